Source: an optimization exercise on an open RTL-to-GDS flow (aim: small area, a short achievable clock period and few clock cycles per item). Production flows keep margins and buffers that such runs may drop.
Where RTL was checked, it was by simulation tests only, not by an equivalence proof against the original.
The runs stand in the order in which they began. Some may have run side by side, so a run need not build on the results above it, and the first need not be the original design.
Not every run is shown, and edits may drop behaviour that the tests do not exercise.
For runs 3 to 6, 12, 14, 16, 20 and 22, only the layout was checked, not whether the RTL still works.

## flow/design.v

```verilog
module sha256_blk (
    input  wire         clk,
    input  wire         rst,           
    input  wire         in_valid,
    output wire         in_ready,
    input  wire         in_first,      
    input  wire [511:0] in_block,      
    output reg          out_valid,     
    output wire [255:0] digest         
);
    function [31:0] rotr;
        input [31:0] x;
        input integer n;
        begin
            rotr = (x >> n) | (x << (32 - n));
        end
    endfunction
    localparam [255:0] IV = {32'h6a09e667, 32'hbb67ae85, 32'h3c6ef372, 32'ha54ff53a,
                             32'h510e527f, 32'h9b05688c, 32'h1f83d9ab, 32'h5be0cd19};
    reg         busy;
    reg  [5:0]  t;
    reg  [31:0] H [0:7];           
    reg  [31:0] a, b, c, d, e, f, g, h;
    reg  [31:0] W [0:15];          
    reg         last;              
    assign in_ready = !busy;
    assign digest = {H[0], H[1], H[2], H[3], H[4], H[5], H[6], H[7]};
    reg [31:0] k_t;
    always @(*) begin
        case (t)
            6'd0: k_t = 32'h428a2f98;
            6'd1: k_t = 32'h71374491;
            6'd2: k_t = 32'hb5c0fbcf;
            6'd3: k_t = 32'he9b5dba5;
            6'd4: k_t = 32'h3956c25b;
            6'd5: k_t = 32'h59f111f1;
            6'd6: k_t = 32'h923f82a4;
            6'd7: k_t = 32'hab1c5ed5;
            6'd8: k_t = 32'hd807aa98;
            6'd9: k_t = 32'h12835b01;
            6'd10: k_t = 32'h243185be;
            6'd11: k_t = 32'h550c7dc3;
            6'd12: k_t = 32'h72be5d74;
            6'd13: k_t = 32'h80deb1fe;
            6'd14: k_t = 32'h9bdc06a7;
            6'd15: k_t = 32'hc19bf174;
            6'd16: k_t = 32'he49b69c1;
            6'd17: k_t = 32'hefbe4786;
            6'd18: k_t = 32'h0fc19dc6;
            6'd19: k_t = 32'h240ca1cc;
            6'd20: k_t = 32'h2de92c6f;
            6'd21: k_t = 32'h4a7484aa;
            6'd22: k_t = 32'h5cb0a9dc;
            6'd23: k_t = 32'h76f988da;
            6'd24: k_t = 32'h983e5152;
            6'd25: k_t = 32'ha831c66d;
            6'd26: k_t = 32'hb00327c8;
            6'd27: k_t = 32'hbf597fc7;
            6'd28: k_t = 32'hc6e00bf3;
            6'd29: k_t = 32'hd5a79147;
            6'd30: k_t = 32'h06ca6351;
            6'd31: k_t = 32'h14292967;
            6'd32: k_t = 32'h27b70a85;
            6'd33: k_t = 32'h2e1b2138;
            6'd34: k_t = 32'h4d2c6dfc;
            6'd35: k_t = 32'h53380d13;
            6'd36: k_t = 32'h650a7354;
            6'd37: k_t = 32'h766a0abb;
            6'd38: k_t = 32'h81c2c92e;
            6'd39: k_t = 32'h92722c85;
            6'd40: k_t = 32'ha2bfe8a1;
            6'd41: k_t = 32'ha81a664b;
            6'd42: k_t = 32'hc24b8b70;
            6'd43: k_t = 32'hc76c51a3;
            6'd44: k_t = 32'hd192e819;
            6'd45: k_t = 32'hd6990624;
            6'd46: k_t = 32'hf40e3585;
            6'd47: k_t = 32'h106aa070;
            6'd48: k_t = 32'h19a4c116;
            6'd49: k_t = 32'h1e376c08;
            6'd50: k_t = 32'h2748774c;
            6'd51: k_t = 32'h34b0bcb5;
            6'd52: k_t = 32'h391c0cb3;
            6'd53: k_t = 32'h4ed8aa4a;
            6'd54: k_t = 32'h5b9cca4f;
            6'd55: k_t = 32'h682e6ff3;
            6'd56: k_t = 32'h748f82ee;
            6'd57: k_t = 32'h78a5636f;
            6'd58: k_t = 32'h84c87814;
            6'd59: k_t = 32'h8cc70208;
            6'd60: k_t = 32'h90befffa;
            6'd61: k_t = 32'ha4506ceb;
            6'd62: k_t = 32'hbef9a3f7;
            6'd63: k_t = 32'hc67178f2;
        endcase
    end
    wire [31:0] S1  = rotr(e, 6) ^ rotr(e, 11) ^ rotr(e, 25);
    wire [31:0] ch  = (e & f) ^ (~e & g);
    wire [31:0] S0  = rotr(a, 2) ^ rotr(a, 13) ^ rotr(a, 22);
    wire [31:0] maj = (a & b) ^ (a & c) ^ (b & c);
    wire [31:0] T1  = h + S1 + ch + k_t + W[0];
    wire [31:0] T2  = S0 + maj;
    wire [31:0] s0  = rotr(W[1], 7) ^ rotr(W[1], 18) ^ (W[1] >> 3);
    wire [31:0] s1  = rotr(W[14], 17) ^ rotr(W[14], 19) ^ (W[14] >> 10);
    wire [31:0] Wn  = s1 + W[9] + s0 + W[0];
    integer k;
    always @(posedge clk) begin
        if (rst) begin
            busy      <= 1'b0;
            last      <= 1'b0;
            out_valid <= 1'b0;
        end else begin
            out_valid <= 1'b0;
            if (!busy) begin
                if (in_valid) begin
                    busy <= 1'b1;
                    t    <= 6'd0;
                    for (k = 0; k < 16; k = k + 1)
                        W[k] <= in_block[511 - 32*k -: 32];
                    if (in_first) begin
                        for (k = 0; k < 8; k = k + 1)
                            H[k] <= IV[255 - 32*k -: 32];
                        {a, b, c, d, e, f, g, h} <= IV;
                    end else begin
                        {a, b, c, d, e, f, g, h} <= digest;
                    end
                end
            end else if (last) begin
                H[0] <= H[0] + a;
                H[1] <= H[1] + b;
                H[2] <= H[2] + c;
                H[3] <= H[3] + d;
                H[4] <= H[4] + e;
                H[5] <= H[5] + f;
                H[6] <= H[6] + g;
                H[7] <= H[7] + h;
                last      <= 1'b0;
                busy      <= 1'b0;
                out_valid <= 1'b1;
            end else begin
                h <= g;
                g <= f;
                f <= e;
                e <= d + T1;
                d <= c;
                c <= b;
                b <= a;
                a <= T1 + T2;
                for (k = 0; k < 15; k = k + 1)
                    W[k] <= W[k + 1];
                W[15] <= Wn;
                t <= t + 6'd1;
                if (t == 6'd63)
                    last <= 1'b1;
            end
        end
    end
endmodule
```

## flow/run.sh

```bash
#!/bin/bash
# synth_recipe.tcl (not shown) runs the flow's synth.tcl, then flattens the netlist and writes it again
# the make line also repeats each setting of config.mk as NAME=value (left out here)
make -C /OpenROAD-flow-scripts/flow DESIGN_CONFIG=/design/flow/config.mk WORK_HOME=/design/flow/orfs CLKGATE_MAP_FILE= SYNTH_SCRIPT=/design/flow/synth_recipe.tcl finish
```

## flow/config.mk

```make
export PLATFORM = sky130hd
export DESIGN_NAME = sha256_blk
export DESIGN_NICKNAME = sha256_blk
export VERILOG_FILES = /design/flow/design.v
export SDC_FILE = /design/flow/constraint.sdc
export NUM_CORES = 4
export LEC_CHECK = 0
export CAP_MARGIN = 20
export CORE_MARGIN = 2
export CORE_UTILIZATION = 40
export SLEW_MARGIN = 20
```

## flow/constraint.sdc

```tcl
create_clock -name core_clock -period 12.0 [get_ports {clk}]
set_input_delay 2.4000 -clock core_clock [delete_from_list [all_inputs] [get_ports {clk}]]
set_output_delay 2.4000 -clock core_clock [all_outputs]
set_load 0.01 [all_outputs]
```

==> results.json, run 1 <==
{
  "crit_family": "compound AO/OA/AOI/OAI gates",
  "synth_ff_type": "edfxtp_1",
  "hold_viol_final": 0,
  "drv_cap": 0,
  "cts_tree": "built",
  "netlist_instances": 6323,
  "initial_core_util_pct": 40.2,
  "detail_route.wl_per_cell_um": 28.8,
  "cts_buffer_depth": 3,
  "fin_ws_ns": 3.94,
  "clock.fmax_mhz": 124,
  "yosysSeqAreaShare_pct": 45.4,
  "die_h_um": 421,
  "cp_max_fo": 6,
  "cts.sink_count": 1065,
  "drt_iter0_markers": 5949,
  "routed_wl_um": 271000,
  "setup-tns-final_ns": 0,
  "gp_congestion": 1.03,
  "dp_hpwl_um": 211000,
  "arrival_ns": 8.69,
  "ioPinCount": 774,
  "hold_path.class": "register to register",
  "htree_levels": 4,
  "grt_pass1_wl_um": 380000,
  "maxSlewViolCount": 0,
  "path_class": "register to register",
  "post-route-period-util_pct": 67.1,
  "core_area_sq_um": 173000,
  "synth_cell_types": 78,
  "finalSetupViolCount": 0,
  "routed_via_density": 5.72,
  "final_antenna_net_count": 0,
  "clock_latency_ns": 0.81,
  "synth_edf_count": 1030,
  "cts_buffers": 130,
  "remaining_drc_errors": 0,
  "start_kind": "register",
  "relSlewSlack_pct": 25.0,
  "cp_data_required_time_ns": 12.63,
  "min_period_ns": 8.06,
  "fill_cells": 15900,
  "critical_path.most_common_cell": "a21oi_1",
  "track_usage_pct": 29.7,
  "io_buffers": 773,
  "rows": 153,
  "status": "timing/DRC/antenna clean",
  "first_pass_iters": 6,
  "mostFrequentLayoutCell": "edfxtp_1",
  "final_util_pct": 48.4,
  "ctsResizeCount": 0,
  "grt_overflow": 0,
  "drive_above_1_share_pct": 10.9,
  "finClkSkew_ns": 0.0337,
  "fin_nets": 8086,
  "synthesis.area_sq_um": 69700,
  "cts_setup_buffers": 0,
  "syn_area_per_cell_sq_um": 11.0,
  "async_reset_ff_share_pct": 0,
  "grt_pass1_vias": 52100,
  "rsz0062_at_grt": "false",
  "synth_nets": 7423,
  "antenna_found_initial": 40,
  "die-area_sq_um": 178000,
  "cts_root_buf": "clkbuf_16",
  "post-place-ws_ns": 4.14,
  "fp.dieW_um": 421,
  "grt_max_degree": 197,
  "slowest_stage": "edfxtp_1",
  "worst_pin_slew_ns": 1.13,
  "ys_ff_latch": 1065,
  "clk_pin_slew_worst_paths_ns": 0.06,
  "final_cell_mix": "1030 x edfxtp_1, 772 x clkdlybuf4s50_1, 631 x a21oi_1",
  "slowest_delay_ns": 0.56,
  "ys.warnings.count": 3,
  "hold_buffers": 0,
  "worstSetupEndpointType": "register",
  "syn2layout_area_growth_pct": 20.4,
  "path_buf_inv": 2,
  "vias": 53900
}
[final cells by class]
type	count	area (sq um)	area share (%)
clock inverters	59	571	0.680
flip-flops and latches	1065	31600	37.7
well taps	2325	2910	3.46
multi-input cells	4586	35700	42.5
repair buffers	814	8160	9.72
inverters	389	1470	1.75
diodes	18	45.0	0.0536
clock buffers	169	3490	4.16
[state kept, by name, summed over array words and instances, names as in the netlist]
signal,flops
H,256
W,512
a,32
b,32
busy,1
c,32
d,32
e,32
f,32
g,32
h,32
k_t,32
last,1
out_valid,1
t,6
[metrics by stage]
stage / hold slack (ns) / instances / area (sq um)
floorplan: 0.475 / 6323 / 69800
global placement: 0.503 / 9179 / 79800
detailed placement: 0.515 / 9179 / 79800
CTS: 0.523 / 9407 / 83900
global route: 0.550 / 9412 / 83900
finish: 0.527 / 9425 / 84000
[worst reg2reg max path, delay by kind of cell (launching register included)]
kind / cells / cell delay [ns]
AO/OA/AOI/OAI: 14 / 3.31
adder cells (fa/ha/maj): 6 / 2.69
XOR/XNOR: 3 / 1.02
flip-flops: 1 / 0.56
AND/OR/NAND/NOR: 1 / 0.22
buffers and inverters: 2 / 0.10
[cell usage after synthesis (28+ instances only)]
cell | n | area [sq um]
edfxtp_1 | 1030 | 30900
a21oi_1 | 634 | 3170
mux2_2 | 521 | 5870
nand2_1 | 484 | 1820
xnor2_1 | 396 | 3470
ha_1 | 389 | 4870
inv_1 | 387 | 1450
o21ai_0 | 384 | 1920
nor2_1 | 326 | 1220
clkbuf_1 | 252 | 946
fa_1 | 195 | 3900
xor2_1 | 171 | 1500
a21o_1 | 166 | 1250
nor3_1 | 90 | 450
nand3_1 | 79 | 395
nand2b_1 | 78 | 488
o21bai_1 | 49 | 368
a22o_1 | 39 | 342
a211oi_1 | 38 | 285
nor2b_1 | 36 | 225
dfxtp_1 | 35 | 701
a31oi_1 | 34 | 213
o211ai_1 | 34 | 255
o31ai_1 | 34 | 255
o21a_1 | 28 | 210
or3_1 | 28 | 175
[worst paths after layout]
kind / start / end / slack (ns) / cells after the start
setup / recovery: e[20]$_DFFE_PP_ / a[31]$_DFFE_PP_ / 3.94 / 26
hold / removal: last$_SDFFE_PP0P_ / last$_SDFFE_PP0P_ / 0.53 / 2
setup reg to reg: e[20]$_DFFE_PP_ / a[31]$_DFFE_PP_ / 3.94 / 26
hold reg to reg: last$_SDFFE_PP0P_ / last$_SDFFE_PP0P_ / 0.53 / 2
[per-layer routing]
layer  routed length (um)  GRT usage (%)  share of wire (%)
met1               109000           38.3                 40
met3                21800           6.37                8.0
met2               128000           48.1                 47
met5                  271              0               0.10
met4                12800           13.2                4.7
[kinds of logic (layout without fill, tap and decap cells)]
group	count (synthesis)	in the layout	synth area share, %
DFF	1065	1065	45.4
AOI/OAI and AO/OA	1645	1645	14.4
buffers and inverters	672	1431	3.63
adders and majority gates	602	602	12.8
muxes	535	535	8.62
and+or+nand+nor	1236	1236	7.95
xor gates and xnor gates	568	568	7.16
other	0	18	0
Testbench counts, summed over its fixed seeds: cycles 38,288, blocks 580.
Power of run 1 is not shown: default switching activity piles up to over one toggle a cycle in this logic, so the estimate is an artifact.
==> run 2, diff against run 1 <==
==> flow/design.v (replaced) <==
module sha256_blk (
    input  wire         clk,
    input  wire         rst,           
    input  wire         in_valid,
    output reg          in_ready,
    input  wire         in_first,      
    input  wire [511:0] in_block,      
    output reg          out_valid,     
    output wire [255:0] digest         
);
    function [31:0] rotr;
        input [31:0] x;
        input integer n;
        begin
            rotr = (x >> n) | (x << (32 - n));
        end
    endfunction
    localparam [255:0] IV = {32'h6a09e667, 32'hbb67ae85, 32'h3c6ef372, 32'ha54ff53a,
                             32'h510e527f, 32'h9b05688c, 32'h1f83d9ab, 32'h5be0cd19};
    reg  [31:0] a, b, c, d, e, f, g, h;
    reg  [31:0] HA0, HA1, HA2, HA3;    
    reg  [31:0] HE0, HE1, HE2, HE3;    
    reg  [31:0] W [0:15];              
    reg  [31:0] hkw;                   
    reg  [31:0] dk;                    
    reg  [6:0]  cnt;
    reg         pre;        
    reg         rnd;        
    reg         run;        
    reg         fin;        
    reg         ldiv;       
    reg         curfirst;   
    reg         finfirst;   
    reg  [1:0]  ph;         
    assign digest = {HA3, HA2, HA1, HA0, HE3, HE2, HE1, HE0};
    reg [31:0] k_c;
    always @(*) begin
        case (cnt)
            7'd1: k_c = 32'h428a2f98;
            7'd2: k_c = 32'h71374491;
            7'd3: k_c = 32'hb5c0fbcf;
            7'd4: k_c = 32'he9b5dba5;
            7'd5: k_c = 32'h3956c25b;
            7'd6: k_c = 32'h59f111f1;
            7'd7: k_c = 32'h923f82a4;
            7'd8: k_c = 32'hab1c5ed5;
            7'd9: k_c = 32'hd807aa98;
            7'd10: k_c = 32'h12835b01;
            7'd11: k_c = 32'h243185be;
            7'd12: k_c = 32'h550c7dc3;
            7'd13: k_c = 32'h72be5d74;
            7'd14: k_c = 32'h80deb1fe;
            7'd15: k_c = 32'h9bdc06a7;
            7'd16: k_c = 32'hc19bf174;
            7'd17: k_c = 32'he49b69c1;
            7'd18: k_c = 32'hefbe4786;
            7'd19: k_c = 32'h0fc19dc6;
            7'd20: k_c = 32'h240ca1cc;
            7'd21: k_c = 32'h2de92c6f;
            7'd22: k_c = 32'h4a7484aa;
            7'd23: k_c = 32'h5cb0a9dc;
            7'd24: k_c = 32'h76f988da;
            7'd25: k_c = 32'h983e5152;
            7'd26: k_c = 32'ha831c66d;
            7'd27: k_c = 32'hb00327c8;
            7'd28: k_c = 32'hbf597fc7;
            7'd29: k_c = 32'hc6e00bf3;
            7'd30: k_c = 32'hd5a79147;
            7'd31: k_c = 32'h06ca6351;
            7'd32: k_c = 32'h14292967;
            7'd33: k_c = 32'h27b70a85;
            7'd34: k_c = 32'h2e1b2138;
            7'd35: k_c = 32'h4d2c6dfc;
            7'd36: k_c = 32'h53380d13;
            7'd37: k_c = 32'h650a7354;
            7'd38: k_c = 32'h766a0abb;
            7'd39: k_c = 32'h81c2c92e;
            7'd40: k_c = 32'h92722c85;
            7'd41: k_c = 32'ha2bfe8a1;
            7'd42: k_c = 32'ha81a664b;
            7'd43: k_c = 32'hc24b8b70;
            7'd44: k_c = 32'hc76c51a3;
            7'd45: k_c = 32'hd192e819;
            7'd46: k_c = 32'hd6990624;
            7'd47: k_c = 32'hf40e3585;
            7'd48: k_c = 32'h106aa070;
            7'd49: k_c = 32'h19a4c116;
            7'd50: k_c = 32'h1e376c08;
            7'd51: k_c = 32'h2748774c;
            7'd52: k_c = 32'h34b0bcb5;
            7'd53: k_c = 32'h391c0cb3;
            7'd54: k_c = 32'h4ed8aa4a;
            7'd55: k_c = 32'h5b9cca4f;
            7'd56: k_c = 32'h682e6ff3;
            7'd57: k_c = 32'h748f82ee;
            7'd58: k_c = 32'h78a5636f;
            7'd59: k_c = 32'h84c87814;
            7'd60: k_c = 32'h8cc70208;
            7'd61: k_c = 32'h90befffa;
            7'd62: k_c = 32'ha4506ceb;
            7'd63: k_c = 32'hbef9a3f7;
            7'd64: k_c = 32'hc67178f2;
            default: k_c = 32'h0;
        endcase
    end
    reg [31:0] w_in;
    integer j;
    always @(*) begin
        w_in = 32'h0;
        for (j = 0; j < 16; j = j + 1)
            if (cnt[3:0] == j) w_in = in_block[511 - 32*j -: 32];
    end
    wire [1:0]  k4 = {~cnt[1], cnt[0]};
    reg  [31:0] iva, ive;
    always @(*) begin
        case (k4)
            2'd0: begin iva = IV[159:128]; ive = IV[31:0];  end
            2'd1: begin iva = IV[191:160]; ive = IV[63:32]; end
            2'd2: begin iva = IV[223:192]; ive = IV[95:64]; end
            default: begin iva = IV[255:224]; ive = IV[127:96]; end
        endcase
    end
    wire        addh = pre & fin;
    wire [31:0] ha_in = addh ? (finfirst ? iva : HA0) : 32'h0;
    wire [31:0] he_in = addh ? (finfirst ? ive : HE0) : 32'h0;
    wire [31:0] fa = ha_in + d;
    wire [31:0] fe = he_in + h;
    wire [31:0] S1  = rotr(e, 6) ^ rotr(e, 11) ^ rotr(e, 25);
    wire [31:0] ch  = (e & f) ^ (~e & g);
    wire [31:0] S0  = rotr(a, 2) ^ rotr(a, 13) ^ rotr(a, 22);
    wire [31:0] maj = (a & b) ^ (a & c) ^ (b & c);
    wire [31:0] an  = hkw + S1 + ch + S0 + maj;
    wire [31:0] en  = dk + S1 + ch;
    wire [31:0] s0  = rotr(W[1], 7) ^ rotr(W[1], 18) ^ (W[1] >> 3);
    wire [31:0] s1  = rotr(W[14], 17) ^ rotr(W[14], 19) ^ (W[14] >> 10);
    wire [31:0] wn  = s1 + W[9] + s0 + W[0];
    integer k;
    always @(posedge clk) begin
        if (rnd) begin
            a <= an;
            e <= en;
        end else if (pre & ldiv) begin
            a <= iva;
            e <= ive;
        end else begin
            a <= fa;
            e <= fe;
        end
        b <= a; c <= b; d <= c;
        f <= e; g <= f; h <= g;
        HA3 <= addh ? fa : HA0;
        HA2 <= HA3; HA1 <= HA2; HA0 <= HA1;
        HE3 <= addh ? fe : HE0;
        HE2 <= HE3; HE1 <= HE2; HE0 <= HE1;
        for (k = 0; k < 15; k = k + 1)
            W[k] <= W[k + 1];
        W[15] <= (cnt[6:4] == 3'd0) ? w_in : wn;
        hkw <= g + k_c + W[15];
        dk  <= c + g + k_c + W[15];
        cnt <= cnt + 7'd1;
        if (rst) begin
            pre       <= 1'b0;
            rnd       <= 1'b0;
            run       <= 1'b0;
            fin       <= 1'b0;
            ldiv      <= 1'b0;
            ph        <= 2'd0;
            in_ready  <= 1'b0;
            out_valid <= 1'b0;
        end else begin
            out_valid <= addh & (cnt == 7'd1);
            in_ready  <= rnd & (cnt == 7'd14);
            if (pre) begin
                if (cnt == 7'd1) begin
                    pre <= 1'b0;
                    fin <= 1'b0;
                    rnd <= run;
                    ph  <= 2'd0;
                end
            end else if (rnd) begin
                if (cnt == 7'd65) begin
                    rnd      <= 1'b0;
                    pre      <= 1'b1;
                    fin      <= 1'b1;
                    finfirst <= curfirst;
                    run      <= in_valid;
                    ldiv     <= in_valid & in_first;
                    curfirst <= in_first;
                    cnt      <= 7'd126;
                end
            end else begin
                ph <= ph + 2'd1;
                if (in_valid && (in_first || ph == 2'd3)) begin
                    pre      <= 1'b1;
                    run      <= 1'b1;
                    ldiv     <= in_first;
                    curfirst <= in_first;
                    cnt      <= 7'd126;
                end
            end
        end
    end
endmodule
==> run 2 against run 1 <==
  * Synthesized cell count is 19% lower
  * First-iteration DRC count is 12% lower
  * Global-route usage is 3.2 points higher
  * Final cell count is 18% lower
  * Die area is 25% lower
  * Critical path depth is 10 lower
  * Sequential cell count is 73 higher
  * Design area is 21% lower
  * Clock skew is 0.049 ns higher
  * Worst hold slack worse by 0.26 ns
  * Critical path type unchanged
  * Critical endpoint is now k_c[27]$_SDFF_PP0_
  * Largest cell class unchanged
  * Highest routed layer unchanged
==> results.json, run 2 <==
{
  "die-area_sq_um": 134000,
  "fin_nets": 6916,
  "drive_above_1_share_pct": 6.31,
  "regMostFlops": "W",
  "core_area_sq_um": 130000,
  "die_h_um": 366,
  "cts_tree": "built",
  "drt_iter0_markers": 5237,
  "vias": 43000,
  "first_pass_iters": 9,
  "cts_buffers": 113,
  "syn2layout_area_growth_pct": 26.6,
  "yosysSeqAreaShare_pct": 43.5,
  "start_kind": "register",
  "async_reset_ff_share_pct": 0,
  "netlist_instances": 5139,
  "fp.dieW_um": 366,
  "holdWs_ns": 0.265,
  "final_cell_mix": "1135 x dfxtp_1, 773 x clkdlybuf4s50_1, 378 x inv_1",
  "grt_max_degree": 75,
  "grt_overflow": 0,
  "cts.sink_count": 1138,
  "synth_common_cells": "1136 x dfxtp_1, 378 x inv_1, 318 x a21oi_1",
  "cts_buffer_depth": 3,
  "post-route-period-util_pct": 54.2,
  "ioPinCount": 774,
  "dp_cells": 7502,
  "synth_cell_types": 90,
  "synth_xor_area_share_pct": 7.48,
  "detail_route.wl_per_cell_um": 29.3,
  "synth.area.mux_share_pct": 1.84,
  "routed_via_density": 5.56,
  "largest_reg_flops": 512,
  "worst_pin_slew_ns": 1.29,
  "routed_wl_um": 227000,
  "synth_comb_area_leader": "adder cells",
  "min_period_ns": 6.50,
  "hold_path.class": "register to register",
  "arrival_ns": 7.08,
  "finClkSkew_ns": 0.0830,
  "worstPathCellList": "inv_1 -> ha_1 -> buf_4 -> nor3b_4 -> buf_4 -> a21o_2 -> nand3_2 -> inv_2 -> nor2_1 -> inv_1 -> ha_1 -> nand2_1 -> nand2_1 -> nor2_1 -> a2111oi_0 -> a211oi_1",
  "synth_most_common_cell": "dfxtp_1",
  "grt_pass1_wl_um": 315000,
  "clk_pin_slew_worst_paths_ns": 0.07,
  "remaining_drc_errors": 0,
  "grt_pass1_vias": 41400,
  "synth_nets": 6178,
  "final_antenna_net_count": 0,
  "rows": 132,
  "clock_latency_ns": 0.78,
  "ys_ff_latch": 1138,
  "cp_data_required_time_ns": 12.58,
  "cts_root_buf": "clkbuf_16",
  "post-place-ws_ns": 5.12,
  "fin_ws_ns": 5.50,
  "worstSetupEndpointType": "register",
  "synthAdderAreaFrac_pct": 17.1,
  "ctsResizeCount": 0,
  "drv_cap": 0,
  "cp_max_fo": 24,
  "yosys.area.top_type_share_pct": 43.4,
  "synth_edf_count": 2,
  "mostFrequentLayoutCell": "dfxtp_1",
  "initial_core_util_pct": 40.4,
  "cts_setup_buffers": 0,
  "setup-tns-final_ns": 0,
  "antenna_found_initial": 21,
  "htree_levels": 3,
  "syn_area_per_cell_sq_um": 10.2,
  "synth_ff_type": "dfxtp_1",
  "relSlewSlack_pct": 13.5,
  "slowest_stage": "nor3b_4",
  "gp_congestion": 0.992,
  "finalSetupViolCount": 0,
  "hold_viol_final": 0,
  "yosys-top-cells-area": "dfxtp_1 43%, fa_1 11%, ha_1 5.8%, xnor2_1 5.1%, a21oi_1 3.0%",
  "clock.fmax_mhz": 154,
  "maxSlewViolCount": 0,
  "ys.warnings.count": 2,
  "synth_top_area_cell": "dfxtp_1",
  "synthSimpleGateAreaFrac_pct": 8.57,
  "dp_hpwl_um": 185000,
  "synthesis.area_sq_um": 52400,
  "status": "timing/DRC/antenna clean",
  "io_buffers": 773,
  "path_class": "register to register",
  "track_usage_pct": 33.0,
  "rsz0062_at_grt": "false",
  "slowest_delay_ns": 0.94,
  "synth_compound_area_share_pct": 17.1,
  "hold_buffers": 0,
  "instances_no_fill": 7730
}
-- run 2: worst paths after layout --
kind,slack [ns],start,cells after the start,to
max,5.50,cnt[1]$_DFF_P_,16,k_c[27]$_SDFF_PP0_
min,0.26,W[11][25]$_DFF_P_,0,W[10][25]$_DFF_P_
max reg2reg,5.50,cnt[1]$_DFF_P_,16,k_c[27]$_SDFF_PP0_
min reg2reg,0.26,W[11][25]$_DFF_P_,0,W[10][25]$_DFF_P_
-- run 2: final cells by class --
class / count / area [sq um]
diodes: 13 / 32.5
multi-input cells: 3394 / 27400
clock buffers: 142 / 3060
flip-flops and latches: 1138 / 22800
inverters: 383 / 1440
repair buffers: 847 / 8300
well taps: 1742 / 2180
fillers: 12000 / 63400
clock inverters: 71 / 1200
-- run 2: logic make-up after synthesis --
group,after synthesis
compound gates,1325
flops,1138
simple gates,977
buf+inv,607
fa+ha+maj,554
xor+xnor,448
mux,90
-- run 2: per-stage QoR --
stage	util [%]	area, sq um
after floorplan	-	52400
after global placement	47.8	62100
after detailed placement	47.8	62100
after CTS	51.1	66300
after global routing	51.1	66400
final	51.1	66400
-- run 2: critical path, delay by kind of cell (launching register included) --
family	cells	cell delay, ns
buffers and inverters	5	1.71
AO/OA/AOI/OAI	3	0.92
flip-flops	1	0.50
adder cells (fa/ha/maj)	2	0.99
AND/OR/NAND/NOR	6	2.18
-- run 2: per-layer routing --
metal | wire, um | track usage [%] | up-vias
li1 | - | - | 19400
met1 | 106000 | 49.2 | 21300
met2 | 94100 | 47.4 | 1968
met3 | 22000 | 8.47 | 228
met4 | 4850 | 7.21 | 6
met5 | 37 | 0 | -
Testbench counts for the RTL of run 2, summed over its fixed seeds: cycles 39,488, blocks 580.
Power of run 2 is left out for the same reason.
==> run 3, diff against run 2 <==
--- a/flow/design.v
+++ b/flow/design.v
@@ -22,7 +22,7 @@
     reg  [31:0] HE0, HE1, HE2, HE3;    
     reg  [31:0] W [0:15];              
     reg  [31:0] hkw;                   
-    reg  [31:0] dk;                    
+    reg  [31:0] kreg;                  
     reg  [6:0]  cnt;
     reg         pre;        
     reg         rnd;        
@@ -36,70 +36,70 @@
     reg [31:0] k_c;
     always @(*) begin
         case (cnt)
-            7'd1: k_c = 32'h428a2f98;
-            7'd2: k_c = 32'h71374491;
-            7'd3: k_c = 32'hb5c0fbcf;
-            7'd4: k_c = 32'he9b5dba5;
-            7'd5: k_c = 32'h3956c25b;
-            7'd6: k_c = 32'h59f111f1;
-            7'd7: k_c = 32'h923f82a4;
-            7'd8: k_c = 32'hab1c5ed5;
-            7'd9: k_c = 32'hd807aa98;
-            7'd10: k_c = 32'h12835b01;
-            7'd11: k_c = 32'h243185be;
-            7'd12: k_c = 32'h550c7dc3;
-            7'd13: k_c = 32'h72be5d74;
-            7'd14: k_c = 32'h80deb1fe;
-            7'd15: k_c = 32'h9bdc06a7;
-            7'd16: k_c = 32'hc19bf174;
-            7'd17: k_c = 32'he49b69c1;
-            7'd18: k_c = 32'hefbe4786;
-            7'd19: k_c = 32'h0fc19dc6;
-            7'd20: k_c = 32'h240ca1cc;
-            7'd21: k_c = 32'h2de92c6f;
-            7'd22: k_c = 32'h4a7484aa;
-            7'd23: k_c = 32'h5cb0a9dc;
-            7'd24: k_c = 32'h76f988da;
-            7'd25: k_c = 32'h983e5152;
-            7'd26: k_c = 32'ha831c66d;
-            7'd27: k_c = 32'hb00327c8;
-            7'd28: k_c = 32'hbf597fc7;
-            7'd29: k_c = 32'hc6e00bf3;
-            7'd30: k_c = 32'hd5a79147;
-            7'd31: k_c = 32'h06ca6351;
-            7'd32: k_c = 32'h14292967;
-            7'd33: k_c = 32'h27b70a85;
-            7'd34: k_c = 32'h2e1b2138;
-            7'd35: k_c = 32'h4d2c6dfc;
-            7'd36: k_c = 32'h53380d13;
-            7'd37: k_c = 32'h650a7354;
-            7'd38: k_c = 32'h766a0abb;
-            7'd39: k_c = 32'h81c2c92e;
-            7'd40: k_c = 32'h92722c85;
-            7'd41: k_c = 32'ha2bfe8a1;
-            7'd42: k_c = 32'ha81a664b;
-            7'd43: k_c = 32'hc24b8b70;
-            7'd44: k_c = 32'hc76c51a3;
-            7'd45: k_c = 32'hd192e819;
-            7'd46: k_c = 32'hd6990624;
-            7'd47: k_c = 32'hf40e3585;
-            7'd48: k_c = 32'h106aa070;
-            7'd49: k_c = 32'h19a4c116;
-            7'd50: k_c = 32'h1e376c08;
-            7'd51: k_c = 32'h2748774c;
-            7'd52: k_c = 32'h34b0bcb5;
-            7'd53: k_c = 32'h391c0cb3;
-            7'd54: k_c = 32'h4ed8aa4a;
-            7'd55: k_c = 32'h5b9cca4f;
-            7'd56: k_c = 32'h682e6ff3;
-            7'd57: k_c = 32'h748f82ee;
-            7'd58: k_c = 32'h78a5636f;
-            7'd59: k_c = 32'h84c87814;
-            7'd60: k_c = 32'h8cc70208;
-            7'd61: k_c = 32'h90befffa;
-            7'd62: k_c = 32'ha4506ceb;
-            7'd63: k_c = 32'hbef9a3f7;
-            7'd64: k_c = 32'hc67178f2;
+            7'd0: k_c = 32'h428a2f98;
+            7'd1: k_c = 32'h71374491;
+            7'd2: k_c = 32'hb5c0fbcf;
+            7'd3: k_c = 32'he9b5dba5;
+            7'd4: k_c = 32'h3956c25b;
+            7'd5: k_c = 32'h59f111f1;
+            7'd6: k_c = 32'h923f82a4;
+            7'd7: k_c = 32'hab1c5ed5;
+            7'd8: k_c = 32'hd807aa98;
+            7'd9: k_c = 32'h12835b01;
+            7'd10: k_c = 32'h243185be;
+            7'd11: k_c = 32'h550c7dc3;
+            7'd12: k_c = 32'h72be5d74;
+            7'd13: k_c = 32'h80deb1fe;
+            7'd14: k_c = 32'h9bdc06a7;
+            7'd15: k_c = 32'hc19bf174;
+            7'd16: k_c = 32'he49b69c1;
+            7'd17: k_c = 32'hefbe4786;
+            7'd18: k_c = 32'h0fc19dc6;
+            7'd19: k_c = 32'h240ca1cc;
+            7'd20: k_c = 32'h2de92c6f;
+            7'd21: k_c = 32'h4a7484aa;
+            7'd22: k_c = 32'h5cb0a9dc;
+            7'd23: k_c = 32'h76f988da;
+            7'd24: k_c = 32'h983e5152;
+            7'd25: k_c = 32'ha831c66d;
+            7'd26: k_c = 32'hb00327c8;
+            7'd27: k_c = 32'hbf597fc7;
+            7'd28: k_c = 32'hc6e00bf3;
+            7'd29: k_c = 32'hd5a79147;
+            7'd30: k_c = 32'h06ca6351;
+            7'd31: k_c = 32'h14292967;
+            7'd32: k_c = 32'h27b70a85;
+            7'd33: k_c = 32'h2e1b2138;
+            7'd34: k_c = 32'h4d2c6dfc;
+            7'd35: k_c = 32'h53380d13;
+            7'd36: k_c = 32'h650a7354;
+            7'd37: k_c = 32'h766a0abb;
+            7'd38: k_c = 32'h81c2c92e;
+            7'd39: k_c = 32'h92722c85;
+            7'd40: k_c = 32'ha2bfe8a1;
+            7'd41: k_c = 32'ha81a664b;
+            7'd42: k_c = 32'hc24b8b70;
+            7'd43: k_c = 32'hc76c51a3;
+            7'd44: k_c = 32'hd192e819;
+            7'd45: k_c = 32'hd6990624;
+            7'd46: k_c = 32'hf40e3585;
+            7'd47: k_c = 32'h106aa070;
+            7'd48: k_c = 32'h19a4c116;
+            7'd49: k_c = 32'h1e376c08;
+            7'd50: k_c = 32'h2748774c;
+            7'd51: k_c = 32'h34b0bcb5;
+            7'd52: k_c = 32'h391c0cb3;
+            7'd53: k_c = 32'h4ed8aa4a;
+            7'd54: k_c = 32'h5b9cca4f;
+            7'd55: k_c = 32'h682e6ff3;
+            7'd56: k_c = 32'h748f82ee;
+            7'd57: k_c = 32'h78a5636f;
+            7'd58: k_c = 32'h84c87814;
+            7'd59: k_c = 32'h8cc70208;
+            7'd60: k_c = 32'h90befffa;
+            7'd61: k_c = 32'ha4506ceb;
+            7'd62: k_c = 32'hbef9a3f7;
+            7'd63: k_c = 32'hc67178f2;
             default: k_c = 32'h0;
         endcase
     end
@@ -130,7 +130,7 @@
     wire [31:0] S0  = rotr(a, 2) ^ rotr(a, 13) ^ rotr(a, 22);
     wire [31:0] maj = (a & b) ^ (a & c) ^ (b & c);
     wire [31:0] an  = hkw + S1 + ch + S0 + maj;
-    wire [31:0] en  = dk + S1 + ch;
+    wire [31:0] en  = d + hkw + S1 + ch;
     wire [31:0] s0  = rotr(W[1], 7) ^ rotr(W[1], 18) ^ (W[1] >> 3);
     wire [31:0] s1  = rotr(W[14], 17) ^ rotr(W[14], 19) ^ (W[14] >> 10);
     wire [31:0] wn  = s1 + W[9] + s0 + W[0];
@@ -155,8 +155,8 @@
         for (k = 0; k < 15; k = k + 1)
             W[k] <= W[k + 1];
         W[15] <= (cnt[6:4] == 3'd0) ? w_in : wn;
-        hkw <= g + k_c + W[15];
-        dk  <= c + g + k_c + W[15];
+        kreg <= k_c;
+        hkw  <= g + kreg + W[15];
         cnt <= cnt + 7'd1;
         if (rst) begin
             pre       <= 1'b0;
--- a/flow/config.mk
+++ b/flow/config.mk
@@ -7,5 +7,5 @@
 export LEC_CHECK = 0
 export CAP_MARGIN = 20
 export CORE_MARGIN = 2
-export CORE_UTILIZATION = 40
+export CORE_UTILIZATION = 65
 export SLEW_MARGIN = 20
==> run 3 against run 2 <==
  * The flow now stops in global routing (5_1_grt)
  * Area after synthesis down 4.8%
  * Synthesized cell count shrank 3.7%
==> results.json, run 3 <==
{
  "stop_stage": "global routing (5_1_grt)",
  "async_reset_ff_share_pct": 0,
  "placedInstanceArea_sq_um": 58700,
  "cts_setup_buffers": 0,
  "synthesis.area_sq_um": 49900,
  "synth_ff_type": "dfxtp_1",
  "io_buffers": 773,
  "rows": 101,
  "status": "did not finish",
  "yosysSeqAreaShare_pct": 44.4,
  "cts_buffers": 104,
  "synth_top_area_cell": "dfxtp_1",
  "synth_common_cells": "1104 x dfxtp_1, 393 x inv_1, 356 x a21oi_1",
  "synth_edf_count": 2,
  "die_h_um": 281,
  "ioPinCount": 774,
  "initial_core_util_pct": 65.8,
  "yosys.area.top_type_share_pct": 44.3,
  "syn_area_per_cell_sq_um": 10.1,
  "htree_levels": 3,
  "cts_root_buf": "clkbuf_16",
  "synth_nets": 5921,
  "cts_buffer_depth": 3,
  "grt_max_degree": 97,
  "grt_overflow": 5,
  "synth_most_common_cell": "dfxtp_1",
  "netlist_instances": 4947,
  "track_usage_pct": 76.1,
  "ctsResizeCount": 0,
  "synth_cell_types": 91,
  "cts.sink_count": 1106,
  "gp_congestion": 1.18,
  "ys_ff_latch": 1106,
  "hold_buffers": 0,
  "ys.warnings.count": 2,
  "fp.dieW_um": 281,
  "dp_hpwl_um": 185000,
  "yosys-top-cells-area": "dfxtp_1 44%, fa_1 10%, xnor2_1 5.3%, ha_1 5.2%, a21oi_1 3.6%",
  "tool.error": "[ERROR GRT-0232] Routing congestion too high. Check the congestion heatmap in the GUI."
}
run 3: cell count changes after synthesis, moves of 31 or more:
cell / before / now
a221oi_1: 32 / 72
fa_1: 282 / 250
a21oi_1: 318 / 356
a222oi_1: 31 / 0
o211ai_1: 86 / 42
nand3_1: 115 / 62
dfxtp_1: 1136 / 1104
nor2_1: 268 / 316
o22ai_1: 25 / 60
ha_1: 241 / 208
run 3: metal layers:
layer / overflow / track usage [%]
met1: 0 / 77.4
met5: 0 / 42.7
met3: 0 / 61.9
met2: 1 / 90.9
met4: 4 / 72.0
run 3: how the worst min path moves through the flow:
stage	startpoint	endpoint
3_5_place_dp	W[11][16]$_DFF_P_	W[10][16]$_DFF_P_
3_3_place_gp	W[3][19]$_DFF_P_	W[2][19]$_DFF_P_
4_1_cts	W[12][21]$_DFF_P_	W[11][21]$_DFF_P_
2_1_floorplan	W[11][0]$_DFF_P_	W[10][0]$_DFF_P_
run 3: kinds of logic after synthesis:
group / Yosys count / share of synthesized area, %
AO/OA/AOI/OAI: 1291 / 17.2
XOR/XNOR: 419 / 7.35
adder cells (fa/ha/maj): 489 / 15.9
buffers and inverters: 613 / 4.64
flip-flops: 1106 / 44.4
multiplexers: 87 / 1.91
AND/OR/NAND/NOR: 942 / 8.64
run 3: stage by stage:
| stage | worst slack (ns) | utilization, % | std cells |
|---|---|---|---|
| CTS | 5.39 | 82.3 | 6791 |
| floorplan | 7.18 | - | 4947 |
| global placement | 6.19 | 77.3 | 6598 |
| detailed placement | 6.04 | 77.3 | 6599 |
==> run 4, diff against run 3 <==
--- a/flow/config.mk
+++ b/flow/config.mk
@@ -8,4 +8,6 @@
 export CAP_MARGIN = 20
 export CORE_MARGIN = 2
 export CORE_UTILIZATION = 65
+export CTS_BUF_LIST = sky130_fd_sc_hd__clkbuf_4
+export SETUP_SLACK_MARGIN = 5
 export SLEW_MARGIN = 20
==> run 4 against run 3 <==
  * The flow again stops in global routing (5_1_grt)
  * Synthesized cell count did not move
  * Area after synthesis stayed put
==> results.json, run 4 <==
{
  "ys_ff_latch": 1106,
  "synth_most_common_cell": "dfxtp_1",
  "synth_nets": 5921,
  "grt_overflow": 153,
  "cts_buffer_depth": 4,
  "ctsResizeCount": 0,
  "cts_root_buf": "clkbuf_4",
  "synthesis.area_sq_um": 49900,
  "ioPinCount": 774,
  "track_usage_pct": 77.3,
  "die_h_um": 281,
  "placedInstanceArea_sq_um": 58700,
  "hold_buffers": 0,
  "io_buffers": 773,
  "synth_cell_types": 91,
  "synth_common_cells": "1104 x dfxtp_1, 393 x inv_1, 356 x a21oi_1",
  "rows": 101,
  "status": "did not finish",
  "gp_congestion": 1.18,
  "yosysSeqAreaShare_pct": 44.4,
  "netlist_instances": 4947,
  "cts.sink_count": 1106,
  "fp.dieW_um": 281,
  "tool.error": "[ERROR GRT-0232] Routing congestion too high. Check the congestion heatmap in the GUI.",
  "yosys-top-cells-area": "dfxtp_1 44%, fa_1 10%, xnor2_1 5.3%, ha_1 5.2%, a21oi_1 3.6%",
  "syn_area_per_cell_sq_um": 10.1,
  "cts_setup_buffers": 0,
  "ys.warnings.count": 2,
  "stop_stage": "global routing (5_1_grt)",
  "worstEndpointType": "sequential cell input",
  "async_reset_ff_share_pct": 0,
  "synth_ff_type": "dfxtp_1",
  "postGrtWorstEndpoint": "a[31]$_DFF_P_/D",
  "synth_top_area_cell": "dfxtp_1",
  "dp_hpwl_um": 185000,
  "htree_levels": 5,
  "synth_edf_count": 2,
  "initial_core_util_pct": 65.8,
  "grt_max_degree": 97,
  "yosys.area.top_type_share_pct": 44.3,
  "cts_buffers": 285
}
-- run 4: cell counts after synthesis --
No cell type changed its count.
-- run 4: how the worst max path moves through the flow --
| stage | from | endpoint | depth (start not counted) |
|---|---|---|---|
| floorplan | e[12]$_DFF_P_ | a[31]$_DFF_P_ | 21 |
| global placement | in_block[490] | W[15][10]$_DFF_P_ | 10 |
| detailed placement | cnt[1]$_DFF_P_ | e[27]$_DFF_P_ | 17 |
| CTS | cnt[1]$_DFF_P_ | e[28]$_DFF_P_ | 16 |
-- run 4: cells by family after synthesis --
logic type,synth area share [%]
compound gates,17.2
flops,44.4
simple gates,8.64
buf+inv,4.64
fa+ha+maj,15.9
xor+xnor,7.35
mux,1.91
-- run 4: metrics by stage --
stage               cells  hold slack [ns]  setup slack (ns)
floorplan            4947            0.310              7.18
global placement     6598            0.310              6.19
detailed placement   6599            0.312              6.04
CTS                  7049            0.266              5.56
-- run 4: metal layers --
metal / GRT usage [%] / GRT overflow
met5: 38.4 / 2
met1: 79.0 / 15
met2: 92.1 / 73
met3: 63.4 / 13
met4: 72.5 / 50
==> run 5, diff against run 4 <==
--- a/flow/config.mk
+++ b/flow/config.mk
@@ -7,7 +7,7 @@
 export LEC_CHECK = 0
 export CAP_MARGIN = 20
 export CORE_MARGIN = 2
-export CORE_UTILIZATION = 65
+export CORE_UTILIZATION = 50
 export CTS_BUF_LIST = sky130_fd_sc_hd__clkbuf_4
 export SETUP_SLACK_MARGIN = 5
 export SLEW_MARGIN = 20
==> run 5 against run 4 <==
  * Now clean on timing, DRC and antenna
  * Area after synthesis is the same
  * Synthesized cell count is the same
==> results.json, run 5 <==
{
  "htree_levels": 5,
  "synth_nets": 5921,
  "fp.dieW_um": 320,
  "finClkSkew_ns": 0.142,
  "fin_nets": 6837,
  "routed_wl_um": 245000,
  "grt_overflow": 0,
  "worstSetupEndpointType": "register",
  "post-route-period-util_pct": 54.5,
  "core_area_sq_um": 98700,
  "synthesis.area_sq_um": 49900,
  "yosys-top-cells-area": "dfxtp_1 44%, fa_1 10%, xnor2_1 5.3%, ha_1 5.2%, a21oi_1 3.6%",
  "remaining_drc_errors": 0,
  "cts.sink_count": 1106,
  "synth_most_common_cell": "dfxtp_1",
  "grt_util_met1_pct": 62.2,
  "antenna_found_initial": 39,
  "cp_data_required_time_ns": 13.05,
  "arrival_ns": 7.59,
  "cts_buffers": 293,
  "first_pass_iters": 7,
  "rsz0062_at_grt": "false",
  "relSlewSlack_pct": 13.8,
  "synth_edf_count": 2,
  "setup-tns-final_ns": 0,
  "start_kind": "register",
  "maxSlewViolCount": 0,
  "status": "timing/DRC/antenna clean",
  "netlist_instances": 4947,
  "vias": 44800,
  "ioPinCount": 774,
  "min_period_ns": 6.54,
  "rows": 115,
  "largest_reg_flops": 512,
  "die_h_um": 320,
  "grt_pass1_vias": 44600,
  "drive_above_1_share_pct": 10.5,
  "detail_route.wl_per_cell_um": 33.2,
  "initial_core_util_pct": 50.6,
  "synth_cell_types": 91,
  "drv_cap": 0,
  "cp_max_fo": 34,
  "ctsResizeCount": 0,
  "track_usage_pct": 46.9,
  "clk_pin_slew_worst_paths_ns": 0.07,
  "yosysSeqAreaShare_pct": 44.4,
  "cts_tree": "built",
  "grtUsageMet2_pct": 65.0,
  "top_usage_layer": "met2",
  "path_class": "register to register",
  "gp_congestion": 1.10,
  "ys_ff_latch": 1106,
  "drt_iter0_markers": 6437,
  "syn_area_per_cell_sq_um": 10.1,
  "hold_buffers": 0,
  "hold_path.class": "register to register",
  "clock.fmax_mhz": 153,
  "clock_latency_ns": 1.19,
  "mostFrequentLayoutCell": "dfxtp_1",
  "hold_viol_final": 0,
  "worst_pin_slew_ns": 1.28,
  "routed_via_density": 6.08,
  "synth_top_area_cell": "dfxtp_1",
  "die-area_sq_um": 102000,
  "async_reset_ff_share_pct": 0,
  "yosys.area.top_type_share_pct": 44.3,
  "dp_hpwl_um": 195000,
  "synth_ff_type": "dfxtp_1",
  "synth_common_cells": "1104 x dfxtp_1, 393 x inv_1, 356 x a21oi_1",
  "finalSetupViolCount": 0,
  "ys.warnings.count": 2,
  "final_antenna_net_count": 0,
  "cts_setup_buffers": 0,
  "cts_root_buf": "clkbuf_4",
  "io_buffers": 773,
  "cts_buffer_depth": 4,
  "grt_pass1_wl_um": 336000,
  "regMostFlops": "W",
  "grt_max_degree": 70,
  "syn2layout_area_growth_pct": 25.3,
  "final_cell_mix": "1099 x dfxtp_1, 773 x clkdlybuf4s50_1, 414 x clkbuf_4",
  "use_met3_pct": 19.5
}
-- run 5: final cells by class --
cell class | instances | area [sq um]
antenna | 17 | 42.5
fill | 8044 | 36100
inverter | 396 | 1490
timing repair buffer | 838 | 8220
multi-input combinational | 3228 | 25500
clock inverter | 82 | 395
tap | 1287 | 1610
sequential | 1106 | 22200
clock buffer | 413 | 3100
-- run 5: cells by family after synthesis --
| group | synth area share [%] |
|---|---|
| AO/OA/AOI/OAI | 17.2 |
| flip-flops | 44.4 |
| AND/OR/NAND/NOR | 8.64 |
| adder cells (fa/ha/maj) | 15.9 |
| buffers and inverters | 4.64 |
| XOR/XNOR | 7.35 |
| multiplexers | 1.91 |
-- run 5: final timing paths --
path | cells after the start | slack, ns | from | end
worst max-delay path | 14 | 5.46 | cnt[0]$_DFF_P_ | W[15][6]$_DFF_P_
worst min-delay path | 0 | 0.24 | W[7][15]$_DFF_P_ | W[6][15]$_DFF_P_
worst max register to register | 14 | 5.46 | cnt[0]$_DFF_P_ | W[15][6]$_DFF_P_
worst min register to register | 0 | 0.24 | W[7][15]$_DFF_P_ | W[6][15]$_DFF_P_
-- run 5: per-stage QoR --
stage / cell area, sq um / worst slack, ns / cells / hold WS [ns] / utilization, %
5_1_grt: 62600 / 5.43 / 7364 / 0.240 / 63.4
6_report: 62600 / 5.46 / 7367 / 0.237 / 63.4
4_1_cts: 62500 / 5.93 / 7349 / 0.243 / 63.3
3_5_place_dp: 59000 / 5.81 / 6854 / 0.312 / 59.8
2_1_floorplan: 49900 / 7.18 / 4947 / 0.310 / -
3_3_place_gp: 59000 / 5.14 / 6852 / 0.310 / 59.8
-- run 5: layer usage --
metal / part of all wire (%) / up-vias
li1: - / 19100
met1: 40 / 21900
met2: 40 / 3205
met3: 14 / 525
met4: 5.4 / 10
met5: 0.086 / -
-- run 5: worst max-delay path, cell delays in order (launching register included) --
cell	delay [ns]
dfxtp_1	0.85
inv_1	0.55
ha_2	0.34
buf_4	0.33
inv_1	0.16
buf_4	0.49
nor2_1	0.13
o31ai_2	0.88
a221o_1	0.28
o21ai_0	0.11
o21ai_0	0.40
a31oi_1	0.36
a2111oi_1	1.06
a21oi_1	0.14
a21oi_1	0.31
Power of run 5 is left out for the same reason.
==> run 6, diff against run 5 <==
--- a/flow/config.mk
+++ b/flow/config.mk
@@ -8,6 +8,4 @@
 export CAP_MARGIN = 20
 export CORE_MARGIN = 2
 export CORE_UTILIZATION = 50
-export CTS_BUF_LIST = sky130_fd_sc_hd__clkbuf_4
-export SETUP_SLACK_MARGIN = 5
 export SLEW_MARGIN = 20
==> run 6 against run 5 <==
  * Critical path depth unchanged
  * Final cell count decreased by 4.0%
  * Global-route usage decreased by 0.17 points
  * Highest routed layer unchanged
==> results.json, run 6 <==
{
  "yosysSeqAreaShare_pct": 44.4,
  "r2r_start": "cnt[0]$_DFF_P_",
  "finClkSkew_ns": 0.0840,
  "cp_data_required_time_ns": 12.63,
  "seqCellArea_sq_um": 22200,
  "arrival_ns": 7.17,
  "yosys.area.top_type_share_pct": 44.3,
  "drt_iter0_markers": 6304,
  "fin_ws_ns": 5.46,
  "vias": 44100,
  "routed_wl_um": 245000,
  "placedInstanceArea_sq_um": 59000,
  "ioPinCount": 774,
  "dp_hpwl_um": 195000,
  "synthesis.area_sq_um": 49900,
  "drv_cap": 0,
  "ctsResizeCount": 0,
  "synth_cell_types": 91,
  "path_class": "register to register",
  "dp_cells": 6854,
  "ys_ff_latch": 1106,
  "rows": 115,
  "start_kind": "register",
  "final_cell_mix": "1099 x dfxtp_1, 773 x clkdlybuf4s50_1, 393 x inv_1",
  "netlist_instances": 4947,
  "regMostFlops": "W",
  "cts_setup_buffers": 0,
  "rsz0062_at_grt": "false",
  "ys.warnings.count": 2,
  "gp_congestion": 1.10,
  "hold_buffers": 0,
  "stdcell_area_sq_um": 62900,
  "syn_area_per_cell_sq_um": 10.1,
  "synth_common_cells": "1104 x dfxtp_1, 393 x inv_1, 356 x a21oi_1",
  "clk_pin_slew_worst_paths_ns": 0.07,
  "relSlewSlack_pct": 18.4,
  "cts_buffer_depth": 3,
  "status": "timing/DRC/antenna clean",
  "synth_most_common_cell": "dfxtp_1",
  "synth_top_area_cell": "dfxtp_1",
  "yosys-top-cells-area": "dfxtp_1 44%, fa_1 10%, xnor2_1 5.3%, ha_1 5.2%, a21oi_1 3.6%",
  "cts_buffers": 106,
  "drive_above_1_share_pct": 6.62,
  "fin_nets": 6650,
  "die-area_sq_um": 102000,
  "initial_core_util_pct": 50.6,
  "post-place-ws_ns": 5.81,
  "post-route-period-util_pct": 54.5,
  "worstSetupEndpointType": "register",
  "critical_path.startpoint": "cnt[0]$_DFF_P_",
  "synth_nets": 5921,
  "remaining_drc_errors": 0,
  "instances_no_fill": 7075,
  "htree_levels": 3,
  "clock_latency_ns": 0.75,
  "cp_max_fo": 34,
  "grt_max_degree": 70,
  "final_antenna_net_count": 0,
  "cts_tree": "built",
  "grt_overflow": 0,
  "hold_viol_final": 0,
  "hold_path.class": "register to register",
  "multi_input_comb_area_sq_um": 25500,
  "antenna_found_initial": 35,
  "grt_pass1_vias": 43100,
  "io_buffers": 773,
  "async_reset_ff_share_pct": 0,
  "core_area_sq_um": 98700,
  "die_h_um": 320,
  "syn2layout_area_growth_pct": 25.9,
  "mostFrequentLayoutCell": "dfxtp_1",
  "grt_pass1_wl_um": 334000,
  "maxSlewViolCount": 0,
  "synth_ff_type": "dfxtp_1",
  "routed_via_density": 6.24,
  "cts.sink_count": 1106,
  "largest_reg_flops": 512,
  "cts_root_buf": "clkbuf_16",
  "min_period_ns": 6.54,
  "fill_cells": 7838,
  "detail_route.wl_per_cell_um": 34.6,
  "clock.fmax_mhz": 153,
  "setup-tns-final_ns": 0,
  "synth_edf_count": 2,
  "first_pass_iters": 8,
  "hold_start": "W[11][14]$_DFF_P_",
  "track_usage_pct": 46.7,
  "fp.dieW_um": 320,
  "finalSetupViolCount": 0,
  "worst_pin_slew_ns": 1.21
}
==> run 6: cell counts after synthesis <==
No cell type changed its count.
==> run 6: critical path, cell delays in order, from the launching register on <==
cell	delay, ns
dfxtp_1	0.84
inv_1	0.54
ha_2	0.33
buf_4	0.33
inv_1	0.16
buf_4	0.47
nor2_1	0.13
o31ai_2	0.94
a221o_1	0.29
o21ai_0	0.11
o21ai_0	0.40
a31oi_1	0.37
a2111oi_1	0.95
a21oi_1	0.13
a21oi_1	0.35
==> run 6: metal layers <==
| layer | GRT usage [%] | wire length, um | vias to the layer above |
|---|---|---|---|
| met5 | 0 | 64 | - |
| met4 | 22.7 | 13500 | 10 |
| met3 | 18.1 | 34000 | 528 |
| met2 | 65.2 | 98900 | 3219 |
| met1 | 62.9 | 98200 | 21700 |
| li1 | - | - | 18600 |
==> run 6: final timing paths <==
path,slack [ns],to,cells after the start
max reg2reg,5.46,W[15][6]$_DFF_P_,14
min,0.29,W[10][14]$_DFF_P_,0
max,5.46,W[15][6]$_DFF_P_,14
min reg2reg,0.29,W[10][14]$_DFF_P_,0
==> run 6: kinds of logic (layout without fill, tap and decap cells) <==
logic type / count (synthesis) / in the layout / synth area share, %
mux: 87 / 87 / 1.91
fa+ha+maj: 489 / 489 / 15.9
compound gates: 1291 / 1291 / 17.2
xor+xnor: 419 / 419 / 7.35
buf+inv: 613 / 1434 / 4.64
flops: 1106 / 1106 / 44.4
other cells: 0 / 20 / 0
simple gates: 942 / 942 / 8.64
==> run 6: area by class of cell <==
cell class,instances,area share [%]
Inverter,396,2.36
Clock inverter,66,1.37
Sequential cell,1106,35.3
Tap cell,1287,2.56
Antenna cell,20,0.0796
Timing Repair Buffer,838,13.1
Multi-Input combinational cell,3228,40.6
Clock buffer,134,4.65
==> run 6: stage by stage <==
step,utilization [%],hold WS [ns]
3_3_place_gp,59.8,0.310
2_1_floorplan,-,0.310
3_5_place_dp,59.8,0.312
5_1_grt,63.7,0.314
4_1_cts,63.6,0.299
6_report,63.7,0.291
Power of run 6 is left out for the same reason.
==> run 7, diff against run 6 <==
--- a/flow/design.v
+++ b/flow/design.v
@@ -129,8 +129,16 @@
     wire [31:0] ch  = (e & f) ^ (~e & g);
     wire [31:0] S0  = rotr(a, 2) ^ rotr(a, 13) ^ rotr(a, 22);
     wire [31:0] maj = (a & b) ^ (a & c) ^ (b & c);
-    wire [31:0] an  = hkw + S1 + ch + S0 + maj;
-    wire [31:0] en  = d + hkw + S1 + ch;
+    wire [31:0] p_s = hkw ^ S1 ^ ch;
+    wire [31:0] p_c = {(hkw[30:0] & S1[30:0]) | (hkw[30:0] & ch[30:0]) | (S1[30:0] & ch[30:0]), 1'b0};
+    wire [31:0] q_s = p_s ^ p_c ^ S0;
+    wire [31:0] q_c = {(p_s[30:0] & p_c[30:0]) | (p_s[30:0] & S0[30:0]) | (p_c[30:0] & S0[30:0]), 1'b0};
+    wire [31:0] r_s = q_s ^ q_c ^ maj;
+    wire [31:0] r_c = {(q_s[30:0] & q_c[30:0]) | (q_s[30:0] & maj[30:0]) | (q_c[30:0] & maj[30:0]), 1'b0};
+    wire [31:0] u_s = p_s ^ p_c ^ d;
+    wire [31:0] u_c = {(p_s[30:0] & p_c[30:0]) | (p_s[30:0] & d[30:0]) | (p_c[30:0] & d[30:0]), 1'b0};
+    wire [31:0] an  = r_s + r_c;
+    wire [31:0] en  = u_s + u_c;
     wire [31:0] s0  = rotr(W[1], 7) ^ rotr(W[1], 18) ^ (W[1] >> 3);
     wire [31:0] s1  = rotr(W[14], 17) ^ rotr(W[14], 19) ^ (W[14] >> 10);
     wire [31:0] wn  = s1 + W[9] + s0 + W[0];
==> flow/flow/run.sh (new file) <==
#!/bin/bash
# Standard ORFS flow (standard.sh, unchanged synthesis), with:
#  - the port buffers made from the smallest buffer cell (buf_1) instead of
#    the default choice; every input and output still gets its own buffer;
set -euo pipefail
export BUFFER_PORTS_ARGS="-buffer_cell sky130_fd_sc_hd__buf_1"
export SETUP_SLACK_MARGIN=${MARGIN:-6.5}
bash standard.sh > standard.log 2>&1
==> flow/standard.sh (new file) <==
#!/bin/bash
# synth_recipe.tcl (not shown) runs the flow's synth.tcl, then flattens the netlist and writes it again
# the make line also repeats each setting of config.mk as NAME=value (left out here)
make -C /OpenROAD-flow-scripts/flow DESIGN_CONFIG=/design/flow/config.mk WORK_HOME=/design/flow/orfs CLKGATE_MAP_FILE= SYNTH_SCRIPT=/design/flow/synth_recipe.tcl "${@:-finish}"
removed: flow/run.sh
==> run 7 against run 6 <==
  * Worst hold slack worse by 0.043 ns
  * Count of clock-buffer cells in the layout is 3 higher
  * Setup slack improved by 1.1 ns
  * First-iteration DRC count decreased by 4.7%
  * Synthesized cell count shrank 2.6%
  * Non-clock buffer count up 10
  * Global-route usage shrank 4.8 points
  * Routed wire length down 11%
  * Critical endpoint is now e[29]$_DFF_P_
  * Largest cell class unchanged
  * Highest routed layer unchanged
==> results.json, run 7 <==
{
  "synth_common_cells": "1104 x dfxtp_1, 363 x inv_1, 342 x a21oi_1",
  "drt_iter0_markers": 6009,
  "holdWs_ns": 0.248,
  "slowest_delay_ns": 0.60,
  "netlist_instances": 4820,
  "fp.dieW_um": 317,
  "cp_data_required_time_ns": 12.57,
  "mostFrequentLayoutCell": "dfxtp_1",
  "synth_compound_area_share_pct": 17.2,
  "largest_reg_flops": 512,
  "fin_ws_ns": 6.61,
  "slowest_stage": "fa_2",
  "dp_cells": 6735,
  "initial_core_util_pct": 50.5,
  "cts.sink_count": 1106,
  "routed_via_density": 6.08,
  "min_period_ns": 5.39,
  "io_buffers": 773,
  "detail_route.wl_per_cell_um": 31.2,
  "fill_cells": 8330,
  "synth_top_area_cell": "dfxtp_1",
  "path_class": "register to register",
  "worst_pin_slew_ns": 1.26,
  "async_reset_ff_share_pct": 0,
  "clock_latency_ns": 0.74,
  "synth.area.mux_share_pct": 2.22,
  "rsz0062_at_grt": "true",
  "status": "timing/DRC/antenna clean",
  "relSlewSlack_pct": 13.8,
  "cts_tree": "built",
  "finalSetupViolCount": 0,
  "final_antenna_net_count": 0,
  "drv_cap": 0,
  "cts_buffers": 104,
  "start_kind": "register",
  "die-area_sq_um": 100000,
  "die_h_um": 317,
  "hold_viol_final": 0,
  "setup-tns-final_ns": 0,
  "synthAdderAreaFrac_pct": 14.8,
  "synthesis.area_sq_um": 48800,
  "worstSetupEndpointType": "register",
  "dp_hpwl_um": 176000,
  "drive_above_1_share_pct": 7.58,
  "grt_pass1_vias": 39200,
  "routed_wl_um": 217000,
  "core_area_sq_um": 96700,
  "synthSimpleGateAreaFrac_pct": 8.38,
  "remaining_drc_errors": 0,
  "cp_max_fo": 5,
  "ys.warnings.count": 2,
  "antenna_found_initial": 48,
  "post-route-period-util_pct": 44.9,
  "synth_cell_types": 85,
  "finClkSkew_ns": 0.0897,
  "htree_levels": 3,
  "clk_pin_slew_worst_paths_ns": 0.07,
  "fin_nets": 6509,
  "cts_buffer_depth": 3,
  "hold_buffers": 0,
  "instances_no_fill": 6961,
  "first_pass_iters": 6,
  "post-place-ws_ns": 5.89,
  "ys_ff_latch": 1106,
  "yosysSeqAreaShare_pct": 45.4,
  "grt_pass1_wl_um": 294000,
  "seqCellArea_sq_um": 22200,
  "arrival_ns": 5.96,
  "clock.fmax_mhz": 185,
  "synth_most_common_cell": "dfxtp_1",
  "synth_ff_type": "dfxtp_1",
  "grt_overflow": 0,
  "worstPathCellList": "mux2_2 -> fa_2 -> inv_1 -> fa_1 -> inv_1 -> ha_1 -> fa_1 -> a211o_1 -> a2111o_1 -> a2111o_1 -> a31o_2 -> a21oi_4 -> o31a_2 -> nor2_2 -> a211oi_2 -> xnor2_1 -> a22o_1",
  "synth_nets": 5759,
  "track_usage_pct": 41.9,
  "syn2layout_area_growth_pct": 17.2,
  "regMostFlops": "W",
  "hold_path.class": "register to register",
  "maxSlewViolCount": 0,
  "synth_edf_count": 2,
  "syn_area_per_cell_sq_um": 10.1,
  "yosys-top-cells-area": "dfxtp_1 45%, fa_1 9.0%, xnor2_1 5.5%, ha_1 5.2%, a21oi_1 3.5%",
  "multi_input_comb_area_sq_um": 24800,
  "grt_max_degree": 69,
  "ioPinCount": 774,
  "gp_congestion": 1.09,
  "yosys.area.top_type_share_pct": 45.3,
  "final_cell_mix": "1089 x dfxtp_1, 773 x buf_1, 363 x inv_1",
  "rrSetupSlack_ns": 6.61,
  "cts_root_buf": "clkbuf_16",
  "vias": 42300,
  "rows": 114,
  "synth_xor_area_share_pct": 7.62,
  "synth_comb_area_leader": "compound AO/OA/AOI/OAI gates"
}
run 7: cell types whose count changed after synthesis, moves of 9 or more:
| cell | previous run | this run |
|---|---|---|
| mux2_2 | 65 | 75 |
| o22ai_1 | 60 | 45 |
| buf_2 | 11 | 2 |
| a31oi_1 | 29 | 42 |
| a21oi_1 | 356 | 342 |
| fa_1 | 250 | 219 |
| inv_1 | 393 | 363 |
| a211oi_1 | 77 | 66 |
| nand2b_1 | 65 | 42 |
| o21ai_0 | 227 | 248 |
| nand4_1 | 23 | 14 |
| nor2_1 | 316 | 275 |
| nor2b_1 | 31 | 53 |
run 7: area by class of cell:
| class | instances | share of cell area, % |
|---|---|---|
| diodes | 24 | 0.105 |
| clock buffers | 137 | 5.04 |
| clock inverters | 60 | 1.44 |
| inverters | 367 | 2.41 |
| multi-input cells | 3143 | 43.4 |
| flip-flops and latches | 1106 | 38.8 |
| well taps | 1276 | 2.79 |
| repair buffers | 848 | 6.08 |
run 7: per-stage QoR:
step / utilization [%] / area (sq um)
floorplan: - / 48800
global placement: 55.0 / 53200
detailed placement: 55.0 / 53200
CTS: 58.9 / 57000
global route: 59.2 / 57200
finish: 59.2 / 57200
run 7: critical path: cells and delay by family, from the launching register on:
family	cells	cell delay, ns
buffers and inverters	2	0.13
AO/OA/AOI/OAI	8	2.41
XOR/XNOR	1	0.14
multiplexers	1	0.35
AND/OR/NAND/NOR	1	0.05
flip-flops	1	0.38
adder cells (fa/ha/maj)	4	1.80
run 7: cells by family after synthesis:
logic type | after synthesis
buffers and inverters | 571
flip-flops | 1106
multiplexers | 94
AO/OA/AOI/OAI | 1272
AND/OR/NAND/NOR | 898
adder cells (fa/ha/maj) | 454
XOR/XNOR | 425
run 7: what timing repair did:
item / in CTS / in global routing
pin swaps: 0 / 6
resized for setup: 9 / 39
setup endpoints to repair: 40 / 47
setup buffers: 2 / 3
run 7: metal layers:
layer / track usage [%] / vias to the layer above / part of all wire (%)
li1: - / 18300 / -
met1: 59.3 / 20600 / 41
met2: 57.0 / 2892 / 40
met3: 15.5 / 477 / 14
met4: 17.6 / 24 / 4.7
met5: 1.56 / - / 0.16
run 7: worst paths after layout:
check                        from         endpoint  cells past startpoint
setup reg to reg     e[1]$_DFF_P_    e[29]$_DFF_P_                     17
hold / removal    W[3][1]$_DFF_P_  W[2][1]$_DFF_P_                      0
setup / recovery     e[1]$_DFF_P_    e[29]$_DFF_P_                     17
hold reg to reg   W[3][1]$_DFF_P_  W[2][1]$_DFF_P_                      0
Testbench counts for the RTL of run 7, summed over its fixed seeds: cycles 39,488, blocks 580.
Power of run 7 is left out for the same reason.
==> run 8, diff against run 7 <==
--- a/flow/flow/run.sh
+++ b/flow/flow/run.sh
@@ -4,5 +4,5 @@
 #    the default choice; every input and output still gets its own buffer;
 set -euo pipefail
 export BUFFER_PORTS_ARGS="-buffer_cell sky130_fd_sc_hd__buf_1"
-export SETUP_SLACK_MARGIN=${MARGIN:-6.5}
+export SETUP_SLACK_MARGIN=${MARGIN:-7.5}
 bash standard.sh > standard.log 2>&1
==> run 8 against run 7 <==
  * First-iteration DRC count up 17%
  * Design area rose by 3.5%
  * Via count up 1.3%
  * Global-route usage increased by 0.45 points
  * Highest routed layer unchanged
  * Final cell count increased by 1.4%
  * Routed wire length rose by 1.1%
  * Worst hold slack worse by 0.0052 ns
  * Still clean on timing, DRC and antenna
==> results.json, run 8 <==
{
  "status": "timing/DRC/antenna clean",
  "dp_hpwl_um": 174000,
  "cts_buffers": 105,
  "min_period_ns": 5.00,
  "hold_path.class": "register to register",
  "ys.warnings.count": 2,
  "rsz0062_at_grt": "true",
  "whs_endpoint": "W[12][23]$_DFF_P_",
  "relSlewSlack_pct": 11.7,
  "critical_path.most_common_cell": "fa_1",
  "post-route-period-util_pct": 41.6,
  "final_antenna_net_count": 0,
  "hold_viol_final": 0,
  "post-place-ws_ns": 5.89,
  "arrival_ns": 5.53,
  "largest_reg_flops": 512,
  "initial_core_util_pct": 50.5,
  "fin_ws_ns": 7.00,
  "slowest_delay_ns": 0.52,
  "remaining_drc_errors": 0,
  "syn2layout_area_growth_pct": 21.3,
  "clk_pin_slew_worst_paths_ns": 0.06,
  "synth_top_area_cell": "dfxtp_1",
  "track_usage_pct": 42.4,
  "fill_cells": 8133,
  "synth_nets": 5759,
  "cts_root_buf": "clkbuf_16",
  "synth_most_common_cell": "dfxtp_1",
  "finalSetupViolCount": 0,
  "fp.dieW_um": 317,
  "yosysSeqAreaShare_pct": 45.4,
  "grt_pass1_wl_um": 297000,
  "yosys.area.top_type_share_pct": 45.3,
  "cts_buffer_depth": 3,
  "grt_pass1_vias": 39300,
  "die_h_um": 317,
  "io_buffers": 773,
  "worstSetupEndpointType": "register",
  "htree_levels": 3,
  "syn_area_per_cell_sq_um": 10.1,
  "ioPinCount": 774,
  "clock_latency_ns": 0.75,
  "netlist_instances": 4820,
  "cp_max_fo": 3,
  "hold_start": "W[13][23]$_DFF_P_",
  "setup-tns-final_ns": 0,
  "r2r-end": "a[21]$_DFF_P_",
  "reg2reg_depth": 22,
  "hold_depth": 0,
  "routed_via_density": 6.07,
  "synth_edf_count": 2,
  "detail_route.wl_per_cell_um": 31.1,
  "gp_congestion": 1.04,
  "async_reset_ff_share_pct": 0,
  "slowest_stage": "fa_1",
  "synthesis.area_sq_um": 48800,
  "holdWs_ns": 0.243,
  "yosys-top-cells-area": "dfxtp_1 45%, fa_1 9.0%, xnor2_1 5.5%, ha_1 5.2%, a21oi_1 3.5%",
  "synth_ff_type": "dfxtp_1",
  "vias": 42900,
  "routed_wl_um": 220000,
  "path_class": "register to register",
  "r2r_start": "e[26]$_DFF_P_",
  "start_kind": "register",
  "rows": 114,
  "drive_above_1_share_pct": 12.0,
  "final_cell_mix": "1043 x dfxtp_1, 773 x buf_1, 354 x inv_1",
  "core_area_sq_um": 96700,
  "mostFrequentLayoutCell": "dfxtp_1",
  "grt_max_degree": 79,
  "ys_ff_latch": 1106,
  "drv_cap": 0,
  "cts_tree": "built",
  "finClkSkew_ns": 0.0958,
  "first_pass_iters": 8,
  "cp_data_required_time_ns": 12.54,
  "drt_iter0_markers": 7015,
  "rrSetupSlack_ns": 7.00,
  "synth_cell_types": 85,
  "cts.sink_count": 1106,
  "worst_pin_slew_ns": 1.32,
  "maxSlewViolCount": 0,
  "grt_overflow": 0,
  "synth_common_cells": "1104 x dfxtp_1, 363 x inv_1, 342 x a21oi_1",
  "clock.fmax_mhz": 200,
  "regMostFlops": "W",
  "die-area_sq_um": 100000,
  "worstPathCellList": "xnor2_4 -> xnor2_2 -> fa_1 -> inv_2 -> fa_1 -> fa_1 -> inv_1 -> ha_2 -> inv_2 -> fa_2 -> nor2b_2 -> o21a_1 -> o21ai_2 -> a211o_1 -> and2_4 -> a31oi_4 -> buf_6 -> buf_4 -> a21oi_4 -> o21bai_1 -> xnor2_1 -> o221ai_1",
  "fin_nets": 6600,
  "antenna_found_initial": 47
}
==> run 8: per-stage QoR <==
stage | utilization [%] | cells | cell area, sq um
2_1_floorplan | - | 4820 | 48900
6_report | 61.2 | 7056 | 59200
5_1_grt | 61.2 | 7045 | 59200
3_3_place_gp | 55.1 | 6738 | 53300
4_1_cts | 60.2 | 6985 | 58200
3_5_place_dp | 55.1 | 6738 | 53300
==> run 8: cell families after synthesis <==
kind of cell,synth area share [%]
mux,2.22
simple gates,8.38
fa+ha+maj,14.8
buf+inv,4.39
flops,45.4
xor+xnor,7.62
compound gates,17.2
==> run 8: what timing repair did <==
action,CTS,global route
setup buffers,47,44
endpoints found under the setup margin,131,77
hold buffers,0,0
gates resized for setup,187,135
pin swaps,62,69
==> run 8: area by class of cell <==
cell class                      count  area (sq um)  share of cell area, %
Clock inverter                     59           828                   1.40
Multi-Input combinational cell   3143         25800                   43.6
Antenna cell                       26          65.1                  0.110
Sequential cell                  1106         22300                   37.6
Tap cell                         1276          1600                   2.70
Clock buffer                      141          2960                   5.00
Timing Repair Buffer              938          4260                   7.18
Inverter                          367          1390                   2.34
==> run 8: critical path, delay by kind of cell, from the launching register on <==
| family | cells | cell delay, ns |
|---|---|---|
| compound gates | 7 | 1.21 |
| simple gates | 2 | 0.32 |
| xor+xnor | 3 | 0.48 |
| fa+ha+maj | 5 | 1.97 |
| buf+inv | 5 | 0.45 |
| flops | 1 | 0.39 |
==> run 8: how the worst max path moves through the flow <==
stage	from	end	slack [ns]	cells past startpoint
2_1_floorplan	e[1]$_DFF_P_	a[29]$_DFF_P_	7.45	19
3_3_place_gp	cnt[0]$_DFF_P_	HE3[30]$_DFF_P_	6.03	18
4_1_cts	e[26]$_DFF_P_	a[29]$_DFF_P_	7.10	20
6_report	e[26]$_DFF_P_	a[21]$_DFF_P_	7.00	22
5_1_grt	e[26]$_DFF_P_	a[31]$_DFF_P_	6.83	21
3_5_place_dp	cnt[0]$_DFF_P_	HE3[30]$_DFF_P_	5.89	18
==> run 8: metal layers <==
metal,GRT usage (%),vias up,share of wire (%)
met4,14.8,18,4.0
met5,0,-,0.14
met3,15.8,434,15
met1,61.0,20900,41
li1,-,18500,-
met2,57.7,3079,40
Power of run 8 is left out for the same reason.
==> run 9, diff against run 8 <==
--- a/flow/flow/run.sh
+++ b/flow/flow/run.sh
@@ -4,5 +4,5 @@
 #    the default choice; every input and output still gets its own buffer;
 set -euo pipefail
 export BUFFER_PORTS_ARGS="-buffer_cell sky130_fd_sc_hd__buf_1"
-export SETUP_SLACK_MARGIN=${MARGIN:-7.5}
+export SETUP_SLACK_MARGIN=${MARGIN:-9}
 bash standard.sh > standard.log 2>&1
--- a/flow/config.mk
+++ b/flow/config.mk
@@ -8,4 +8,6 @@
 export CAP_MARGIN = 20
 export CORE_MARGIN = 2
 export CORE_UTILIZATION = 50
+export CTS_CLUSTER_DIAMETER = 100
+export CTS_CLUSTER_SIZE = 30
 export SLEW_MARGIN = 20
==> run 9 against run 8 <==
  * Still clean on timing, DRC and antenna
  * Area after synthesis is the same
  * Worst hold slack gained 0.043 ns
  * Synthesized cell count stayed put
  * Non-clock buffer count increased by 187
  * First-iteration DRC count fell by 14%
  * Via count is 1.3% higher
  * Register-to-register slack hardly changed
  * Highest routed layer unchanged
==> results.json, run 9 <==
{
  "status": "timing/DRC/antenna clean",
  "grt_overflow": 0,
  "vias": 43400,
  "min_period_ns": 4.99,
  "fin_nets": 6728,
  "regMostFlops": "W",
  "synth_most_common_cell": "dfxtp_1",
  "hold_depth": 0,
  "syn2layout_area_growth_pct": 31.1,
  "remaining_drc_errors": 0,
  "dp_hpwl_um": 172000,
  "rsz0062_at_grt": "true",
  "drv_cap": 0,
  "grt_max_degree": 83,
  "finalSetupViolCount": 0,
  "syn_area_per_cell_sq_um": 10.1,
  "ioPinCount": 774,
  "final_antenna_net_count": 0,
  "yosys.area.top_type_share_pct": 45.3,
  "rows": 114,
  "synthesis.area_sq_um": 48800,
  "clock_latency_ns": 0.71,
  "drt_iter0_markers": 6067,
  "initial_core_util_pct": 50.5,
  "arrival_ns": 5.51,
  "core_area_sq_um": 96700,
  "worstSetupEndpointType": "register",
  "htree_levels": 2,
  "grt_pass1_wl_um": 302000,
  "fp.dieW_um": 317,
  "cts_root_buf": "clkbuf_16",
  "instances_no_fill": 7098,
  "maxSlewViolCount": 0,
  "synth_nets": 5759,
  "drive_above_1_share_pct": 28.9,
  "antenna_found_initial": 33,
  "netlist_instances": 4820,
  "mostFrequentLayoutCell": "dfxtp_1",
  "io_buffers": 773,
  "routed_via_density": 6.12,
  "finClkSkew_ns": 0.0784,
  "synth_cell_types": 85,
  "cts_buffer_depth": 3,
  "path_class": "register to register",
  "ys_ff_latch": 1106,
  "cp_max_fo": 5,
  "ys.warnings.count": 2,
  "yosysSeqAreaShare_pct": 45.4,
  "synth_top_area_cell": "dfxtp_1",
  "cp_data_required_time_ns": 12.52,
  "die_h_um": 317,
  "die-area_sq_um": 100000,
  "hold_path.class": "register to register",
  "async_reset_ff_share_pct": 0,
  "dp_cells": 6723,
  "worst_pin_slew_ns": 1.17,
  "reg2reg_depth": 19,
  "detail_route.wl_per_cell_um": 31.7,
  "cts_tree": "built",
  "hold_viol_final": 0,
  "fin_ws_ns": 7.01,
  "largest_reg_flops": 512,
  "synth_common_cells": "1104 x dfxtp_1, 363 x inv_1, 342 x a21oi_1",
  "post-place-ws_ns": 6.74,
  "cts.sink_count": 1106,
  "clk_pin_slew_worst_paths_ns": 0.12,
  "setup-tns-final_ns": 0,
  "first_pass_iters": 8,
  "relSlewSlack_pct": 21.4,
  "track_usage_pct": 43.0,
  "grt_pass1_vias": 40300,
  "cts_buffers": 44,
  "post-route-period-util_pct": 41.6,
  "synth_ff_type": "dfxtp_1",
  "routed_wl_um": 225000,
  "yosys-top-cells-area": "dfxtp_1 45%, fa_1 9.0%, xnor2_1 5.5%, ha_1 5.2%, a21oi_1 3.5%",
  "synth_edf_count": 2,
  "final_cell_mix": "753 x dfxtp_1, 499 x buf_1, 338 x inv_1",
  "start_kind": "register",
  "gp_congestion": 1.08,
  "clock.fmax_mhz": 200
}
-- run 9: changes by cell type in the layout (fill, tap and decap cells not counted), sizes merged --
cell      before   now
bufinv        12     1
nor2b         53    54
clkinv        35     5
diode         26    19
nand2        285   286
buf          938  1120
clkinvlp       8     0
inv          371   369
clkbuf       141    53
bufbuf         0     4
-- run 9: path summary, 6_finish.rpt --
kind                            slack (ns)         startpoint           endpoint
worst max-delay path                  7.01      e[12]$_DFF_P_      e[23]$_DFF_P_
worst min-delay path                  0.29  W[13][19]$_DFF_P_  W[12][19]$_DFF_P_
worst max register to register        7.01      e[12]$_DFF_P_      e[23]$_DFF_P_
worst min register to register        0.29  W[13][19]$_DFF_P_  W[12][19]$_DFF_P_
-- run 9: per-stage QoR --
step | area [sq um] | hold slack, ns | util (%)
floorplan | 49900 | 0.310 | -
global placement | 54000 | 0.310 | 55.8
detailed placement | 54000 | 0.312 | 55.8
CTS | 62000 | 0.275 | 64.1
global route | 64000 | 0.290 | 66.2
finish | 64000 | 0.286 | 66.2
-- run 9: final cells by class --
| cell class | instances | area (sq um) |
|---|---|---|
| diodes | 19 | 47.5 |
| repair buffers | 1125 | 8200 |
| flip-flops and latches | 1106 | 22800 |
| multi-input cells | 3145 | 28700 |
| clock buffers | 52 | 1170 |
| well taps | 1276 | 1600 |
| fillers | 7548 | 32700 |
| inverters | 367 | 1410 |
| clock inverters | 8 | 155 |
-- run 9: per-layer routing --
metal / vias up / share of wire [%] / wire (um) / track usage, %
li1: 18600 / - / - / -
met1: 21400 / 40 / 90800 / 59.6
met2: 2879 / 40 / 90000 / 58.5
met3: 484 / 14 / 32400 / 17.2
met4: 18 / 5.1 / 11400 / 18.1
met5: - / 0.33 / 753 / 4.92
-- run 9: cells by family after synthesis --
family	count (synthesis)	synth area share, %
simple gates	898	8.38
buf+inv	571	4.39
fa+ha+maj	454	14.8
xor+xnor	425	7.62
mux	94	2.22
compound gates	1272	17.2
flops	1106	45.4
-- run 9: worst max-delay path: stages, from the launching register on --
cell and delay [ns]:
dfxtp_4 0.40, xnor2_4 0.16, xnor2_2 0.16, fa_2 0.57
inv_2 0.05, buf_4 0.13, fa_1 0.49, inv_2 0.05
ha_4 0.16, fa_2 0.34, a211o_1 0.28, a2111o_1 0.41
a2111o_1 0.44, a31o_4 0.28, a21bo_4 0.24, a21o_1 0.17
a21oi_2 0.13, xnor2_1 0.09, a21oi_2 0.15, o21ai_1 0.08
-- run 9: repair_timing --
item / CTS / global route
gates cloned: 6 / 0
pin swaps: 257 / 204
hold buffers: 0 / 0
setup endpoints to repair: 459 / 424
setup buffers: 200 / 90
resized for setup: 1357 / 272
Power of run 9 is left out for the same reason.
==> run 10, diff against run 9 <==
--- a/flow/design.v
+++ b/flow/design.v
@@ -103,12 +103,13 @@
             default: k_c = 32'h0;
         endcase
     end
-    reg [31:0] w_in;
+    reg  [15:0] wsel;
+    reg  [31:0] w_in;
     integer j;
     always @(*) begin
         w_in = 32'h0;
         for (j = 0; j < 16; j = j + 1)
-            if (cnt[3:0] == j) w_in = in_block[511 - 32*j -: 32];
+            w_in = w_in | (in_block[511 - 32*j -: 32] & {32{wsel[j]}});
     end
     wire [1:0]  k4 = {~cnt[1], cnt[0]};
     reg  [31:0] iva, ive;
@@ -163,6 +164,7 @@
         for (k = 0; k < 15; k = k + 1)
             W[k] <= W[k + 1];
         W[15] <= (cnt[6:4] == 3'd0) ? w_in : wn;
+        wsel  <= (cnt == 7'd127) ? 16'h0001 : {wsel[14:0], 1'b0};
         kreg <= k_c;
         hkw  <= g + kreg + W[15];
         cnt <= cnt + 7'd1;
--- a/flow/flow/run.sh
+++ b/flow/flow/run.sh
@@ -4,5 +4,5 @@
 #    the default choice; every input and output still gets its own buffer;
 set -euo pipefail
 export BUFFER_PORTS_ARGS="-buffer_cell sky130_fd_sc_hd__buf_1"
-export SETUP_SLACK_MARGIN=${MARGIN:-9}
+export SETUP_SLACK_MARGIN=${MARGIN:-8}
 bash standard.sh > standard.log 2>&1
--- a/flow/config.mk
+++ b/flow/config.mk
@@ -7,7 +7,7 @@
 export LEC_CHECK = 0
 export CAP_MARGIN = 20
 export CORE_MARGIN = 2
-export CORE_UTILIZATION = 50
-export CTS_CLUSTER_DIAMETER = 100
-export CTS_CLUSTER_SIZE = 30
+export CORE_UTILIZATION = 55
+export CTS_CLUSTER_DIAMETER = 80
+export CTS_CLUSTER_SIZE = 24
 export SLEW_MARGIN = 20
==> run 10 against run 9 <==
  * First-iteration DRC count shrank 0.38%
  * Global-route usage grew 4.5 points
  * Utilization increased by 0.57 points
  * Sequential share of layout area up 3.5 points
  * Routed wire length is 0.58% higher
  * Still clean on timing, DRC and antenna
  * Synthesized cell count is 4.1% lower
  * Worst hold slack got worse by 0.00054 ns
  * Register-to-register slack gained 0.06 ns
  * Non-clock buffer count decreased by 143
==> results.json, run 10 <==
{
  "worstSetupEndpointType": "register",
  "start_kind": "register",
  "first_pass_iters": 7,
  "synthesis.area_sq_um": 48400,
  "status": "timing/DRC/antenna clean",
  "async_reset_ff_share_pct": 0,
  "min_period_ns": 4.93,
  "cp_max_fo": 4,
  "holdWs_ns": 0.285,
  "path_class": "register to register",
  "core_area_sq_um": 87000,
  "syn2layout_area_growth_pct": 20.1,
  "regMostFlops": "W",
  "synth_edf_count": 2,
  "clock_latency_ns": 0.71,
  "drt_iter0_markers": 6044,
  "finalSetupViolCount": 0,
  "ys.warnings.count": 2,
  "arrival_ns": 5.52,
  "largest_reg_flops": 512,
  "htree_levels": 2,
  "antenna_found_initial": 51,
  "routed_wl_um": 227000,
  "gp_congestion": 1.11,
  "cts_root_buf": "clkbuf_16",
  "syn_area_per_cell_sq_um": 10.5,
  "detail_route.wl_per_cell_um": 33.9,
  "grt_max_degree": 92,
  "synth_common_cells": "1120 x dfxtp_1, 359 x inv_1, 300 x a21oi_1",
  "worst_pin_slew_ns": 1.17,
  "hold_buffers": 0,
  "rsz0062_at_grt": "true",
  "cts_buffers": 57,
  "hold_viol_final": 0,
  "vias": 43100,
  "rows": 108,
  "ioPinCount": 774,
  "synth_ff_type": "dfxtp_1",
  "cp_data_required_time_ns": 12.59,
  "ys_ff_latch": 1122,
  "final_antenna_net_count": 0,
  "io_buffers": 773,
  "cts_tree": "built",
  "die-area_sq_um": 90300,
  "remaining_drc_errors": 0,
  "dp_hpwl_um": 171000,
  "synth_cell_types": 93,
  "relSlewSlack_pct": 21.6,
  "grt_overflow": 0,
  "grt_pass1_wl_um": 302000,
  "hold_path.class": "register to register",
  "die_h_um": 301,
  "fin_nets": 6414,
  "yosys.area.top_type_share_pct": 46.4,
  "yosysSeqAreaShare_pct": 46.5,
  "finClkSkew_ns": 0.0744,
  "initial_core_util_pct": 55.6,
  "cts_buffer_depth": 3,
  "synth_nets": 5560,
  "netlist_instances": 4621,
  "cts.sink_count": 1122,
  "setup-tns-final_ns": 0,
  "clock.fmax_mhz": 203,
  "clk_pin_slew_worst_paths_ns": 0.10,
  "yosys-top-cells-area": "dfxtp_1 46%, fa_1 9.1%, ha_1 5.3%, xnor2_1 5.3%, a21oi_1 3.1%",
  "final_cell_mix": "1032 x dfxtp_1, 773 x buf_1, 330 x inv_1",
  "grt_pass1_vias": 40500,
  "maxSlewViolCount": 0,
  "drive_above_1_share_pct": 14.3,
  "synth_top_area_cell": "dfxtp_1",
  "drv_cap": 0,
  "track_usage_pct": 47.5,
  "post-route-period-util_pct": 41.1,
  "routed_via_density": 6.45,
  "synth_most_common_cell": "dfxtp_1",
  "fp.dieW_um": 301,
  "mostFrequentLayoutCell": "dfxtp_1"
}
run 10: routing by layer:
layer | GRT usage [%] | vias to the layer above | share of wire, %
li1 | - | 17700 | -
met1 | 61.8 | 21000 | 37
met2 | 67.3 | 3505 | 41
met3 | 20.3 | 822 | 15
met4 | 24.2 | 20 | 6.9
met5 | 0 | - | 0.11
run 10: through the flow:
step / std cells / cell area [sq um] / worst slack, ns / utilization, %
after global routing: 6662 / 58100 / 7.01 / 66.7
final: 6681 / 58100 / 7.07 / 66.8
after floorplan: 4621 / 48600 / 7.62 / -
after global placement: 6409 / 52600 / 6.08 / 60.4
after detailed placement: 6410 / 52600 / 6.37 / 60.5
after CTS: 6582 / 56400 / 7.16 / 64.8
run 10: logic make-up after synthesis:
logic type,synth area share (%)
adder cells (fa/ha/maj),15.0
flip-flops,46.5
XOR/XNOR,7.48
multiplexers,2.15
buffers and inverters,4.28
AO/OA/AOI/OAI,16.6
AND/OR/NAND/NOR,8.06
run 10: path summary, 6_finish.rpt:
path / from / endpoint / slack, ns / cells past startpoint
setup / recovery: e[6]$_DFF_P_ / a[28]$_DFF_P_ / 7.07 / 17
hold / removal: W[12][15]$_DFF_P_ / W[11][15]$_DFF_P_ / 0.29 / 0
setup reg to reg: e[6]$_DFF_P_ / a[28]$_DFF_P_ / 7.07 / 17
hold reg to reg: W[12][15]$_DFF_P_ / W[11][15]$_DFF_P_ / 0.29 / 0
run 10: layout make-up:
type                            instances  area (sq um)
Multi-Input combinational cell       2951         26100
Fill cell                            6404         28900
Sequential cell                      1122         22700
Clock buffer                           62          1470
Antenna cell                           36          90.1
Timing Repair Buffer                  982          4710
Inverter                              361          1380
Tap cell                             1155          1450
Clock inverter                         12           201
run 10: worst max-delay path, stage by stage (launching register included):
cell	delay (ns)
dfxtp_4	0.37
mux2_4	0.30
fa_1	0.62
inv_2	0.07
fa_1	0.59
inv_2	0.06
fa_1	0.53
ha_4	0.32
o21ai_1	0.06
nand2b_1	0.20
nand4_1	0.18
nand2_2	0.16
a31oi_4	0.15
a31o_4	0.28
or3_4	0.41
a21oi_4	0.15
xor2_1	0.08
mux2_2	0.28
run 10: timing repair:
item	4_1_cts	5_1_grt
setup endpoints to repair	154	102
pin swaps	151	145
gates cloned	1	2
gates resized for setup	316	217
setup buffers	97	60
Testbench counts for the RTL of run 10, summed over its fixed seeds: cycles 39,488, blocks 580.
Power of run 10 is left out for the same reason.
==> run 11, diff against run 10 <==
--- a/flow/flow/run.sh
+++ b/flow/flow/run.sh
@@ -4,5 +4,5 @@
 #    the default choice; every input and output still gets its own buffer;
 set -euo pipefail
 export BUFFER_PORTS_ARGS="-buffer_cell sky130_fd_sc_hd__buf_1"
-export SETUP_SLACK_MARGIN=${MARGIN:-8}
+export SETUP_SLACK_MARGIN=${MARGIN:-7.5}
 bash standard.sh > standard.log 2>&1
--- a/flow/config.mk
+++ b/flow/config.mk
@@ -7,7 +7,7 @@
 export LEC_CHECK = 0
 export CAP_MARGIN = 20
 export CORE_MARGIN = 2
-export CORE_UTILIZATION = 55
+export CORE_UTILIZATION = 50
 export CTS_CLUSTER_DIAMETER = 80
 export CTS_CLUSTER_SIZE = 24
 export SLEW_MARGIN = 20
==> run 11 against run 10 <==
  * Critical path type unchanged
  * Final cell count is 0.12% higher
  * Utilization fell by 8.6 points
  * Die area rose by 9.9%
  * Design area decreased by 3.6%
  * Count of clock-buffer cells in the layout fell by 2
  * Worst hold slack improved by 0.033 ns
  * Still clean
  * Routed wire length fell by 4.6%
  * Sequential cell count unchanged
==> results.json, run 11 <==
{
  "fill_cells": 8080,
  "dp_cells": 6528,
  "min_period_ns": 4.92,
  "syn2layout_area_growth_pct": 15.8,
  "synthAdderAreaFrac_pct": 15.0,
  "antenna_found_initial": 35,
  "relSlewSlack_pct": 13.2,
  "vias": 40600,
  "hold_path.class": "register to register",
  "cp_max_fo": 4,
  "track_usage_pct": 42.0,
  "synth_cell_types": 93,
  "start_kind": "register",
  "die_h_um": 315,
  "mostFrequentLayoutCell": "dfxtp_1",
  "drive_above_1_share_pct": 10.2,
  "remaining_drc_errors": 0,
  "path_class": "register to register",
  "instances_no_fill": 6689,
  "die-area_sq_um": 99300,
  "fp.dieW_um": 315,
  "initial_core_util_pct": 50.2,
  "hold_viol_final": 0,
  "ioPinCount": 774,
  "final_cell_mix": "1044 x dfxtp_1, 773 x buf_1, 330 x inv_1",
  "fin_nets": 6317,
  "multi_input_comb_area_sq_um": 24900,
  "cts_tree": "built",
  "detail_route.wl_per_cell_um": 32.3,
  "routed_via_density": 6.07,
  "synth_most_common_cell": "dfxtp_1",
  "dp_hpwl_um": 173000,
  "finClkSkew_ns": 0.0604,
  "grt_pass1_wl_um": 293000,
  "cts.sink_count": 1122,
  "clk_pin_slew_worst_paths_ns": 0.10,
  "rows": 114,
  "syn_area_per_cell_sq_um": 10.5,
  "synthSimpleGateAreaFrac_pct": 8.06,
  "synth_top_area_cell": "dfxtp_1",
  "netlist_instances": 4621,
  "synth_comb_area_leader": "compound AO/OA/AOI/OAI gates",
  "synth.area.mux_share_pct": 2.15,
  "core_area_sq_um": 96300,
  "cts_root_buf": "clkbuf_16",
  "ys.warnings.count": 2,
  "synth_compound_area_share_pct": 16.6,
  "gp_congestion": 1.07,
  "yosysSeqAreaShare_pct": 46.5,
  "grt_overflow": 0,
  "maxSlewViolCount": 0,
  "worst_pin_slew_ns": 1.30,
  "setup-tns-final_ns": 0,
  "drt_iter0_markers": 5443,
  "finalSetupViolCount": 0,
  "final_antenna_net_count": 0,
  "first_pass_iters": 6,
  "seqCellArea_sq_um": 22600,
  "status": "timing/DRC/antenna clean",
  "reg2reg_depth": 21,
  "htree_levels": 2,
  "synth_xor_area_share_pct": 7.48,
  "worstSetupEndpointType": "register",
  "async_reset_ff_share_pct": 0,
  "hold_depth": 0,
  "ys_ff_latch": 1122,
  "arrival_ns": 5.52,
  "synth_edf_count": 2,
  "largest_reg_flops": 512,
  "drv_cap": 0,
  "grt_pass1_vias": 38800,
  "post-route-period-util_pct": 41.0,
  "synth_nets": 5560,
  "synthesis.area_sq_um": 48400,
  "synth_ff_type": "dfxtp_1",
  "io_buffers": 773,
  "clock.fmax_mhz": 203,
  "routed_wl_um": 216000,
  "synth_common_cells": "1120 x dfxtp_1, 359 x inv_1, 300 x a21oi_1",
  "yosys-top-cells-area": "dfxtp_1 46%, fa_1 9.1%, ha_1 5.3%, xnor2_1 5.3%, a21oi_1 3.1%",
  "cts_buffer_depth": 3,
  "clock_latency_ns": 0.69,
  "cp_data_required_time_ns": 12.60,
  "yosys.area.top_type_share_pct": 46.4,
  "rsz0062_at_grt": "true",
  "grt_max_degree": 86,
  "cts_buffers": 56,
  "regMostFlops": "W"
}
-- run 11: final cells by class --
type	count	area share, %
Clock inverter	12	0.362
Antenna cell	21	0.0938
Sequential cell	1122	40.4
Inverter	361	2.44
Clock buffer	60	2.56
Timing Repair Buffer	885	6.74
Tap cell	1276	2.85
Multi-Input combinational cell	2952	44.5
-- run 11: per-stage QoR --
| stage | hold WS (ns) | setup slack [ns] | utilization, % | cell area (sq um) |
|---|---|---|---|---|
| 6_report | 0.318 | 7.08 | 58.2 | 56000 |
| 5_1_grt | 0.325 | 6.98 | 58.2 | 56000 |
| 4_1_cts | 0.316 | 7.20 | 57.3 | 55100 |
| 3_5_place_dp | 0.312 | 6.39 | 54.6 | 52600 |
| 3_3_place_gp | 0.310 | 6.61 | 54.6 | 52600 |
| 2_1_floorplan | 0.310 | 7.50 | - | 48400 |
-- run 11: path summary, 6_finish.rpt --
path | from | end | slack, ns
min reg2reg | f[5]$_DFF_P_ | g[5]$_DFF_P_ | 0.32
max reg2reg | e[26]$_DFF_P_ | a[31]$_DFF_P_ | 7.08
max | e[26]$_DFF_P_ | a[31]$_DFF_P_ | 7.08
min | f[5]$_DFF_P_ | g[5]$_DFF_P_ | 0.32
-- run 11: worst max-delay path, cell delays in order, from the launching register on --
cell and delay, ns:
dfxtp_4 0.38, xnor2_4 0.14, xnor2_2 0.17, fa_1 0.59, inv_2 0.07, fa_1 0.52
fa_1 0.56, inv_2 0.05, ha_4 0.16, inv_2 0.05, fa_2 0.23, nor2b_4 0.06
o31ai_4 0.28, a32oi_2 0.20, nor4_4 0.22, buf_4 0.18, nor4_4 0.05, o21ai_2 0.25
o21ai_2 0.12, a221oi_2 0.29, xnor2_1 0.10, a21o_1 0.18
-- run 11: cell families (layout without fill, tap and decap cells) --
group,count (synthesis),in the layout
fa+ha+maj,454,454
xor+xnor,413,413
compound gates,1179,1179
mux,91,91
buf+inv,548,1318
other cells,0,21
flops,1122,1122
simple gates,814,815
-- run 11: what timing repair did --
item | 4_1_cts | 5_1_grt
hold buffers | 0 | 0
hold endpoints to repair | 0 | 0
setup buffers | 35 | 31
cloned | 1 | 0
setup endpoints to repair | 112 | 53
gates resized for setup | 194 | 122
pin swaps | 79 | 84
-- run 11: layer usage --
metal,track usage [%],up-vias,wire length [um]
li1,-,17500,-
met1,58.6,20000,89900
met2,62.0,2584,92000
met3,10.4,519,23000
met4,18.0,2,11200
met5,0,-,11
Power of run 11 is left out for the same reason.
==> run 12, diff against run 11 <==
--- a/flow/design.v
+++ b/flow/design.v
@@ -130,16 +130,20 @@
     wire [31:0] ch  = (e & f) ^ (~e & g);
     wire [31:0] S0  = rotr(a, 2) ^ rotr(a, 13) ^ rotr(a, 22);
     wire [31:0] maj = (a & b) ^ (a & c) ^ (b & c);
-    wire [31:0] p_s = hkw ^ S1 ^ ch;
-    wire [31:0] p_c = {(hkw[30:0] & S1[30:0]) | (hkw[30:0] & ch[30:0]) | (S1[30:0] & ch[30:0]), 1'b0};
-    wire [31:0] q_s = p_s ^ p_c ^ S0;
-    wire [31:0] q_c = {(p_s[30:0] & p_c[30:0]) | (p_s[30:0] & S0[30:0]) | (p_c[30:0] & S0[30:0]), 1'b0};
-    wire [31:0] r_s = q_s ^ q_c ^ maj;
-    wire [31:0] r_c = {(q_s[30:0] & q_c[30:0]) | (q_s[30:0] & maj[30:0]) | (q_c[30:0] & maj[30:0]), 1'b0};
-    wire [31:0] u_s = p_s ^ p_c ^ d;
-    wire [31:0] u_c = {(p_s[30:0] & p_c[30:0]) | (p_s[30:0] & d[30:0]) | (p_c[30:0] & d[30:0]), 1'b0};
-    wire [31:0] an  = r_s + r_c;
-    wire [31:0] en  = u_s + u_c;
+    wire [31:0] S1b  = rotr(e, 25) ^ rotr(e, 6) ^ rotr(e, 11);
+    wire [31:0] S0b  = rotr(a, 22) ^ rotr(a, 2) ^ rotr(a, 13);
+    wire [31:0] majb = (a & (b | c)) | (b & c);
+    wire [31:0] p_s  = hkw ^ S1 ^ ch;
+    wire [31:0] p_sb = hkw ^ S1b ^ ch;
+    wire [31:0] p_c  = {(hkw[30:0] & S1b[30:0]) | (hkw[30:0] & ch[30:0]) | (S1b[30:0] & ch[30:0]), 1'b0};
+    wire [31:0] q_s  = p_s ^ p_c ^ S0;
+    wire [31:0] q_c  = {(p_s[30:0] & p_c[30:0]) | (p_s[30:0] & S0b[30:0]) | (p_c[30:0] & S0b[30:0]), 1'b0};
+    wire [31:0] r_s  = q_s ^ q_c ^ maj;
+    wire [31:0] r_c  = {(q_s[30:0] & q_c[30:0]) | (q_s[30:0] & majb[30:0]) | (q_c[30:0] & majb[30:0]), 1'b0};
+    wire [31:0] u_s  = p_s ^ p_c ^ d;
+    wire [31:0] u_c  = {(p_sb[30:0] & p_c[30:0]) | (p_sb[30:0] & d[30:0]) | (p_c[30:0] & d[30:0]), 1'b0};
+    wire [31:0] an   = r_s + r_c;
+    wire [31:0] en   = u_s + u_c;
     wire [31:0] s0  = rotr(W[1], 7) ^ rotr(W[1], 18) ^ (W[1] >> 3);
     wire [31:0] s1  = rotr(W[14], 17) ^ rotr(W[14], 19) ^ (W[14] >> 10);
     wire [31:0] wn  = s1 + W[9] + s0 + W[0];
==> run 12 against run 11 <==
  * First-iteration DRC count up 26%
  * Still clean on timing, DRC and antenna
  * Count of clock-buffer cells in the layout shrank 2
  * Sequential cell count is the same
  * Critical path depth down 2
  * Clock skew up 0.011 ns
  * Register-to-register slack gained 0.17 ns
  * Via count is 8.9% higher
  * Largest cell class unchanged
  * Final cell count rose by 3.3%
  * Global-route usage rose by 3.9 points
==> results.json, run 12 <==
{
  "hold_viol_final": 0,
  "reg2reg_depth": 19,
  "synth_common_cells": "1120 x dfxtp_1, 370 x xnor2_1, 315 x a21oi_1",
  "drv_cap": 0,
  "io_buffers": 773,
  "die-area_sq_um": 101000,
  "synth_top_area_cell": "dfxtp_1",
  "relSlewSlack_pct": 19.3,
  "cts_buffer_depth": 3,
  "grt_max_degree": 80,
  "routed_wl_um": 247000,
  "instances_no_fill": 6907,
  "finalSetupViolCount": 0,
  "r2r-end": "a[21]$_DFF_P_",
  "remaining_drc_errors": 0,
  "fin_nets": 6483,
  "clk_pin_slew_worst_paths_ns": 0.10,
  "netlist_instances": 4798,
  "grtUsageMet2_pct": 64.4,
  "arrival_ns": 5.33,
  "antenna_found_initial": 66,
  "ys.warnings.count": 2,
  "fp.dieW_um": 318,
  "first_pass_iters": 10,
  "worstPathCellList": "xor2_2 -> xnor2_2 -> fa_2 -> inv_2 -> ha_1 -> xnor2_2 -> ha_1 -> xor2_1 -> ha_1 -> a21o_1 -> a21o_1 -> a21oi_2 -> o32a_1 -> nand3b_1 -> a21o_1 -> a21o_1 -> a21oi_2 -> xor2_2 -> mux2i_1",
  "track_usage_pct": 46.0,
  "setup-tns-final_ns": 0,
  "whs_endpoint": "d[12]$_DFF_P_",
  "synth_nets": 5707,
  "cp_max_fo": 3,
  "drive_above_1_share_pct": 12.5,
  "grt_overflow": 0,
  "seqCellArea_sq_um": 22700,
  "path_buf_inv": 1,
  "synth_xor_area_share_pct": 10.4,
  "vias": 44200,
  "status": "timing/DRC/antenna clean",
  "dp_hpwl_um": 193000,
  "hold_path.class": "register to register",
  "finClkSkew_ns": 0.0711,
  "start_kind": "register",
  "min_period_ns": 4.75,
  "synth_cell_types": 83,
  "async_reset_ff_share_pct": 0,
  "synthSimpleGateAreaFrac_pct": 8.67,
  "drt_iter0_markers": 6858,
  "clock_latency_ns": 0.73,
  "core_area_sq_um": 98000,
  "grt_pass1_vias": 41400,
  "path_class": "register to register",
  "routed_via_density": 6.40,
  "gp_congestion": 1.13,
  "regMostFlops": "W",
  "synth_most_common_cell": "dfxtp_1",
  "grt_util_met1_pct": 61.8,
  "detail_route.wl_per_cell_um": 35.8,
  "rows": 115,
  "maxSlewViolCount": 0,
  "hold_start": "c[12]$_DFF_P_",
  "initial_core_util_pct": 50.3,
  "yosysSeqAreaShare_pct": 45.7,
  "final_util_pct": 59.4,
  "ys_ff_latch": 1122,
  "fill_cells": 7859,
  "yosys.area.top_type_share_pct": 45.5,
  "cp_data_required_time_ns": 12.58,
  "syn2layout_area_growth_pct": 18.1,
  "crit_family": "compound AO/OA/AOI/OAI gates",
  "cts_tree": "built",
  "syn_area_per_cell_sq_um": 10.3,
  "synthesis.area_sq_um": 49200,
  "rsz0062_at_grt": "true",
  "post-route-period-util_pct": 39.6,
  "slowest_delay_ns": 0.45,
  "r2r_start": "e[19]$_DFF_P_",
  "yosys-top-cells-area": "dfxtp_1 46%, ha_1 6.7%, xnor2_1 6.6%, fa_1 5.2%, xor2_1 3.8%",
  "mostFrequentLayoutCell": "dfxtp_1",
  "synthAdderAreaFrac_pct": 13.2,
  "multi_input_comb_area_sq_um": 27300,
  "cts.sink_count": 1122,
  "top_usage_layer": "met2",
  "dp_cells": 6722,
  "cts_root_buf": "clkbuf_16",
  "synth_edf_count": 2,
  "htree_levels": 2,
  "synth_compound_area_share_pct": 16.8,
  "ioPinCount": 774,
  "final_antenna_net_count": 0,
  "rrSetupSlack_ns": 7.25,
  "die_h_um": 318,
  "largest_reg_flops": 512,
  "final_cell_mix": "1039 x dfxtp_1, 773 x buf_1, 295 x a21oi_1",
  "worst_pin_slew_ns": 1.21,
  "slowest_stage": "xnor2_2",
  "grt_pass1_wl_um": 325000,
  "synth_ff_type": "dfxtp_1",
  "cts_buffers": 55,
  "worstSetupEndpointType": "register",
  "critical_path.most_common_cell": "a21o_1",
  "clock.fmax_mhz": 210,
  "synth.area.mux_share_pct": 1.96,
  "synth_comb_area_leader": "compound AO/OA/AOI/OAI gates",
  "use_met3_pct": 17.4,
  "hold_depth": 0
}
## run 12: cell types whose count changed after synthesis, moves of 22 or more
cell	delta
fa_1	-90
ha_1	+60
inv_1	-106
maj3_1	+29
mux2_2	-27
mux2i_1	+27
nand2b_1	+22
nor2_1	+23
o21ai_0	+47
o21ai_1	-24
o21ba_2	+31
or2_2	+36
xnor2_1	+79
xor2_1	+92
## run 12: logic make-up (layout without fill, tap and decap cells)
family                     after synthesis  count (layout)
muxes                                   88              88
xor gates and xnor gates               584             584
buffers and inverters                  440            1230
adders and majority gates              453             453
and+or+nand+nor                        877             877
DFF                                   1122            1122
other                                    0              32
AOI/OAI and AO/OA                     1234            1234
## run 12: layout make-up
class	instances	share of cell area, %
multi-input combinational	3236	46.9
sequential	1122	39.0
clock buffer	58	2.40
tap	1287	2.77
clock inverter	13	0.387
timing repair buffer	904	6.78
antenna	32	0.138
inverter	255	1.68
## run 12: routing by layer
| layer | part of all wire (%) | vias up | wire length, um |
|---|---|---|---|
| li1 | - | 18300 | - |
| met1 | 39 | 21500 | 97100 |
| met2 | 40 | 3531 | 98500 |
| met3 | 14 | 810 | 34800 |
| met4 | 6.7 | 48 | 16600 |
| met5 | 0.14 | - | 340 |
## run 12: what timing repair did
action | 4_1_cts | 5_1_grt
setup buffers | 37 | 44
hold endpoints to repair | 0 | 0
hold buffers | 0 | 0
endpoints found under the setup margin | 107 | 57
pin swaps | 57 | 131
gates resized for setup | 201 | 265
## run 12: how the worst max path moves through the flow
stage                     cells after the start               to           start  slack [ns]
after global routing                         19    a[21]$_DFF_P_   e[19]$_DFF_P_        7.07
after floorplan                              20  HE3[29]$_DFF_P_  cnt[1]$_DFF_P_        7.49
after detailed placement                     16  HA3[24]$_DFF_P_  cnt[1]$_DFF_P_        6.48
after CTS                                    18    e[31]$_DFF_P_   e[25]$_DFF_P_        7.47
final                                        19    a[21]$_DFF_P_   e[19]$_DFF_P_        7.25
after global placement                       16    a[22]$_DFF_P_  cnt[1]$_DFF_P_        6.67
## run 12: metrics by stage
stage               hold WS [ns]  setup WS [ns]  instance area (sq um)
floorplan                  0.310           7.49                  49300
global placement           0.310           6.67                  53500
detailed placement         0.312           6.48                  53500
CTS                        0.316           7.47                  56200
global route               0.310           7.07                  58100
finish                     0.316           7.25                  58200
Power of run 12 is left out for the same reason.
==> run 13, diff against run 12 <==
--- a/flow/design.v
+++ b/flow/design.v
@@ -130,20 +130,16 @@
     wire [31:0] ch  = (e & f) ^ (~e & g);
     wire [31:0] S0  = rotr(a, 2) ^ rotr(a, 13) ^ rotr(a, 22);
     wire [31:0] maj = (a & b) ^ (a & c) ^ (b & c);
-    wire [31:0] S1b  = rotr(e, 25) ^ rotr(e, 6) ^ rotr(e, 11);
-    wire [31:0] S0b  = rotr(a, 22) ^ rotr(a, 2) ^ rotr(a, 13);
-    wire [31:0] majb = (a & (b | c)) | (b & c);
-    wire [31:0] p_s  = hkw ^ S1 ^ ch;
-    wire [31:0] p_sb = hkw ^ S1b ^ ch;
-    wire [31:0] p_c  = {(hkw[30:0] & S1b[30:0]) | (hkw[30:0] & ch[30:0]) | (S1b[30:0] & ch[30:0]), 1'b0};
-    wire [31:0] q_s  = p_s ^ p_c ^ S0;
-    wire [31:0] q_c  = {(p_s[30:0] & p_c[30:0]) | (p_s[30:0] & S0b[30:0]) | (p_c[30:0] & S0b[30:0]), 1'b0};
-    wire [31:0] r_s  = q_s ^ q_c ^ maj;
-    wire [31:0] r_c  = {(q_s[30:0] & q_c[30:0]) | (q_s[30:0] & majb[30:0]) | (q_c[30:0] & majb[30:0]), 1'b0};
-    wire [31:0] u_s  = p_s ^ p_c ^ d;
-    wire [31:0] u_c  = {(p_sb[30:0] & p_c[30:0]) | (p_sb[30:0] & d[30:0]) | (p_c[30:0] & d[30:0]), 1'b0};
-    wire [31:0] an   = r_s + r_c;
-    wire [31:0] en   = u_s + u_c;
+    wire [31:0] p_s = hkw ^ S1 ^ ch;
+    wire [31:0] p_c = {(hkw[30:0] & S1[30:0]) | (hkw[30:0] & ch[30:0]) | (S1[30:0] & ch[30:0]), 1'b0};
+    wire [31:0] q_s = p_s ^ p_c ^ S0;
+    wire [31:0] q_c = {(p_s[30:0] & p_c[30:0]) | (p_s[30:0] & S0[30:0]) | (p_c[30:0] & S0[30:0]), 1'b0};
+    wire [31:0] r_s = q_s ^ q_c ^ maj;
+    wire [31:0] r_c = {(q_s[30:0] & q_c[30:0]) | (q_s[30:0] & maj[30:0]) | (q_c[30:0] & maj[30:0]), 1'b0};
+    wire [31:0] u_s = p_s ^ p_c ^ d;
+    wire [31:0] u_c = {(p_s[30:0] & p_c[30:0]) | (p_s[30:0] & d[30:0]) | (p_c[30:0] & d[30:0]), 1'b0};
+    wire [31:0] an  = r_s + r_c;
+    wire [31:0] en  = u_s + u_c;
     wire [31:0] s0  = rotr(W[1], 7) ^ rotr(W[1], 18) ^ (W[1] >> 3);
     wire [31:0] s1  = rotr(W[14], 17) ^ rotr(W[14], 19) ^ (W[14] >> 10);
     wire [31:0] wn  = s1 + W[9] + s0 + W[0];
--- a/flow/flow/run.sh
+++ b/flow/flow/run.sh
@@ -4,5 +4,5 @@
 #    the default choice; every input and output still gets its own buffer;
 set -euo pipefail
 export BUFFER_PORTS_ARGS="-buffer_cell sky130_fd_sc_hd__buf_1"
-export SETUP_SLACK_MARGIN=${MARGIN:-7.5}
+export SETUP_SLACK_MARGIN=${MARGIN:-7}
 bash standard.sh > standard.log 2>&1
==> run 13 against run 12 <==
  * Global-route usage is 4.7 points lower
  * Critical path depth is 1 lower
  * Synthesized cell count is 3.7% lower
  * Maximum frequency is 4.1% lower
  * Register-to-register slack worse by 0.20 ns
  * Critical endpoint is now e[15]$_DFF_P_
  * Largest cell class unchanged
==> results.json, run 13 <==
{
  "clock.fmax_mhz": 202,
  "clock_latency_ns": 0.71,
  "gp_congestion": 1.09,
  "instances_no_fill": 6637,
  "crit_cells": 18,
  "path_class": "register to register",
  "status": "timing/DRC/antenna clean",
  "crit_family": "compound AO/OA/AOI/OAI gates",
  "worst_pin_slew_ns": 1.44,
  "netlist_instances": 4621,
  "io_buffers": 773,
  "grt_pass1_vias": 38100,
  "hold_buffers": 0,
  "remaining_drc_errors": 0,
  "min_period_ns": 4.95,
  "core_area_sq_um": 96300,
  "yosys-top-cells-area": "dfxtp_1 46%, fa_1 9.1%, ha_1 5.3%, xnor2_1 5.3%, a21oi_1 3.1%",
  "regMostFlops": "W",
  "drt_iter0_markers": 4681,
  "setup-tns-final_ns": 0,
  "antenna_found_initial": 40,
  "track_usage_pct": 41.3,
  "synth_nets": 5560,
  "slowest_stage": "fa_1",
  "synth_top_area_cell": "dfxtp_1",
  "syn_area_per_cell_sq_um": 10.5,
  "mostFrequentLayoutCell": "dfxtp_1",
  "synth_cell_types": 93,
  "yosysSeqAreaShare_pct": 46.5,
  "first_pass_iters": 7,
  "arrival_ns": 5.49,
  "die_h_um": 315,
  "relSlewSlack_pct": 3.97,
  "rsz0062_at_grt": "true",
  "detail_route.wl_per_cell_um": 31.9,
  "cts.sink_count": 1122,
  "cts_buffers": 55,
  "maxSlewViolCount": 0,
  "synth_edf_count": 2,
  "worstPathCellList": "xnor2_4 -> xnor2_2 -> fa_1 -> inv_2 -> fa_1 -> inv_1 -> ha_1 -> fa_1 -> a211o_1 -> o211ai_1 -> o211ai_1 -> a21oi_1 -> o21bai_1 -> a21oi_1 -> o21bai_1 -> xor2_1 -> a22oi_1 -> nand2_1",
  "grt_max_degree": 79,
  "post-route-period-util_pct": 41.3,
  "reg2reg_depth": 18,
  "fin_nets": 6264,
  "ys_ff_latch": 1122,
  "ys.warnings.count": 2,
  "clk_pin_slew_worst_paths_ns": 0.10,
  "finClkSkew_ns": 0.0813,
  "synth_most_common_cell": "dfxtp_1",
  "htree_levels": 2,
  "fp.dieW_um": 315,
  "cp_max_fo": 4,
  "ioPinCount": 774,
  "slowest_delay_ns": 0.56,
  "routed_via_density": 6.00,
  "worstSetupEndpointType": "register",
  "final_cell_mix": "1075 x dfxtp_1, 773 x buf_1, 352 x inv_1",
  "hold_viol_final": 0,
  "cts_buffer_depth": 3,
  "cp_data_required_time_ns": 12.54,
  "yosys.area.top_type_share_pct": 46.4,
  "path_buf_inv": 2,
  "grt_overflow": 0,
  "hold_depth": 0,
  "final_antenna_net_count": 0,
  "drive_above_1_share_pct": 6.16,
  "synth_ff_type": "dfxtp_1",
  "cts_root_buf": "clkbuf_16",
  "drv_cap": 0,
  "finalSetupViolCount": 0,
  "critical_path.most_common_cell": "fa_1",
  "async_reset_ff_share_pct": 0,
  "die-area_sq_um": 99300,
  "syn2layout_area_growth_pct": 13.0,
  "routed_wl_um": 211000,
  "hold_path.class": "register to register",
  "grt_pass1_wl_um": 287000,
  "largest_reg_flops": 512,
  "dp_cells": 6532,
  "dp_hpwl_um": 172000,
  "cts_tree": "built",
  "initial_core_util_pct": 50.2,
  "start_kind": "register",
  "synthesis.area_sq_um": 48400,
  "synth_common_cells": "1120 x dfxtp_1, 359 x inv_1, 300 x a21oi_1",
  "rows": 114,
  "vias": 39800
}
## run 13: cell count changes after synthesis, sizes merged, moves of 22 or more
cell	before	now
xor2	214	122
o21ai	214	191
nor2	216	194
inv	253	359
nand2b	95	73
mux2i	40	13
o21ba	32	1
maj3	60	31
mux2	46	75
or2	41	7
ha	264	204
xnor2	370	291
fa	129	219
## run 13: through the flow
| stage | area, sq um | hold WS [ns] | setup slack [ns] | utilization, % |
|---|---|---|---|---|
| global placement | 52600 | 0.309 | 6.56 | 54.6 |
| detailed placement | 52600 | 0.312 | 6.43 | 54.6 |
| global route | 54600 | 0.311 | 6.93 | 56.7 |
| finish | 54600 | 0.293 | 7.05 | 56.8 |
| floorplan | 48400 | 0.310 | 7.20 | - |
| CTS | 54300 | 0.306 | 7.01 | 56.4 |
## run 13: final timing paths
kind	startpoint	to	slack, ns
max	e[12]$_DFF_P_	e[15]$_DFF_P_	7.05
min	b[9]$_DFF_P_	c[9]$_DFF_P_	0.29
max reg2reg	e[12]$_DFF_P_	e[15]$_DFF_P_	7.05
min reg2reg	b[9]$_DFF_P_	c[9]$_DFF_P_	0.29
## run 13: routing by layer
layer,track usage [%],vias up,routed length [um]
met5,0.338,-,85
met4,17.9,14,10900
met3,12.6,482,22900
met2,60.9,2293,90100
met1,55.8,19600,87500
li1,-,17400,-
## run 13: kinds of logic (layout without fill, tap and decap cells)
kind of cell | after synthesis | count (layout) | synth area share [%]
buffers and inverters | 548 | 1267 | 4.28
AO/OA/AOI/OAI | 1179 | 1179 | 16.6
adder cells (fa/ha/maj) | 454 | 454 | 15.0
multiplexers | 91 | 91 | 2.15
XOR/XNOR | 413 | 413 | 7.48
flip-flops | 1122 | 1122 | 46.5
AND/OR/NAND/NOR | 814 | 814 | 8.06
other | 0 | 21 | 0
## run 13: layout make-up
class,count,area [sq um]
inverter,361,1360
fill,8452,41600
sequential,1122,22600
tap,1276,1600
timing repair buffer,834,3360
multi-input combinational,2951,24100
antenna,21,52.6
clock buffer,59,1400
clock inverter,13,229
## run 13: repair_timing
| action | in CTS | in global routing |
|---|---|---|
| setup buffers | 1 | 10 |
| endpoints found under the setup margin | 51 | 38 |
| pin swaps | 3 | 24 |
| gates resized for setup | 21 | 73 |
Testbench counts for the RTL of run 13, summed over its fixed seeds: cycles 39,488, blocks 580.
Power of run 13 is left out for the same reason.
==> run 14, diff against run 13 <==
--- a/flow/design.v
+++ b/flow/design.v
@@ -130,16 +130,20 @@
     wire [31:0] ch  = (e & f) ^ (~e & g);
     wire [31:0] S0  = rotr(a, 2) ^ rotr(a, 13) ^ rotr(a, 22);
     wire [31:0] maj = (a & b) ^ (a & c) ^ (b & c);
-    wire [31:0] p_s = hkw ^ S1 ^ ch;
-    wire [31:0] p_c = {(hkw[30:0] & S1[30:0]) | (hkw[30:0] & ch[30:0]) | (S1[30:0] & ch[30:0]), 1'b0};
-    wire [31:0] q_s = p_s ^ p_c ^ S0;
-    wire [31:0] q_c = {(p_s[30:0] & p_c[30:0]) | (p_s[30:0] & S0[30:0]) | (p_c[30:0] & S0[30:0]), 1'b0};
-    wire [31:0] r_s = q_s ^ q_c ^ maj;
-    wire [31:0] r_c = {(q_s[30:0] & q_c[30:0]) | (q_s[30:0] & maj[30:0]) | (q_c[30:0] & maj[30:0]), 1'b0};
-    wire [31:0] u_s = p_s ^ p_c ^ d;
-    wire [31:0] u_c = {(p_s[30:0] & p_c[30:0]) | (p_s[30:0] & d[30:0]) | (p_c[30:0] & d[30:0]), 1'b0};
-    wire [31:0] an  = r_s + r_c;
-    wire [31:0] en  = u_s + u_c;
+    wire [31:0] S1b  = rotr(e, 25) ^ rotr(e, 6) ^ rotr(e, 11);
+    wire [31:0] S0b  = rotr(a, 22) ^ rotr(a, 2) ^ rotr(a, 13);
+    wire [31:0] majb = (a & (b | c)) | (b & c);
+    wire [31:0] p_s  = hkw ^ S1 ^ ch;
+    wire [31:0] p_sb = hkw ^ S1b ^ ch;
+    wire [31:0] p_c  = {(hkw[30:0] & S1b[30:0]) | (hkw[30:0] & ch[30:0]) | (S1b[30:0] & ch[30:0]), 1'b0};
+    wire [31:0] q_s  = p_s ^ p_c ^ S0;
+    wire [31:0] q_c  = {(p_s[30:0] & p_c[30:0]) | (p_s[30:0] & S0b[30:0]) | (p_c[30:0] & S0b[30:0]), 1'b0};
+    wire [31:0] r_s  = q_s ^ q_c ^ maj;
+    wire [31:0] r_c  = {(q_s[30:0] & q_c[30:0]) | (q_s[30:0] & majb[30:0]) | (q_c[30:0] & majb[30:0]), 1'b0};
+    wire [31:0] u_s  = p_s ^ p_c ^ d;
+    wire [31:0] u_c  = {(p_sb[30:0] & p_c[30:0]) | (p_sb[30:0] & d[30:0]) | (p_c[30:0] & d[30:0]), 1'b0};
+    wire [31:0] an   = r_s + r_c;
+    wire [31:0] en   = u_s + u_c;
     wire [31:0] s0  = rotr(W[1], 7) ^ rotr(W[1], 18) ^ (W[1] >> 3);
     wire [31:0] s1  = rotr(W[14], 17) ^ rotr(W[14], 19) ^ (W[14] >> 10);
     wire [31:0] wn  = s1 + W[9] + s0 + W[0];
==> run 14 against run 13 <==
  * Worst hold slack gained 0.025 ns
  * Utilization rose by 0.17 points
  * Global-route usage rose by 3.2 points
  * First-iteration DRC count is 16% higher
  * Sequential share of layout area down 0.88 points
  * Clock skew fell by 0.037 ns
  * Largest cell class unchanged
  * Non-clock buffer count is 4 lower
  * Area after synthesis is 1.8% higher
  * Still clean
  * Register-to-register slack got worse by 0.02 ns
==> results.json, run 14 <==
{
  "relSlewSlack_pct": 14.6,
  "clock.fmax_mhz": 201,
  "synth_edf_count": 2,
  "synth_xor_area_share_pct": 10.4,
  "ys.warnings.count": 2,
  "netlist_instances": 4798,
  "drv_cap": 0,
  "r2r_start": "e[2]$_DFF_P_",
  "htree_levels": 2,
  "async_reset_ff_share_pct": 0,
  "die_h_um": 318,
  "track_usage_pct": 44.4,
  "cts_buffers": 56,
  "status": "timing/DRC/antenna clean",
  "routed_via_density": 6.20,
  "dp_hpwl_um": 189000,
  "largest_reg_flops": 512,
  "worstPathCellList": "mux2i_2 -> fa_2 -> inv_1 -> ha_1 -> xnor2_2 -> ha_1 -> xor2_1 -> ha_1 -> a21oi_2 -> a31oi_2 -> o41ai_4 -> buf_4 -> o2111ai_2 -> a41oi_2 -> o21bai_1 -> a21o_1 -> a2111oi_4 -> a41o_1 -> a21oi_1",
  "cts_buffer_depth": 3,
  "grt_max_degree": 80,
  "cp_max_fo": 5,
  "fp.dieW_um": 318,
  "vias": 42300,
  "antenna_found_initial": 70,
  "synth_nets": 5707,
  "instances_no_fill": 6821,
  "routed_wl_um": 233000,
  "initial_core_util_pct": 50.3,
  "synth_most_common_cell": "dfxtp_1",
  "maxSlewViolCount": 0,
  "final_antenna_net_count": 0,
  "synth_comb_area_leader": "compound AO/OA/AOI/OAI gates",
  "worst_pin_slew_ns": 1.28,
  "multi_input_comb_area_sq_um": 25700,
  "cts_tree": "built",
  "regMostFlops": "W",
  "first_pass_iters": 6,
  "io_buffers": 773,
  "crit_family": "compound AO/OA/AOI/OAI gates",
  "path_class": "register to register",
  "core_area_sq_um": 98000,
  "setup-tns-final_ns": 0,
  "ys_ff_latch": 1122,
  "synthesis.area_sq_um": 49200,
  "yosys.area.top_type_share_pct": 45.5,
  "grt_pass1_wl_um": 313000,
  "synth_common_cells": "1120 x dfxtp_1, 370 x xnor2_1, 315 x a21oi_1",
  "finClkSkew_ns": 0.0441,
  "grt_overflow": 0,
  "min_period_ns": 4.97,
  "seqCellArea_sq_um": 22500,
  "clk_pin_slew_worst_paths_ns": 0.10,
  "syn_area_per_cell_sq_um": 10.3,
  "syn2layout_area_growth_pct": 13.3,
  "fin_nets": 6410,
  "arrival_ns": 5.49,
  "drive_above_1_share_pct": 7.00,
  "remaining_drc_errors": 0,
  "synthSimpleGateAreaFrac_pct": 8.67,
  "mostFrequentLayoutCell": "dfxtp_1",
  "drt_iter0_markers": 5446,
  "synth_top_area_cell": "dfxtp_1",
  "synth_ff_type": "dfxtp_1",
  "clock_latency_ns": 0.69,
  "slowest_delay_ns": 0.46,
  "cts.sink_count": 1122,
  "yosys-top-cells-area": "dfxtp_1 46%, ha_1 6.7%, xnor2_1 6.6%, fa_1 5.2%, xor2_1 3.8%",
  "post-route-period-util_pct": 41.4,
  "finalSetupViolCount": 0,
  "critical_path.startpoint": "e[2]$_DFF_P_",
  "critical_path.most_common_cell": "ha_1",
  "hold_start": "W[4][1]$_DFF_P_",
  "gp_congestion": 1.13,
  "worstSetupEndpointType": "register",
  "synth.area.mux_share_pct": 1.96,
  "synth_compound_area_share_pct": 16.8,
  "die-area_sq_um": 101000,
  "grt_pass1_vias": 40200,
  "detail_route.wl_per_cell_um": 34.1,
  "hold_viol_final": 0,
  "synthAdderAreaFrac_pct": 13.2,
  "fill_cells": 8421,
  "cts_root_buf": "clkbuf_16",
  "cp_data_required_time_ns": 12.51,
  "rsz0062_at_grt": "true",
  "rows": 115,
  "ioPinCount": 774,
  "final_cell_mix": "1085 x dfxtp_1, 773 x buf_1, 357 x xnor2_1",
  "hold_buffers": 0,
  "dp_cells": 6719,
  "path_buf_inv": 2,
  "start_kind": "register",
  "slowest_stage": "dfxtp_2",
  "hold_path.class": "register to register",
  "synth_cell_types": 83,
  "yosysSeqAreaShare_pct": 45.7
}
-- run 14: changes by cell type in the layout (fill, tap and decap cells not counted), moves of 18 or more --
| cell | before | now |
|---|---|---|
| fa_1 | 217 | 126 |
| ha_1 | 199 | 259 |
| inv_1 | 352 | 250 |
| maj3_1 | 31 | 60 |
| mux2_2 | 73 | 46 |
| mux2i_1 | 13 | 31 |
| nand2b_1 | 72 | 93 |
| nor2_1 | 189 | 212 |
| o21ai_0 | 158 | 199 |
| o21ai_1 | 30 | 10 |
| o21ba_2 | 0 | 31 |
| or2_2 | 5 | 41 |
| xnor2_1 | 287 | 357 |
| xor2_1 | 121 | 207 |
-- run 14: layout make-up --
cell class,instances,area share (%)
Sequential cell,1122,40.4
Clock inverter,11,0.289
Antenna cell,20,0.0897
Inverter,255,1.73
Timing Repair Buffer,830,5.99
Tap cell,1287,2.89
Clock buffer,60,2.60
Multi-Input combinational cell,3236,46.0
-- run 14: kinds of logic (layout without fill, tap and decap cells) --
family | Yosys count | in the layout
xor+xnor | 584 | 584
compound gates | 1234 | 1234
buf+inv | 440 | 1156
simple gates | 877 | 877
other cells | 0 | 20
mux | 88 | 88
flops | 1122 | 1122
fa+ha+maj | 453 | 453
-- run 14: through the flow --
step                      util, %  worst slack (ns)  hold WS [ns]  area (sq um)
after global placement       54.5              6.27         0.310         53400
after CTS                    56.4              6.91         0.321         55300
after detailed placement     54.5              6.24         0.312         53400
final                        56.9              7.03         0.319         55800
after global routing         56.9              6.85         0.328         55800
after floorplan                 -              7.19         0.310         49200
-- run 14: final timing paths --
path	slack (ns)	cells past startpoint	endpoint
hold / removal	0.32	0	W[3][1]$_DFF_P_
setup / recovery	7.03	19	a[30]$_DFF_P_
hold reg to reg	0.32	0	W[3][1]$_DFF_P_
setup reg to reg	7.03	19	a[30]$_DFF_P_
-- run 14: metal layers --
metal | GRT usage (%) | up-vias | part of all wire [%]
met1 | 60.8 | 20700 | 42
li1 | - | 18200 | -
met5 | 1.09 | - | 0.16
met3 | 16.2 | 489 | 13
met4 | 18.8 | 34 | 4.9
met2 | 62.9 | 2930 | 40
-- run 14: what timing repair did --
item / CTS / global route
pin swaps: 4 / 18
setup endpoints to repair: 49 / 46
gates cloned: 0 / 0
setup buffers: 3 / 8
resized for setup: 41 / 102
-- run 14: worst register-to-register path, stage by stage (launching register included) --
cell and delay, ns:
dfxtp_2 0.46, mux2i_2 0.37, fa_2 0.27, inv_1 0.07, ha_1 0.36, xnor2_2 0.18
ha_1 0.33, xor2_1 0.18, ha_1 0.36, a21oi_2 0.21, a31oi_2 0.16, o41ai_4 0.30
buf_4 0.21, o2111ai_2 0.16, a41oi_2 0.28, o21bai_1 0.11, a21o_1 0.24, a2111oi_4 0.35
a41o_1 0.15, a21oi_1 0.07
Power of run 14 is left out for the same reason.
==> run 15, diff against run 14 <==
--- a/flow/design.v
+++ b/flow/design.v
@@ -130,20 +130,16 @@
     wire [31:0] ch  = (e & f) ^ (~e & g);
     wire [31:0] S0  = rotr(a, 2) ^ rotr(a, 13) ^ rotr(a, 22);
     wire [31:0] maj = (a & b) ^ (a & c) ^ (b & c);
-    wire [31:0] S1b  = rotr(e, 25) ^ rotr(e, 6) ^ rotr(e, 11);
-    wire [31:0] S0b  = rotr(a, 22) ^ rotr(a, 2) ^ rotr(a, 13);
-    wire [31:0] majb = (a & (b | c)) | (b & c);
-    wire [31:0] p_s  = hkw ^ S1 ^ ch;
-    wire [31:0] p_sb = hkw ^ S1b ^ ch;
-    wire [31:0] p_c  = {(hkw[30:0] & S1b[30:0]) | (hkw[30:0] & ch[30:0]) | (S1b[30:0] & ch[30:0]), 1'b0};
-    wire [31:0] q_s  = p_s ^ p_c ^ S0;
-    wire [31:0] q_c  = {(p_s[30:0] & p_c[30:0]) | (p_s[30:0] & S0b[30:0]) | (p_c[30:0] & S0b[30:0]), 1'b0};
-    wire [31:0] r_s  = q_s ^ q_c ^ maj;
-    wire [31:0] r_c  = {(q_s[30:0] & q_c[30:0]) | (q_s[30:0] & majb[30:0]) | (q_c[30:0] & majb[30:0]), 1'b0};
-    wire [31:0] u_s  = p_s ^ p_c ^ d;
-    wire [31:0] u_c  = {(p_sb[30:0] & p_c[30:0]) | (p_sb[30:0] & d[30:0]) | (p_c[30:0] & d[30:0]), 1'b0};
-    wire [31:0] an   = r_s + r_c;
-    wire [31:0] en   = u_s + u_c;
+    wire [31:0] p_s = hkw ^ S1 ^ ch;
+    wire [31:0] p_c = {(hkw[30:0] & S1[30:0]) | (hkw[30:0] & ch[30:0]) | (S1[30:0] & ch[30:0]), 1'b0};
+    wire [31:0] q_s = p_s ^ p_c ^ S0;
+    wire [31:0] q_c = {(p_s[30:0] & p_c[30:0]) | (p_s[30:0] & S0[30:0]) | (p_c[30:0] & S0[30:0]), 1'b0};
+    wire [31:0] r_s = q_s ^ q_c ^ maj;
+    wire [31:0] r_c = {(q_s[30:0] & q_c[30:0]) | (q_s[30:0] & maj[30:0]) | (q_c[30:0] & maj[30:0]), 1'b0};
+    wire [31:0] u_s = p_s ^ p_c ^ d;
+    wire [31:0] u_c = {(p_s[30:0] & p_c[30:0]) | (p_s[30:0] & d[30:0]) | (p_c[30:0] & d[30:0]), 1'b0};
+    wire [31:0] an  = r_s + r_c;
+    wire [31:0] en  = u_s + u_c;
     wire [31:0] s0  = rotr(W[1], 7) ^ rotr(W[1], 18) ^ (W[1] >> 3);
     wire [31:0] s1  = rotr(W[14], 17) ^ rotr(W[14], 19) ^ (W[14] >> 10);
     wire [31:0] wn  = s1 + W[9] + s0 + W[0];
--- a/flow/config.mk
+++ b/flow/config.mk
@@ -5,6 +5,7 @@
 export SDC_FILE = /design/flow/constraint.sdc
 export NUM_CORES = 4
 export LEC_CHECK = 0
+export ABC_AREA = 1
 export CAP_MARGIN = 20
 export CORE_MARGIN = 2
 export CORE_UTILIZATION = 50
==> run 15 against run 14 <==
  * Utilization shrank 0.58 points
  * Critical path depth shrank 4
  * Register-to-register slack gained 0.12 ns
  * Area after synthesis up 5.9%
  * Global-route usage decreased by 1.9 points
  * Routed wire length is 0.99% higher
  * Critical endpoint is now a[18]$_DFF_P_
==> results.json, run 15 <==
{
  "netlist_instances": 6215,
  "status": "timing/DRC/antenna clean",
  "core_area_sq_um": 103000,
  "async_reset_ff_share_pct": 0,
  "routed_wl_um": 235000,
  "antenna_found_initial": 31,
  "cts_setup_buffers": 0,
  "cp_max_fo": 11,
  "ys.warnings.count": 2,
  "synth_edf_count": 2,
  "grt_pass1_wl_um": 325000,
  "largest_reg_flops": 512,
  "yosys-top-cells-area": "dfxtp_1 43%, nand2_1 10%, fa_1 8.4%, inv_1 5.7%, ha_1 4.9%",
  "cts_buffers": 61,
  "final_antenna_net_count": 0,
  "syn_area_per_cell_sq_um": 8.39,
  "synth_most_common_cell": "nand2_1",
  "remaining_drc_errors": 0,
  "hold_path.class": "register to register",
  "track_usage_pct": 42.6,
  "synth_ff_type": "dfxtp_1",
  "yosys.area.top_type_share_pct": 43.0,
  "multi_input_comb_area_sq_um": 25900,
  "path_class": "register to register",
  "grt_overflow": 0,
  "post-route-period-util_pct": 40.4,
  "hold_buffers": 0,
  "ys_ff_latch": 1122,
  "grt_pass1_vias": 45600,
  "start_kind": "register",
  "die_h_um": 327,
  "drive_above_1_share_pct": 3.74,
  "first_pass_iters": 10,
  "synth_common_cells": "1450 x nand2_1, 1120 x dfxtp_1, 797 x inv_1",
  "vias": 48500,
  "fill_cells": 9597,
  "relSlewSlack_pct": 17.6,
  "worst_pin_slew_ns": 1.24,
  "grt_max_degree": 61,
  "initial_core_util_pct": 50.4,
  "drt_iter0_markers": 6911,
  "syn2layout_area_growth_pct": 11.8,
  "finClkSkew_ns": 0.0401,
  "synthesis.area_sq_um": 52200,
  "arrival_ns": 5.42,
  "cts.sink_count": 1122,
  "worstSetupEndpointType": "register",
  "final_cell_mix": "1450 x nand2_1, 1114 x dfxtp_1, 797 x inv_1",
  "rows": 118,
  "hold_viol_final": 0,
  "synth_nets": 7154,
  "io_buffers": 773,
  "clock.fmax_mhz": 206,
  "synth_cell_types": 74,
  "clk_pin_slew_worst_paths_ns": 0.09,
  "seqCellArea_sq_um": 22500,
  "setup-tns-final_ns": 0,
  "drv_cap": 0,
  "detail_route.wl_per_cell_um": 28.1,
  "rsz0062_at_grt": "false",
  "dp_hpwl_um": 196000,
  "cts_root_buf": "clkbuf_16",
  "mostFrequentLayoutCell": "nand2_1",
  "cts_tree": "built",
  "maxSlewViolCount": 0,
  "fin_nets": 7873,
  "clock_latency_ns": 0.71,
  "cp_data_required_time_ns": 12.57,
  "regMostFlops": "W",
  "yosysSeqAreaShare_pct": 43.1,
  "gp_congestion": 1.19,
  "finalSetupViolCount": 0,
  "cts_buffer_depth": 3,
  "fp.dieW_um": 327,
  "synth_top_area_cell": "dfxtp_1",
  "ioPinCount": 774,
  "routed_via_density": 5.80,
  "htree_levels": 2,
  "min_period_ns": 4.85,
  "die-area_sq_um": 107000
}
[run 15: changes by cell type in the layout (fill, tap and decap cells not counted), moves of 51 or more]
cell / change
a21o_1: -62
ha_1: -55
nand2b_1: -90
inv_1: +547
xnor2_1: -184
nand3_1: +232
nand2_1: +1234
fa_1: +93
o21ai_0: +51
a211oi_1: -59
a22oi_1: -177
nor2_1: +219
[run 15: cells by family after synthesis]
logic type / after synthesis / share of synthesized area, %
and+or+nand+nor: 2439 / 19.6
DFF: 1122 / 43.1
buffers and inverters: 971 / 7.22
AOI/OAI and AO/OA: 869 / 9.97
adders and majority gates: 453 / 13.9
xor gates and xnor gates: 331 / 5.56
muxes: 30 / 0.643
[run 15: path summary, 6_finish.rpt]
check	startpoint	end	cells after the start	slack (ns)
worst min register to register	W[8][10]$_DFF_P_	W[7][10]$_DFF_P_	0	0.31
worst max register to register	cnt[0]$_DFF_P_	a[18]$_DFF_P_	15	7.15
worst min-delay path	W[8][10]$_DFF_P_	W[7][10]$_DFF_P_	0	0.31
worst max-delay path	cnt[0]$_DFF_P_	a[18]$_DFF_P_	15	7.15
[run 15: per-stage QoR]
stage | hold slack (ns) | instance area (sq um) | std cells | setup WS, ns | util (%)
2_1_floorplan | 0.310 | 52200 | 6215 | 8.18 | -
3_3_place_gp | 0.310 | 56400 | 8250 | 7.30 | 54.5
3_5_place_dp | 0.312 | 56400 | 8250 | 7.22 | 54.5
4_1_cts | 0.299 | 58300 | 8336 | 7.20 | 56.3
5_1_grt | 0.309 | 58300 | 8339 | 7.03 | 56.3
6_report | 0.314 | 58300 | 8349 | 7.15 | 56.3
[run 15: layout make-up]
class	instances	share of cell area [%]
antenna	12	0.0515
clock buffer	64	2.67
clock inverter	22	0.581
inverter	813	5.24
multi-input combinational	4122	44.4
sequential	1122	38.6
tap	1380	2.96
timing repair buffer	814	5.51
[run 15: repair_timing]
action | CTS | global route
resized for setup | 0 | 1
setup endpoints to repair | 0 | 15
hold endpoints to repair | 0 | 0
[run 15: worst max-delay path: stages, from the launching register on]
cell,delay (ns)
dfxtp_1,0.76
inv_2,0.30
ha_1,0.59
nor2_1,0.29
nand3b_1,0.52
nand2_1,0.14
ha_1,0.39
nand2_1,0.18
o21ai_0,0.42
a21oi_1,0.13
nand2_2,0.20
nand2_1,0.11
nand3_1,0.10
nand3_1,0.18
nand2_1,0.28
nand2_1,0.12
[run 15: routing by layer]
layer  track usage [%]  wire [um]  up-vias
li1                  -          -    21300
met1              57.9      93800    22900
met2              60.0      93600     3554
met3              15.0      33400      648
met4              20.8      14100       28
met5                 0        179        -
Testbench counts for the RTL of run 15, summed over its fixed seeds: cycles 39,488, blocks 580.
Power of run 15 is left out for the same reason.
==> run 16, diff against run 15 <==
--- a/flow/design.v
+++ b/flow/design.v
@@ -130,16 +130,19 @@
     wire [31:0] ch  = (e & f) ^ (~e & g);
     wire [31:0] S0  = rotr(a, 2) ^ rotr(a, 13) ^ rotr(a, 22);
     wire [31:0] maj = (a & b) ^ (a & c) ^ (b & c);
-    wire [31:0] p_s = hkw ^ S1 ^ ch;
-    wire [31:0] p_c = {(hkw[30:0] & S1[30:0]) | (hkw[30:0] & ch[30:0]) | (S1[30:0] & ch[30:0]), 1'b0};
-    wire [31:0] q_s = p_s ^ p_c ^ S0;
-    wire [31:0] q_c = {(p_s[30:0] & p_c[30:0]) | (p_s[30:0] & S0[30:0]) | (p_c[30:0] & S0[30:0]), 1'b0};
-    wire [31:0] r_s = q_s ^ q_c ^ maj;
-    wire [31:0] r_c = {(q_s[30:0] & q_c[30:0]) | (q_s[30:0] & maj[30:0]) | (q_c[30:0] & maj[30:0]), 1'b0};
-    wire [31:0] u_s = p_s ^ p_c ^ d;
-    wire [31:0] u_c = {(p_s[30:0] & p_c[30:0]) | (p_s[30:0] & d[30:0]) | (p_c[30:0] & d[30:0]), 1'b0};
-    wire [31:0] an  = r_s + r_c;
-    wire [31:0] en  = u_s + u_c;
+    function [63:0] csa;
+        input [31:0] x, y, z;
+        begin
+            csa = {x ^ y ^ z, (x[30:0] & y[30:0]) | (x[30:0] & z[30:0]) | (y[30:0] & z[30:0]), 1'b0};
+        end
+    endfunction
+    wire [63:0] p  = csa(hkw, ch, maj);
+    wire [63:0] q  = csa(p[63:32], p[31:0], S1);
+    wire [63:0] r  = csa(q[63:32], q[31:0], S0);
+    wire [63:0] u  = csa(hkw, ch, d);
+    wire [63:0] v  = csa(u[63:32], u[31:0], S1);
+    wire [31:0] an = r[63:32] + r[31:0];
+    wire [31:0] en = v[63:32] + v[31:0];
     wire [31:0] s0  = rotr(W[1], 7) ^ rotr(W[1], 18) ^ (W[1] >> 3);
     wire [31:0] s1  = rotr(W[14], 17) ^ rotr(W[14], 19) ^ (W[14] >> 10);
     wire [31:0] wn  = s1 + W[9] + s0 + W[0];
--- a/flow/config.mk
+++ b/flow/config.mk
@@ -5,7 +5,6 @@
 export SDC_FILE = /design/flow/constraint.sdc
 export NUM_CORES = 4
 export LEC_CHECK = 0
-export ABC_AREA = 1
 export CAP_MARGIN = 20
 export CORE_MARGIN = 2
 export CORE_UTILIZATION = 50
==> run 16 against run 15 <==
  * Area after synthesis decreased by 6.2%
  * Register-to-register slack got worse by 0.09 ns
  * First-iteration DRC count decreased by 20%
  * Final cell count decreased by 20%
  * Clock skew decreased by 0.0021 ns
  * Maximum frequency decreased by 1.8%
  * Worst hold slack got worse by 0.0092 ns
  * Still clean on timing, DRC and antenna
  * Critical endpoint is now a[16]$_DFF_P_
==> results.json, run 16 <==
{
  "status": "timing/DRC/antenna clean",
  "regMostFlops": "W",
  "critical_path.startpoint": "e[5]$_DFF_P_",
  "io_buffers": 773,
  "cts_buffer_depth": 3,
  "r2r-end": "a[16]$_DFF_P_",
  "fp.dieW_um": 317,
  "vias": 41000,
  "hold_depth": 0,
  "cts_root_buf": "clkbuf_16",
  "setup-tns-final_ns": 0,
  "die_h_um": 317,
  "wl_met3_um": 30900,
  "dp_hpwl_um": 178000,
  "cts_tree": "built",
  "rows": 114,
  "syn_area_per_cell_sq_um": 10.5,
  "yosysSeqAreaShare_pct": 45.9,
  "path_class": "register to register",
  "synthesis.area_sq_um": 48900,
  "syn2layout_area_growth_pct": 13.1,
  "hold_buffers": 0,
  "hold_path.class": "register to register",
  "arrival_ns": 5.50,
  "drt_iter0_markers": 5556,
  "synth_common_cells": "1120 x dfxtp_1, 352 x inv_1, 344 x a21oi_1",
  "die-area_sq_um": 100000,
  "netlist_instances": 4666,
  "mostFrequentLayoutCell": "dfxtp_1",
  "finClkSkew_ns": 0.0380,
  "synth_top_area_cell": "dfxtp_1",
  "final_antenna_net_count": 0,
  "remaining_drc_errors": 0,
  "final_cell_mix": "1071 x dfxtp_1, 773 x buf_1, 348 x inv_1",
  "synth_cell_types": 78,
  "met1_length_um": 93400,
  "synth_ff_type": "dfxtp_1",
  "relSlewSlack_pct": 18.8,
  "highest_layer": "met5",
  "core_area_sq_um": 96900,
  "largest_reg_flops": 512,
  "met2WireLength_um": 85000,
  "fin_nets": 6352,
  "rrSetupSlack_ns": 7.06,
  "routed_wl_um": 218000,
  "ioPinCount": 774,
  "stdcell_area_sq_um": 55300,
  "whs_endpoint": "W[11][29]$_DFF_P_",
  "maxSlewViolCount": 0,
  "ys_ff_latch": 1122,
  "fill_cells": 8396,
  "yosys.area.top_type_share_pct": 45.8,
  "synth_edf_count": 2,
  "grt_max_degree": 98,
  "placedInstanceArea_sq_um": 53200,
  "htree_levels": 2,
  "start_kind": "register",
  "detail_route.wl_per_cell_um": 32.5,
  "drive_above_1_share_pct": 6.35,
  "routed_via_density": 6.13,
  "yosys-top-cells-area": "dfxtp_1 46%, fa_1 10%, ha_1 5.2%, xnor2_1 5.0%, a21oi_1 3.5%",
  "antenna_found_initial": 62,
  "clk_pin_slew_worst_paths_ns": 0.11,
  "synth_nets": 5636,
  "first_pass_iters": 9,
  "cp_max_fo": 5,
  "grt_pass1_vias": 38500,
  "clock.fmax_mhz": 202,
  "worstSetupEndpointType": "register",
  "synth_most_common_cell": "dfxtp_1",
  "rsz0062_at_grt": "true",
  "grt_overflow": 0,
  "cp_data_required_time_ns": 12.56,
  "cts_buffers": 53,
  "min_period_ns": 4.94,
  "r2r_start": "e[5]$_DFF_P_",
  "track_usage_pct": 42.3,
  "post-route-period-util_pct": 41.2,
  "hold_viol_final": 0,
  "async_reset_ff_share_pct": 0,
  "hold_start": "W[12][29]$_DFF_P_",
  "clock_latency_ns": 0.70,
  "ys.warnings.count": 2,
  "initial_core_util_pct": 50.5,
  "grt_pass1_wl_um": 296000,
  "finalSetupViolCount": 0,
  "drv_cap": 0,
  "cts.sink_count": 1122,
  "gp_congestion": 1.08,
  "reg2reg_depth": 17,
  "worst_pin_slew_ns": 1.22
}
-- run 16: through the flow --
step | utilization (%) | worst slack [ns] | instances | hold slack [ns]
6_report | 57.1 | 7.06 | 6691 | 0.304
3_3_place_gp | 54.9 | 6.21 | 6584 | 0.310
3_5_place_dp | 54.9 | 6.06 | 6584 | 0.312
2_1_floorplan | - | 7.30 | 4666 | 0.310
4_1_cts | 56.6 | 6.97 | 6650 | 0.302
5_1_grt | 57.1 | 6.85 | 6677 | 0.319
-- run 16: cell type report --
type	count	area (sq um)	area share, %
Tap cell	1276	1600	2.89
Sequential cell	1122	22600	40.8
Timing Repair Buffer	847	3480	6.30
Multi-Input combinational cell	3005	24800	44.8
Clock buffer	57	1350	2.44
Antenna cell	25	62.6	0.113
Inverter	353	1330	2.41
Clock inverter	6	143	0.258
-- run 16: timing repair --
action | 4_1_cts | 5_1_grt
pin swaps | 3 | 17
setup buffers | 3 | 16
gates cloned | 0 | 0
gates resized for setup | 29 | 93
setup endpoints to repair | 90 | 57
-- run 16: logic make-up after synthesis --
family | after synthesis | synth area share [%]
muxes | 85 | 1.98
xor gates and xnor gates | 420 | 7.52
and+or+nand+nor | 805 | 7.89
adders and majority gates | 484 | 16.1
AOI/OAI and AO/OA | 1211 | 16.5
DFF | 1122 | 45.9
buffers and inverters | 539 | 4.14
-- run 16: worst max-delay path by stage --
stage | endpoint | slack, ns | depth (start not counted)
after floorplan | a[31]$_DFF_P_ | 7.30 | 19
after global placement | a[30]$_DFF_P_ | 6.21 | 21
after detailed placement | a[30]$_DFF_P_ | 6.06 | 21
after CTS | a[30]$_DFF_P_ | 6.97 | 20
after global routing | a[30]$_DFF_P_ | 6.85 | 17
final | a[16]$_DFF_P_ | 7.06 | 17
-- run 16: layer usage --
layer,vias up,track usage (%)
met5,-,0
met4,40,13.3
met3,463,16.1
met2,2815,56.5
met1,20100,62.2
li1,17600,-
-- run 16: worst max-delay path, cell delays in order, from the launching register on --
cell and delay, ns:
dfxtp_1 0.57, mux2_2 0.45, fa_1 0.50, inv_1 0.05, fa_1 0.48, inv_1 0.06, fa_1 0.44, ha_1 0.35
and4_1 0.24, a21oi_1 0.17, nand3_2 0.17, a21oi_1 0.33, o31ai_1 0.14, a21o_1 0.22, a21o_1 0.18, a21oi_1 0.18
xor2_1 0.20, a21oi_1 0.09
Power of run 16 is left out for the same reason.
==> run 17, diff against run 16 <==
--- a/flow/design.v
+++ b/flow/design.v
@@ -130,19 +130,16 @@
     wire [31:0] ch  = (e & f) ^ (~e & g);
     wire [31:0] S0  = rotr(a, 2) ^ rotr(a, 13) ^ rotr(a, 22);
     wire [31:0] maj = (a & b) ^ (a & c) ^ (b & c);
-    function [63:0] csa;
-        input [31:0] x, y, z;
-        begin
-            csa = {x ^ y ^ z, (x[30:0] & y[30:0]) | (x[30:0] & z[30:0]) | (y[30:0] & z[30:0]), 1'b0};
-        end
-    endfunction
-    wire [63:0] p  = csa(hkw, ch, maj);
-    wire [63:0] q  = csa(p[63:32], p[31:0], S1);
-    wire [63:0] r  = csa(q[63:32], q[31:0], S0);
-    wire [63:0] u  = csa(hkw, ch, d);
-    wire [63:0] v  = csa(u[63:32], u[31:0], S1);
-    wire [31:0] an = r[63:32] + r[31:0];
-    wire [31:0] en = v[63:32] + v[31:0];
+    wire [31:0] p_s = hkw ^ S1 ^ ch;
+    wire [31:0] p_c = {(hkw[30:0] & S1[30:0]) | (hkw[30:0] & ch[30:0]) | (S1[30:0] & ch[30:0]), 1'b0};
+    wire [31:0] q_s = p_s ^ p_c ^ S0;
+    wire [31:0] q_c = {(p_s[30:0] & p_c[30:0]) | (p_s[30:0] & S0[30:0]) | (p_c[30:0] & S0[30:0]), 1'b0};
+    wire [31:0] r_s = q_s ^ q_c ^ maj;
+    wire [31:0] r_c = {(q_s[30:0] & q_c[30:0]) | (q_s[30:0] & maj[30:0]) | (q_c[30:0] & maj[30:0]), 1'b0};
+    wire [31:0] u_s = p_s ^ p_c ^ d;
+    wire [31:0] u_c = {(p_s[30:0] & p_c[30:0]) | (p_s[30:0] & d[30:0]) | (p_c[30:0] & d[30:0]), 1'b0};
+    wire [31:0] an  = r_s + r_c;
+    wire [31:0] en  = u_s + u_c;
     wire [31:0] s0  = rotr(W[1], 7) ^ rotr(W[1], 18) ^ (W[1] >> 3);
     wire [31:0] s1  = rotr(W[14], 17) ^ rotr(W[14], 19) ^ (W[14] >> 10);
     wire [31:0] wn  = s1 + W[9] + s0 + W[0];
--- a/flow/flow/run.sh
+++ b/flow/flow/run.sh
@@ -4,5 +4,5 @@
 #    the default choice; every input and output still gets its own buffer;
 set -euo pipefail
 export BUFFER_PORTS_ARGS="-buffer_cell sky130_fd_sc_hd__buf_1"
-export SETUP_SLACK_MARGIN=${MARGIN:-7}
+export SETUP_SLACK_MARGIN=${MARGIN:-7.5}
 bash standard.sh > standard.log 2>&1
--- a/flow/config.mk
+++ b/flow/config.mk
@@ -11,3 +11,4 @@
 export CTS_CLUSTER_DIAMETER = 80
 export CTS_CLUSTER_SIZE = 24
 export SLEW_MARGIN = 20
+export TNS_END_PERCENT = 20
==> run 17 against run 16 <==
  * Sequential share of layout area is 0.061 points higher
  * Synthesized cell count down 0.96%
  * First-iteration DRC count down 6.3%
  * Register-to-register slack better by 0.06 ns
  * Final cell count down 0.52%
  * Critical path depth is the same
  * Count of clock-buffer cells in the layout increased by 3
  * Global-route usage down 0.39 points
  * Maximum frequency rose by 1.2%
  * Largest cell class unchanged
==> results.json, run 17 <==
{
  "status": "timing/DRC/antenna clean",
  "path_class": "register to register",
  "clock.fmax_mhz": 205,
  "synth_ff_type": "dfxtp_1",
  "cts_root_buf": "clkbuf_16",
  "cts_buffers": 56,
  "synth_top_area_cell": "dfxtp_1",
  "worst_pin_slew_ns": 1.23,
  "core_area_sq_um": 96300,
  "track_usage_pct": 41.9,
  "drt_iter0_markers": 5207,
  "clk_pin_slew_worst_paths_ns": 0.10,
  "first_pass_iters": 9,
  "arrival_ns": 5.49,
  "drive_above_1_share_pct": 8.67,
  "final_cell_mix": "1042 x dfxtp_1, 773 x buf_1, 342 x inv_1",
  "syn_area_per_cell_sq_um": 10.5,
  "yosys-top-cells-area": "dfxtp_1 46%, fa_1 9.1%, ha_1 5.3%, xnor2_1 5.3%, a21oi_1 3.1%",
  "r2r-end": "a[31]$_DFF_P_",
  "yosysSeqAreaShare_pct": 46.5,
  "worstSetupEndpointType": "register",
  "die_h_um": 315,
  "cts_buffer_depth": 3,
  "async_reset_ff_share_pct": 0,
  "cts_tree": "built",
  "synth_nets": 5560,
  "dp_hpwl_um": 173000,
  "drv_cap": 0,
  "hold_depth": 0,
  "hold_viol_final": 0,
  "setup-tns-final_ns": 0,
  "maxSlewViolCount": 0,
  "whs_endpoint": "W[6][26]$_DFF_P_",
  "mostFrequentLayoutCell": "dfxtp_1",
  "routed_via_density": 6.05,
  "detail_route.wl_per_cell_um": 32.3,
  "synthesis.area_sq_um": 48400,
  "largest_reg_flops": 512,
  "clock_latency_ns": 0.70,
  "grt_max_degree": 86,
  "yosys.area.top_type_share_pct": 46.4,
  "start_kind": "register",
  "ioPinCount": 774,
  "synth_common_cells": "1120 x dfxtp_1, 359 x inv_1, 300 x a21oi_1",
  "fin_nets": 6289,
  "remaining_drc_errors": 0,
  "placedInstanceArea_sq_um": 52600,
  "synth_most_common_cell": "dfxtp_1",
  "cp_data_required_time_ns": 12.61,
  "ys.warnings.count": 2,
  "reg2reg_depth": 17,
  "htree_levels": 2,
  "hold_start": "W[7][26]$_DFF_P_",
  "post-route-period-util_pct": 40.7,
  "ys_ff_latch": 1122,
  "die-area_sq_um": 99300,
  "relSlewSlack_pct": 17.7,
  "vias": 40300,
  "rows": 114,
  "rrSetupSlack_ns": 7.12,
  "r2r_start": "e[12]$_DFF_P_",
  "cts.sink_count": 1122,
  "grt_overflow": 0,
  "min_period_ns": 4.88,
  "final_util_pct": 57.6,
  "finalSetupViolCount": 0,
  "antenna_found_initial": 36,
  "io_buffers": 773,
  "netlist_instances": 4621,
  "hold_buffers": 0,
  "grt_pass1_vias": 38700,
  "stdcell_area_sq_um": 55400,
  "routed_wl_um": 215000,
  "fp.dieW_um": 315,
  "initial_core_util_pct": 50.2,
  "synth_edf_count": 2,
  "grt_pass1_wl_um": 292000,
  "synth_cell_types": 93,
  "final_antenna_net_count": 0,
  "rsz0062_at_grt": "true",
  "gp_congestion": 1.07,
  "cp_max_fo": 7,
  "hold_path.class": "register to register",
  "syn2layout_area_growth_pct": 14.6,
  "finClkSkew_ns": 0.0654,
  "regMostFlops": "W"
}
[run 17: logic make-up (layout without fill, tap and decap cells)]
logic type	Yosys count	in the layout	share of synthesized area [%]
adder cells (fa/ha/maj)	454	454	15.0
multiplexers	91	91	2.15
AO/OA/AOI/OAI	1179	1179	16.6
AND/OR/NAND/NOR	814	815	8.06
XOR/XNOR	413	413	7.48
other	0	16	0
flip-flops	1122	1122	46.5
buffers and inverters	548	1290	4.28
[run 17: metrics by stage]
step                      setup slack [ns]  cells  hold slack, ns
after global routing                  6.97   6651           0.315
final                                 7.12   6656           0.324
after detailed placement              6.39   6528           0.312
after floorplan                       7.50   4621           0.310
after CTS                             7.20   6629           0.316
after global placement                6.61   6528           0.310
[run 17: area by class of cell]
| class | count | area, sq um |
|---|---|---|
| clock buffer | 60 | 1440 |
| inverter | 361 | 1360 |
| multi-input combinational | 2952 | 24600 |
| timing repair buffer | 857 | 3540 |
| sequential | 1122 | 22600 |
| antenna | 16 | 40.0 |
| tap | 1276 | 1600 |
| clock inverter | 12 | 203 |
| fill | 8187 | 40900 |
[run 17: worst max-delay path: stages, from the launching register on]
cell	delay [ns]
dfxtp_4	0.42
mux2_4	0.32
fa_2	0.63
inv_2	0.07
fa_1	0.60
inv_2	0.07
fa_1	0.56
ha_4	0.23
a211o_1	0.31
o211ai_1	0.23
o21ai_1	0.13
a21boi_2	0.26
nor4_4	0.09
o21ai_2	0.25
o21ai_2	0.10
a221oi_2	0.27
xnor2_1	0.11
a21o_1	0.18
[run 17: how the worst max path moves through the flow]
stage / endpoint / startpoint / slack, ns / cells after the start
2_1_floorplan: a[31]$_DFF_P_ / e[12]$_DFF_P_ / 7.50 / 18
3_3_place_gp: a[28]$_DFF_P_ / cnt[1]$_DFF_P_ / 6.61 / 19
3_5_place_dp: a[28]$_DFF_P_ / cnt[1]$_DFF_P_ / 6.39 / 19
4_1_cts: W[15][29]$_DFF_P_ / W[14][21]$_DFF_P_ / 7.20 / 17
5_1_grt: a[29]$_DFF_P_ / e[26]$_DFF_P_ / 6.97 / 21
6_report: a[31]$_DFF_P_ / e[12]$_DFF_P_ / 7.12 / 17
[run 17: timing repair]
action,4_1_cts,5_1_grt
pin swaps,54,44
setup endpoints to repair,112,59
gates cloned,1,0
gates resized for setup,143,90
setup buffers,28,10
[run 17: per-layer routing]
layer	wire length (um)	up-vias	global-route usage, %
met3	22500	509	10.2
met4	11100	8	17.4
met1	89700	19800	58.6
li1	-	17400	-
met2	91400	2572	61.9
met5	76	-	0
Testbench counts for the RTL of run 17, summed over its fixed seeds: cycles 39,488, blocks 580.
Power of run 17 is left out for the same reason.
==> run 18, diff against run 17 <==
==> flow/config.mk (replaced) <==
export PLATFORM = sky130hd
export DESIGN_NAME = sha256_blk
export DESIGN_NICKNAME = sha256_blk
export VERILOG_FILES = /design/flow/design.v
export SDC_FILE = /design/flow/constraint.sdc
export NUM_CORES = 4
export LEC_CHECK = 0
export CAP_MARGIN = 5
export CORE_MARGIN = 2
export CORE_UTILIZATION = 50
export CTS_CLUSTER_DIAMETER = 80
export CTS_CLUSTER_SIZE = 24
export SLEW_MARGIN = 5
==> run 18 against run 17 <==
  * Still clean
  * Utilization is 0.61 points higher
  * First-iteration DRC count is 1.1% higher
  * Design area up 1.1%
  * Critical endpoint unchanged
  * Largest cell class unchanged
==> results.json, run 18 <==
{
  "status": "timing/DRC/antenna clean",
  "r2r_start": "e[26]$_DFF_P_",
  "drv_cap": 0,
  "hold_path.class": "register to register",
  "htree_levels": 2,
  "synthAdderAreaFrac_pct": 15.0,
  "rows": 114,
  "gp_congestion": 1.07,
  "cts_buffer_depth": 3,
  "worst_pin_slew_ns": 1.39,
  "setup-tns-final_ns": 0,
  "maxSlewViolCount": 0,
  "min_period_ns": 4.91,
  "finalSetupViolCount": 0,
  "largest_reg_flops": 512,
  "final_cell_mix": "1044 x dfxtp_1, 773 x buf_1, 330 x inv_1",
  "mostFrequentLayoutCell": "dfxtp_1",
  "routed_via_density": 6.07,
  "crit_family": "adder cells",
  "synth_comb_area_leader": "compound AO/OA/AOI/OAI gates",
  "routed_wl_um": 216000,
  "path_class": "register to register",
  "final_antenna_net_count": 0,
  "cts_tree": "built",
  "hold_start": "f[5]$_DFF_P_",
  "synth_edf_count": 2,
  "vias": 40600,
  "synth.area.mux_share_pct": 2.15,
  "clock_latency_ns": 0.70,
  "hold_depth": 0,
  "yosysSeqAreaShare_pct": 46.5,
  "fp.dieW_um": 315,
  "grt_pass1_vias": 38800,
  "hold_buffers": 0,
  "r2r-end": "a[31]$_DFF_P_",
  "grt_pass1_wl_um": 293000,
  "relSlewSlack_pct": 6.23,
  "synth_xor_area_share_pct": 7.48,
  "cts_root_buf": "clkbuf_16",
  "synth_top_area_cell": "dfxtp_1",
  "clock.fmax_mhz": 204,
  "core_area_sq_um": 96300,
  "synthesis.area_sq_um": 48400,
  "cp_data_required_time_ns": 12.60,
  "dp_cells": 6528,
  "first_pass_iters": 8,
  "die_h_um": 315,
  "synth_nets": 5560,
  "ys_ff_latch": 1122,
  "fill_cells": 8080,
  "rrSetupSlack_ns": 7.09,
  "cts_buffers": 56,
  "drt_iter0_markers": 5266,
  "path_buf_inv": 4,
  "rsz0062_at_grt": "true",
  "io_buffers": 773,
  "track_usage_pct": 42.0,
  "reg2reg_depth": 21,
  "regMostFlops": "W",
  "synthSimpleGateAreaFrac_pct": 8.06,
  "slowest_delay_ns": 0.59,
  "final_util_pct": 58.2,
  "netlist_instances": 4621,
  "synth_common_cells": "1120 x dfxtp_1, 359 x inv_1, 300 x a21oi_1",
  "instances_no_fill": 6690,
  "slowest_stage": "fa_1",
  "syn_area_per_cell_sq_um": 10.5,
  "remaining_drc_errors": 0,
  "syn2layout_area_growth_pct": 15.8,
  "dp_hpwl_um": 173000,
  "worstPathCellList": "xnor2_4 -> xnor2_2 -> fa_1 -> inv_2 -> fa_1 -> fa_1 -> inv_2 -> ha_4 -> inv_2 -> fa_2 -> nor2b_4 -> o31ai_4 -> a32oi_2 -> nor4_4 -> buf_4 -> nor4_4 -> o21ai_2 -> o21ai_2 -> a221oi_2 -> xnor2_1 -> a21o_1",
  "synth_ff_type": "dfxtp_1",
  "cp_max_fo": 4,
  "synth_cell_types": 93,
  "synth_compound_area_share_pct": 16.6,
  "fin_nets": 6316,
  "yosys.area.top_type_share_pct": 46.4,
  "async_reset_ff_share_pct": 0,
  "ioPinCount": 774,
  "cts.sink_count": 1122,
  "drive_above_1_share_pct": 10.1,
  "die-area_sq_um": 99300,
  "worstSetupEndpointType": "register",
  "yosys-top-cells-area": "dfxtp_1 46%, fa_1 9.1%, ha_1 5.3%, xnor2_1 5.3%, a21oi_1 3.1%",
  "ys.warnings.count": 2,
  "finClkSkew_ns": 0.0621,
  "whs_endpoint": "g[5]$_DFF_P_",
  "clk_pin_slew_worst_paths_ns": 0.10,
  "post-route-period-util_pct": 40.9,
  "grt_max_degree": 86,
  "holdWs_ns": 0.317,
  "arrival_ns": 5.52,
  "detail_route.wl_per_cell_um": 32.3,
  "antenna_found_initial": 36,
  "start_kind": "register",
  "synth_most_common_cell": "dfxtp_1",
  "hold_viol_final": 0,
  "initial_core_util_pct": 50.2,
  "grt_overflow": 0
}
run 18: cell counts after synthesis:
No cell type changed its count.
run 18: per-layer routing:
metal,up-vias,part of all wire (%),GRT usage [%]
met5,-,0.012,0
met4,4,5.2,18.0
met3,508,11,10.4
met2,2660,42,62.0
met1,19900,41,58.6
li1,17500,-,-
run 18: cell type report:
type	instances	area (sq um)	area share, %
clock buffers	60	1440	2.56
clock inverters	12	203	0.362
diodes	23	57.6	0.103
inverters	361	1370	2.44
repair buffers	884	3770	6.73
flip-flops and latches	1122	22600	40.4
well taps	1276	1600	2.85
multi-input cells	2952	24900	44.5
run 18: worst max-delay path by stage:
| stage | end | start | slack [ns] | depth (start not counted) |
|---|---|---|---|---|
| floorplan | a[31]$_DFF_P_ | e[12]$_DFF_P_ | 7.50 | 18 |
| global placement | a[28]$_DFF_P_ | cnt[1]$_DFF_P_ | 6.61 | 19 |
| detailed placement | a[28]$_DFF_P_ | cnt[1]$_DFF_P_ | 6.39 | 19 |
| CTS | a[31]$_DFF_P_ | e[26]$_DFF_P_ | 7.20 | 21 |
| global route | a[31]$_DFF_P_ | e[26]$_DFF_P_ | 6.98 | 21 |
| finish | a[31]$_DFF_P_ | e[26]$_DFF_P_ | 7.09 | 21 |
run 18: metrics by stage:
stage | worst slack (ns) | area [sq um]
5_1_grt | 6.98 | 56000
3_3_place_gp | 6.61 | 52600
4_1_cts | 7.20 | 55100
3_5_place_dp | 6.39 | 52600
6_report | 7.09 | 56000
2_1_floorplan | 7.50 | 48400
run 18: timing repair:
action,CTS,global route
gates resized for setup,194,122
setup buffers,35,31
gates cloned,1,0
endpoints found under the setup margin,112,53
pin swaps,79,84
run 18: worst register-to-register path, stage by stage, from the launching register on:
cell and delay, ns:
dfxtp_4 0.38, xnor2_4 0.14, xnor2_2 0.18, fa_1 0.59
inv_2 0.07, fa_1 0.52, fa_1 0.56, inv_2 0.05
ha_4 0.16, inv_2 0.05, fa_2 0.23, nor2b_4 0.06
o31ai_4 0.27, a32oi_2 0.20, nor4_4 0.23, buf_4 0.18
nor4_4 0.05, o21ai_2 0.24, o21ai_2 0.12, a221oi_2 0.30
xnor2_1 0.10, a21o_1 0.17
run 18: cell families (layout without fill, tap and decap cells):
group / after synthesis / in the layout
AO/OA/AOI/OAI: 1179 / 1179
flip-flops: 1122 / 1122
AND/OR/NAND/NOR: 814 / 815
buffers and inverters: 548 / 1317
adder cells (fa/ha/maj): 454 / 454
XOR/XNOR: 413 / 413
multiplexers: 91 / 91
other: 0 / 23
Power of run 18 is left out for the same reason.
==> run 19, diff against run 18 <==
--- a/flow/design.v
+++ b/flow/design.v
@@ -30,7 +30,6 @@
     reg         fin;        
     reg         ldiv;       
     reg         curfirst;   
-    reg         finfirst;   
     reg  [1:0]  ph;         
     assign digest = {HA3, HA2, HA1, HA0, HE3, HE2, HE1, HE0};
     reg [31:0] k_c;
@@ -122,24 +121,26 @@
         endcase
     end
     wire        addh = pre & fin;
-    wire [31:0] ha_in = addh ? (finfirst ? iva : HA0) : 32'h0;
-    wire [31:0] he_in = addh ? (finfirst ? ive : HE0) : 32'h0;
-    wire [31:0] fa = ha_in + d;
-    wire [31:0] fe = he_in + h;
+    wire [31:0] fa = (HA0 & {32{addh}}) + d;
+    wire [31:0] fe = (HE0 & {32{addh}}) + h;
+    wire        ivw = rnd & curfirst & (cnt[6:3] == 4'd0) & (cnt[2:0] >= 3'd2) & (cnt[2:0] <= 3'd5);
     wire [31:0] S1  = rotr(e, 6) ^ rotr(e, 11) ^ rotr(e, 25);
     wire [31:0] ch  = (e & f) ^ (~e & g);
     wire [31:0] S0  = rotr(a, 2) ^ rotr(a, 13) ^ rotr(a, 22);
     wire [31:0] maj = (a & b) ^ (a & c) ^ (b & c);
-    wire [31:0] p_s = hkw ^ S1 ^ ch;
-    wire [31:0] p_c = {(hkw[30:0] & S1[30:0]) | (hkw[30:0] & ch[30:0]) | (S1[30:0] & ch[30:0]), 1'b0};
-    wire [31:0] q_s = p_s ^ p_c ^ S0;
-    wire [31:0] q_c = {(p_s[30:0] & p_c[30:0]) | (p_s[30:0] & S0[30:0]) | (p_c[30:0] & S0[30:0]), 1'b0};
-    wire [31:0] r_s = q_s ^ q_c ^ maj;
-    wire [31:0] r_c = {(q_s[30:0] & q_c[30:0]) | (q_s[30:0] & maj[30:0]) | (q_c[30:0] & maj[30:0]), 1'b0};
-    wire [31:0] u_s = p_s ^ p_c ^ d;
-    wire [31:0] u_c = {(p_s[30:0] & p_c[30:0]) | (p_s[30:0] & d[30:0]) | (p_c[30:0] & d[30:0]), 1'b0};
-    wire [31:0] an  = r_s + r_c;
-    wire [31:0] en  = u_s + u_c;
+    function [63:0] csa;
+        input [31:0] x, y, z;
+        begin
+            csa = {x ^ y ^ z, (x[30:0] & y[30:0]) | (x[30:0] & z[30:0]) | (y[30:0] & z[30:0]), 1'b0};
+        end
+    endfunction
+    wire [63:0] p  = csa(hkw, ch, maj);
+    wire [63:0] q  = csa(p[63:32], p[31:0], S1);
+    wire [63:0] r  = csa(q[63:32], q[31:0], S0);
+    wire [63:0] u  = csa(hkw, ch, d);
+    wire [63:0] v  = csa(u[63:32], u[31:0], S1);
+    wire [31:0] an = r[63:32] + r[31:0];
+    wire [31:0] en = v[63:32] + v[31:0];
     wire [31:0] s0  = rotr(W[1], 7) ^ rotr(W[1], 18) ^ (W[1] >> 3);
     wire [31:0] s1  = rotr(W[14], 17) ^ rotr(W[14], 19) ^ (W[14] >> 10);
     wire [31:0] wn  = s1 + W[9] + s0 + W[0];
@@ -157,9 +158,9 @@
         end
         b <= a; c <= b; d <= c;
         f <= e; g <= f; h <= g;
-        HA3 <= addh ? fa : HA0;
+        HA3 <= addh ? fa : (ivw ? iva : HA0);
         HA2 <= HA3; HA1 <= HA2; HA0 <= HA1;
-        HE3 <= addh ? fe : HE0;
+        HE3 <= addh ? fe : (ivw ? ive : HE0);
         HE2 <= HE3; HE1 <= HE2; HE0 <= HE1;
         for (k = 0; k < 15; k = k + 1)
             W[k] <= W[k + 1];
@@ -192,7 +193,6 @@
                     rnd      <= 1'b0;
                     pre      <= 1'b1;
                     fin      <= 1'b1;
-                    finfirst <= curfirst;
                     run      <= in_valid;
                     ldiv     <= in_valid & in_first;
                     curfirst <= in_first;
--- a/flow/config.mk
+++ b/flow/config.mk
@@ -5,9 +5,10 @@
 export SDC_FILE = /design/flow/constraint.sdc
 export NUM_CORES = 4
 export LEC_CHECK = 0
-export CAP_MARGIN = 5
+export CAP_MARGIN = 20
 export CORE_MARGIN = 2
 export CORE_UTILIZATION = 50
 export CTS_CLUSTER_DIAMETER = 80
 export CTS_CLUSTER_SIZE = 24
-export SLEW_MARGIN = 5
+export SLEW_MARGIN = 20
+export TNS_END_PERCENT = 20
==> run 19 against run 18 <==
  * Register-to-register slack improved by 0.28 ns
  * Worst hold slack improved by 0.0012 ns
  * Utilization shrank 0.65 points
  * Critical path depth down 6
  * Sequential cell count is 1 lower
==> results.json, run 19 <==
{
  "status": "timing/DRC/antenna clean",
  "critical_path.startpoint": "fin$_SDFFE_PP0P_",
  "r2r_start": "fin$_SDFFE_PP0P_",
  "yosysSeqAreaShare_pct": 46.2,
  "synth_top_area_cell": "dfxtp_1",
  "syn2layout_area_growth_pct": 14.2,
  "slowest_delay_ns": 0.69,
  "grt_pass1_vias": 39000,
  "synth_ff_type": "dfxtp_1",
  "rrSetupSlack_ns": 7.36,
  "dp_hpwl_um": 184000,
  "slowest_stage": "a211oi_1",
  "first_pass_iters": 6,
  "regMostFlops": "W",
  "grt_util_met1_pct": 57.3,
  "crit_cells": 15,
  "ioPinCount": 774,
  "remaining_drc_errors": 0,
  "fill_cells": 8499,
  "largest_reg_flops": 512,
  "die-area_sq_um": 99800,
  "drt_iter0_markers": 5462,
  "rsz0062_at_grt": "true",
  "hold_viol_final": 0,
  "cts.sink_count": 1121,
  "fp.dieW_um": 316,
  "clock.fmax_mhz": 216,
  "min_period_ns": 4.64,
  "use_met3_pct": 16.8,
  "clk_pin_slew_worst_paths_ns": 0.10,
  "finalSetupViolCount": 0,
  "worstSetupEndpointType": "register",
  "yosys.area.top_type_share_pct": 46.1,
  "final_cell_mix": "1045 x dfxtp_1, 773 x buf_1, 359 x inv_1",
  "hold_depth": 0,
  "final_antenna_net_count": 0,
  "track_usage_pct": 44.8,
  "whs_endpoint": "W[5][1]$_DFF_P_",
  "synth_common_cells": "1120 x dfxtp_1, 362 x inv_1, 323 x a21oi_1",
  "routed_via_density": 6.11,
  "core_area_sq_um": 96600,
  "cts_buffer_depth": 3,
  "setup-tns-final_ns": 0,
  "drv_cap": 0,
  "ys_ff_latch": 1121,
  "yosys-top-cells-area": "dfxtp_1 46%, fa_1 10%, ha_1 5.2%, xnor2_1 5.0%, a21oi_1 3.3%",
  "grt_overflow": 0,
  "vias": 41100,
  "async_reset_ff_share_pct": 0,
  "routed_wl_um": 227000,
  "cts_buffers": 57,
  "worst_pin_slew_ns": 1.17,
  "worstPathCellList": "buf_6 -> and2_4 -> buf_6 -> nand2_1 -> fa_1 -> nor2b_1 -> o31ai_1 -> a21oi_1 -> a41oi_1 -> a221o_1 -> nand3_1 -> nand2_1 -> xnor2_1 -> a211oi_1 -> a21oi_1",
  "gp_congestion": 1.07,
  "cts_root_buf": "clkbuf_16",
  "start_kind": "register",
  "initial_core_util_pct": 50.4,
  "multi_input_comb_area_sq_um": 24700,
  "seqCellArea_sq_um": 22600,
  "synth_nets": 5652,
  "path_class": "register to register",
  "rows": 114,
  "synthesis.area_sq_um": 48600,
  "ys.warnings.count": 2,
  "hold_buffers": 0,
  "antenna_found_initial": 67,
  "detail_route.wl_per_cell_um": 33.8,
  "path_buf_inv": 2,
  "die_h_um": 316,
  "r2r-end": "e[18]$_DFF_P_",
  "netlist_instances": 4682,
  "arrival_ns": 5.19,
  "hold_start": "W[6][1]$_DFF_P_",
  "grt_pass1_wl_um": 307000,
  "top_usage_layer": "met2",
  "maxSlewViolCount": 0,
  "htree_levels": 2,
  "cp_max_fo": 68,
  "synth_cell_types": 70,
  "syn_area_per_cell_sq_um": 10.4,
  "grt_max_degree": 79,
  "synth_most_common_cell": "dfxtp_1",
  "cp_data_required_time_ns": 12.56,
  "finClkSkew_ns": 0.0538,
  "fin_nets": 6368,
  "cts_tree": "built",
  "reg2reg_depth": 15,
  "post-route-period-util_pct": 38.6,
  "clock_latency_ns": 0.74,
  "mostFrequentLayoutCell": "dfxtp_1",
  "hold_path.class": "register to register",
  "io_buffers": 773,
  "synth_edf_count": 1,
  "drive_above_1_share_pct": 7.00,
  "relSlewSlack_pct": 21.8,
  "grtUsageMet2_pct": 65.5,
  "crit_family": "compound AO/OA/AOI/OAI gates"
}
run 19: cell count changes after synthesis, moves of 26 or more:
cell,change
o21ai_0,+94
and3_1,+52
mux2_2,-41
nand2b_1,-34
fa_1,+31
nor2_1,-30
nand2_1,+26
o21ai_1,-26
run 19: timing repair:
| item | 4_1_cts | 5_1_grt |
|---|---|---|
| setup buffers | 14 | 10 |
| gates resized for setup | 140 | 47 |
| endpoints found under the setup margin | 68 | 47 |
| endpoints found under the hold margin | 0 | 0 |
| pin swaps | 44 | 28 |
| cloned | 1 | 0 |
run 19: cell type report:
type | count | area share (%)
tap | 1276 | 2.87
multi-input combinational | 3009 | 44.4
timing repair buffer | 847 | 6.24
inverter | 362 | 2.45
sequential | 1121 | 40.7
antenna | 37 | 0.167
clock inverter | 17 | 0.491
clock buffer | 62 | 2.66
run 19: worst max path at each step:
| stage | endpoint | slack (ns) |
|---|---|---|
| after floorplan | a[31]$_DFF_P_ | 7.53 |
| after global placement | a[30]$_DFF_P_ | 6.94 |
| after detailed placement | a[30]$_DFF_P_ | 6.88 |
| after CTS | a[30]$_DFF_P_ | 7.36 |
| after global routing | a[31]$_DFF_P_ | 7.19 |
| final | e[18]$_DFF_P_ | 7.36 |
run 19: cells by family after synthesis:
| family | count (synthesis) | share of synthesized area (%) |
|---|---|---|
| AND/OR/NAND/NOR | 827 | 8.16 |
| AO/OA/AOI/OAI | 1225 | 16.4 |
| multiplexers | 46 | 1.21 |
| flip-flops | 1121 | 46.2 |
| XOR/XNOR | 426 | 7.67 |
| adder cells (fa/ha/maj) | 484 | 16.2 |
| buffers and inverters | 553 | 4.27 |
run 19: metrics by stage:
stage	instances	hold slack [ns]	instance area (sq um)	worst slack, ns	util [%]
after floorplan	4682	0.310	48600	7.53	-
after global placement	6589	0.310	52800	6.94	54.7
after detailed placement	6589	0.312	52800	6.88	54.7
after CTS	6683	0.317	55200	7.36	57.1
after global routing	6709	0.320	55500	7.19	57.5
final	6731	0.318	55600	7.36	57.5
run 19: routing by layer:
| layer | routed length (um) | part of all wire [%] |
|---|---|---|
| met5 | 187 | 0.082 |
| met2 | 95900 | 42 |
| met3 | 28900 | 13 |
| met1 | 88400 | 39 |
| met4 | 14100 | 6.2 |
Testbench counts for the RTL of run 19, summed over its fixed seeds: cycles 39,488, blocks 580.
Power of run 19 is left out for the same reason.
==> run 20, diff against run 19 <==
--- a/flow/design.v
+++ b/flow/design.v
@@ -22,6 +22,7 @@
     reg  [31:0] HE0, HE1, HE2, HE3;    
     reg  [31:0] W [0:15];              
     reg  [31:0] hkw;                   
+    reg  [31:0] wy_s, wy_c;            
     reg  [31:0] kreg;                  
     reg  [6:0]  cnt;
     reg         pre;        
@@ -141,9 +142,11 @@
     wire [63:0] v  = csa(u[63:32], u[31:0], S1);
     wire [31:0] an = r[63:32] + r[31:0];
     wire [31:0] en = v[63:32] + v[31:0];
-    wire [31:0] s0  = rotr(W[1], 7) ^ rotr(W[1], 18) ^ (W[1] >> 3);
+    wire [31:0] s0n = rotr(W[2], 7) ^ rotr(W[2], 18) ^ (W[2] >> 3);
     wire [31:0] s1  = rotr(W[14], 17) ^ rotr(W[14], 19) ^ (W[14] >> 10);
-    wire [31:0] wn  = s1 + W[9] + s0 + W[0];
+    wire [63:0] wy  = csa(s0n, W[1], W[10]);
+    wire [63:0] wz  = csa(wy_s, wy_c, s1);
+    wire [31:0] wn  = wz[63:32] + wz[31:0];
     integer k;
     always @(posedge clk) begin
         if (rnd) begin
@@ -166,6 +169,8 @@
             W[k] <= W[k + 1];
         W[15] <= (cnt[6:4] == 3'd0) ? w_in : wn;
         wsel  <= (cnt == 7'd127) ? 16'h0001 : {wsel[14:0], 1'b0};
+        wy_s <= wy[63:32];
+        wy_c <= wy[31:0];
         kreg <= k_c;
         hkw  <= g + kreg + W[15];
         cnt <= cnt + 7'd1;
==> run 20 against run 19 <==
  * Count of clock-buffer cells in the layout is 2 lower
  * Sequential cell count is 31 higher
  * Maximum frequency is 5.5% lower
  * Via count is 0.96% higher
  * Routed wire length is 1.7% lower
  * Highest routed layer unchanged
  * Largest cell class unchanged
==> results.json, run 20 <==
{
  "arrival_ns": 5.47,
  "regMostFlops": "W",
  "track_usage_pct": 42.6,
  "critical_path.startpoint": "e[7]$_DFF_P_",
  "clock.fmax_mhz": 204,
  "hold_start": "W[9][28]$_DFF_P_",
  "finClkSkew_ns": 0.0408,
  "path_buf_inv": 4,
  "routed_via_density": 5.95,
  "post-route-period-util_pct": 40.9,
  "die_h_um": 320,
  "synth_cell_types": 91,
  "io_buffers": 773,
  "r2r-end": "a[30]$_DFF_P_",
  "cts_root_buf": "clkbuf_16",
  "grt_util_met1_pct": 55.9,
  "worstPathCellList": "mux2_4 -> fa_1 -> inv_2 -> fa_1 -> inv_1 -> fa_1 -> ha_4 -> or3_4 -> or2_4 -> o21ba_4 -> o211ai_1 -> buf_4 -> a21oi_2 -> o211ai_1 -> buf_4 -> a31oi_4 -> o41ai_2 -> xor2_1 -> a32oi_1",
  "yosys-top-cells-area": "dfxtp_1 46%, fa_1 10%, ha_1 5.2%, xnor2_1 4.7%, inv_1 4.1%",
  "grt_max_degree": 96,
  "hold_viol_final": 0,
  "core_area_sq_um": 99600,
  "drv_cap": 0,
  "start_kind": "register",
  "grt_pass1_vias": 40400,
  "grt_pass1_wl_um": 306000,
  "netlist_instances": 4901,
  "reg2reg_depth": 19,
  "rows": 116,
  "top_usage_layer": "met2",
  "ioPinCount": 774,
  "syn_area_per_cell_sq_um": 10.2,
  "remaining_drc_errors": 0,
  "crit_family": "adder cells",
  "slowest_delay_ns": 0.53,
  "hold_depth": 0,
  "min_period_ns": 4.91,
  "largest_reg_flops": 480,
  "worstSetupEndpointType": "register",
  "cp_data_required_time_ns": 12.56,
  "hold_buffers": 0,
  "relSlewSlack_pct": 15.7,
  "yosys.area.top_type_share_pct": 46.1,
  "antenna_found_initial": 51,
  "cts_buffer_depth": 3,
  "mostFrequentLayoutCell": "dfxtp_1",
  "status": "timing/DRC/antenna clean",
  "first_pass_iters": 7,
  "cts_tree": "built",
  "setup-tns-final_ns": 0,
  "fin_nets": 6609,
  "htree_levels": 2,
  "use_met3_pct": 15.0,
  "critical_path.most_common_cell": "fa_1",
  "whs_endpoint": "W[8][28]$_DFF_P_",
  "gp_congestion": 1.15,
  "rrSetupSlack_ns": 7.09,
  "rsz0062_at_grt": "true",
  "die-area_sq_um": 103000,
  "slowest_stage": "fa_1",
  "routed_wl_um": 224000,
  "detail_route.wl_per_cell_um": 32.0,
  "post-place-ws_ns": 6.76,
  "fin_ws_ns": 7.09,
  "maxSlewViolCount": 0,
  "path_class": "register to register",
  "synth_most_common_cell": "dfxtp_1",
  "initial_core_util_pct": 50.2,
  "vias": 41500,
  "cts.sink_count": 1152,
  "cp_max_fo": 3,
  "synth_common_cells": "1151 x dfxtp_1, 544 x inv_1, 311 x a21oi_1",
  "fp.dieW_um": 320,
  "final_cell_mix": "1112 x dfxtp_1, 773 x buf_1, 541 x inv_1",
  "syn2layout_area_growth_pct": 13.4,
  "dp_hpwl_um": 182000,
  "drt_iter0_markers": 5563,
  "async_reset_ff_share_pct": 0,
  "synth_nets": 5875,
  "clk_pin_slew_worst_paths_ns": 0.10,
  "yosysSeqAreaShare_pct": 46.1,
  "fill_cells": 8629,
  "synth_edf_count": 1,
  "clock_latency_ns": 0.70,
  "r2r_start": "e[7]$_DFF_P_",
  "final_antenna_net_count": 0,
  "synth_top_area_cell": "dfxtp_1",
  "synthesis.area_sq_um": 50000,
  "drive_above_1_share_pct": 5.49,
  "grt_overflow": 0,
  "finalSetupViolCount": 0,
  "synth_ff_type": "dfxtp_1",
  "ys.warnings.count": 2,
  "ys_ff_latch": 1152,
  "worst_pin_slew_ns": 1.26,
  "cts_buffers": 58,
  "grtUsageMet2_pct": 62.5,
  "hold_path.class": "register to register"
}
-- run 20: changes by cell type after synthesis, moves of 8 or more --
cell,previous run,this run
o21ai_0,254,235
a21oi_1,323,311
dfxtp_1,1120,1151
a21o_1,65,86
nand2_1,247,235
xnor2_1,280,267
a211oi_1,82,73
a22oi_1,171,163
nor2_1,163,203
nand2b_1,39,27
clkbuf_1,169,157
inv_1,362,544
-- run 20: kinds of logic after synthesis --
family                   after synthesis  synth area share [%]
adder cells (fa/ha/maj)              488                  15.8
multiplexers                          44                  1.06
buffers and inverters                729                  5.47
flip-flops                          1152                  46.1
XOR/XNOR                             413                  7.23
AND/OR/NAND/NOR                      850                  8.10
AO/OA/AOI/OAI                       1225                  16.2
-- run 20: per-layer routing --
metal  vias to the layer above  wire length [um]
li1                      18200                 -
met1                     20200             90400
met2                      2582             93800
met3                       527             26900
met4                        24             12400
met5                         -               172
-- run 20: final cells by class --
class	count	area, sq um	area share, %
repair buffers	857	3530	6.23
clock inverters	16	284	0.501
diodes	33	82.6	0.146
inverters	546	2050	3.61
clock buffers	60	1470	2.59
multi-input cells	3020	24500	43.2
flip-flops and latches	1152	23200	40.8
well taps	1298	1620	2.86
-- run 20: how the worst max path moves through the flow --
stage | endpoint | slack, ns | depth (start not counted)
2_1_floorplan | a[25]$_DFF_P_ | 7.50 | 17
3_3_place_gp | a[30]$_DFF_P_ | 6.92 | 17
3_5_place_dp | a[30]$_DFF_P_ | 6.76 | 17
4_1_cts | a[16]$_DFF_P_ | 7.21 | 22
5_1_grt | a[16]$_DFF_P_ | 6.95 | 24
6_report | a[30]$_DFF_P_ | 7.09 | 19
-- run 20: repair_timing --
action	CTS	global route
setup buffers	24	12
gates resized for setup	64	24
setup endpoints to repair	26	45
pin swaps	21	22
-- run 20: through the flow --
step | hold WS [ns] | cells | area [sq um] | util [%]
5_1_grt | 0.331 | 6969 | 56700 | 56.9
6_report | 0.324 | 6982 | 56700 | 57.0
3_5_place_dp | 0.312 | 6837 | 54300 | 54.5
3_3_place_gp | 0.310 | 6837 | 54300 | 54.5
2_1_floorplan | 0.310 | 4901 | 50100 | -
4_1_cts | 0.317 | 6937 | 56500 | 56.7
Power of run 20 is left out for the same reason.
==> run 21, diff against run 20 <==
--- a/flow/design.v
+++ b/flow/design.v
@@ -22,7 +22,6 @@
     reg  [31:0] HE0, HE1, HE2, HE3;    
     reg  [31:0] W [0:15];              
     reg  [31:0] hkw;                   
-    reg  [31:0] wy_s, wy_c;            
     reg  [31:0] kreg;                  
     reg  [6:0]  cnt;
     reg         pre;        
@@ -142,11 +141,9 @@
     wire [63:0] v  = csa(u[63:32], u[31:0], S1);
     wire [31:0] an = r[63:32] + r[31:0];
     wire [31:0] en = v[63:32] + v[31:0];
-    wire [31:0] s0n = rotr(W[2], 7) ^ rotr(W[2], 18) ^ (W[2] >> 3);
+    wire [31:0] s0  = rotr(W[1], 7) ^ rotr(W[1], 18) ^ (W[1] >> 3);
     wire [31:0] s1  = rotr(W[14], 17) ^ rotr(W[14], 19) ^ (W[14] >> 10);
-    wire [63:0] wy  = csa(s0n, W[1], W[10]);
-    wire [63:0] wz  = csa(wy_s, wy_c, s1);
-    wire [31:0] wn  = wz[63:32] + wz[31:0];
+    wire [31:0] wn  = s1 + W[9] + s0 + W[0];
     integer k;
     always @(posedge clk) begin
         if (rnd) begin
@@ -169,8 +166,6 @@
             W[k] <= W[k + 1];
         W[15] <= (cnt[6:4] == 3'd0) ? w_in : wn;
         wsel  <= (cnt == 7'd127) ? 16'h0001 : {wsel[14:0], 1'b0};
-        wy_s <= wy[63:32];
-        wy_c <= wy[31:0];
         kreg <= k_c;
         hkw  <= g + kreg + W[15];
         cnt <= cnt + 7'd1;
--- a/flow/flow/run.sh
+++ b/flow/flow/run.sh
@@ -4,5 +4,5 @@
 #    the default choice; every input and output still gets its own buffer;
 set -euo pipefail
 export BUFFER_PORTS_ARGS="-buffer_cell sky130_fd_sc_hd__buf_1"
-export SETUP_SLACK_MARGIN=${MARGIN:-7.5}
+export SETUP_SLACK_MARGIN=${MARGIN:-8}
 bash standard.sh > standard.log 2>&1
==> run 21 against run 20 <==
  * Non-clock buffer count is 23 higher
  * Design area hardly changed
  * Still clean
  * First-iteration DRC count is 9.5% higher
  * Via count is 1.8% higher
  * Clock skew is 0.031 ns higher
  * Sequential cell count is 31 lower
  * Highest routed layer unchanged
  * Setup slack worse by 0.19 ns
  * Worst hold slack worse by 0.0017 ns
  * Critical endpoint is now W[15][27]$_DFF_P_
==> results.json, run 21 <==
{
  "synth_top_area_cell": "dfxtp_1",
  "largest_reg_flops": 512,
  "final_cell_mix": "1021 x dfxtp_1, 773 x buf_1, 355 x inv_1",
  "clock.fmax_mhz": 196,
  "arrival_ns": 5.70,
  "synthesis.area_sq_um": 48600,
  "ys.warnings.count": 2,
  "regMostFlops": "W",
  "ys_ff_latch": 1121,
  "rsz0062_at_grt": "true",
  "track_usage_pct": 45.5,
  "path_class": "register to register",
  "fin_nets": 6401,
  "first_pass_iters": 9,
  "synth_nets": 5652,
  "dp_hpwl_um": 184000,
  "min_period_ns": 5.09,
  "crit_family": "compound AO/OA/AOI/OAI gates",
  "yosys-top-cells-area": "dfxtp_1 46%, fa_1 10%, ha_1 5.2%, xnor2_1 5.0%, a21oi_1 3.3%",
  "critical_path.most_common_cell": "fa_2",
  "clock_latency_ns": 0.76,
  "die_h_um": 316,
  "setup-tns-final_ns": 0,
  "cp_max_fo": 3,
  "finClkSkew_ns": 0.0714,
  "core_area_sq_um": 96600,
  "cts_buffer_depth": 3,
  "cts_buffers": 58,
  "synthAdderAreaFrac_pct": 16.2,
  "yosysSeqAreaShare_pct": 46.2,
  "syn_area_per_cell_sq_um": 10.4,
  "cts_tree": "built",
  "async_reset_ff_share_pct": 0,
  "synth_common_cells": "1120 x dfxtp_1, 362 x inv_1, 323 x a21oi_1",
  "vias": 42300,
  "grt_overflow": 0,
  "final_antenna_net_count": 0,
  "grt_pass1_wl_um": 313000,
  "cts_root_buf": "clkbuf_16",
  "synth_comb_area_leader": "compound AO/OA/AOI/OAI gates",
  "hold_start": "W[8][9]$_DFF_P_",
  "r2r_start": "W[1][8]$_DFF_P_",
  "fp.dieW_um": 316,
  "ioPinCount": 774,
  "remaining_drc_errors": 0,
  "synth_most_common_cell": "dfxtp_1",
  "rows": 114,
  "drt_iter0_markers": 6090,
  "hold_viol_final": 0,
  "maxSlewViolCount": 0,
  "cp_data_required_time_ns": 12.61,
  "relSlewSlack_pct": 11.4,
  "synth_ff_type": "dfxtp_1",
  "gp_congestion": 1.10,
  "htree_levels": 2,
  "worstSetupEndpointType": "register",
  "hold_path.class": "register to register",
  "drive_above_1_share_pct": 9.54,
  "synth.area.mux_share_pct": 1.21,
  "die-area_sq_um": 99800,
  "clk_pin_slew_worst_paths_ns": 0.11,
  "start_kind": "register",
  "synth_cell_types": 70,
  "critical_path.startpoint": "W[1][8]$_DFF_P_",
  "synth_edf_count": 1,
  "routed_wl_um": 236000,
  "routed_via_density": 6.25,
  "slowest_stage": "a311oi_2",
  "syn2layout_area_growth_pct": 16.5,
  "mostFrequentLayoutCell": "dfxtp_1",
  "antenna_found_initial": 71,
  "finalSetupViolCount": 0,
  "grt_max_degree": 82,
  "synth_compound_area_share_pct": 16.4,
  "drv_cap": 0,
  "status": "timing/DRC/antenna clean",
  "worstPathCellList": "buf_12 -> xor2_4 -> xnor2_2 -> fa_2 -> inv_2 -> fa_2 -> ha_4 -> a21o_1 -> a221o_1 -> a311oi_2 -> o21ai_2 -> a41o_4 -> a31oi_4 -> o21bai_1 -> a21oi_2 -> xor2_2 -> o21ai_1",
  "worst_pin_slew_ns": 1.33,
  "grt_pass1_vias": 40500,
  "cts.sink_count": 1121,
  "initial_core_util_pct": 50.4,
  "synth_xor_area_share_pct": 7.67,
  "io_buffers": 773,
  "netlist_instances": 4682,
  "path_buf_inv": 2,
  "synthSimpleGateAreaFrac_pct": 8.16,
  "post-route-period-util_pct": 42.5,
  "detail_route.wl_per_cell_um": 35.0,
  "yosys.area.top_type_share_pct": 46.1,
  "slowest_delay_ns": 0.69
}
==> run 21: logic make-up after synthesis <==
logic type,Yosys count
compound gates,1225
xor+xnor,426
fa+ha+maj,484
buf+inv,553
flops,1121
mux,46
simple gates,827
==> run 21: final timing paths <==
path,endpoint,slack [ns],cells after the start
hold reg to reg,W[7][9]$_DFF_P_,0.32,0
setup reg to reg,W[15][27]$_DFF_P_,6.91,17
setup / recovery,W[15][27]$_DFF_P_,6.91,17
hold / removal,W[7][9]$_DFF_P_,0.32,0
==> run 21: per-stage QoR <==
stage / area, sq um / util (%) / instances / setup slack (ns) / hold WS (ns)
finish: 56700 / 58.7 / 6762 / 6.91 / 0.322
global route: 56600 / 58.6 / 6747 / 6.78 / 0.331
CTS: 55800 / 57.7 / 6701 / 7.43 / 0.327
detailed placement: 53000 / 54.8 / 6592 / 6.91 / 0.312
global placement: 52900 / 54.8 / 6591 / 6.88 / 0.310
floorplan: 48700 / - / 4682 / 7.64 / 0.310
==> run 21: cell type report <==
cell class              instances  area, sq um
diodes                         36         90.1
clock buffers                  62         1480
clock inverters                17          302
fillers                      7951        39900
inverters                     362         1360
multi-input cells            3008        25400
flip-flops and latches       1121        22700
well taps                    1276         1600
repair buffers                880         3730
==> run 21: layer usage <==
metal / wire [um] / GRT usage (%) / vias to the layer above / share of wire [%]
li1: - / - / 17700 / -
met1: 91800 / 59.7 / 20700 / 39
met2: 98500 / 67.2 / 3067 / 42
met3: 29400 / 13.8 / 811 / 12
met4: 16200 / 25.0 / 50 / 6.9
met5: 406 / 1.42 / - / 0.17
==> run 21: timing repair <==
item	4_1_cts	5_1_grt
setup buffers	30	23
pin swaps	55	59
gates resized for setup	202	128
hold buffers	0	0
setup endpoints to repair	63	89
Testbench counts for the RTL of run 21, summed over its fixed seeds: cycles 39,488, blocks 580.
Power of run 21 is left out for the same reason.
==> run 22, diff against run 21 <==
--- a/flow/design.v
+++ b/flow/design.v
@@ -129,16 +129,20 @@
     wire [31:0] S0  = rotr(a, 2) ^ rotr(a, 13) ^ rotr(a, 22);
     wire [31:0] maj = (a & b) ^ (a & c) ^ (b & c);
     function [63:0] csa;
-        input [31:0] x, y, z;
+        input [31:0] x, y, z, zc;
         begin
-            csa = {x ^ y ^ z, (x[30:0] & y[30:0]) | (x[30:0] & z[30:0]) | (y[30:0] & z[30:0]), 1'b0};
+            csa = {x ^ y ^ z, (x[30:0] & y[30:0]) | (x[30:0] & zc[30:0]) | (y[30:0] & zc[30:0]), 1'b0};
         end
     endfunction
-    wire [63:0] p  = csa(hkw, ch, maj);
-    wire [63:0] q  = csa(p[63:32], p[31:0], S1);
-    wire [63:0] r  = csa(q[63:32], q[31:0], S0);
-    wire [63:0] u  = csa(hkw, ch, d);
-    wire [63:0] v  = csa(u[63:32], u[31:0], S1);
+    wire [31:0] S1b  = rotr(e, 25) ^ rotr(e, 6) ^ rotr(e, 11);
+    wire [31:0] S0b  = rotr(a, 22) ^ rotr(a, 2) ^ rotr(a, 13);
+    wire [31:0] majb = (a & (b | c)) | (b & c);
+    wire [31:0] chb  = g ^ (e & (f ^ g));
+    wire [63:0] p  = csa(hkw, ch, maj, majb);
+    wire [63:0] q  = csa(p[63:32], p[31:0], S1, S1b);
+    wire [63:0] r  = csa(q[63:32], q[31:0], S0, S0b);
+    wire [63:0] u  = csa(hkw, d, ch, chb);
+    wire [63:0] v  = csa(u[63:32], u[31:0], S1, S1b);
     wire [31:0] an = r[63:32] + r[31:0];
     wire [31:0] en = v[63:32] + v[31:0];
     wire [31:0] s0  = rotr(W[1], 7) ^ rotr(W[1], 18) ^ (W[1] >> 3);
--- a/flow/flow/run.sh
+++ b/flow/flow/run.sh
@@ -4,5 +4,5 @@
 #    the default choice; every input and output still gets its own buffer;
 set -euo pipefail
 export BUFFER_PORTS_ARGS="-buffer_cell sky130_fd_sc_hd__buf_1"
-export SETUP_SLACK_MARGIN=${MARGIN:-8}
+export SETUP_SLACK_MARGIN=${MARGIN:-7.5}
 bash standard.sh > standard.log 2>&1
==> run 22 against run 21 <==
  * Critical path depth is 1 higher
  * Still clean on timing, DRC and antenna
  * Count of clock-buffer cells in the layout rose by 8
  * Routed wire length decreased by 4.9%
  * Synthesized cell count grew 4.3%
  * First-iteration DRC count is 11% lower
  * Critical path type unchanged
  * Critical endpoint is now a[31]$_DFF_P_
  * Via count is 1.0% higher
  * Non-clock buffer count decreased by 16
  * Worst hold slack about the same
  * Final cell count increased by 3.0%
==> results.json, run 22 <==
{
  "status": "timing/DRC/antenna clean",
  "synth_common_cells": "1120 x dfxtp_1, 345 x xnor2_1, 322 x ha_1",
  "yosys.area.top_type_share_pct": 45.3,
  "rsz0062_at_grt": "true",
  "ys.warnings.count": 2,
  "synth_top_area_cell": "dfxtp_1",
  "hold_path.class": "register to register",
  "routed_via_density": 6.13,
  "fin_nets": 6586,
  "synth_nets": 5848,
  "worstSetupEndpointType": "register",
  "syn_area_per_cell_sq_um": 10.1,
  "drv_cap": 0,
  "cts_buffers": 66,
  "finClkSkew_ns": 0.0395,
  "cts.sink_count": 1121,
  "drive_above_1_share_pct": 6.59,
  "track_usage_pct": 43.1,
  "vias": 42700,
  "dp_hpwl_um": 182000,
  "fill_cells": 8498,
  "cts_root_buf": "clkbuf_16",
  "die-area_sq_um": 102000,
  "final_cell_mix": "1068 x dfxtp_1, 773 x buf_1, 332 x xnor2_1",
  "start_kind": "register",
  "stdcell_area_sq_um": 56800,
  "clock.fmax_mhz": 207,
  "fp.dieW_um": 319,
  "setup-tns-final_ns": 0,
  "path_class": "register to register",
  "arrival_ns": 5.37,
  "finalSetupViolCount": 0,
  "drt_iter0_markers": 5433,
  "cts_buffer_depth": 3,
  "mostFrequentLayoutCell": "dfxtp_1",
  "ioPinCount": 774,
  "regMostFlops": "W",
  "htree_levels": 3,
  "ys_ff_latch": 1121,
  "grt_pass1_wl_um": 308000,
  "rows": 115,
  "first_pass_iters": 10,
  "post-route-period-util_pct": 40.3,
  "synth_edf_count": 1,
  "async_reset_ff_share_pct": 0,
  "grt_overflow": 0,
  "synth_ff_type": "dfxtp_1",
  "hold_viol_final": 0,
  "synth_most_common_cell": "dfxtp_1",
  "grt_max_degree": 80,
  "clock_latency_ns": 0.69,
  "die_h_um": 319,
  "gp_congestion": 1.08,
  "cts_tree": "built",
  "min_period_ns": 4.83,
  "maxSlewViolCount": 0,
  "grt_pass1_vias": 40600,
  "antenna_found_initial": 54,
  "remaining_drc_errors": 0,
  "relSlewSlack_pct": 16.3,
  "synth_cell_types": 78,
  "syn2layout_area_growth_pct": 14.8,
  "initial_core_util_pct": 50.4,
  "final_antenna_net_count": 0,
  "netlist_instances": 4881,
  "placedInstanceArea_sq_um": 53700,
  "io_buffers": 773,
  "core_area_sq_um": 98300,
  "largest_reg_flops": 512,
  "detail_route.wl_per_cell_um": 32.3,
  "routed_wl_um": 225000,
  "cp_data_required_time_ns": 12.53,
  "yosysSeqAreaShare_pct": 45.4,
  "cp_max_fo": 4,
  "worst_pin_slew_ns": 1.25,
  "synthesis.area_sq_um": 49500,
  "clk_pin_slew_worst_paths_ns": 0.09,
  "yosys-top-cells-area": "dfxtp_1 45%, ha_1 8.1%, xnor2_1 6.1%, fa_1 5.2%, xor2_1 3.5%"
}
[run 22: changes by cell type after synthesis, sizes merged, moves of 9 or more]
cell,delta
inv,-242
xor2,+49
xnor2,+65
o21bai,+87
fa,-121
nor2b,+9
o21ai,+25
nor3,+14
nand2b,+18
ha,+118
nor2,+145
nand2,+17
nand3,-9
[run 22: metal layers]
metal	track usage, %	share of wire (%)	up-vias
li1	-	-	18800
met1	55.6	40	20700
met2	64.7	42	2711
met3	14.5	12	524
met4	20.9	5.7	14
met5	0	0.044	-
[run 22: critical path: stages (launching register included)]
cell,delay [ns]
dfxtp_1,0.68
mux2_2,0.34
ha_1,0.26
xor2_1,0.21
ha_1,0.28
xnor2_1,0.25
ha_1,0.29
xnor2_1,0.14
ha_1,0.26
nand3b_1,0.21
o22ai_1,0.17
a21oi_2,0.06
or4_4,0.50
a21oi_4,0.25
o31ai_4,0.08
a41o_1,0.25
o41ai_4,0.23
xnor2_1,0.15
a21oi_1,0.09
[run 22: cells by family (layout without fill, tap and decap cells)]
family	count (synthesis)	after routing	share of synthesized area [%]
AOI/OAI and AO/OA	1356	1356	18.1
xor gates and xnor gates	540	540	9.56
adders and majority gates	483	483	14.0
buffers and inverters	320	1086	2.43
DFF	1121	1121	45.4
muxes	38	38	0.897
other	0	29	0
and+or+nand+nor	1023	1024	9.67
[run 22: timing repair]
action,in CTS,in global routing
setup buffers,25,8
gates resized for setup,98,49
cloned,0,1
hold buffers,0,0
setup endpoints to repair,32,41
pin swaps,29,34
endpoints found under the hold margin,0,0
[run 22: final timing paths]
path,from,to,slack [ns],cells past startpoint
max,g[14]$_DFF_P_,a[31]$_DFF_P_,7.17,18
min,W[4][26]$_DFF_P_,W[3][26]$_DFF_P_,0.32,0
max reg2reg,g[14]$_DFF_P_,a[31]$_DFF_P_,7.17,18
min reg2reg,W[4][26]$_DFF_P_,W[3][26]$_DFF_P_,0.32,0
[run 22: stage by stage]
stage / hold WS (ns) / std cells / setup slack, ns / utilization, %
final: 0.322 / 6964 / 7.17 / 57.8
after global routing: 0.329 / 6947 / 7.00 / 57.7
after CTS: 0.320 / 6924 / 7.19 / 57.4
after detailed placement: 0.312 / 6802 / 6.88 / 54.7
after global placement: 0.309 / 6802 / 6.92 / 54.7
after floorplan: 0.310 / 4881 / 7.48 / -
[run 22: cell type report]
| class | count | area [sq um] | area share (%) |
|---|---|---|---|
| Clock buffer | 70 | 1680 | 2.95 |
| Multi-Input combinational cell | 3441 | 26300 | 46.3 |
| Tap cell | 1287 | 1610 | 2.84 |
| Sequential cell | 1121 | 22600 | 39.7 |
| Clock inverter | 27 | 477 | 0.839 |
| Timing Repair Buffer | 864 | 3600 | 6.35 |
| Antenna cell | 29 | 72.6 | 0.128 |
| Inverter | 125 | 469 | 0.826 |
Power of run 22 is left out for the same reason.
==> run 23, diff against run 22 <==
--- a/flow/design.v
+++ b/flow/design.v
@@ -129,20 +129,16 @@
     wire [31:0] S0  = rotr(a, 2) ^ rotr(a, 13) ^ rotr(a, 22);
     wire [31:0] maj = (a & b) ^ (a & c) ^ (b & c);
     function [63:0] csa;
-        input [31:0] x, y, z, zc;
+        input [31:0] x, y, z;
         begin
-            csa = {x ^ y ^ z, (x[30:0] & y[30:0]) | (x[30:0] & zc[30:0]) | (y[30:0] & zc[30:0]), 1'b0};
+            csa = {x ^ y ^ z, (x[30:0] & y[30:0]) | (x[30:0] & z[30:0]) | (y[30:0] & z[30:0]), 1'b0};
         end
     endfunction
-    wire [31:0] S1b  = rotr(e, 25) ^ rotr(e, 6) ^ rotr(e, 11);
-    wire [31:0] S0b  = rotr(a, 22) ^ rotr(a, 2) ^ rotr(a, 13);
-    wire [31:0] majb = (a & (b | c)) | (b & c);
-    wire [31:0] chb  = g ^ (e & (f ^ g));
-    wire [63:0] p  = csa(hkw, ch, maj, majb);
-    wire [63:0] q  = csa(p[63:32], p[31:0], S1, S1b);
-    wire [63:0] r  = csa(q[63:32], q[31:0], S0, S0b);
-    wire [63:0] u  = csa(hkw, d, ch, chb);
-    wire [63:0] v  = csa(u[63:32], u[31:0], S1, S1b);
+    wire [63:0] p  = csa(hkw, ch, maj);
+    wire [63:0] q  = csa(p[63:32], p[31:0], S1);
+    wire [63:0] r  = csa(q[63:32], q[31:0], S0);
+    wire [63:0] u  = csa(hkw, ch, d);
+    wire [63:0] v  = csa(u[63:32], u[31:0], S1);
     wire [31:0] an = r[63:32] + r[31:0];
     wire [31:0] en = v[63:32] + v[31:0];
     wire [31:0] s0  = rotr(W[1], 7) ^ rotr(W[1], 18) ^ (W[1] >> 3);
--- a/flow/config.mk
+++ b/flow/config.mk
@@ -7,7 +7,7 @@
 export LEC_CHECK = 0
 export CAP_MARGIN = 20
 export CORE_MARGIN = 2
-export CORE_UTILIZATION = 50
+export CORE_UTILIZATION = 55
 export CTS_CLUSTER_DIAMETER = 80
 export CTS_CLUSTER_SIZE = 24
 export SLEW_MARGIN = 20
==> run 23 against run 22 <==
  * Non-clock buffer count shrank 4
  * Sequential cell count did not move
  * Utilization is 5.8 points higher
  * Critical path type unchanged
  * Largest cell class unchanged
==> results.json, run 23 <==
{
  "fin_nets": 6381,
  "cts_buffer_depth": 3,
  "remaining_drc_errors": 0,
  "hold_start": "W[3][11]$_DFF_P_",
  "syn2layout_area_growth_pct": 15.0,
  "wl_met3_um": 36900,
  "status": "timing/DRC/antenna clean",
  "synth.area.mux_share_pct": 1.21,
  "synth_common_cells": "1120 x dfxtp_1, 362 x inv_1, 323 x a21oi_1",
  "initial_core_util_pct": 55.3,
  "relSlewSlack_pct": 9.53,
  "ys_ff_latch": 1121,
  "synth_top_area_cell": "dfxtp_1",
  "start_kind": "register",
  "synth_comb_area_leader": "compound AO/OA/AOI/OAI gates",
  "largest_reg_flops": 512,
  "vias": 44000,
  "setup-tns-final_ns": 0,
  "die-area_sq_um": 90800,
  "highest_layer": "met5",
  "synth_ff_type": "dfxtp_1",
  "rows": 109,
  "grt_pass1_vias": 41000,
  "maxSlewViolCount": 0,
  "ys.warnings.count": 2,
  "path_class": "register to register",
  "first_pass_iters": 9,
  "met1_length_um": 88000,
  "worst_pin_slew_ns": 1.36,
  "yosys-top-cells-area": "dfxtp_1 46%, fa_1 10%, ha_1 5.2%, xnor2_1 5.0%, a21oi_1 3.3%",
  "grt_overflow": 0,
  "synth_nets": 5652,
  "cp_data_required_time_ns": 12.56,
  "r2r_start": "W[14][17]$_DFF_P_",
  "synth_xor_area_share_pct": 7.67,
  "fin_ws_ns": 6.25,
  "htree_levels": 2,
  "cts_root_buf": "clkbuf_16",
  "holdWs_ns": 0.293,
  "netlist_instances": 4682,
  "final_antenna_net_count": 0,
  "cts.sink_count": 1121,
  "fp.dieW_um": 301,
  "clock.fmax_mhz": 174,
  "drv_cap": 0,
  "clock_latency_ns": 0.77,
  "routed_wl_um": 245000,
  "core_area_sq_um": 88000,
  "clk_pin_slew_worst_paths_ns": 0.11,
  "fill_cells": 6985,
  "cp_max_fo": 5,
  "post-place-ws_ns": 6.89,
  "routed_via_density": 6.62,
  "grt_pass1_wl_um": 323000,
  "multi_input_comb_area_sq_um": 25100,
  "critical_path.startpoint": "W[14][17]$_DFF_P_",
  "final_cell_mix": "1033 x dfxtp_1, 772 x buf_1, 359 x inv_1",
  "syn_area_per_cell_sq_um": 10.4,
  "gp_congestion": 1.13,
  "detail_route.wl_per_cell_um": 36.9,
  "regMostFlops": "W",
  "track_usage_pct": 52.0,
  "synth_compound_area_share_pct": 16.4,
  "hold_viol_final": 0,
  "rsz0062_at_grt": "true",
  "min_period_ns": 5.75,
  "arrival_ns": 6.31,
  "grt_max_degree": 92,
  "synthesis.area_sq_um": 48600,
  "mostFrequentLayoutCell": "dfxtp_1",
  "synthAdderAreaFrac_pct": 16.2,
  "yosysSeqAreaShare_pct": 46.2,
  "antenna_found_initial": 85,
  "synth_most_common_cell": "dfxtp_1",
  "stdcell_area_sq_um": 55900,
  "post-route-period-util_pct": 47.9,
  "worstSetupEndpointType": "register",
  "hold_path.class": "register to register",
  "die_h_um": 301,
  "synth_cell_types": 70,
  "placedInstanceArea_sq_um": 52700,
  "synth_edf_count": 1,
  "dp_hpwl_um": 187000,
  "async_reset_ff_share_pct": 0,
  "cts_tree": "built",
  "drt_iter0_markers": 7218,
  "finClkSkew_ns": 0.0667,
  "yosys.area.top_type_share_pct": 46.1,
  "seqCellArea_sq_um": 22700,
  "io_buffers": 773,
  "ioPinCount": 774,
  "met2WireLength_um": 98100,
  "drive_above_1_share_pct": 8.09,
  "finalSetupViolCount": 0,
  "hold_buffers": 0,
  "synthSimpleGateAreaFrac_pct": 8.16,
  "cts_buffers": 57
}
run 23: cell count changes in the layout (fill, tap and decap cells not counted), moves of 19 or more:
cell / change
nor2_1: -147
fa_1: +117
xor2_1: -56
inv_1: +241
diode_2: +27
o21bai_1: -86
ha_1: -135
xnor2_1: -69
nand2_1: -19
dfxtp_1: -35
run 23: path summary, 6_finish.rpt:
path	cells after the start	slack, ns	end
max	14	6.25	W[15][17]$_DFF_P_
min	0	0.29	W[2][11]$_DFF_P_
max reg2reg	14	6.25	W[15][17]$_DFF_P_
min reg2reg	0	0.29	W[2][11]$_DFF_P_
run 23: critical path: stages, from the launching register on:
cell and delay [ns]:
dfxtp_1 1.00, xnor2_1 0.32, fa_1 0.62, inv_1 0.09, fa_1 0.39, ha_1 0.41, and3_1 0.25, a221o_1 0.36
a311oi_2 0.25, o21ai_1 0.20, nand2b_1 0.12, nand2_1 0.08, a21oi_1 0.26, xor2_1 0.97, o21ai_0 0.23
run 23: routing by layer:
layer	global-route usage [%]	up-vias
li1	-	17700
met1	61.4	21200
met2	72.9	3897
met3	27.3	1223
met4	34.4	54
met5	2.01	-
run 23: what timing repair did:
action,in CTS,in global routing
resized for setup,110,165
setup endpoints to repair,40,54
gates cloned,0,1
setup buffers,19,18
pin swaps,36,43
run 23: cell families after synthesis:
family                   count (synthesis)
multiplexers                            46
AO/OA/AOI/OAI                         1225
adder cells (fa/ha/maj)                484
AND/OR/NAND/NOR                        827
buffers and inverters                  553
XOR/XNOR                               426
flip-flops                            1121
run 23: cell type report:
| cell class | instances | share of cell area, % |
|---|---|---|
| diodes | 56 | 0.251 |
| clock buffers | 58 | 2.56 |
| clock inverters | 17 | 0.488 |
| inverters | 362 | 2.43 |
| multi-input cells | 3009 | 44.8 |
| flip-flops and latches | 1121 | 40.5 |
| well taps | 1165 | 2.61 |
| repair buffers | 860 | 6.38 |
run 23: per-stage QoR:
step                      utilization, %  std cells
after floorplan                        -       4682
after global placement              59.9       6477
after detailed placement            59.9       6477
after CTS                           62.5       6571
after global routing                63.5       6609
final                               63.6       6648
Testbench counts for the RTL of run 23, summed over its fixed seeds: cycles 39,488, blocks 580.
Power of run 23 is left out for the same reason.
==> run 24, diff against run 23 <==
--- a/flow/config.mk
+++ b/flow/config.mk
@@ -7,8 +7,9 @@
 export LEC_CHECK = 0
 export CAP_MARGIN = 20
 export CORE_MARGIN = 2
-export CORE_UTILIZATION = 55
+export CORE_UTILIZATION = 50
 export CTS_CLUSTER_DIAMETER = 80
 export CTS_CLUSTER_SIZE = 24
+export GPL_TIMING_DRIVEN = 1
 export SLEW_MARGIN = 20
 export TNS_END_PERCENT = 20
==> run 24 against run 23 <==
  * Largest cell class unchanged
  * Highest routed layer unchanged
  * Design area fell by 0.69%
  * Still clean
  * Register-to-register slack improved by 1.1 ns
  * Area after synthesis is the same
  * Die area increased by 9.9%
==> results.json, run 24 <==
{
  "ioPinCount": 774,
  "async_reset_ff_share_pct": 0,
  "rrSetupSlack_ns": 7.36,
  "die-area_sq_um": 99800,
  "remaining_drc_errors": 0,
  "fin_ws_ns": 7.36,
  "relSlewSlack_pct": 21.8,
  "cts_buffers": 57,
  "grt_pass1_vias": 39000,
  "mostFrequentLayoutCell": "dfxtp_1",
  "placedInstanceArea_sq_um": 52800,
  "synth_nets": 5652,
  "track_usage_pct": 44.8,
  "setup-tns-final_ns": 0,
  "vias": 41100,
  "synth_most_common_cell": "dfxtp_1",
  "cts_tree": "built",
  "core_area_sq_um": 96600,
  "ys_ff_latch": 1121,
  "grt_overflow": 0,
  "hold_start": "W[6][1]$_DFF_P_",
  "dp_hpwl_um": 184000,
  "antenna_found_initial": 67,
  "grt_max_degree": 79,
  "htree_levels": 2,
  "drive_above_1_share_pct": 7.00,
  "synth_top_area_cell": "dfxtp_1",
  "rows": 114,
  "routed_wl_um": 227000,
  "initial_core_util_pct": 50.4,
  "synthesis.area_sq_um": 48600,
  "regMostFlops": "W",
  "cp_max_fo": 68,
  "hold_viol_final": 0,
  "first_pass_iters": 6,
  "instances_no_fill": 6731,
  "reg2reg_depth": 15,
  "cts_buffer_depth": 3,
  "drt_iter0_markers": 5462,
  "cts.sink_count": 1121,
  "rsz0062_at_grt": "true",
  "hold_path.class": "register to register",
  "r2r-end": "e[18]$_DFF_P_",
  "post-route-period-util_pct": 38.6,
  "routed_via_density": 6.11,
  "clock_latency_ns": 0.74,
  "worst_pin_slew_ns": 1.17,
  "crit_path_end": "e[18]$_DFF_P_",
  "io_buffers": 773,
  "finClkSkew_ns": 0.0538,
  "synth_cell_types": 70,
  "stdcell_area_sq_um": 55600,
  "synth_ff_type": "dfxtp_1",
  "final_cell_mix": "1045 x dfxtp_1, 773 x buf_1, 359 x inv_1",
  "path_class": "register to register",
  "largest_reg_flops": 512,
  "status": "timing/DRC/antenna clean",
  "clk_pin_slew_worst_paths_ns": 0.10,
  "ys.warnings.count": 2,
  "netlist_instances": 4682,
  "detail_route.wl_per_cell_um": 33.8,
  "syn_area_per_cell_sq_um": 10.4,
  "syn2layout_area_growth_pct": 14.2,
  "cts_root_buf": "clkbuf_16",
  "r2r_start": "fin$_SDFFE_PP0P_",
  "finalSetupViolCount": 0,
  "post-place-ws_ns": 6.88,
  "fp.dieW_um": 316,
  "maxSlewViolCount": 0,
  "yosys-top-cells-area": "dfxtp_1 46%, fa_1 10%, ha_1 5.2%, xnor2_1 5.0%, a21oi_1 3.3%",
  "critical_path.startpoint": "fin$_SDFFE_PP0P_",
  "fin_nets": 6368,
  "dp_cells": 6589,
  "grt_pass1_wl_um": 307000,
  "worstSetupEndpointType": "register",
  "final_antenna_net_count": 0,
  "gp_congestion": 1.07,
  "clock.fmax_mhz": 216,
  "yosys.area.top_type_share_pct": 46.1,
  "min_period_ns": 4.64,
  "synth_edf_count": 1,
  "cp_data_required_time_ns": 12.56,
  "arrival_ns": 5.19,
  "synth_common_cells": "1120 x dfxtp_1, 362 x inv_1, 323 x a21oi_1",
  "start_kind": "register",
  "drv_cap": 0,
  "die_h_um": 316,
  "yosysSeqAreaShare_pct": 46.2,
  "hold_buffers": 0
}
run 24: cell counts after synthesis:
Identical to the previous run, type by type.
run 24: worst min path at each step:
stage / to / slack [ns] / depth (start not counted)
floorplan: W[10][0]$_DFF_P_ / 0.31 / 0
global placement: W[4][28]$_DFF_P_ / 0.31 / 0
detailed placement: W[10][16]$_DFF_P_ / 0.31 / 0
CTS: W[5][1]$_DFF_P_ / 0.32 / 0
global route: d[16]$_DFF_P_ / 0.32 / 0
finish: W[5][1]$_DFF_P_ / 0.32 / 0
run 24: stage by stage:
| stage | hold WS [ns] | util [%] |
|---|---|---|
| final | 0.318 | 57.5 |
| after floorplan | 0.310 | - |
| after detailed placement | 0.312 | 54.7 |
| after CTS | 0.317 | 57.1 |
| after global routing | 0.320 | 57.5 |
| after global placement | 0.310 | 54.7 |
run 24: layout make-up:
cell class | count | area, sq um
well taps | 1276 | 1600
flip-flops and latches | 1121 | 22600
diodes | 37 | 92.6
repair buffers | 847 | 3460
clock buffers | 62 | 1480
inverters | 362 | 1360
clock inverters | 17 | 273
fillers | 8499 | 41000
multi-input cells | 3009 | 24700
run 24: critical path: stages, from the launching register on:
cell	delay, ns
dfxtp_1	0.34
buf_6	0.37
and2_4	0.39
buf_6	0.40
nand2_1	0.18
fa_1	0.44
nor2b_1	0.16
o31ai_1	0.12
a21oi_1	0.19
a41oi_1	0.28
a221o_1	0.42
nand3_1	0.10
nand2_1	0.06
xnor2_1	0.22
a211oi_1	0.69
a21oi_1	0.07
run 24: repair_timing:
| item | in CTS | in global routing |
|---|---|---|
| setup buffers | 14 | 10 |
| pin swaps | 44 | 28 |
| resized for setup | 140 | 47 |
| cloned | 1 | 0 |
| endpoints found under the setup margin | 68 | 47 |
run 24: kinds of logic after synthesis:
| kind of cell | synth area share, % |
|---|---|
| compound gates | 16.4 |
| xor+xnor | 7.67 |
| fa+ha+maj | 16.2 |
| buf+inv | 4.27 |
| flops | 46.2 |
| mux | 1.21 |
| simple gates | 8.16 |
run 24: metal layers:
metal	vias to the layer above	track usage [%]	routed length [um]	share of wire, %
li1	17600	-	-	-
met1	20200	57.3	88400	39
met2	2727	65.5	95900	42
met3	554	16.8	28900	13
met4	28	24.3	14100	6.2
met5	-	0	187	0.082
Power of run 24 is left out for the same reason.

static timing again, ports no longer ideal:
Ports are ideal in the flow. The routed layouts listed here were re-timed in OpenROAD. Step 1 (the two cells are an assumption about what drives the block):
set clk [get_ports {clk}]
set_driving_cell -lib_cell sky130_fd_sc_hd__clkbuf_16 $clk
set_driving_cell -lib_cell sky130_fd_sc_hd__buf_2 [delete_from_list [all_inputs] $clk]
Step 2 adds t to the input delays and takes it off the output delays; t is the mean of the earliest and latest rising clock arrival at the registers after step 1. Input paths then give back, and output paths get back, about the clock's delay inside the block. a / b / c = ideal / step 1 / step 2; a / b = the first two.
run	shift t [ns]	setup slack, ns	worst setup path after step 2	worst slew at a driven data input, ns
run 1	0.879	3.944 / 3.944 / 3.944	register to register	0.12
run 2	0.835	5.499 / 5.499 / 4.956	input to register	0.19
run 5	1.208	5.459 / 5.459 / 5.310	input to register	0.28
run 6	0.790	5.459 / 5.459 / 5.326	input to register	0.27
run 7	0.773	6.609 / 6.609 / 6.515	input to register	0.32
run 8	0.777	7.003 / 7.003 / 6.762	input to register	0.23
run 9	0.753	7.008 / 7.008 / 6.989	input to register	0.26
run 10	0.742	7.067 / 7.067 / 7.067	register to register	0.27
run 11	0.736	7.078 / 7.078 / 7.078	register to register	0.19
run 12	0.772	7.249 / 7.249 / 6.825	input to register	0.31
run 13	0.744	7.047 / 7.047 / 6.896	input to register	0.22
run 14	0.743	7.028 / 7.028 / 7.013	input to register	0.32
run 15	0.764	7.149 / 7.149 / 7.149	register to register	0.20
run 16	0.756	7.060 / 7.060 / 7.060	register to register	0.25
run 17	0.741	7.120 / 7.120 / 7.120	register to register	0.21
run 18	0.737	7.088 / 7.088 / 7.088	register to register	0.19
run 19	0.790	7.364 / 7.364 / 7.009	input to register	0.33
run 20	0.756	7.093 / 7.093 / 7.093	register to register	0.24
run 21	0.806	6.905 / 6.905 / 6.905	register to register	0.28
run 22	0.752	7.166 / 7.166 / 7.166	register to register	0.33
run 23	0.825	6.250 / 6.250 / 6.250	register to register	0.31
run 24	0.790	7.364 / 7.364 / 7.009	input to register	0.33
After both steps setup and hold are still met in every run listed. For run 2, which loses most, drivers alone change the setup slack by 0.000 ns; drivers and shift together by -0.543 ns.
